From an optimization exercise on the open Yosys and OpenROAD flow, aimed at small area; shortcuts taken in it are not production practice. At most, simulation tests tie the RTL to the original design; equivalence was not proved. The runs stand in the order in which they began. Some may have run side by side, so a run need not build on the results above it, and the first need not be the original design. The series may have gaps, and a smaller design here may also do less where the tests do not look. Only the layout flow was run in runs 1 and 2; the RTL was not checked for function there. Power is estimated from default activity; no workload was simulated.

File: design.v
module pkdec_conv (
    input  wire         clk,
    input  wire         rst,         
    input  wire         in_valid,
    input  wire         in_op,       
    input  wire [127:0] in_a,        
    input  wire [63:0]  in_gb,       
    input  wire [2:0]   in_rm,       
    output wire         out_valid,
    output wire [127:0] out_d,       
    output wire         out_vx,      
    output wire         out_xx       
);
    localparam [127:0] QNAN  = {16'h7C00, 112'd0};
    localparam [127:0] PZERO = 128'hC;
    function [11:0] dpd_decode;
        input [9:0] b;
        reg [3:0] d2, d1, d0;
        begin
            if (!b[3]) begin
                d2 = {1'b0, b[9:7]}; d1 = {1'b0, b[6:4]}; d0 = {1'b0, b[2:0]};
            end else begin
                case (b[2:1])
                    2'b00: begin d2 = {1'b0, b[9:7]}; d1 = {1'b0, b[6:4]}; d0 = {3'b100, b[0]}; end
                    2'b01: begin d2 = {1'b0, b[9:7]}; d1 = {3'b100, b[4]}; d0 = {1'b0, b[6:5], b[0]}; end
                    2'b10: begin d2 = {3'b100, b[7]}; d1 = {1'b0, b[6:4]}; d0 = {1'b0, b[9:8], b[0]}; end
                    default: begin
                        case (b[6:5])
                            2'b00: begin d2 = {3'b100, b[7]}; d1 = {3'b100, b[4]}; d0 = {1'b0, b[9:8], b[0]}; end
                            2'b01: begin d2 = {3'b100, b[7]}; d1 = {1'b0, b[9:8], b[4]}; d0 = {3'b100, b[0]}; end
                            2'b10: begin d2 = {1'b0, b[9:7]}; d1 = {3'b100, b[4]}; d0 = {3'b100, b[0]}; end
                            default: begin d2 = {3'b100, b[7]}; d1 = {3'b100, b[4]}; d0 = {3'b100, b[0]}; end
                        endcase
                    end
                endcase
            end
            dpd_decode = {d2, d1, d0};
        end
    endfunction
    function [9:0] dpd_encode;
        input [11:0] bcd;
        reg a, b, c, d, e, f, g, h, i, j, k, m;
        begin
            {a, b, c, d} = bcd[11:8];
            {e, f, g, h} = bcd[7:4];
            {i, j, k, m} = bcd[3:0];
            case ({a, e, i})
                3'b000: dpd_encode = {b, c, d, f, g, h, 1'b0, j, k, m};
                3'b001: dpd_encode = {b, c, d, f, g, h, 1'b1, 1'b0, 1'b0, m};
                3'b010: dpd_encode = {b, c, d, j, k, h, 1'b1, 1'b0, 1'b1, m};
                3'b011: dpd_encode = {b, c, d, 1'b1, 1'b0, h, 1'b1, 1'b1, 1'b1, m};
                3'b100: dpd_encode = {j, k, d, f, g, h, 1'b1, 1'b1, 1'b0, m};
                3'b101: dpd_encode = {f, g, d, 1'b0, 1'b1, h, 1'b1, 1'b1, 1'b1, m};
                3'b110: dpd_encode = {j, k, d, 1'b0, 1'b0, h, 1'b1, 1'b1, 1'b1, m};
                default: dpd_encode = {1'b0, 1'b0, d, 1'b1, 1'b1, h, 1'b1, 1'b1, 1'b1, m};
            endcase
        end
    endfunction
    integer n;
    reg         v1;
    reg         op1;
    reg [127:0] a1;
    reg [63:0]  gb1;
    reg [2:0]   rm1;
    always @(posedge clk) begin
        if (rst) v1 <= 1'b0;
        else     v1 <= in_valid;
        op1 <= in_op;
        a1  <= in_a;
        gb1 <= in_gb;
        rm1 <= in_rm;
    end
    wire [4:0]  comb_f  = a1[126:122];
    wire        d_sign  = a1[127];
    wire        d_spec  = (comb_f[4:1] == 4'b1111);           
    wire [1:0]  d_ehi   = (comb_f[4:3] == 2'b11) ? comb_f[2:1] : comb_f[4:3];
    wire [3:0]  d_msd   = (comb_f[4:3] == 2'b11) ? {3'b100, comb_f[0]} : {1'b0, comb_f[2:0]};
    wire [13:0] d_bexp  = {d_ehi, a1[121:110]};
    reg [135:0] d_coef;           
    reg [5:0]   d_ndig;           
    always @* begin
        d_coef[135:132] = d_msd;
        for (n = 0; n < 11; n = n + 1)
            d_coef[n*12 +: 12] = dpd_decode(a1[n*10 +: 10]);
        d_ndig = 6'd0;
        for (n = 0; n < 34; n = n + 1)
            if (d_coef[n*4 +: 4] != 4'd0) d_ndig = n + 1;
    end
    wire signed [63:0] gb_s  = gb1;
    wire        gb_ok   = (gb_s >= -64'sd6176) && (gb_s <= 64'sd6111);
    wire signed [15:0] diff = $signed({{2{gb1[13]}}, gb1[13:0]}) + 16'sd6176
                              - $signed({2'b00, d_bexp});
    reg         s_bad;
    reg [135:0] s_coef;
    reg [127:0] s_res;
    wire [13:0] s_bexp = gb1[13:0] + 14'd6176;
    always @* begin
        s_bad = (a1[3:0] < 4'hA) || !gb_ok;
        for (n = 1; n < 32; n = n + 1)
            if (a1[n*4 +: 4] > 4'd9) s_bad = 1'b1;
        s_coef = {12'd0, a1[127:4]};
        s_res[127]     = (a1[3:0] == 4'hB) || (a1[3:0] == 4'hD);
        s_res[126:122] = {s_bexp[13:12], 3'b000};
        s_res[121:110] = s_bexp[11:0];
        for (n = 0; n < 11; n = n + 1)
            s_res[n*10 +: 10] = dpd_encode(s_coef[n*12 +: 12]);
    end
    reg         v2, op2, sign2, inv2;
    reg [2:0]   rm2;
    reg [135:0] coef2;
    reg [5:0]   ndig2;
    reg signed [15:0] diff2;
    reg [127:0] s2d2;
    always @(posedge clk) begin
        if (rst) v2 <= 1'b0;
        else     v2 <= v1;
        op2   <= op1;
        rm2   <= rm1;
        sign2 <= d_sign;
        inv2  <= op1 ? s_bad : (d_spec || !gb_ok);
        coef2 <= d_coef;
        ndig2 <= d_ndig;
        diff2 <= diff;
        s2d2  <= s_bad ? QNAN : s_res;
    end
    reg [135:0] kept;             
    reg [3:0]   rdig;             
    reg         stick;            
    reg         lovf;             
    reg [5:0]   rsh, lsh;
    reg [279:0] wide;             
    always @* begin
        kept  = 136'd0;
        rdig  = 4'd0;
        stick = 1'b0;
        lovf  = 1'b0;
        rsh   = 6'd0;
        lsh   = 6'd0;
        wide  = 280'd0;
        if (diff2 <= 16'sd0) begin
            lsh = (diff2 < -16'sd32) ? 6'd32 : -diff2[5:0];
            lovf = (ndig2 != 6'd0) && ($signed({10'd0, ndig2}) - diff2 > 16'sd31);
            kept = coef2 << (4 * lsh);
        end else begin
            rsh  = (diff2 > 16'sd36) ? 6'd36 : diff2[5:0];
            wide = {coef2, 144'd0} >> (4 * rsh);
            kept  = wide[279:144];
            rdig  = wide[143:140];
            stick = |wide[139:0];
        end
    end
    reg         v3, op3, sign3, inv3, lovf3, stick3;
    reg [2:0]   rm3;
    reg [135:0] kept3;
    reg [3:0]   rdig3;
    reg [127:0] s2d3;
    always @(posedge clk) begin
        if (rst) v3 <= 1'b0;
        else     v3 <= v2;
        op3    <= op2;
        rm3    <= rm2;
        sign3  <= sign2;
        inv3   <= inv2;
        lovf3  <= lovf;
        kept3  <= kept;
        rdig3  <= rdig;
        stick3 <= stick;
        s2d3   <= s2d2;
    end
    wire inexact = (rdig3 != 4'd0) || stick3;
    reg  round_up;
    always @* begin
        case (rm3)
            3'd0:    round_up = (rdig3 > 4'd5) || ((rdig3 == 4'd5) && (stick3 || kept3[0]));
            3'd1:    round_up = 1'b0;
            3'd2:    round_up = inexact && !sign3;
            3'd3:    round_up = inexact && sign3;
            3'd4:    round_up = (rdig3 >= 4'd5);
            default: round_up = 1'b0;
        endcase
    end
    reg [135:0] rounded;
    reg         cy;
    always @* begin
        cy = round_up;
        for (n = 0; n < 34; n = n + 1) begin
            if (cy && (kept3[n*4 +: 4] == 4'd9)) begin
                rounded[n*4 +: 4] = 4'd0;
                cy = 1'b1;
            end else begin
                rounded[n*4 +: 4] = kept3[n*4 +: 4] + {3'd0, cy};
                cy = 1'b0;
            end
        end
    end
    reg         v4, op4, sign4, inv4, lovf4, inx4;
    reg [135:0] rnd4;
    reg [127:0] s2d4;
    always @(posedge clk) begin
        if (rst) v4 <= 1'b0;
        else     v4 <= v3;
        op4   <= op3;
        sign4 <= sign3;
        inv4  <= inv3;
        lovf4 <= lovf3;
        inx4  <= inexact;
        rnd4  <= rounded;
        s2d4  <= s2d3;
    end
    wire        d_inv  = inv4 || lovf4 || (rnd4[135:124] != 12'd0);
    reg [127:0] res;
    reg         vx, xx;
    always @* begin
        if (op4) begin
            res = s2d4;
            vx  = inv4;
            xx  = 1'b0;
        end else if (d_inv) begin
            res = PZERO;
            vx  = 1'b1;
            xx  = 1'b0;
        end else begin
            res = {rnd4[123:0], sign4 ? 4'hD : 4'hC};
            vx  = 1'b0;
            xx  = inx4;
        end
    end
    reg         v5, vx5, xx5;
    reg [127:0] res5;
    always @(posedge clk) begin
        if (rst) v5 <= 1'b0;
        else     v5 <= v4;
        res5 <= res;
        vx5  <= vx;
        xx5  <= xx;
    end
    reg         v6, vx6, xx6;
    reg [127:0] res6;
    always @(posedge clk) begin
        if (rst) v6 <= 1'b0;
        else     v6 <= v5;
        res6 <= res5;
        vx6  <= vx5;
        xx6  <= xx5;
    end
    assign out_valid = v6;
    assign out_d     = res6;
    assign out_vx    = vx6;
    assign out_xx    = xx6;
endmodule
File: run.sh
#!/bin/bash
# synth_recipe.tcl (not shown) runs the flow's synth.tcl, then flattens the netlist and writes it again
# the make line also repeats each setting of config.mk as NAME=value (left out here)
make -C /OpenROAD-flow-scripts/flow DESIGN_CONFIG=/design/flow/config.mk WORK_HOME=/design/flow/orfs CLKGATE_MAP_FILE= SYNTH_SCRIPT=/design/flow/synth_recipe.tcl finish
File: config.mk
export PLATFORM = sky130hd
export DESIGN_NAME = pkdec_conv
export DESIGN_NICKNAME = pkdec_conv
export VERILOG_FILES = /design/flow/design.v
export SDC_FILE = /design/flow/constraint.sdc
export NUM_CORES = 4
export LEC_CHECK = 0
export CAP_MARGIN = 40
export CORE_MARGIN = 2
export CORE_UTILIZATION = 30
export SLEW_MARGIN = 30
File: constraint.sdc
create_clock -name core_clock -period 6.0 [get_ports {clk}]
set_input_delay 1.2000 -clock core_clock [delete_from_list [all_inputs] [get_ports {clk}]]
set_output_delay 1.2000 -clock core_clock [all_outputs]
set_load 0.01 [all_outputs]
==> summary.txt, run 1 <==
Placed design
  • Hpwl dp: 284000 um
  • Inst Count DP: around 9000
  • GPL Wtd Cong: around 1.1
  • IO buf count: between 300 and 400

Synthesis
  • Gate Count Post-Synth: just over 6000
  • Synth Flop Type: dfxtp_1
  • Post-synth ARST share: 0%
  • Syn_nets: 6394
  • Sequential element share of the synthesized area: a little under half
  • Yosys warning count: 1
  • Number of enable flip-flop cells after synthesis: 0
  • #FFs+latches synth: between 1000 and 1500
  • Distinct cells, synth: between 90 and 100
  • Cell Area, Synth: ~55000 um2
  • Syn Area/Cell: approximately 9 um2

Die
  • Row count: approximately 160
  • Placeable core region: roughly 180000 um2
  • Initial Util: roughly 30%
  • # IOs: 330
  • Die X-Extent: between 400 and 500 um
  • Die H: between 400 and 500 um
  • Die area: about 190000 um2

Power and ir drop
  • Peak VDD IR: between 0.0002 and 0.00025 V
  • Pleak: approximately 29 nW
  • PD cells: roughly 430 nW/um2

Setup path
  • R2r setup slk: 510 ps
  • Crit start category: flip-flop
  • Worst path bufs/invs: 6
  • Max Fanout on Critical Path: 19
  • Most used cell, CP: buf_4
  • Worst Path Arrival: 6230 ps
  • Worst EP required: slightly below 7000 ps
  • Critical path type: flip-flop to flip-flop
  • Worst path cell trace: clkinv_1, ha_1, nand2b_1, a21oi_4, o31ai_4, buf_4, a221oi_1, a22oi_1, buf_4, mux2i_1, buf_4, o22ai_1, buf_4, nor4_1, nand2_1, nor4_1, buf_4, o211ai_1, o31a_1
  • Largest delay share family, worst path: compound AO/OA/AOI/OAI gates
  • Max stage delay on crit path: 870 ps
  • CP Capture Type: flip-flop
  • Slowest CP cell: a221oi_1

Hold path
  • Hold Crit Class: flip-flop to flip-flop

Cells and area
  • Share of cells above drive strength 1: roughly 17%
  • Area delta synth->final: 27.9%
  • Most common cell after layout, fill and taps aside: dfxtp_1
  • Final Util: slightly below 40%
  • Final Non-Filler Cells: between 9000 and 10000
  • Most frequent cells in the layout: 1267 x dfxtp_1, 768 x nand2_1, 672 x buf_4
  • Nets: roughly 7100

Route
  • Detail Route Antenna Nets: 0
  • Drt pass-1 iters: 6
  • Drt drc: 0
  • Total Routed Length: roughly 350000 um
  • Vias/cell: about 5.9
  • DR iter-0 viols: slightly below 8000
  • Vias post-DR: ~55000
  • WL per Instance: ~38 um

Clock tree
  • CTS Buffer Depth: 3
  • CTS sink count: ~1300
  • Clk Tree Root Cell: clkbuf_16
  • Worst-Skew Late Latency: between 800 and 900 ps
  • CTS H-tree lvls: 4
  • CTS tree: built
  • Clock transition at path regs: ~100 ps
  • Hold_buf cts: 0
  • Post CTS Setup Buffer Count: 0
  • Total CTS buffers: approximately 130
  • Post-CTS Resized: 0

STA
  • Hold Vio Cnt, Final: 0
  • Period minus WS final: between 5000 and 6000 ps
  • Fin crit share: roughly nine tenths
  • RSZ-0062 raised after global routing: no
  • Final setup fails: 0
  • Worst-Margin Slew: approximately 1000 ps
  • Setup TNS: 0 ps
  • Rel. slew slack: a little under a third
  • Max-slew violation count: 0
  • Max Clock Skew: between 60 and 70 ps
  • Fmax: ~0.18 GHz

Job
  • Max Cap Viol: 0

GRT
  • First-pass GRT wire length: 463000 um
  • Vias in the first global route: between 50000 and 60000
  • Initial antenna violation count: a little under 60
  • Largest net degree at the start of global routing: roughly 140
  • Grt ovf: 0
  • Global Route Usage Sum: ~37%

Run status
  • Status: complete, no violations
[per-stage QoR]
stage          instance area, um2  setup WS [ps]  hold slack (ps)  total power [mW]
2_1_floorplan               54700           1680              310              14.3
3_3_place_gp                64900            700              310              21.2
3_5_place_dp                65100            694              312              21.1
4_1_cts                     69700            717              304              29.6
5_1_grt                     69900            466              322              30.6
6_report                    69900            507              309              30.2
[area by class of cell]
class / instances / area, um2
clock inverter: 74 / 978
clock buffer: 169 / 3620
fill: 18200 / 111000
sequential: 1275 / 25500
multi-input combinational: 4194 / 27000
inverter: 146 / 548
timing repair buffer: 1056 / 9180
tap: 2370 / 2970
antenna: 41 / 103
[where the power goes]
part	switching [mW]	total (mW)	internal, mW
Combinational	7.93	11.8	3.91
Clock	3.71	8.57	4.87
Sequential	0.723	9.79	9.07
Total	12.4	30.2	17.9
[Yosys cell counts (all sizes together) (38+ instances only)]
library cell | n | area [um2]
a211oi | 107 | 803
a21o | 46 | 345
a21oi | 361 | 1810
a221oi | 41 | 384
a22o | 48 | 420
a22oi | 54 | 405
a31oi | 78 | 488
and2 | 54 | 338
and3 | 77 | 482
buf | 138 | 591
clkbuf | 336 | 1260
dfxtp | 1275 | 25500
ha | 104 | 1300
inv | 142 | 533
mux2 | 56 | 631
mux2i | 278 | 2780
mux4 | 56 | 1260
nand2 | 773 | 2900
nand2b | 42 | 263
nand3 | 127 | 636
nand4 | 61 | 382
nor2 | 473 | 1780
nor2b | 138 | 863
nor3 | 84 | 447
nor4 | 68 | 425
o211ai | 40 | 300
o21ai | 355 | 1780
o22ai | 144 | 901
xnor2 | 52 | 455
xor2 | 38 | 333
[worst register-to-register path, cell delays in order, from the launching register on]
cell and delay (ps):
dfxtp_4 400, clkinv_1 180, ha_1 260, nand2b_1 270, a21oi_4 380, o31ai_4 210
buf_4 300, a221oi_1 880, a22oi_1 380, buf_4 240, mux2i_1 250, buf_4 160
o22ai_1 70, buf_4 150, nor4_1 370, nand2_1 110, nor4_1 320, buf_4 180
o211ai_1 100, o31a_1 250
[layer usage]
layer	track usage [%]	share of wire [%]
met1	47.4	41
met2	51.1	40
met3	13.5	12
met4	24.6	8.0
met5	0	0.076
[sequential cells by signal (all words and copies together), names as in the netlist, 3 cells and up]
register and count:
s2d3 120, kept3 136, res5 128, diff2 16, ndig2 6, a1 128
s2d4 120, rdig3 4, gb1 64, rm2 3, rm3 3, coef2 136
rnd4 136, s2d2 120, res6 128, rm1 3
[logic make-up (layout without fill, tap and decap cells)]
family / after synthesis / after routing / synth area share (%)
xor+xnor: 90 / 90 / 1.44
simple gates: 2033 / 2033 / 17.6
fa+ha+maj: 106 / 106 / 2.45
buf+inv: 620 / 1445 / 4.39
mux: 390 / 390 / 8.55
flops: 1275 / 1275 / 46.7
compound gates: 1575 / 1575 / 18.9
other cells: 0 / 41 / 0
[path summary, 6_finish.rpt]
path	from	endpoint	cells past startpoint
worst max register to register	diff2[0]	stick3	19
worst min register to register	s2d3[92]	s2d4[92]	0
worst max-delay path	diff2[0]	stick3	19
worst min-delay path	s2d3[92]	s2d4[92]	0
==> inputs of run 2 (changes only) <==
==> design.v (replaced) <==
module pkdec_conv (
    input  wire         clk,
    input  wire         rst,         
    input  wire         in_valid,
    input  wire         in_op,       
    input  wire [127:0] in_a,        
    input  wire [63:0]  in_gb,       
    input  wire [2:0]   in_rm,       
    output wire         out_valid,
    output wire [127:0] out_d,       
    output wire         out_vx,      
    output wire         out_xx       
);
    function [11:0] dpd_decode;
        input [9:0] b;
        reg [3:0] d2, d1, d0;
        begin
            if (!b[3]) begin
                d2 = {1'b0, b[9:7]}; d1 = {1'b0, b[6:4]}; d0 = {1'b0, b[2:0]};
            end else begin
                case (b[2:1])
                    2'b00: begin d2 = {1'b0, b[9:7]}; d1 = {1'b0, b[6:4]}; d0 = {3'b100, b[0]}; end
                    2'b01: begin d2 = {1'b0, b[9:7]}; d1 = {3'b100, b[4]}; d0 = {1'b0, b[6:5], b[0]}; end
                    2'b10: begin d2 = {3'b100, b[7]}; d1 = {1'b0, b[6:4]}; d0 = {1'b0, b[9:8], b[0]}; end
                    default: begin
                        case (b[6:5])
                            2'b00: begin d2 = {3'b100, b[7]}; d1 = {3'b100, b[4]}; d0 = {1'b0, b[9:8], b[0]}; end
                            2'b01: begin d2 = {3'b100, b[7]}; d1 = {1'b0, b[9:8], b[4]}; d0 = {3'b100, b[0]}; end
                            2'b10: begin d2 = {1'b0, b[9:7]}; d1 = {3'b100, b[4]}; d0 = {3'b100, b[0]}; end
                            default: begin d2 = {3'b100, b[7]}; d1 = {3'b100, b[4]}; d0 = {3'b100, b[0]}; end
                        endcase
                    end
                endcase
            end
            dpd_decode = {d2, d1, d0};
        end
    endfunction
    function [9:0] dpd_encode;
        input [11:0] bcd;
        reg a, b, c, d, e, f, g, h, i, j, k, m;
        begin
            {a, b, c, d} = bcd[11:8];
            {e, f, g, h} = bcd[7:4];
            {i, j, k, m} = bcd[3:0];
            case ({a, e, i})
                3'b000: dpd_encode = {b, c, d, f, g, h, 1'b0, j, k, m};
                3'b001: dpd_encode = {b, c, d, f, g, h, 1'b1, 1'b0, 1'b0, m};
                3'b010: dpd_encode = {b, c, d, j, k, h, 1'b1, 1'b0, 1'b1, m};
                3'b011: dpd_encode = {b, c, d, 1'b1, 1'b0, h, 1'b1, 1'b1, 1'b1, m};
                3'b100: dpd_encode = {j, k, d, f, g, h, 1'b1, 1'b1, 1'b0, m};
                3'b101: dpd_encode = {f, g, d, 1'b0, 1'b1, h, 1'b1, 1'b1, 1'b1, m};
                3'b110: dpd_encode = {j, k, d, 1'b0, 1'b0, h, 1'b1, 1'b1, 1'b1, m};
                default: dpd_encode = {1'b0, 1'b0, d, 1'b1, 1'b1, h, 1'b1, 1'b1, 1'b1, m};
            endcase
        end
    endfunction
    integer n;
    wire        g_hi_ok = (&in_gb[63:13]) | ~(|in_gb[63:13]);
    wire [14:0] t       = {in_gb[13], in_gb[13:0]} + 15'd6176;
    wire        gb_ok   = g_hi_ok & ~t[14] & ~(t[13] & t[12]);
    wire [13:0] bexp_s  = t[13:0];
    wire [4:0]  cf      = in_a[126:122];
    wire        d_spec  = &cf[4:1];
    wire        d_big   = cf[4] & cf[3];
    wire [1:0]  d_ehi   = d_big ? cf[2:1] : cf[4:3];
    wire [3:0]  d_msd   = d_big ? {3'b100, cf[0]} : {1'b0, cf[2:0]};
    wire [13:0] d_bexp  = {d_ehi, in_a[121:110]};
    wire signed [15:0] dif = $signed({2'b00, bexp_s}) - $signed({2'b00, d_bexp});
    reg  [6:0]  s_cl;
    always @* begin
        if (dif < -16'sd31)     s_cl = 7'd0;
        else if (dif > 16'sd35) s_cl = 7'd66;
        else                    s_cl = dif[6:0] + 7'd31;
    end
    reg  [33:0] nz0;
    reg  [11:0] dd;
    always @* begin
        nz0[33] = |d_msd;
        for (n = 0; n < 11; n = n + 1) begin
            dd = dpd_decode(in_a[n*10 +: 10]);
            nz0[n*3]   = |dd[3:0];
            nz0[n*3+1] = |dd[7:4];
            nz0[n*3+2] = |dd[11:8];
        end
    end
    reg lovf;
    always @* begin
        lovf = 1'b0;
        for (n = 0; n < 34; n = n + 1)
            if (nz0[n] && (s_cl <= n)) lovf = 1'b1;
    end
    wire        d_inv   = d_spec | ~gb_ok | lovf;
    wire [6:0]  s_code  = d_inv ? 7'd127 : s_cl;
    reg  [1:0]  rmc;
    always @* begin
        case (in_rm)
            3'd0:    rmc = 2'd0;
            3'd2:    rmc = in_a[127] ? 2'd1 : 2'd2;
            3'd3:    rmc = in_a[127] ? 2'd2 : 2'd1;
            3'd4:    rmc = 2'd3;
            default: rmc = 2'd1;
        endcase
    end
    wire [3:0]  nib     = in_a[3:0];
    wire        s_neg   = (nib == 4'hB) || (nib == 4'hD);
    reg         s_bad;
    reg  [99:0] s_dec;
    always @* begin
        s_bad = (nib < 4'hA) || !gb_ok;
        for (n = 1; n < 32; n = n + 1)
            if (in_a[n*4 +: 4] > 4'd9) s_bad = 1'b1;
        for (n = 0; n < 10; n = n + 1)
            s_dec[n*10 +: 10] = dpd_encode(in_a[4 + n*12 +: 12]);
    end
    wire [3:0]  s_top   = {in_a[127], in_a[127] ? 2'b00 : in_a[126:125], in_a[124]};
    wire [123:0] p0 = in_op ? {s_neg, s_bad, 4'b0000, bexp_s, s_top, s_dec}
                            : {in_a[127], rmc, s_code, d_msd, in_a[109:0]};
    reg          v1, v2, v3, v4, v5, v6;
    reg          op1, op2, op3, op4;
    reg  [123:0] p1, p2, p3, p4;
    always @(posedge clk) begin
        if (rst) begin
            v1 <= 1'b0; v2 <= 1'b0; v3 <= 1'b0; v4 <= 1'b0; v5 <= 1'b0; v6 <= 1'b0;
        end else begin
            v1 <= in_valid; v2 <= v1; v3 <= v2; v4 <= v3; v5 <= v4; v6 <= v5;
        end
        op1 <= in_op; op2 <= op1; op3 <= op2; op4 <= op3;
        p1  <= p0;    p2  <= p1;  p3  <= p2;  p4  <= p3;
    end
    wire         sign4 = p4[123];
    wire [1:0]   rmc4  = p4[122:121];
    wire [6:0]   s4    = p4[120:114];
    wire         inv4  = s4[6] & s4[5];
    reg  [135:0] c4;              
    reg  [33:0]  nz4;
    always @* begin
        c4[135:132] = p4[113:110];
        for (n = 0; n < 11; n = n + 1)
            c4[n*12 +: 12] = dpd_decode(p4[n*10 +: 10]);
        for (n = 0; n < 34; n = n + 1)
            nz4[n] = |c4[n*4 +: 4];
    end
    wire [263:0] yw   = {c4, 128'd0};
    wire [127:0] r4   = yw >> {s4, 2'b00};
    wire [3:0]   rdig = r4[3:0];
    reg stick;
    always @* begin
        stick = 1'b0;
        for (n = 0; n < 34; n = n + 1)
            if (nz4[n] && (n + 32 < s4)) stick = 1'b1;
    end
    wire inexact = (rdig != 4'd0) || stick;
    reg  rup;
    always @* begin
        case (rmc4)
            2'd0:    rup = (rdig > 4'd5) || ((rdig == 4'd5) && (stick || r4[4]));
            2'd1:    rup = 1'b0;
            2'd2:    rup = inexact;
            default: rup = (rdig >= 4'd5);
        endcase
    end
    wire         sbad4 = p4[122];
    wire [127:0] s2d4  = sbad4 ? {16'h7C00, 112'd0}
                               : {p4[123], p4[117:116], 3'b000, p4[115:104], 6'b000000, p4[103:0]};
    wire [127:0] q4    = op4 ? s2d4 : {r4[127:4], 3'b110, sign4 & ~inv4};
    reg          rup5, vx5, xx5;
    reg  [127:0] q5;
    always @(posedge clk) begin
        q5   <= q4;
        rup5 <= ~op4 & ~inv4 & rup;
        vx5  <= op4 ? sbad4 : inv4;
        xx5  <= ~op4 & ~inv4 & inexact;
    end
    reg  [123:0] inc;
    reg          cy;
    always @* begin
        cy = rup5;
        for (n = 0; n < 31; n = n + 1) begin
            if (cy && (q5[4 + n*4 +: 4] == 4'd9)) begin
                inc[n*4 +: 4] = 4'd0;
                cy = 1'b1;
            end else begin
                inc[n*4 +: 4] = q5[4 + n*4 +: 4] + {3'd0, cy};
                cy = 1'b0;
            end
        end
    end
    reg          vx6, xx6;
    reg  [127:0] res6;
    always @(posedge clk) begin
        res6 <= {inc, q5[3:1], q5[0] & ~cy};
        vx6  <= vx5 | cy;
        xx6  <= xx5 & ~cy;
    end
    assign out_valid = v6;
    assign out_d     = res6;
    assign out_vx    = vx6;
    assign out_xx    = xx6;
endmodule
--- a/config.mk
+++ b/config.mk
@@ -6,6 +6,7 @@
 export NUM_CORES = 4
 export LEC_CHECK = 0
-export CAP_MARGIN = 40
+export ABC_AREA = 1
+export CAP_MARGIN = 20
 export CORE_MARGIN = 2
-export CORE_UTILIZATION = 30
-export SLEW_MARGIN = 30
+export CORE_UTILIZATION = 50
+export SLEW_MARGIN = 20
==> run 2 against run 1 <==
  * Largest cell class unchanged
  * Via count is 34% lower
  * Critical path depth is 13 higher
  * Synthesized cell count is 18% lower
  * Global-route usage is 2.0 points higher
  * Hold slack better by 7.0 ps
  * Register-to-register slack better by 710 ps
  * Clock power is 44% lower
  * Sequential cell count is 508 lower
  * Cell count is 33% lower
==> summary.txt, run 2 <==
Placed design
  • IO buf count: 329 (unchanged)
  • Inst Count DP: 6120 (was 9028)
  • Hpwl dp: 113000 um (was 284000 um)
  • GPL Wtd Cong: 1.10 (was 1.09)
  • Dpl cell area: 40100 um2 (was 65100 um2)

Power and ir drop
  • Pleak: 19.7 nW (was 28.7 nW)
  • Peak VDD IR: 0.000248 V (was 0.000229 V)
  • PD cells: 316 nW/um2 (was 432 nW/um2)

Cells and area
  • Nets: 5526 (was 7110)
  • Share of cells above drive strength 1: 4.48% (was 16.7%)
  • Design area: 42700 um2 (was 69900 um2)
  • Final Util: 60.0% (was 38.7%)
  • Top flop regs: q5 x128, res6 x128 (was coef2 x136, kept3 x136, rnd4 x136)
  • Area delta synth->final: 19.0% (was 27.9%)
  • Final Non-Filler Cells: 6261 (was 9325)
  • Most frequent cells in the layout: 1303 x nand2_1, 762 x dfxtp_1, 670 x o21ai_0 (was 1267 x dfxtp_1, 768 x nand2_1, 672 x buf_4)
  • Most common cell after layout, fill and taps aside: nand2_1 (was dfxtp_1)

Hold path
  • Hold_sp: p3[42] (was s2d3[92])
  • Hold Crit Class: flip-flop to flip-flop (unchanged)

GRT
  • Global Route Usage Sum: 38.8% (was 36.9%)
  • Initial antenna violation count: 13 (was 59)
  • Grt ovf: 0 (unchanged)
  • Met3 Use GR: 9.59% (was 13.5%)
  • Global routing's busiest layer: met2 (unchanged)
  • Largest net degree at the start of global routing: 129 (was 142)
  • Met2 Track Usage GR: 60.2% (was 51.1%)
  • GRT met1 Usage: 47.2% (was 47.4%)
  • Vias in the first global route: 33100 (was 51200)
  • First-pass GRT wire length: 212000 um (was 463000 um)

Route
  • Total Routed Length: 148000 um (was 355000 um)
  • Detail Route Antenna Nets: 0 (unchanged)
  • WL per Instance: 23.6 um (was 38.0 um)
  • DR iter-0 viols: 4490 (was 7754)
  • Drt pass-1 iters: 9 (was 6)
  • Vias post-DR: 36300 (was 55100)
  • Vias/cell: 5.79 (was 5.91)
  • Drt drc: 0 (unchanged)

Synthesis
  • Syn Area/Cell: 7.17 um2 (was 8.98 um2)
  • Biggest area consumer among synthesized cells: dfxtp_1 (unchanged)
  • Area contributors post-synth: dfxtp_1 43%, nand2_1 14%, o21ai_0 9.5% (was dfxtp_1 47%, nand2_1 5.3%, mux2i_1 5.1%)
  • Distinct cells, synth: 55 (was 98)
  • Sequential element share of the synthesized area: 42.8% (was 46.7%)
  • Number of enable flip-flop cells after synthesis: 0 (unchanged)
  • Cell Area, Synth: 35900 um2 (was 54700 um2)
  • Post-synth ARST share: 0% (unchanged)
  • Post-synth top area share: 42.8% (was 46.7%)
  • Count leader, synth: nand2_1 (was dfxtp_1)
  • Synth Flop Type: dfxtp_1 (unchanged)
  • Synth cell count leaders: 1303 x nand2_1, 767 x dfxtp_1, 678 x o21ai_0 (was 1275 x dfxtp_1, 772 x nand2_1, 473 x nor2_1)
  • #FFs+latches synth: 767 (was 1275)
  • Syn_nets: 5287 (was 6394)
  • Yosys warning count: 1 (unchanged)
  • Gate Count Post-Synth: 5008 (was 6089)

Setup path
  • Worst Path Arrival: 5610 ps (was 6230 ps)
  • Worst path bufs/invs: 7 (was 6)
  • Most used cell, CP: nand2_1 (was buf_4)
  • Worst EP required: 6550 ps (was 6740 ps)
  • CP Capture Type: flip-flop (unchanged)
  • Max stage delay on crit path: 530 ps (was 870 ps)
  • Crit start category: input pin (was flip-flop)
  • Max Fanout on Critical Path: 7 (was 19)
  • Critical Path Start: in_gb[5] (was diff2[0])
  • Slowest CP cell: clkdlybuf4s50_1 (was a221oi_1)
  • Critical path type: input pin to flip-flop (was flip-flop to flip-flop)
  • Worst r2r src: p4[114] (was diff2[0])
  • Largest delay share family, worst path: simple AND/OR/NAND/NOR gates (was compound AO/OA/AOI/OAI gates)

Die
  • # IOs: 330 (unchanged)
  • Row count: 98 (was 156)
  • Die X-Extent: 272 um (was 431 um)
  • Die H: 272 um (was 431 um)
  • Initial Util: 50.4% (was 30.2%)
  • Placeable core region: 71200 um2 (was 181000 um2)
  • Die area: 73900 um2 (was 186000 um2)

STA
  • Period minus WS final: 5060 ps (was 5490 ps)
  • Final setup fails: 0 (unchanged)
  • Max-slew violation count: 0 (unchanged)
  • Worst hold margin: 316 ps (was 309 ps)
  • Worst-Margin Slew: 1280 ps (was 993 ps)
  • Setup TNS: 0 ps (unchanged)
  • Fin crit share: 84.4% (was 91.6%)
  • Max Clock Skew: 42.2 ps (was 68.3 ps)
  • RSZ-0062 raised after global routing: no (unchanged)
  • Fmax: 0.198 GHz (was 0.182 GHz)
  • Hold Vio Cnt, Final: 0 (unchanged)
  • Rel. slew slack: 14.0% (was 31.9%)

Clock tree
  • CTS H-tree lvls: 3 (was 4)
  • Clock transition at path regs: 60 ps (was 100 ps)
  • Clk Tree Root Cell: clkbuf_16 (unchanged)
  • Total CTS buffers: 74 (was 132)
  • Hold_buf cts: 0 (unchanged)
  • Worst-Skew Late Latency: 660 ps (was 840 ps)
  • CTS Buffer Depth: 3 (unchanged)
  • Post-CTS Resized: 0 (unchanged)
  • CTS sink count: 767 (was 1275)
  • CTS tree: built (unchanged)
  • Post CTS Setup Buffer Count: 0 (unchanged)

Job
  • Max Cap Viol: 0 (unchanged)

Run status
  • Status: complete, no violations (unchanged)
## run 2: changes by cell type after synthesis, sizes merged, moves of 146 or more
cell | before | now
a21oi | 361 | 107
o21ai | 355 | 679
nand2 | 773 | 1304
nand3 | 127 | 273
dfxtp | 1275 | 767
clkbuf | 336 | 171
inv | 142 | 555
mux2i | 278 | 86
## run 2: final timing paths
check        endpoint  slack (ps)  depth (start not counted)
max           p1[120]         940                         32
max reg2reg    q5[18]        1220                         10
min            p4[42]         320                          0
min reg2reg    p4[42]         320                          0
## run 2: where the power goes
group / leakage [nW] / internal (mW) / switching [mW] / total (mW)
sequential: 6.41 / 5.53 / 0.276 / 5.81
clock: 1.26 / 2.77 / 2.05 / 4.82
combinational: 12.0 / 0.909 / 1.96 / 2.87
## run 2: worst register-to-register path, delay by kind of cell (launching register included)
| family | cells | cell delay, ps |
|---|---|---|
| AOI/OAI and AO/OA | 5 | 2430 |
| buffers and inverters | 2 | 790 |
| DFF | 1 | 860 |
| muxes | 1 | 300 |
| and+or+nand+nor | 2 | 200 |
## run 2: logic make-up after synthesis
kind of cell / Yosys count / share of synthesized area, %
AOI/OAI and AO/OA: 1048 / 16.5
xor gates and xnor gates: 73 / 1.78
adders and majority gates: 80 / 2.81
buffers and inverters: 798 / 8.35
DFF: 767 / 42.8
muxes: 86 / 2.40
and+or+nand+nor: 2156 / 25.3
## run 2: layout make-up
cell class	instances	area [um2]
sequential	767	15400
timing repair buffer	402	3860
fill	6595	28500
clock inverter	33	509
antenna	4	10.0
tap	950	1190
inverter	559	2110
multi-input combinational	3443	17600
clock buffer	103	2100
## run 2: routing by layer
layer	up-vias	wire (um)
met3	499	16200
met2	2144	64400
met1	16600	54900
met4	4	12200
met5	-	27
li1	17000	-
## run 2: per-stage QoR
stage               setup WS [ps]  total power [mW]
floorplan                    1350              7.33
global placement              290              8.61
detailed placement            302              8.61
CTS                           974              13.4
global route                  368              14.0
finish                        939              13.5
==> inputs of run 3 (changes only) <==
==> design.v (replaced) <==
module pkdec_conv (
    input  wire         clk,
    input  wire         rst,         
    input  wire         in_valid,
    input  wire         in_op,       
    input  wire [127:0] in_a,        
    input  wire [63:0]  in_gb,       
    input  wire [2:0]   in_rm,       
    output wire         out_valid,
    output wire [127:0] out_d,       
    output wire         out_vx,      
    output wire         out_xx       
);
    function [11:0] dpd_decode;
        input [9:0] b;
        reg p, q, r, s, t, u, v, w, x, y;
        reg big2, big1, big0, h1, l1, h0, l0;
        begin
            {p, q, r, s, t, u, v, w, x, y} = b;
            big2 = v & ((w & ~x) | (w & x & (~s | t)));
            big1 = v & ((~w & x) | (w & x & (s | ~t)));
            big0 = v & ((~w & ~x) | (w & x & (s | t)));
            h1 = (v & w & x) ? p : s;
            l1 = (v & w & x) ? q : t;
            h0 = ~v ? w : (w ? p : s);
            l0 = ~v ? x : (w ? q : t);
            dpd_decode = {big2, p & ~big2, q & ~big2, r,
                          big1, h1 & ~big1, l1 & ~big1, u,
                          big0, h0 & ~big0, l0 & ~big0, y};
        end
    endfunction
    function [9:0] dpd_encode;
        input [11:0] bcd;
        reg a, b, c, d, e, f, g, h, i, j, k, m;
        begin
            {a, b, c, d} = bcd[11:8];
            {e, f, g, h} = bcd[7:4];
            {i, j, k, m} = bcd[3:0];
            case ({a, e, i})
                3'b000: dpd_encode = {b, c, d, f, g, h, 1'b0, j, k, m};
                3'b001: dpd_encode = {b, c, d, f, g, h, 1'b1, 1'b0, 1'b0, m};
                3'b010: dpd_encode = {b, c, d, j, k, h, 1'b1, 1'b0, 1'b1, m};
                3'b011: dpd_encode = {b, c, d, 1'b1, 1'b0, h, 1'b1, 1'b1, 1'b1, m};
                3'b100: dpd_encode = {j, k, d, f, g, h, 1'b1, 1'b1, 1'b0, m};
                3'b101: dpd_encode = {f, g, d, 1'b0, 1'b1, h, 1'b1, 1'b1, 1'b1, m};
                3'b110: dpd_encode = {j, k, d, 1'b0, 1'b0, h, 1'b1, 1'b1, 1'b1, m};
                default: dpd_encode = {1'b0, 1'b0, d, 1'b1, 1'b1, h, 1'b1, 1'b1, 1'b1, m};
            endcase
        end
    endfunction
    integer i_s, i_r;
    wire        g_hi_ok = (&in_gb[63:13]) | ~(|in_gb[63:13]);
    wire [14:0] t       = {in_gb[13], in_gb[13:0]} + 15'd6176;
    wire        gb_ok   = g_hi_ok & ~t[14] & ~(t[13] & t[12]);
    wire [13:0] bexp_s  = t[13:0];
    wire [4:0]  cf      = in_a[126:122];
    wire        d_spec  = &cf[4:1];
    wire        d_big   = cf[4] & cf[3];
    wire [1:0]  d_ehi   = d_big ? cf[2:1] : cf[4:3];
    wire [3:0]  d_msd   = d_big ? {3'b100, cf[0]} : {1'b0, cf[2:0]};
    wire [13:0] d_bexp  = {d_ehi, in_a[121:110]};
    wire signed [15:0] dif = $signed({2'b00, bexp_s}) - $signed({2'b00, d_bexp});
    reg  [6:0]  s_cl;
    always @* begin
        if (dif < -16'sd31)     s_cl = 7'd0;
        else if (dif > 16'sd35) s_cl = 7'd66;
        else                    s_cl = dif[6:0] + 7'd31;
    end
    wire        d_inv   = d_spec | ~gb_ok;
    wire [6:0]  s_code  = d_inv ? 7'd127 : s_cl;
    reg  [1:0]  rmc;
    always @* begin
        case (in_rm)
            3'd0:    rmc = 2'd0;
            3'd2:    rmc = in_a[127] ? 2'd1 : 2'd2;
            3'd3:    rmc = in_a[127] ? 2'd2 : 2'd1;
            3'd4:    rmc = 2'd3;
            default: rmc = 2'd1;
        endcase
    end
    wire [3:0]  nib     = in_a[3:0];
    wire        s_neg   = (nib == 4'hB) || (nib == 4'hD);
    reg         s_bad;
    reg  [99:0] s_dec;
    always @* begin
        s_bad = (nib < 4'hA) || !gb_ok;
        for (i_s = 1; i_s < 32; i_s = i_s + 1)
            if (in_a[i_s*4 +: 4] > 4'd9) s_bad = 1'b1;
        for (i_s = 0; i_s < 10; i_s = i_s + 1)
            s_dec[i_s*10 +: 10] = dpd_encode(in_a[4 + i_s*12 +: 12]);
    end
    wire [3:0]  s_top   = {in_a[127], in_a[127] ? 2'b00 : in_a[126:125], in_a[124]};
    wire [123:0] p0;
    assign p0[0] = in_op ? s_dec[1] : in_a[0];
    assign p0[1] = in_op ? s_dec[2] : in_a[1];
    assign p0[2] = in_op ? s_dec[3] : in_a[2];
    assign p0[3] = in_op ? s_dec[5] : in_a[3];
    assign p0[4] = in_a[4];
    assign p0[5] = in_op ? s_dec[6] : in_a[5];
    assign p0[6] = in_op ? s_dec[8] : in_a[6];
    assign p0[7] = in_op ? s_dec[9] : in_a[7];
    assign p0[8] = in_a[8];
    assign p0[9] = in_op ? s_dec[11] : in_a[9];
    assign p0[10] = in_op ? s_dec[12] : in_a[10];
    assign p0[11] = in_op ? s_dec[13] : in_a[11];
    assign p0[12] = in_a[12];
    assign p0[13] = in_op ? s_dec[15] : in_a[13];
    assign p0[14] = in_op ? s_dec[16] : in_a[14];
    assign p0[15] = in_op ? s_dec[18] : in_a[15];
    assign p0[16] = in_a[16];
    assign p0[17] = in_op ? s_dec[19] : in_a[17];
    assign p0[18] = in_op ? s_dec[21] : in_a[18];
    assign p0[19] = in_op ? s_dec[22] : in_a[19];
    assign p0[20] = in_a[20];
    assign p0[21] = in_op ? s_dec[23] : in_a[21];
    assign p0[22] = in_op ? s_dec[25] : in_a[22];
    assign p0[23] = in_op ? s_dec[26] : in_a[23];
    assign p0[24] = in_a[24];
    assign p0[25] = in_op ? s_dec[28] : in_a[25];
    assign p0[26] = in_op ? s_dec[29] : in_a[26];
    assign p0[27] = in_op ? s_dec[31] : in_a[27];
    assign p0[28] = in_a[28];
    assign p0[29] = in_op ? s_dec[32] : in_a[29];
    assign p0[30] = in_op ? s_dec[33] : in_a[30];
    assign p0[31] = in_op ? s_dec[35] : in_a[31];
    assign p0[32] = in_a[32];
    assign p0[33] = in_op ? s_dec[36] : in_a[33];
    assign p0[34] = in_op ? s_dec[38] : in_a[34];
    assign p0[35] = in_op ? s_dec[39] : in_a[35];
    assign p0[36] = in_a[36];
    assign p0[37] = in_op ? s_dec[41] : in_a[37];
    assign p0[38] = in_op ? s_dec[42] : in_a[38];
    assign p0[39] = in_op ? s_dec[43] : in_a[39];
    assign p0[40] = in_a[40];
    assign p0[41] = in_op ? s_dec[45] : in_a[41];
    assign p0[42] = in_op ? s_dec[46] : in_a[42];
    assign p0[43] = in_op ? s_dec[48] : in_a[43];
    assign p0[44] = in_a[44];
    assign p0[45] = in_op ? s_dec[49] : in_a[45];
    assign p0[46] = in_op ? s_dec[51] : in_a[46];
    assign p0[47] = in_op ? s_dec[52] : in_a[47];
    assign p0[48] = in_a[48];
    assign p0[49] = in_op ? s_dec[53] : in_a[49];
    assign p0[50] = in_op ? s_dec[55] : in_a[50];
    assign p0[51] = in_op ? s_dec[56] : in_a[51];
    assign p0[52] = in_a[52];
    assign p0[53] = in_op ? s_dec[58] : in_a[53];
    assign p0[54] = in_op ? s_dec[59] : in_a[54];
    assign p0[55] = in_op ? s_dec[61] : in_a[55];
    assign p0[56] = in_a[56];
    assign p0[57] = in_op ? s_dec[62] : in_a[57];
    assign p0[58] = in_op ? s_dec[63] : in_a[58];
    assign p0[59] = in_op ? s_dec[65] : in_a[59];
    assign p0[60] = in_a[60];
    assign p0[61] = in_op ? s_dec[66] : in_a[61];
    assign p0[62] = in_op ? s_dec[68] : in_a[62];
    assign p0[63] = in_op ? s_dec[69] : in_a[63];
    assign p0[64] = in_a[64];
    assign p0[65] = in_op ? s_dec[71] : in_a[65];
    assign p0[66] = in_op ? s_dec[72] : in_a[66];
    assign p0[67] = in_op ? s_dec[73] : in_a[67];
    assign p0[68] = in_a[68];
    assign p0[69] = in_op ? s_dec[75] : in_a[69];
    assign p0[70] = in_op ? s_dec[76] : in_a[70];
    assign p0[71] = in_op ? s_dec[78] : in_a[71];
    assign p0[72] = in_a[72];
    assign p0[73] = in_op ? s_dec[79] : in_a[73];
    assign p0[74] = in_op ? s_dec[81] : in_a[74];
    assign p0[75] = in_op ? s_dec[82] : in_a[75];
    assign p0[76] = in_a[76];
    assign p0[77] = in_op ? s_dec[83] : in_a[77];
    assign p0[78] = in_op ? s_dec[85] : in_a[78];
    assign p0[79] = in_op ? s_dec[86] : in_a[79];
    assign p0[80] = in_a[80];
    assign p0[81] = in_op ? s_dec[88] : in_a[81];
    assign p0[82] = in_op ? s_dec[89] : in_a[82];
    assign p0[83] = in_op ? s_dec[90] : in_a[83];
    assign p0[84] = in_a[84];
    assign p0[85] = in_op ? s_dec[91] : in_a[85];
    assign p0[86] = in_op ? s_dec[92] : in_a[86];
    assign p0[87] = in_op ? s_dec[93] : in_a[87];
    assign p0[88] = in_a[88];
    assign p0[89] = in_op ? s_dec[94] : in_a[89];
    assign p0[90] = in_op ? s_dec[95] : in_a[90];
    assign p0[91] = in_op ? s_dec[96] : in_a[91];
    assign p0[92] = in_a[92];
    assign p0[93] = in_op ? s_dec[97] : in_a[93];
    assign p0[94] = in_op ? s_dec[98] : in_a[94];
    assign p0[95] = in_op ? s_dec[99] : in_a[95];
    assign p0[96] = in_a[96];
    assign p0[97] = in_op ? s_top[0] : in_a[97];
    assign p0[98] = in_op ? s_top[1] : in_a[98];
    assign p0[99] = in_op ? s_top[2] : in_a[99];
    assign p0[100] = in_a[100];
    assign p0[101] = in_op ? s_neg : in_a[101];
    assign p0[102] = in_op ? s_bad : in_a[102];
    assign p0[103] = in_op ? bexp_s[0] : in_a[103];
    assign p0[104] = in_a[104];
    assign p0[105] = in_op ? bexp_s[1] : in_a[105];
    assign p0[106] = in_op ? bexp_s[2] : in_a[106];
    assign p0[107] = in_op ? bexp_s[3] : in_a[107];
    assign p0[108] = in_a[108];
    assign p0[109] = in_op ? bexp_s[4] : in_a[109];
    assign p0[110] = in_op ? bexp_s[5] : d_msd[0];
    assign p0[111] = in_op ? bexp_s[6] : d_msd[1];
    assign p0[112] = in_op ? bexp_s[7] : d_msd[2];
    assign p0[113] = in_op ? bexp_s[8] : d_msd[3];
    assign p0[114] = in_op ? bexp_s[9] : s_code[0];
    assign p0[115] = in_op ? bexp_s[10] : s_code[1];
    assign p0[116] = in_op ? bexp_s[11] : s_code[2];
    assign p0[117] = in_op ? bexp_s[12] : s_code[3];
    assign p0[118] = in_op ? 1'b1 : s_code[4];
    assign p0[119] = in_op ? 1'b0 : s_code[5];
    assign p0[120] = in_op ? 1'b1 : s_code[6];
    assign p0[121] = in_op ? bexp_s[13] : rmc[0];
    assign p0[122] = in_op ? 1'b0 : rmc[1];
    assign p0[123] = in_a[127];
    reg          v1, v2, v3, v4, v5, v6;
    reg  [123:0] p1, p2, p3, p4;
    always @(posedge clk) begin
        if (rst) begin
            v1 <= 1'b0; v2 <= 1'b0; v3 <= 1'b0; v4 <= 1'b0; v5 <= 1'b0; v6 <= 1'b0;
        end else begin
            v1 <= in_valid; v2 <= v1; v3 <= v2; v4 <= v3; v5 <= v4; v6 <= v5;
        end
        p1 <= p0; p2 <= p1; p3 <= p2; p4 <= p3;
    end
    wire         op4   = p4[120] & ~p4[119] & p4[118];
    wire         sign4 = p4[123];
    wire [1:0]   rmc4  = p4[122:121];
    wire [6:0]   s4    = p4[120:114];
    wire         inv4  = s4[6] & s4[5];
    wire         sbad4 = p4[102];
    wire [255:0] c4;              
    wire [33:0]  nz4;
    assign c4[255:136] = 120'd0;
    assign c4[135:132] = p4[113:110];
    genvar gd;
    generate for (gd = 0; gd < 11; gd = gd + 1) begin : g_dec
        assign c4[gd*12 +: 12] = dpd_decode(p4[gd*10 +: 10]);
    end
    for (gd = 0; gd < 34; gd = gd + 1) begin : g_nz
        assign nz4[gd] = |c4[gd*4 +: 4];
    end endgenerate
    wire [5:0]   rot   = {~s4[5], s4[4:0]};
    wire [5:0]   nrot  = ~rot;
    wire [255:0] l1  = ({256{rot[5]}} & {c4[127:0], c4[255:128]}) | ({256{nrot[5]}} & c4);
    wire [255:0] l2  = ({256{rot[4]}} & {l1[63:0],  l1[255:64]})  | ({256{nrot[4]}} & l1);
    wire [255:0] l3  = ({256{rot[3]}} & {l2[31:0],  l2[255:32]})  | ({256{nrot[3]}} & l2);
    wire [255:0] l4  = ({256{rot[2]}} & {l3[15:0],  l3[255:16]})  | ({256{nrot[2]}} & l3);
    wire [255:0] l5  = ({256{rot[1]}} & {l4[7:0],   l4[255:8]})   | ({256{nrot[1]}} & l4);
    wire [255:0] r4w = ({256{rot[0]}} & {l5[3:0],   l5[255:4]})   | ({256{nrot[0]}} & l5);
    wire [127:0] r4    = r4w[127:0];
    wire [3:0]   rdig  = r4[3:0];
    wire [127:0] th    = {128{1'b1}} << s4;       
    wire         lovf  = |(nz4 & th[33:0]);
    wire         stick = |(nz4 & ~th[65:32]);
    wire inexact = (rdig != 4'd0) || stick;
    reg  rup;
    always @* begin
        case (rmc4)
            2'd0:    rup = (rdig > 4'd5) || ((rdig == 4'd5) && (stick || r4[4]));
            2'd1:    rup = 1'b0;
            2'd2:    rup = inexact;
            default: rup = (rdig >= 4'd5);
        endcase
    end
    wire         d2s_sel  = ~op4 & ~inv4 & ~lovf;
    wire         d2s_selh = d2s_sel & ~(s4 > 7'd64);
    wire         s2d_sel  = op4 & ~sbad4;
    wire         nan_sel  = op4 & sbad4;
    wire [127:0] q4;
    assign q4[0] = (s2d_sel & p4[4]) | (d2s_sel & sign4);
    assign q4[1] = (s2d_sel & p4[0]);
    assign q4[2] = (s2d_sel & p4[1]) | ~op4;
    assign q4[3] = (s2d_sel & p4[2]) | ~op4;
    assign q4[4] = (s2d_sel & p4[8]) | (d2s_sel & r4[4]);
    assign q4[5] = (s2d_sel & p4[3]) | (d2s_sel & r4[5]);
    assign q4[6] = (s2d_sel & p4[5]) | (d2s_sel & r4[6]);
    assign q4[7] = (s2d_sel & p4[12]) | (d2s_sel & r4[7]);
    assign q4[8] = (s2d_sel & p4[6]) | (d2s_sel & r4[8]);
    assign q4[9] = (s2d_sel & p4[7]) | (d2s_sel & r4[9]);
    assign q4[10] = (s2d_sel & p4[16]) | (d2s_sel & r4[10]);
    assign q4[11] = (s2d_sel & p4[9]) | (d2s_sel & r4[11]);
    assign q4[12] = (s2d_sel & p4[10]) | (d2s_sel & r4[12]);
    assign q4[13] = (s2d_sel & p4[11]) | (d2s_sel & r4[13]);
    assign q4[14] = (s2d_sel & p4[20]) | (d2s_sel & r4[14]);
    assign q4[15] = (s2d_sel & p4[13]) | (d2s_sel & r4[15]);
    assign q4[16] = (s2d_sel & p4[14]) | (d2s_sel & r4[16]);
    assign q4[17] = (s2d_sel & p4[24]) | (d2s_sel & r4[17]);
    assign q4[18] = (s2d_sel & p4[15]) | (d2s_sel & r4[18]);
    assign q4[19] = (s2d_sel & p4[17]) | (d2s_sel & r4[19]);
    assign q4[20] = (s2d_sel & p4[28]) | (d2s_sel & r4[20]);
    assign q4[21] = (s2d_sel & p4[18]) | (d2s_sel & r4[21]);
    assign q4[22] = (s2d_sel & p4[19]) | (d2s_sel & r4[22]);
    assign q4[23] = (s2d_sel & p4[21]) | (d2s_sel & r4[23]);
    assign q4[24] = (s2d_sel & p4[32]) | (d2s_sel & r4[24]);
    assign q4[25] = (s2d_sel & p4[22]) | (d2s_sel & r4[25]);
    assign q4[26] = (s2d_sel & p4[23]) | (d2s_sel & r4[26]);
    assign q4[27] = (s2d_sel & p4[36]) | (d2s_sel & r4[27]);
    assign q4[28] = (s2d_sel & p4[25]) | (d2s_sel & r4[28]);
    assign q4[29] = (s2d_sel & p4[26]) | (d2s_sel & r4[29]);
    assign q4[30] = (s2d_sel & p4[40]) | (d2s_sel & r4[30]);
    assign q4[31] = (s2d_sel & p4[27]) | (d2s_sel & r4[31]);
    assign q4[32] = (s2d_sel & p4[29]) | (d2s_sel & r4[32]);
    assign q4[33] = (s2d_sel & p4[30]) | (d2s_sel & r4[33]);
    assign q4[34] = (s2d_sel & p4[44]) | (d2s_sel & r4[34]);
    assign q4[35] = (s2d_sel & p4[31]) | (d2s_sel & r4[35]);
    assign q4[36] = (s2d_sel & p4[33]) | (d2s_sel & r4[36]);
    assign q4[37] = (s2d_sel & p4[48]) | (d2s_sel & r4[37]);
    assign q4[38] = (s2d_sel & p4[34]) | (d2s_sel & r4[38]);
    assign q4[39] = (s2d_sel & p4[35]) | (d2s_sel & r4[39]);
    assign q4[40] = (s2d_sel & p4[52]) | (d2s_sel & r4[40]);
    assign q4[41] = (s2d_sel & p4[37]) | (d2s_sel & r4[41]);
    assign q4[42] = (s2d_sel & p4[38]) | (d2s_sel & r4[42]);
    assign q4[43] = (s2d_sel & p4[39]) | (d2s_sel & r4[43]);
    assign q4[44] = (s2d_sel & p4[56]) | (d2s_sel & r4[44]);
    assign q4[45] = (s2d_sel & p4[41]) | (d2s_sel & r4[45]);
    assign q4[46] = (s2d_sel & p4[42]) | (d2s_sel & r4[46]);
    assign q4[47] = (s2d_sel & p4[60]) | (d2s_sel & r4[47]);
    assign q4[48] = (s2d_sel & p4[43]) | (d2s_sel & r4[48]);
    assign q4[49] = (s2d_sel & p4[45]) | (d2s_sel & r4[49]);
    assign q4[50] = (s2d_sel & p4[64]) | (d2s_sel & r4[50]);
    assign q4[51] = (s2d_sel & p4[46]) | (d2s_sel & r4[51]);
    assign q4[52] = (s2d_sel & p4[47]) | (d2s_sel & r4[52]);
    assign q4[53] = (s2d_sel & p4[49]) | (d2s_sel & r4[53]);
    assign q4[54] = (s2d_sel & p4[68]) | (d2s_sel & r4[54]);
    assign q4[55] = (s2d_sel & p4[50]) | (d2s_sel & r4[55]);
    assign q4[56] = (s2d_sel & p4[51]) | (d2s_sel & r4[56]);
    assign q4[57] = (s2d_sel & p4[72]) | (d2s_sel & r4[57]);
    assign q4[58] = (s2d_sel & p4[53]) | (d2s_sel & r4[58]);
    assign q4[59] = (s2d_sel & p4[54]) | (d2s_sel & r4[59]);
    assign q4[60] = (s2d_sel & p4[76]) | (d2s_sel & r4[60]);
    assign q4[61] = (s2d_sel & p4[55]) | (d2s_sel & r4[61]);
    assign q4[62] = (s2d_sel & p4[57]) | (d2s_sel & r4[62]);
    assign q4[63] = (s2d_sel & p4[58]) | (d2s_sel & r4[63]);
    assign q4[64] = (s2d_sel & p4[80]) | (d2s_sel & r4[64]);
    assign q4[65] = (s2d_sel & p4[59]) | (d2s_sel & r4[65]);
    assign q4[66] = (s2d_sel & p4[61]) | (d2s_sel & r4[66]);
    assign q4[67] = (s2d_sel & p4[84]) | (d2s_sel & r4[67]);
    assign q4[68] = (s2d_sel & p4[62]) | (d2s_sel & r4[68]);
    assign q4[69] = (s2d_sel & p4[63]) | (d2s_sel & r4[69]);
    assign q4[70] = (s2d_sel & p4[88]) | (d2s_sel & r4[70]);
    assign q4[71] = (s2d_sel & p4[65]) | (d2s_sel & r4[71]);
    assign q4[72] = (s2d_sel & p4[66]) | (d2s_sel & r4[72]);
    assign q4[73] = (s2d_sel & p4[67]) | (d2s_sel & r4[73]);
    assign q4[74] = (s2d_sel & p4[92]) | (d2s_sel & r4[74]);
    assign q4[75] = (s2d_sel & p4[69]) | (d2s_sel & r4[75]);
    assign q4[76] = (s2d_sel & p4[70]) | (d2s_sel & r4[76]);
    assign q4[77] = (s2d_sel & p4[96]) | (d2s_sel & r4[77]);
    assign q4[78] = (s2d_sel & p4[71]) | (d2s_sel & r4[78]);
    assign q4[79] = (s2d_sel & p4[73]) | (d2s_sel & r4[79]);
    assign q4[80] = (s2d_sel & p4[100]) | (d2s_sel & r4[80]);
    assign q4[81] = (s2d_sel & p4[74]) | (d2s_sel & r4[81]);
    assign q4[82] = (s2d_sel & p4[75]) | (d2s_sel & r4[82]);
    assign q4[83] = (s2d_sel & p4[77]) | (d2s_sel & r4[83]);
    assign q4[84] = (s2d_sel & p4[104]) | (d2s_sel & r4[84]);
    assign q4[85] = (s2d_sel & p4[78]) | (d2s_sel & r4[85]);
    assign q4[86] = (s2d_sel & p4[79]) | (d2s_sel & r4[86]);
    assign q4[87] = (s2d_sel & p4[108]) | (d2s_sel & r4[87]);
    assign q4[88] = (s2d_sel & p4[81]) | (d2s_sel & r4[88]);
    assign q4[89] = (s2d_sel & p4[82]) | (d2s_sel & r4[89]);
    assign q4[90] = (s2d_sel & p4[83]) | (d2s_sel & r4[90]);
    assign q4[91] = (s2d_sel & p4[85]) | (d2s_sel & r4[91]);
    assign q4[92] = (s2d_sel & p4[86]) | (d2s_sel & r4[92]);
    assign q4[93] = (s2d_sel & p4[87]) | (d2s_sel & r4[93]);
    assign q4[94] = (s2d_sel & p4[89]) | (d2s_sel & r4[94]);
    assign q4[95] = (s2d_sel & p4[90]) | (d2s_sel & r4[95]);
    assign q4[96] = (s2d_sel & p4[91]) | (d2s_sel & r4[96]);
    assign q4[97] = (s2d_sel & p4[93]) | (d2s_sel & r4[97]);
    assign q4[98] = (s2d_sel & p4[94]) | (d2s_sel & r4[98]);
    assign q4[99] = (s2d_sel & p4[95]) | (d2s_sel & r4[99]);
    assign q4[100] = (s2d_sel & p4[97]) | (d2s_sel & r4[100]);
    assign q4[101] = (s2d_sel & p4[98]) | (d2s_sel & r4[101]);
    assign q4[102] = (s2d_sel & p4[99]) | (d2s_sel & r4[102]);
    assign q4[103] = (s2d_sel & p4[123]) | (d2s_sel & r4[103]);
    assign q4[104] = (d2s_sel & r4[104]);
    assign q4[105] = (d2s_sel & r4[105]);
    assign q4[106] = (d2s_sel & r4[106]);
    assign q4[107] = (d2s_sel & r4[107]);
    assign q4[108] = (d2s_sel & r4[108]);
    assign q4[109] = (d2s_sel & r4[109]);
    assign q4[110] = (s2d_sel & p4[103]) | (d2s_sel & r4[110]);
    assign q4[111] = (s2d_sel & p4[105]) | (d2s_sel & r4[111]);
    assign q4[112] = (s2d_sel & p4[106]) | (d2s_sel & r4[112]);
    assign q4[113] = (s2d_sel & p4[107]) | (d2s_sel & r4[113]);
    assign q4[114] = (s2d_sel & p4[109]) | (d2s_sel & r4[114]);
    assign q4[115] = (s2d_sel & p4[110]) | (d2s_sel & r4[115]);
    assign q4[116] = (s2d_sel & p4[111]) | (d2s_sel & r4[116]);
    assign q4[117] = (s2d_sel & p4[112]) | (d2s_sel & r4[117]);
    assign q4[118] = (s2d_sel & p4[113]) | (d2s_sel & r4[118]);
    assign q4[119] = (s2d_sel & p4[114]) | (d2s_sel & r4[119]);
    assign q4[120] = (s2d_sel & p4[115]) | (d2s_selh & r4[120]);
    assign q4[121] = (s2d_sel & p4[116]) | (d2s_selh & r4[121]);
    assign q4[122] = nan_sel | (d2s_selh & r4[122]);
    assign q4[123] = nan_sel | (d2s_selh & r4[123]);
    assign q4[124] = nan_sel | (d2s_selh & r4[124]);
    assign q4[125] = (s2d_sel & p4[117]) | nan_sel | (d2s_selh & r4[125]);
    assign q4[126] = (s2d_sel & p4[121]) | nan_sel | (d2s_selh & r4[126]);
    assign q4[127] = (s2d_sel & p4[101]) | (d2s_selh & r4[127]);
    reg          rup5, vx5, xx5;
    reg  [127:0] q5;
    always @(posedge clk) begin
        q5   <= q4;
        rup5 <= d2s_sel & rup;
        vx5  <= ~s2d_sel & ~d2s_sel;
        xx5  <= d2s_sel & inexact;
    end
    reg  [123:0] inc;
    reg          cy;
    reg  [3:0]   dg;
    always @* begin
        cy = rup5;
        for (i_r = 0; i_r < 31; i_r = i_r + 1) begin
            dg = q5[4 + i_r*4 +: 4];
            inc[i_r*4]     = dg[0] ^ cy;
            inc[i_r*4 + 1] = dg[1] ^ (cy & dg[0] & ~dg[3]);
            inc[i_r*4 + 2] = dg[2] ^ (cy & dg[0] & dg[1]);
            inc[i_r*4 + 3] = dg[3] ^ (cy & dg[0] & (dg[3] | (dg[1] & dg[2])));
            cy = cy & dg[3] & dg[0];
        end
    end
    reg          vx6, xx6;
    reg  [127:0] res6;
    always @(posedge clk) begin
        res6 <= {inc, q5[3:1], q5[0] & ~cy};
        vx6  <= vx5 | cy;
        xx6  <= xx5 & ~cy;
    end
    assign out_valid = v6;
    assign out_d     = res6;
    assign out_vx    = vx6;
    assign out_xx    = xx6;
endmodule
--- a/config.mk
+++ b/config.mk
@@ -9,4 +9,6 @@
 export CAP_MARGIN = 20
 export CORE_MARGIN = 2
-export CORE_UTILIZATION = 50
+export CORE_UTILIZATION = 55
+export CTS_BUF_LIST = sky130_fd_sc_hd__clkbuf_4
+export PLACE_DENSITY = 0.65
 export SLEW_MARGIN = 20
==> run 3 against run 2 <==
  * Fmax is 9.7% higher
  * Highest routed layer unchanged
  * Critical path depth down 21
  * Sequential power down 3%
  * Setup slack better by 450 ps
  * Critical path type is now flip-flop to flip-flop
  * Largest cell class is now sequential cells
  * Core utilization grew 6.6 points
  * Die area decreased by 17%
  * Final area fell by 8.5%
==> summary.txt, run 3 <==
Synthesis
  • Yosys warning count: 1 (unchanged)
  • Biggest area consumer among synthesized cells: dfxtp_1 (unchanged)
  • Syn Area/Cell: 7.55 um2 (was 7.17 um2)
  • Distinct cells, synth: 64 (was 55)
  • Post-synth ARST share: 0% (unchanged)
  • #FFs+latches synth: 763 (was 767)
  • Number of enable flip-flop cells after synthesis: 0 (unchanged)
  • Gate Count Post-Synth: 4307 (was 5008)
  • Synth cell count leaders: 997 x nand2_1, 763 x dfxtp_1, 658 x o21ai_0 (was 1303 x nand2_1, 767 x dfxtp_1, 678 x o21ai_0)
  • Post-synth top area share: 47.0% (was 42.8%)
  • Synth Flop Type: dfxtp_1 (unchanged)
  • Area contributors post-synth: dfxtp_1 47%, nand2_1 12%, o21ai_0 10% (was dfxtp_1 43%, nand2_1 14%, o21ai_0 9.5%)
  • Cell Area, Synth: 32500 um2 (was 35900 um2)
  • Syn_nets: 4555 (was 5287)
  • Count leader, synth: nand2_1 (unchanged)
  • Sequential element share of the synthesized area: 47.0% (was 42.8%)

Hold path
  • WHS Endpoint: p4[27] (was p4[42])
  • Hold_sp: p3[27] (was p3[42])
  • Hold Crit Class: flip-flop to flip-flop (unchanged)
  • Hold path cells: 0 (unchanged)

GRT
  • First-pass GRT wire length: 193000 um (was 212000 um)
  • Grt ovf: 0 (unchanged)
  • Vias in the first global route: 31200 (was 33100)
  • Largest net degree at the start of global routing: 104 (was 129)
  • Initial antenna violation count: 12 (was 13)
  • Global Route Usage Sum: 43.4% (was 38.8%)

Cells and area
  • Reg area: 15300 um2 (was 15400 um2)
  • Multi-input logic area: 14700 um2 (was 17600 um2)
  • Layout fillers: 5022 (was 6595)
  • Most common cell after layout, fill and taps aside: nand2_1 (unchanged)
  • Area delta synth->final: 20.2% (was 19.0%)
  • Final Util: 66.6% (was 60.0%)
  • Most frequent cells in the layout: 995 x nand2_1, 758 x dfxtp_1, 657 x o21ai_0 (was 1303 x nand2_1, 762 x dfxtp_1, 670 x o21ai_0)
  • Top flop regs: q5 x128, res6 x128 (unchanged)
  • Share of cells above drive strength 1: 8.83% (was 4.48%)
  • Final Non-Filler Cells: 5610 (was 6261)
  • Nets: 4945 (was 5526)

Route
  • Drt pass-1 iters: 9 (unchanged)
  • Drt drc: 0 (unchanged)
  • Vias post-DR: 33700 (was 36300)
  • Total Routed Length: 135000 um (was 148000 um)
  • WL per Instance: 24.1 um (was 23.6 um)
  • Detail Route Antenna Nets: 0 (unchanged)
  • Vias/cell: 6.01 (was 5.79)
  • DR iter-0 viols: 4967 (was 4490)

Setup path
  • CP Capture Type: flip-flop (unchanged)
  • Worst r2r src: p4[119] (was p4[114])
  • Worst path cell trace: inv_2, nor2_1, clkinv_2, buf_4, o22ai_1, o21ai_0, mux2i_1, mux2i_1, nand2_1, nand3_1, o21ai_1
  • Largest delay share family, worst path: compound AO/OA/AOI/OAI gates (was simple AND/OR/NAND/NOR gates)
  • R2r endpoint: q5[19] (was q5[18])
  • R2r setup slk: 1390 ps (was 1220 ps)
  • Max Fanout on Critical Path: 64 (was 7)
  • Critical path type: flip-flop to flip-flop (was input pin to flip-flop)
  • Worst EP required: 6880 ps (was 6550 ps)
  • Worst Path Arrival: 5490 ps (was 5610 ps)
  • Reg2reg path depth: 11 (was 10)
  • Crit start category: flip-flop (was input pin)
  • Most used cell, CP: mux2i_1 (was nand2_1)
  • Max stage delay on crit path: 970 ps (was 530 ps)
  • Worst path bufs/invs: 3 (was 7)
  • Slowest CP cell: o21ai_0 (was clkdlybuf4s50_1)

Job
  • Max Cap Viol: 0 (unchanged)

Run status
  • Status: complete, no violations (unchanged)

Clock tree
  • CTS sink count: 763 (was 767)
  • Clk Tree Root Cell: clkbuf_4 (was clkbuf_16)
  • CTS H-tree lvls: 4 (was 3)
  • CTS tree: built (unchanged)
  • Total CTS buffers: 174 (was 74)
  • Clock transition at path regs: 80 ps (was 60 ps)
  • Post-CTS Resized: 0 (unchanged)
  • Post CTS Setup Buffer Count: 0 (unchanged)
  • Hold_buf cts: 0 (unchanged)
  • Worst-Skew Late Latency: 1050 ps (was 660 ps)
  • CTS Buffer Depth: 3 (unchanged)

STA
  • Final setup fails: 0 (unchanged)
  • Rel. slew slack: 15.7% (was 14.0%)
  • Max-slew violation count: 0 (unchanged)
  • RSZ-0062 raised after global routing: no (unchanged)
  • Period minus WS final: 4610 ps (was 5060 ps)
  • Fmax: 0.217 GHz (was 0.198 GHz)
  • Setup TNS: 0 ps (unchanged)
  • Fin crit share: 76.9% (was 84.4%)
  • Worst-Margin Slew: 1250 ps (was 1280 ps)
  • Hold Vio Cnt, Final: 0 (unchanged)
  • Max Clock Skew: 92.5 ps (was 42.2 ps)

Power and ir drop
  • Switching power: 3.71 mW (was 4.29 mW)
  • PD cells: 303 nW/um2 (was 316 nW/um2)
  • Int Pwr: 8.14 mW (was 9.22 mW)
  • Pleak: 17.6 nW (was 19.7 nW)
  • Seq pwr share: 47.4% (was 43.0%)
  • Clk pwr share: 35.2% (was 35.7%)
  • Combinational group share of total power: 17.5% (was 21.3%)
  • Peak VDD IR: 0.000187 V (was 0.000248 V)
  • Switching part of the total: 31.3% (was 31.7%)

Placed design
  • IO buf count: 329 (unchanged)
  • GPL Wtd Cong: 1.15 (was 1.10)
  • Hpwl dp: 101000 um (was 113000 um)
  • Inst Count DP: 5294 (was 6120)

Die
  • Die X-Extent: 247 um (was 272 um)
  • Die H: 247 um (was 272 um)
  • Placeable core region: 58700 um2 (was 71200 um2)
  • Die area: 61100 um2 (was 73900 um2)
  • Row count: 89 (was 98)
  • # IOs: 330 (unchanged)
  • Initial Util: 55.4% (was 50.4%)
[run 3: routing by layer]
layer	part of all wire, %	up-vias	global-route usage [%]
met3	13	567	14.5
li1	-	15300	-
met2	43	2419	65.1
met4	8.4	4	32.7
met1	36	15400	51.5
met5	0.020	-	0
[run 3: worst reg2reg max path: stages (launching register included)]
cell and delay, ps:
dfxtp_1 330, inv_2 590, nor2_1 190, clkinv_2 100
buf_4 600, o22ai_1 270, o21ai_0 970, mux2i_1 280
mux2i_1 840, nand2_1 120, nand3_1 120, o21ai_1 100
[run 3: logic make-up (layout without fill, tap and decap cells)]
logic type	after synthesis	in the layout	synth area share, %
AND/OR/NAND/NOR	1615	1615	21.0
buffers and inverters	673	1193	7.95
AO/OA/AOI/OAI	1097	1097	19.0
flip-flops	763	763	47.0
multiplexers	58	58	1.79
XOR/XNOR	52	52	1.40
other	0	10	0
adder cells (fa/ha/maj)	49	49	1.91
[run 3: worst max path at each step]
stage	end	startpoint	cells after the start
global route	q5[50]	p4[61]	14
CTS	q5[50]	p4[61]	14
global placement	p1[119]	in_gb[5]	19
floorplan	p1[119]	in_gb[5]	18
finish	q5[19]	p4[119]	11
detailed placement	p1[117]	in_gb[5]	19
[run 3: final cells by class]
cell class              count  share of cell area, %
clock inverters            52                   1.07
repair buffers            422                   10.4
flip-flops and latches    763                   39.1
multi-input cells        2871                   37.5
well taps                 773                   2.48
diodes                     10                 0.0640
inverters                 465                   4.47
clock buffers             254                   4.88
[run 3: per-stage QoR]
stage	power, mW	setup WS (ps)	hold WS [ps]	instance area (um2)
3_5_place_dp	7.63	1330	312	36700
4_1_cts	11.8	2020	289	39000
5_1_grt	12.3	1350	306	39100
3_3_place_gp	7.61	1330	310	36700
2_1_floorplan	6.66	2370	310	32500
6_report	11.9	1390	294	39100
[run 3: power groups by stage]
stage / Sequential [mW] / Combinational [mW] / Clock [mW]
global route: 5.62 / 2.17 / 4.52
floorplan: 5.59 / 1.07 / 0
finish: 5.61 / 2.07 / 4.17
detailed placement: 5.71 / 1.92 / 0
global placement: 5.69 / 1.92 / 0
CTS: 5.59 / 1.93 / 4.25
==> inputs of run 4 (changes only) <==
==> flow/run.sh (new file) <==
#!/bin/bash
# Own layout flow: the standard ORFS flow (standard.sh, unchanged
# synthesis and steps) with two settings that only change cell choices:
#  * port buffers use the smallest buffer (buf_1) instead of clkdlybuf4s50_1;
#  * after global routing, non-critical gates are downsized (RECOVER_POWER).
# All output of make (every tool) goes to flow_make.log in this folder; ORFS
# also keeps one log per step under orfs/logs/.
set -euo pipefail
export BUFFER_PORTS_ARGS="-buffer_cell sky130_fd_sc_hd__buf_1"
export RECOVER_POWER=100
bash standard.sh > flow_make.log 2>&1
==> standard.sh (new file) <==
#!/bin/bash
# synth_recipe.tcl (not shown) runs the flow's synth.tcl, then flattens the netlist and writes it again
# the make line also repeats each setting of config.mk as NAME=value (left out here)
make -C /OpenROAD-flow-scripts/flow DESIGN_CONFIG=/design/flow/config.mk WORK_HOME=/design/flow/orfs CLKGATE_MAP_FILE= SYNTH_SCRIPT=/design/flow/synth_recipe.tcl "${@:-finish}"
removed: run.sh
==> run 4 against run 3 <==
  * Now fails the layout checks on max-capacitance violations, max-slew violations
  * Clock power up 2%
  * First-iteration DRC count down 7.9%
  * Register-to-register slack worse by 510 ps
  * Final area down 6.2%
  * Core utilization down 4.1 points
  * Sequential power about the same
  * Setup slack worse by 510 ps
  * Non-clock buffer count down 25
  * Synthesized cell count unchanged
  * Critical path type unchanged
  * Largest cell class unchanged
  * Largest power group unchanged
==> summary.txt, run 4 <==
Setup path
  • R2r setup slk: 880 ps (was 1390 ps)
  • Crit start category: flip-flop (unchanged)
  • Worst EP required: 6920 ps (was 6880 ps)
  • Worst Path Arrival: 6040 ps (was 5490 ps)
  • Worst r2r src: p4[118] (was p4[119])
  • Reg2reg path depth: 13 (was 11)
  • Max Fanout on Critical Path: 56 (was 64)
  • Critical path type: flip-flop to flip-flop (unchanged)
  • R2r endpoint: q5[76] (was q5[19])
  • CP Capture Type: flip-flop (unchanged)
  • Critical Path Start: p4[118] (was p4[119])

Route
  • Detail Route Antenna Nets: 0 (unchanged)
  • DR iter-0 viols: 4574 (was 4967)
  • Vias/cell: 6.20 (was 6.01)
  • Met2 routed WL: 64100 um (was 58000 um)
  • Total Routed Length: 150000 um (was 135000 um)
  • Vias post-DR: 34700 (was 33700)
  • Drt pass-1 iters: 9 (unchanged)
  • Drt drc: 0 (unchanged)
  • WL per Instance: 26.8 um (was 24.1 um)
  • Routed wl met3: 19000 um (was 17600 um)
  • Max layer used: met5 (unchanged)
  • Routed metal-1 wire length: 52300 um (was 48200 um)

GRT
  • Grt ovf: 0 (unchanged)
  • Global Route Usage Sum: 48.0% (was 43.4%)
  • Initial antenna violation count: 14 (was 12)
  • Largest net degree at the start of global routing: 106 (was 104)
  • First-pass GRT wire length: 210000 um (was 193000 um)
  • Vias in the first global route: 32600 (was 31200)

Synthesis
  • Post-synth ARST share: 0% (unchanged)
  • Syn Area/Cell: 7.55 um2 (unchanged)
  • Post-synth top area share: 47.0% (unchanged)
  • Area contributors post-synth: dfxtp_1 47%, nand2_1 12%, o21ai_0 10% (unchanged)
  • Synth cell count leaders: 997 x nand2_1, 763 x dfxtp_1, 658 x o21ai_0 (unchanged)
  • Yosys warning count: 1 (unchanged)
  • Gate Count Post-Synth: 4307 (unchanged)
  • Syn_nets: 4555 (unchanged)
  • Count leader, synth: nand2_1 (unchanged)
  • Biggest area consumer among synthesized cells: dfxtp_1 (unchanged)
  • Distinct cells, synth: 64 (unchanged)
  • Cell Area, Synth: 32500 um2 (unchanged)
  • #FFs+latches synth: 763 (unchanged)
  • Number of enable flip-flop cells after synthesis: 0 (unchanged)
  • Sequential element share of the synthesized area: 47.0% (unchanged)
  • Synth Flop Type: dfxtp_1 (unchanged)

Power and ir drop
  • Pleak: 16.6 nW (was 17.6 nW)
  • PD cells: 325 nW/um2 (was 303 nW/um2)
  • Peak VDD IR: 0.000207 V (was 0.000187 V)

Job
  • Max Cap Viol: 2 (was 0)

Placed design
  • IO buf count: 329 (unchanged)
  • Hpwl dp: 112000 um (was 101000 um)
  • GPL Wtd Cong: 1.13 (was 1.15)
  • Inst Count DP: 5268 (was 5294)

Cells and area
  • Most frequent cells in the layout: 996 x nand2_1, 759 x dfxtp_1, 659 x o21ai_0 (was 995 x nand2_1, 758 x dfxtp_1, 657 x o21ai_0)
  • Most common cell after layout, fill and taps aside: nand2_1 (unchanged)
  • Nets: 4924 (was 4945)
  • Share of cells above drive strength 1: 7.97% (was 8.83%)
  • Reg area: 15300 um2 (about the same)
  • Final Non-Filler Cells: 5587 (was 5610)
  • Layout fillers: 5053 (was 5022)
  • Multi-input logic area: 14600 um2 (was 14700 um2)
  • Area delta synth->final: 12.8% (was 20.2%)
  • Top flop regs: q5 x128, res6 x128 (unchanged)

STA
  • Hold Vio Cnt, Final: 0 (unchanged)
  • Max-slew violation count: 136 (was 0)
  • Fin crit share: 85.3% (was 76.9%)
  • Rel. slew slack: -125% (was 15.7%)
  • RSZ-0062 raised after global routing: no (unchanged)
  • Worst hold margin: 237 ps (was 294 ps)
  • Max Clock Skew: 104 ps (was 92.5 ps)
  • Worst-Margin Slew: 3380 ps (was 1250 ps)
  • Setup TNS: 0 ps (unchanged)
  • Period minus WS final: 5120 ps (was 4610 ps)
  • Fmax: 0.195 GHz (was 0.217 GHz)
  • Final setup fails: 0 (unchanged)

Clock tree
  • Total CTS buffers: 178 (was 174)
  • Post-CTS Resized: 0 (unchanged)
  • Hold_buf cts: 0 (unchanged)
  • CTS sink count: 763 (unchanged)
  • Worst-Skew Late Latency: 1100 ps (was 1050 ps)
  • Clk Tree Root Cell: clkbuf_4 (unchanged)
  • CTS Buffer Depth: 3 (unchanged)
  • CTS tree: built (unchanged)
  • CTS H-tree lvls: 4 (unchanged)
  • Clock transition at path regs: 70 ps (was 80 ps)
  • Post CTS Setup Buffer Count: 0 (unchanged)

Hold path
  • Hold_sp: in_a[44] (was p3[27])
  • WHS Endpoint: p1[44] (was p4[27])
  • Hold path cells: 1 (was 0)
  • Hold Crit Class: input pin to flip-flop (was flip-flop to flip-flop)

Die
  • Die H: 247 um (unchanged)
  • Die X-Extent: 247 um (unchanged)
  • Die area: 61100 um2 (unchanged)
  • Initial Util: 55.4% (unchanged)
  • # IOs: 330 (unchanged)
  • Placeable core region: 58700 um2 (unchanged)
  • Row count: 89 (unchanged)

Run status
  • Status: complete, but fails checks (was complete, no violations)
  • Violated Checks: max-capacitance violations, max-slew violations
run 4: metal layers:
metal,vias to the layer above,track usage (%)
met2,2668,72.7
met4,10,39.2
met1,15900,54.7
li1,15300,-
met5,-,0
met3,768,16.6
run 4: where the power goes:
group | total (mW) | switching [mW] | internal (mW)
Clock | 4.25 | 2.16 | 2.09
Sequential | 5.62 | 0.244 | 5.38
Combinational | 2.03 | 1.53 | 0.501
run 4: layout make-up:
cell class | instances | share of cell area, %
sequential | 763 | 41.7
multi-input combinational | 2871 | 39.7
clock buffer | 254 | 5.20
timing repair buffer | 397 | 4.78
inverter | 465 | 4.77
tap | 773 | 2.64
clock inverter | 56 | 1.13
antenna | 8 | 0.0546
run 4: worst max path at each step:
stage	slack (ps)	cells after the start	endpoint
floorplan	2370	18	p1[119]
global placement	1840	14	rup5
detailed placement	1780	19	p1[119]
CTS	1910	15	q5[31]
global route	790	5	p1[41]
finish	880	13	q5[76]
run 4: logic make-up (layout without fill, tap and decap cells):
kind of cell / count (synthesis) / count (layout) / share of synthesized area (%)
buffers and inverters: 673 / 1172 / 7.95
AO/OA/AOI/OAI: 1097 / 1097 / 19.0
other: 0 / 8 / 0
adder cells (fa/ha/maj): 49 / 49 / 1.91
XOR/XNOR: 52 / 52 / 1.40
multiplexers: 58 / 58 / 1.79
flip-flops: 763 / 763 / 47.0
AND/OR/NAND/NOR: 1615 / 1615 / 21.0
run 4: worst max-delay path, cell delays in order (launching register included):
cell,delay (ps)
dfxtp_1,530
inv_1,740
nor2_1,120
clkbuf_1,290
clkinvlp_2,160
buf_4,570
o22ai_1,310
o21ai_0,810
mux2i_1,310
o21ai_0,290
clkbuf_1,380
nor2_1,70
o21ai_0,220
o21ai_0,140
run 4: through the flow:
step	util (%)	power (mW)	worst slack (ps)	cell area, um2
2_1_floorplan	-	6.66	2370	32500
3_3_place_gp	58.7	7.56	1840	34500
3_5_place_dp	58.7	7.58	1780	34500
4_1_cts	62.7	11.8	1910	36800
5_1_grt	62.5	12.3	786	36700
6_report	62.5	11.9	882	36700
==> inputs of run 5 (changes only) <==
==> flow/run.sh (replaced) <==
#!/bin/bash
# Own layout flow: the standard ORFS flow (standard.sh: unchanged synthesis
# and steps) except that the port buffers use the smallest buffer cell
# (sky130_fd_sc_hd__buf_1) instead of clkdlybuf4s50_1. Every port still gets
# its buffer. All output of make (every tool) goes to flow_make.log in this
# folder; ORFS also keeps one log per step under orfs/logs/.
set -euo pipefail
export BUFFER_PORTS_ARGS="-buffer_cell sky130_fd_sc_hd__buf_1"
bash standard.sh > flow_make.log 2>&1
--- a/config.mk
+++ b/config.mk
@@ -10,5 +10,7 @@
 export CORE_MARGIN = 2
 export CORE_UTILIZATION = 55
-export CTS_BUF_LIST = sky130_fd_sc_hd__clkbuf_4
+export CTS_BUF_LIST = sky130_fd_sc_hd__clkbuf_16
+export CTS_CLUSTER_DIAMETER = 100
+export CTS_CLUSTER_SIZE = 30
 export PLACE_DENSITY = 0.65
 export SLEW_MARGIN = 20
==> run 5 against run 4 <==
  * Clock power decreased by 32%
  * Combinational power barely moved
  * Critical endpoint is now q5[84]
  * Now clean on timing, DRC and antenna
  * Final area fell by 2.8%
  * Power shrank 12%
  * Largest cell class unchanged
  * Count of clock-buffer cells in the layout shrank 219
==> summary.txt, run 5 <==
Die
  • Die area: 61100 um2 (unchanged)
  • Row count: 89 (unchanged)
  • Placeable core region: 58700 um2 (unchanged)
  • # IOs: 330 (unchanged)
  • Die X-Extent: 247 um (unchanged)
  • Die H: 247 um (unchanged)
  • Initial Util: 55.4% (unchanged)

GRT
  • First-pass GRT wire length: 205000 um (was 210000 um)
  • Grt ovf: 0 (unchanged)
  • Largest net degree at the start of global routing: 106 (unchanged)
  • Global Route Usage Sum: 46.7% (was 48.0%)
  • Vias in the first global route: 31100 (was 32600)
  • Initial antenna violation count: 13 (was 14)

Route
  • Drt pass-1 iters: 12 (was 9)
  • DR iter-0 viols: 4613 (was 4574)
  • WL per Instance: 27.5 um (was 26.8 um)
  • Vias post-DR: 33500 (was 34700)
  • Vias/cell: 6.28 (was 6.20)
  • Drt drc: 0 (unchanged)
  • Total Routed Length: 146000 um (was 150000 um)
  • Detail Route Antenna Nets: 0 (unchanged)

Setup path
  • Worst EP required: 6490 ps (was 6920 ps)
  • Max Fanout on Critical Path: 56 (unchanged)
  • Crit start category: flip-flop (unchanged)
  • R2r setup slk: 1330 ps (was 880 ps)
  • Reg2reg path depth: 12 (was 13)
  • Worst r2r src: p4[119] (was p4[118])
  • CP Capture Type: flip-flop (unchanged)
  • R2r endpoint: q5[84] (was q5[76])
  • Worst Path Arrival: 5160 ps (was 6040 ps)
  • Critical path type: flip-flop to flip-flop (unchanged)

Synthesis
  • Compound-cell area share of the yosys netlist: 19.0% (unchanged)
  • Syn Area/Cell: 7.55 um2 (unchanged)
  • Xor and xnor area share after synthesis: 1.40% (unchanged)
  • Area contributors post-synth: dfxtp_1 47%, nand2_1 12%, o21ai_0 10% (unchanged)
  • Yosys warning count: 1 (unchanged)
  • Post-synth top area share: 47.0% (unchanged)
  • Syn_nets: 4555 (unchanged)
  • Count leader, synth: nand2_1 (unchanged)
  • #FFs+latches synth: 763 (unchanged)
  • Synth cell count leaders: 997 x nand2_1, 763 x dfxtp_1, 658 x o21ai_0 (unchanged)
  • Post-synthesis mux area share: 1.79% (unchanged)
  • Biggest area consumer among synthesized cells: dfxtp_1 (unchanged)
  • Cell Area, Synth: 32500 um2 (unchanged)
  • Synth Flop Type: dfxtp_1 (unchanged)
  • Main combinational cell family by area after synthesis: simple AND/OR/NAND/NOR gates (unchanged)
  • Sequential element share of the synthesized area: 47.0% (unchanged)
  • Gate Count Post-Synth: 4307 (unchanged)
  • Simple-gate share of the synthesized area: 21.0% (unchanged)
  • Distinct cells, synth: 64 (unchanged)
  • Number of enable flip-flop cells after synthesis: 0 (unchanged)
  • Post-synth ARST share: 0% (unchanged)
  • Post-synthesis adder-cell area fraction: 1.91% (unchanged)

Clock tree
  • CTS Buffer Depth: 3 (unchanged)
  • CTS sink count: 763 (unchanged)
  • Post-CTS Resized: 0 (unchanged)
  • Hold_buf cts: 0 (unchanged)
  • CTS H-tree lvls: 2 (was 4)
  • Worst-Skew Late Latency: 610 ps (was 1100 ps)
  • Clk Tree Root Cell: clkbuf_16 (was clkbuf_4)
  • Clock transition at path regs: 110 ps (was 70 ps)
  • Post CTS Setup Buffer Count: 0 (unchanged)
  • CTS tree: built (unchanged)
  • Total CTS buffers: 35 (was 178)

Cells and area
  • Area delta synth->final: 9.57% (was 12.8%)
  • Top flop regs: q5 x128, res6 x128 (unchanged)
  • Share of cells above drive strength 1: 3.81% (was 7.97%)
  • Nets: 4781 (was 4924)
  • Most common cell after layout, fill and taps aside: nand2_1 (unchanged)
  • Final Util: 60.7% (was 62.5%)
  • Most frequent cells in the layout: 995 x nand2_1, 758 x dfxtp_1, 657 x o21ai_0 (was 996 x nand2_1, 759 x dfxtp_1, 659 x o21ai_0)
  • Design area: 35600 um2 (was 36700 um2)

Power and ir drop
  • PD cells: 296 nW/um2 (was 325 nW/um2)
  • Peak VDD IR: 0.000309 V (was 0.000207 V)
  • Pleak: 15.9 nW (was 16.6 nW)

STA
  • Fmax: 0.214 GHz (was 0.195 GHz)
  • Max Clock Skew: 40.9 ps (was 104 ps)
  • Max-slew violation count: 0 (was 136)
  • RSZ-0062 raised after global routing: no (unchanged)
  • Final setup fails: 0 (unchanged)
  • Fin crit share: 77.9% (was 85.3%)
  • Worst-Margin Slew: 1200 ps (was 3380 ps)
  • Hold Vio Cnt, Final: 0 (unchanged)
  • Setup TNS: 0 ps (unchanged)
  • Period minus WS final: 4670 ps (was 5120 ps)
  • Rel. slew slack: 19.9% (was -125%)

Job
  • Max Cap Viol: 0 (was 2)

Run status
  • Status: complete, no violations (was complete, but fails checks)

Placed design
  • Dpl cell area: 34500 um2 (unchanged)
  • IO buf count: 329 (unchanged)
  • Hpwl dp: 112000 um (unchanged)
  • GPL Wtd Cong: 1.13 (unchanged)

Hold path
  • Hold Crit Class: flip-flop to flip-flop (was input pin to flip-flop)
  • Hold path cells: 0 (was 1)
  • Hold_sp: p1[41] (was in_a[44])
  • WHS Endpoint: p2[41] (was p1[44])
==> run 5: cell count changes in the layout (fill, tap and decap cells not counted), moves of 5 or more <==
| cell | delta |
|---|---|
| buf_4 | +12 |
| clkbuf_1 | -13 |
| clkbuf_16 | +35 |
| clkbuf_4 | -253 |
| clkinv_1 | -25 |
| clkinv_2 | -12 |
| inv_8 | -5 |
| nor2_1 | -6 |
==> run 5: area by class of cell <==
cell class / instances / area [um2]
diodes: 6 / 15.0
clock buffers: 35 / 876
clock inverters: 14 / 253
fillers: 5178 / 23100
inverters: 465 / 1750
multi-input cells: 2871 / 14700
flip-flops and latches: 763 / 15300
well taps: 773 / 967
repair buffers: 397 / 1800
==> run 5: cell families after synthesis <==
kind of cell | count (synthesis)
xor gates and xnor gates | 52
AOI/OAI and AO/OA | 1097
buffers and inverters | 673
muxes | 58
DFF | 763
adders and majority gates | 49
and+or+nand+nor | 1615
==> run 5: routing by layer <==
layer	routed length (um)	global-route usage, %	vias up
met3	18400	15.4	696
met2	63200	71.3	2530
met4	13400	35.0	12
met5	80	0	-
li1	-	-	14800
met1	51300	54.3	15400
==> run 5: where the power goes <==
group,switching [mW],total [mW],internal [mW]
registers,0.243,5.62,5.38
logic,1.52,2.02,0.505
clock network,1.67,2.89,1.22
==> run 5: per-stage QoR <==
stage | total power [mW] | worst slack [ps] | cells | hold slack [ps]
6_report | 10.5 | 1330 | 5324 | 323
3_3_place_gp | 7.56 | 1840 | 5268 | 309
2_1_floorplan | 6.66 | 2370 | 4307 | 310
4_1_cts | 10.4 | 1870 | 5317 | 333
3_5_place_dp | 7.58 | 1780 | 5268 | 312
5_1_grt | 10.8 | 1470 | 5319 | 330
==> run 5: how the worst max path moves through the flow <==
| stage | startpoint | endpoint | slack [ps] | cells past startpoint |
|---|---|---|---|---|
| CTS | p4[119] | q5[67] | 1870 | 15 |
| global placement | p4[119] | rup5 | 1840 | 14 |
| detailed placement | in_gb[5] | p1[119] | 1780 | 19 |
| finish | p4[119] | q5[84] | 1330 | 12 |
| floorplan | in_gb[5] | p1[119] | 2370 | 18 |
| global route | p4[119] | q5[84] | 1470 | 12 |
==> run 5: worst max-delay path, stage by stage (launching register included) <==
cell and delay, ps:
dfxtp_1 370, buf_4 550, nor2_1 140, buf_4 210, clkinv_2 50, buf_4 560, o22ai_1 340, o21ai_0 960
mux2i_1 310, mux2i_1 590, nor2_1 90, o21ai_0 190, o21ai_0 110
==> inputs of run 6 (changes only) <==
==> run.sh (new file) <==
#!/bin/bash
# synth_recipe.tcl (not shown) runs the flow's synth.tcl, then flattens the netlist and writes it again
# the make line also repeats each setting of config.mk as NAME=value (left out here)
make -C /OpenROAD-flow-scripts/flow DESIGN_CONFIG=/design/flow/config.mk WORK_HOME=/design/flow/orfs CLKGATE_MAP_FILE= SYNTH_SCRIPT=/design/flow/synth_recipe.tcl finish
removed: flow/run.sh
removed: standard.sh
==> run 6 against run 5 <==
  * Still clean on timing, DRC and antenna
  * Via count decreased by 3.3%
  * Global-route usage down 4.6 points
  * Die area unchanged
  * Setup slack improved by 110 ps
  * Critical path type unchanged
==> summary.txt, run 6 <==
Setup path
  • Critical path type: flip-flop to flip-flop (unchanged)
  • Worst Path Arrival: 5010 ps (was 5160 ps)
  • Max stage delay on crit path: 920 ps (was 960 ps)
  • Crit start category: flip-flop (unchanged)
  • Max Fanout on Critical Path: 6 (was 56)
  • Critical Path Start: p4[61] (was p4[119])
  • Slowest CP cell: o311ai_1 (was o21ai_0)
  • Worst EP required: 6440 ps (was 6490 ps)
  • Worst r2r src: p4[61] (was p4[119])
  • Most used cell, CP: nand2_1
  • Worst path cell trace: inv_1, o311ai_1, nand2_1, o22ai_1, inv_1, nand2_1, o21ai_0, nand2_1, o21ai_0, nand2_1, o21ai_0, nand2_1, nand2_1, o21ai_0 (was buf_4, nor2_1, buf_4, clkinv_2, buf_4, o22ai_1, o21ai_0, mux2i_1, mux2i_1, nor2_1, o21ai_0, o21ai_0)
  • CP Capture Type: flip-flop (unchanged)

Clock tree
  • Clk Tree Root Cell: clkbuf_16 (unchanged)
  • Hold_buf cts: 0 (unchanged)
  • Total CTS buffers: 30 (was 35)
  • CTS H-tree lvls: 1 (was 2)
  • Post-CTS Resized: 0 (unchanged)
  • Post CTS Setup Buffer Count: 0 (unchanged)
  • CTS sink count: 763 (unchanged)
  • CTS Buffer Depth: 3 (unchanged)
  • Worst-Skew Late Latency: 640 ps (was 610 ps)
  • Clock transition at path regs: 110 ps (about the same)
  • CTS tree: built (unchanged)

Route
  • DR iter-0 viols: 4589 (was 4613)
  • Drt drc: 0 (unchanged)
  • Detail Route Antenna Nets: 0 (unchanged)
  • WL per Instance: 24.7 um (was 27.5 um)
  • Drt pass-1 iters: 10 (was 12)
  • Vias post-DR: 32300 (was 33500)
  • Total Routed Length: 132000 um (was 146000 um)
  • Vias/cell: 6.06 (was 6.28)

Cells and area
  • Area delta synth->final: 15.6% (was 9.57%)
  • Nets: 4801 (was 4781)
  • Most frequent cells in the layout: 995 x nand2_1, 758 x dfxtp_1, 656 x o21ai_0 (was 995 x nand2_1, 758 x dfxtp_1, 657 x o21ai_0)
  • Top flop regs: q5 x128, res6 x128 (unchanged)
  • Most common cell after layout, fill and taps aside: nand2_1 (unchanged)
  • Share of cells above drive strength 1: 4.08% (was 3.81%)

Synthesis
  • Cell Area, Synth: 32500 um2 (unchanged)
  • Post-synth top area share: 47.0% (unchanged)
  • #FFs+latches synth: 763 (unchanged)
  • Synth cell count leaders: 997 x nand2_1, 763 x dfxtp_1, 658 x o21ai_0 (unchanged)
  • Post-synth ARST share: 0% (unchanged)
  • Biggest area consumer among synthesized cells: dfxtp_1 (unchanged)
  • Syn Area/Cell: 7.55 um2 (unchanged)
  • Syn_nets: 4555 (unchanged)
  • Yosys warning count: 1 (unchanged)
  • Synth Flop Type: dfxtp_1 (unchanged)
  • Area contributors post-synth: dfxtp_1 47%, nand2_1 12%, o21ai_0 10% (unchanged)
  • Count leader, synth: nand2_1 (unchanged)
  • Gate Count Post-Synth: 4307 (unchanged)
  • Sequential element share of the synthesized area: 47.0% (unchanged)
  • Number of enable flip-flop cells after synthesis: 0 (unchanged)
  • Distinct cells, synth: 64 (unchanged)

Power and ir drop
  • Pleak: 16.7 nW (was 15.9 nW)
  • Peak VDD IR: 0.000261 V (was 0.000309 V)
  • Total design power: 10.1 mW (was 10.5 mW)
  • PD cells: 269 nW/um2 (was 296 nW/um2)

Placed design
  • Hpwl dp: 101000 um (was 112000 um)
  • GPL Wtd Cong: 1.15 (was 1.13)
  • IO buf count: 329 (unchanged)

STA
  • Fin crit share: 76.1% (was 77.9%)
  • RSZ-0062 raised after global routing: no (unchanged)
  • Hold Vio Cnt, Final: 0 (unchanged)
  • Setup TNS: 0 ps (unchanged)
  • Max Clock Skew: 15.2 ps (was 40.9 ps)
  • Final setup fails: 0 (unchanged)
  • Worst-Margin Slew: 1300 ps (was 1200 ps)
  • Rel. slew slack: 12.7% (was 19.9%)
  • Max-slew violation count: 0 (unchanged)
  • Period minus WS final: 4560 ps (was 4670 ps)
  • Fmax: 0.219 GHz (was 0.214 GHz)

Die
  • Placeable core region: 58700 um2 (unchanged)
  • Die area: 61100 um2 (unchanged)
  • Initial Util: 55.4% (unchanged)
  • Die X-Extent: 247 um (unchanged)
  • Row count: 89 (unchanged)
  • # IOs: 330 (unchanged)
  • Die H: 247 um (unchanged)

GRT
  • Largest net degree at the start of global routing: 104 (was 106)
  • Initial antenna violation count: 11 (was 13)
  • Grt ovf: 0 (unchanged)
  • Global Route Usage Sum: 42.0% (was 46.7%)
  • First-pass GRT wire length: 187000 um (was 205000 um)
  • Vias in the first global route: 29500 (was 31100)

Hold path
  • Hold Crit Class: flip-flop to flip-flop (unchanged)
  • Hold_sp: p3[117] (was p1[41])

Run status
  • Status: complete, no violations (unchanged)

Job
  • Max Cap Viol: 0 (unchanged)
-- run 6: cell families after synthesis --
logic type      share of synthesized area (%)
compound gates                           19.0
xor+xnor                                 1.40
fa+ha+maj                                1.91
buf+inv                                  7.95
flops                                    47.0
mux                                      1.79
simple gates                             21.0
-- run 6: stage by stage --
stage | worst slack (ps) | hold WS, ps | cells | utilization [%] | area [um2]
after global placement | 1330 | 310 | 5294 | 62.6 | 36700
after global routing | 1540 | 334 | 5332 | 64.0 | 37600
after floorplan | 2370 | 310 | 4307 | - | 32500
final | 1440 | 329 | 5334 | 64.0 | 37600
after CTS | 1980 | 329 | 5332 | 64.0 | 37600
after detailed placement | 1330 | 312 | 5294 | 62.6 | 36700
-- run 6: path summary, 6_finish.rpt --
kind / cells past startpoint / end / slack [ps]
worst max-delay path: 14 / q5[50] / 1440
worst min-delay path: 0 / p4[117] / 330
worst max register to register: 14 / q5[50] / 1440
worst min register to register: 0 / p4[117] / 330
-- run 6: area by class of cell --
| class | count | area, um2 |
|---|---|---|
| fillers | 5201 | 21100 |
| flip-flops and latches | 763 | 15300 |
| multi-input cells | 2871 | 14700 |
| repair buffers | 422 | 4050 |
| inverters | 465 | 1750 |
| well taps | 773 | 967 |
| clock buffers | 31 | 776 |
| clock inverters | 7 | 65.1 |
| diodes | 2 | 5.00 |
-- run 6: critical path: cells and delay by family, from the launching register on --
family	cells	cell delay (ps)
AO/OA/AOI/OAI	6	2640
AND/OR/NAND/NOR	6	1080
flip-flops	1	380
buffers and inverters	2	250
-- run 6: power by group --
group / switching [mW] / internal, mW / leakage [nW]
sequential: 0.232 / 5.37 / 6.35
combinational: 1.43 / 0.641 / 9.92
clock: 1.48 / 0.947 / 0.421
-- run 6: routing by layer --
metal / routed length (um) / global-route usage [%] / share of wire, % / vias to the layer above
met3: 16600 / 11.9 / 13 / 520
met4: 11300 / 29.2 / 8.5 / 6
met5: 68 / 0 / 0.052 / -
li1: - / - / - / 14900
met2: 55800 / 63.5 / 42 / 2205
met1: 48300 / 51.7 / 37 / 14700
==> inputs of run 7 (changes only) <==
--- a/design.v
+++ b/design.v
@@ -217,5 +217,5 @@
     assign p0[123] = in_a[127];
     reg          v1, v2, v3, v4, v5, v6;
-    reg  [123:0] p1, p2, p3, p4;
+    reg  [123:0] p1, p2, p3, p3b, p4;
     always @(posedge clk) begin
         if (rst) begin
@@ -224,5 +224,5 @@
             v1 <= in_valid; v2 <= v1; v3 <= v2; v4 <= v3; v5 <= v4; v6 <= v5;
         end
-        p1 <= p0; p2 <= p1; p3 <= p2; p4 <= p3;
+        p1 <= p0; p2 <= p1; p3 <= p2; p3b <= p3; p4 <= p3b;
     end
     wire         op4   = p4[120] & ~p4[119] & p4[118];
@@ -421,14 +421,7 @@
         end
     end
-    reg          vx6, xx6;
-    reg  [127:0] res6;
-    always @(posedge clk) begin
-        res6 <= {inc, q5[3:1], q5[0] & ~cy};
-        vx6  <= vx5 | cy;
-        xx6  <= xx5 & ~cy;
-    end
     assign out_valid = v6;
-    assign out_d     = res6;
-    assign out_vx    = vx6;
-    assign out_xx    = xx6;
+    assign out_d     = {inc, q5[3:1], q5[0] & ~cy};
+    assign out_vx    = vx5 | cy;
+    assign out_xx    = xx5 & ~cy;
 endmodule
==> flow/run.sh (new file) <==
#!/bin/bash
# Own layout flow: the standard ORFS flow (standard.sh: unchanged synthesis
# and steps) except that the port buffers use the smallest buffer cell
# (sky130_fd_sc_hd__buf_1) instead of clkdlybuf4s50_1. Every port still gets
# its buffer. All output of make (every tool) goes to flow_make.log in this
# folder; ORFS also keeps one log per step under orfs/logs/.
set -euo pipefail
export BUFFER_PORTS_ARGS="-buffer_cell sky130_fd_sc_hd__buf_1"
bash standard.sh > flow_make.log 2>&1
==> standard.sh (new file) <==
#!/bin/bash
# synth_recipe.tcl (not shown) runs the flow's synth.tcl, then flattens the netlist and writes it again
# the make line also repeats each setting of config.mk as NAME=value (left out here)
make -C /OpenROAD-flow-scripts/flow DESIGN_CONFIG=/design/flow/config.mk WORK_HOME=/design/flow/orfs CLKGATE_MAP_FILE= SYNTH_SCRIPT=/design/flow/synth_recipe.tcl "${@:-finish}"
--- a/config.mk
+++ b/config.mk
@@ -12,5 +12,5 @@
 export CTS_BUF_LIST = sky130_fd_sc_hd__clkbuf_16
 export CTS_CLUSTER_DIAMETER = 100
-export CTS_CLUSTER_SIZE = 30
+export CTS_CLUSTER_SIZE = 25
 export PLACE_DENSITY = 0.65
 export SLEW_MARGIN = 20
removed: run.sh
==> run 7 against run 6 <==
  * Cell count fell by 1.7%
  * Wire length rose by 7.1%
  * Setup slack got worse by 960 ps
  * Fmax fell by 17%
  * Combinational power fell by 5%
  * Synthesized area fell by 1.4%
  * Synthesized cell count fell by 1.9%
  * Clock power rose by 16%
  * Critical path depth rose by 10
  * Via count rose by 1.7%
  * Critical path type is now flip-flop to output port
  * Sequential share of layout area rose by 2.4 points
==> summary.txt, run 7 <==
Setup path
  • Largest delay share family, worst path: simple AND/OR/NAND/NOR gates (was compound AO/OA/AOI/OAI gates)
  • Worst EP required: 4800 ps (was 6440 ps)
  • CP Capture Type: output port (was flip-flop)
  • Critical path type: flip-flop to output port (was flip-flop to flip-flop)
  • Worst path cell trace: inv_1, nor2_2, nand3_2, nor2_4, nand4_4, nor2_4, nand4_4, nor2_4, nand4_4, nor2_4, nand4_4, nor2_4, nand4_4, nor2_4, nand4_4, nor2_4, nand2_1, nor2_1, ha_1, nand2_1, nor2_1, nand2_1, o21ai_0, buf_1 (was inv_1, o311ai_1, nand2_1, o22ai_1, inv_1, nand2_1, o21ai_0, nand2_1, o21ai_0, nand2_1, o21ai_0, nand2_1, nand2_1, o21ai_0)
  • Max stage delay on crit path: 360 ps (was 920 ps)
  • Slowest CP cell: dfxtp_1 (was o311ai_1)
  • Crit start category: flip-flop (unchanged)
  • Most used cell, CP: nor2_4 (was nand2_1)
  • Worst path bufs/invs: 2 (unchanged)
  • Max Fanout on Critical Path: 3 (was 6)
  • Worst Path Arrival: 4320 ps (was 5010 ps)

Synthesis
  • Cell Area, Synth: 32100 um2 (was 32500 um2)
  • Number of enable flip-flop cells after synthesis: 0 (unchanged)
  • Sequential element share of the synthesized area: 47.3% (was 47.0%)
  • Biggest area consumer among synthesized cells: dfxtp_1 (unchanged)
  • Gate Count Post-Synth: 4224 (was 4307)
  • Synth cell count leaders: 873 x nand2_1, 757 x dfxtp_1, 659 x o21ai_0 (was 997 x nand2_1, 763 x dfxtp_1, 658 x o21ai_0)
  • Area contributors post-synth: dfxtp_1 47%, o21ai_0 10%, nand2_1 10% (was dfxtp_1 47%, nand2_1 12%, o21ai_0 10%)
  • Post-synth ARST share: 0% (unchanged)
  • Syn_nets: 4472 (was 4555)
  • #FFs+latches synth: 757 (was 763)
  • Synth Flop Type: dfxtp_1 (unchanged)
  • Distinct cells, synth: 59 (was 64)
  • Post-synth top area share: 47.3% (was 47.0%)
  • Count leader, synth: nand2_1 (unchanged)
  • Yosys warning count: 1 (unchanged)
  • Syn Area/Cell: 7.59 um2 (was 7.55 um2)

Cells and area
  • Top reg by flops: q5
  • Most common cell after layout, fill and taps aside: nand2_1 (unchanged)
  • Final Util: 61.1% (was 64.0%)
  • Design area: 35200 um2 (was 37600 um2)
  • Area delta synth->final: 9.93% (was 15.6%)
  • Most frequent cells in the layout: 871 x nand2_1, 752 x dfxtp_1, 657 x o21ai_0 (was 995 x nand2_1, 758 x dfxtp_1, 656 x o21ai_0)
  • Nets: 4715 (was 4801)
  • Share of cells above drive strength 1: 4.00% (was 4.08%)
  • Largest register FFs: about 130

Route
  • DR iter-0 viols: 4822 (was 4589)
  • Vias/cell: 6.27 (was 6.06)
  • Total Routed Length: 141000 um (was 132000 um)
  • Detail Route Antenna Nets: 0 (unchanged)
  • Vias post-DR: 32900 (was 32300)
  • Drt drc: 0 (unchanged)
  • WL per Instance: 26.9 um (was 24.7 um)
  • Drt pass-1 iters: 7 (was 10)

Die
  • Die H: 245 um (was 247 um)
  • Die X-Extent: 245 um (was 247 um)
  • # IOs: 330 (unchanged)
  • Die area: 60200 um2 (was 61100 um2)
  • Placeable core region: 57700 um2 (was 58700 um2)
  • Row count: 88 (was 89)
  • Initial Util: 55.6% (was 55.4%)

Clock tree
  • Hold_buf cts: 0 (unchanged)
  • CTS H-tree lvls: 2 (was 1)
  • Clock transition at path regs: 100 ps (was 110 ps)
  • CTS tree: built (unchanged)
  • Total CTS buffers: 38 (was 30)
  • CTS sink count: 757 (was 763)
  • Worst-Skew Late Latency: 630 ps (was 640 ps)
  • Post CTS Setup Buffer Count: 0 (unchanged)
  • Post-CTS Resized: 0 (unchanged)
  • CTS Buffer Depth: 3 (unchanged)
  • Clk Tree Root Cell: clkbuf_16 (unchanged)

Power and ir drop
  • Pleak: 15.4 nW (was 16.7 nW)
  • PD cells: 295 nW/um2 (was 269 nW/um2)
  • Peak VDD IR: 0.000290 V (was 0.000261 V)
  • Total design power: 10.4 mW (was 10.1 mW)

STA
  • Max Clock Skew: 53.6 ps (was 15.2 ps)
  • Worst-Margin Slew: 1270 ps (was 1300 ps)
  • Max-slew violation count: 0 (unchanged)
  • Rel. slew slack: 14.3% (was 12.7%)
  • RSZ-0062 raised after global routing: no (unchanged)
  • Fmax: 0.181 GHz (was 0.219 GHz)
  • Hold Vio Cnt, Final: 0 (unchanged)
  • PnR worst setup slack: 476 ps (was 1440 ps)
  • Period minus WS final: 5520 ps (was 4560 ps)
  • Final setup fails: 0 (unchanged)
  • Fin crit share: 92.1% (was 76.1%)
  • Setup TNS: 0 ps (unchanged)

GRT
  • Initial antenna violation count: 3 (was 11)
  • Largest net degree at the start of global routing: 124 (was 104)
  • Vias in the first global route: 30700 (was 29500)
  • First-pass GRT wire length: 201000 um (was 187000 um)
  • Global Route Usage Sum: 45.7% (was 42.0%)
  • Grt ovf: 0 (unchanged)

Placed design
  • Pre-CTS setup slack: 1110 ps (was 1330 ps)
  • IO buf count: 329 (unchanged)
  • Hpwl dp: 109000 um (was 101000 um)
  • Dpl cell area: 34100 um2 (was 36700 um2)
  • GPL Wtd Cong: 1.09 (was 1.15)

Hold path
  • Hold Crit Class: flip-flop to flip-flop (unchanged)

Job
  • Max Cap Viol: 0 (unchanged)

Run status
  • Status: complete, no violations (unchanged)
==> run 7: cell types whose count changed in the layout (fill, tap and decap cells not counted), sizes merged, moves of 8 or more <==
| cell | previous run | this run |
|---|---|---|
| nand2 | 998 | 873 |
| o22ai | 123 | 208 |
| mux2i | 58 | 46 |
| nand3 | 181 | 111 |
| clkbuf | 31 | 39 |
| inv | 465 | 450 |
| nor4 | 33 | 22 |
| nor2 | 269 | 353 |
| clkdlybuf4s50 | 328 | 0 |
| buf | 94 | 414 |
==> run 7: final timing paths <==
check / startpoint / end / slack [ps] / cells past startpoint
max: q5[4] / out_d[127] / 480 / 24
min: p3[123] / p3b[123] / 280 / 0
max reg2reg: p4[23] / q5[73] / 1390 / 15
min reg2reg: p3[123] / p3b[123] / 280 / 0
==> run 7: logic make-up (layout without fill, tap and decap cells) <==
kind of cell / Yosys count / in the layout / synth area share (%)
AO/OA/AOI/OAI: 1176 / 1176 / 20.8
XOR/XNOR: 52 / 52 / 1.42
adder cells (fa/ha/maj): 49 / 49 / 1.94
buffers and inverters: 661 / 913 / 7.84
flip-flops: 757 / 757 / 47.3
multiplexers: 46 / 46 / 1.44
other: 0 / 3 / 0
AND/OR/NAND/NOR: 1483 / 1483 / 19.3
==> run 7: area by class of cell <==
cell class,count,area [um2]
fill,5098,22500
sequential,757,15200
multi-input combinational,2806,14400
tap,765,957
clock buffer,38,951
clock inverter,11,144
inverter,449,1690
antenna,3,7.51
timing repair buffer,415,1920
==> run 7: worst reg2reg max path, stage by stage (launching register included) <==
cell and delay (ps):
dfxtp_1 400, nand2_1 110, inv_1 50, nand2_1 140, a21oi_1 60, a31oi_1 910, nand4_1 590, nand2_1 180
nand4_1 190, o21ai_0 240, nand3_1 360, inv_2 200, buf_12 260, buf_4 350, o21ai_0 150, o21ai_0 300
==> run 7: where the power goes <==
group | switching, mW | internal (mW) | leakage [nW]
Combinational | 1.47 | 0.501 | 8.53
Clock | 1.63 | 1.19 | 0.541
Sequential | 0.235 | 5.37 | 6.33
==> run 7: per-stage QoR <==
stage	instances	hold WS [ps]
final	5244	281
after global routing	5242	298
after CTS	5240	308
after detailed placement	5191	312
after global placement	5191	310
after floorplan	4224	310
==> run 7: per-layer routing <==
layer / vias to the layer above / wire length [um] / GRT usage (%) / share of wire (%)
met5: - / 15 / 0 / 0.011
met4: 2 / 12700 / 33.2 / 9.0
met3: 574 / 17000 / 11.2 / 12
met2: 2512 / 61700 / 71.5 / 44
met1: 15100 / 49900 / 54.9 / 35
li1: 14700 / - / - / -
==> inputs of run 8 (changes only) <==
--- a/config.mk
+++ b/config.mk
@@ -9,8 +9,8 @@
 export CAP_MARGIN = 20
 export CORE_MARGIN = 2
-export CORE_UTILIZATION = 55
+export CORE_UTILIZATION = 65
 export CTS_BUF_LIST = sky130_fd_sc_hd__clkbuf_16
 export CTS_CLUSTER_DIAMETER = 100
 export CTS_CLUSTER_SIZE = 25
-export PLACE_DENSITY = 0.65
+export PLACE_DENSITY = 0.72
 export SLEW_MARGIN = 20
==> run 8 against run 7 <==
  * Sequential cell count did not move
  * Synthesized cell count did not move
  * Synthesized area did not move
  * Register-to-register slack got worse by 70 ps
  * First-iteration DRC count rose by 26%
  * Die area fell by 15%
  * Hold slack improved by 19 ps
  * Power fell by 0.37%
  * Setup slack got worse by 130 ps
  * Final area fell by 1.1%
  * Via count rose by 2.2%
  * Critical path type unchanged
  * Largest cell class unchanged
  * Highest routed layer unchanged
==> summary.txt, run 8 <==
Run status
  • Status: complete, no violations (unchanged)

Cells and area
  • Layout fillers: 3846 (was 5098)
  • Share of cells above drive strength 1: 3.09% (was 4.00%)
  • Most common cell after layout, fill and taps aside: nand2_1 (unchanged)
  • Nets: 4676 (was 4715)
  • Top reg by flops: q5 (unchanged)
  • Most frequent cells in the layout: 871 x nand2_1, 752 x dfxtp_1, 651 x o21ai_0 (was 871 x nand2_1, 752 x dfxtp_1, 657 x o21ai_0)
  • Area delta synth->final: 8.70% (was 9.93%)
  • Reg area: 15200 um2 (unchanged)
  • Largest register FFs: 128 (unchanged)
  • Multi-input logic area: 14400 um2 (about the same)

Die
  • Die X-Extent: 226 um (was 245 um)
  • Initial Util: 65.6% (was 55.6%)
  • Die area: 51100 um2 (was 60200 um2)
  • Die H: 226 um (was 245 um)
  • Row count: 81 (was 88)
  • # IOs: 330 (unchanged)
  • Placeable core region: 48800 um2 (was 57700 um2)

Clock tree
  • Hold_buf cts: 0 (unchanged)
  • Post CTS Setup Buffer Count: 0 (unchanged)
  • Total CTS buffers: 37 (was 38)
  • Clk Tree Root Cell: clkbuf_16 (unchanged)
  • Post-CTS Resized: 0 (unchanged)
  • CTS H-tree lvls: 2 (unchanged)
  • CTS sink count: 757 (unchanged)
  • CTS Buffer Depth: 3 (unchanged)
  • Clock transition at path regs: 90 ps (was 100 ps)
  • Worst-Skew Late Latency: 640 ps (was 630 ps)
  • CTS tree: built (unchanged)

GRT
  • Met3 Use GR: 24.0% (was 11.2%)
  • Vias in the first global route: 30600 (was 30700)
  • Global routing's busiest layer: met2 (unchanged)
  • First-pass GRT wire length: 192000 um (was 201000 um)
  • Grt ovf: 0 (unchanged)
  • Met2 Track Usage GR: 75.8% (was 71.5%)
  • GRT met1 Usage: 57.9% (was 54.9%)
  • Initial antenna violation count: 15 (was 3)
  • Largest net degree at the start of global routing: 122 (was 124)
  • Global Route Usage Sum: 51.8% (was 45.7%)

Setup path
  • Crit start category: flip-flop (unchanged)
  • Max stage delay on crit path: 370 ps (was 360 ps)
  • Largest delay share family, worst path: simple AND/OR/NAND/NOR gates (unchanged)
  • Worst r2r src: p4[119] (was p4[23])
  • CP Capture Type: output port (unchanged)
  • Worst path bufs/invs: 1 (was 2)
  • R2r endpoint: q5[112] (was q5[73])
  • Worst path cell trace: nand2_1, nor2_2, nand3_2, nor2_4, nand4_4, nor2_4, nand4_4, nor2_4, nand4_4, nor2_4, nand4_4, nor2_4, nand4_4, nor2_4, nand4_4, nor2_4, nand2_1, nor2_1, ha_1, nand2_1, nor2_1, nand2_1, o21ai_0, buf_1 (was inv_1, nor2_2, nand3_2, nor2_4, nand4_4, nor2_4, nand4_4, nor2_4, nand4_4, nor2_4, nand4_4, nor2_4, nand4_4, nor2_4, nand4_4, nor2_4, nand2_1, nor2_1, ha_1, nand2_1, nor2_1, nand2_1, o21ai_0, buf_1)
  • Critical path type: flip-flop to output port (unchanged)
  • Worst EP required: 4800 ps (about the same)
  • Slowest CP cell: dfxtp_1 (unchanged)
  • Max Fanout on Critical Path: 3 (unchanged)
  • R2r setup slk: 1320 ps (was 1390 ps)
  • Reg2reg path depth: 10 (was 15)
  • Worst Path Arrival: 4450 ps (was 4320 ps)
  • Most used cell, CP: nor2_4 (unchanged)

STA
  • RSZ-0062 raised after global routing: no (unchanged)
  • Period minus WS final: 5650 ps (was 5520 ps)
  • Rel. slew slack: 19.6% (was 14.3%)
  • Max Clock Skew: 58.2 ps (was 53.6 ps)
  • Hold Vio Cnt, Final: 0 (unchanged)
  • Setup TNS: 0 ps (unchanged)
  • Final setup fails: 0 (unchanged)
  • Worst hold margin: 300 ps (was 281 ps)
  • Worst-Margin Slew: 1210 ps (was 1270 ps)
  • Fmax: 0.177 GHz (was 0.181 GHz)
  • Max-slew violation count: 0 (unchanged)
  • Fin crit share: 94.2% (was 92.1%)

Synthesis
  • Synth Flop Type: dfxtp_1 (unchanged)
  • Count leader, synth: nand2_1 (unchanged)
  • Post-synth ARST share: 0% (unchanged)
  • Gate Count Post-Synth: 4224 (unchanged)
  • Xor and xnor area share after synthesis: 1.42% (unchanged)
  • Post-synth top area share: 47.3% (unchanged)
  • Syn_nets: 4472 (unchanged)
  • Simple-gate share of the synthesized area: 19.3% (unchanged)
  • #FFs+latches synth: 757 (unchanged)
  • Post-synthesis adder-cell area fraction: 1.94% (unchanged)
  • Yosys warning count: 1 (unchanged)
  • Main combinational cell family by area after synthesis: compound AO/OA/AOI/OAI gates (unchanged)
  • Biggest area consumer among synthesized cells: dfxtp_1 (unchanged)
  • Number of enable flip-flop cells after synthesis: 0 (unchanged)
  • Cell Area, Synth: 32100 um2 (unchanged)
  • Synth cell count leaders: 873 x nand2_1, 757 x dfxtp_1, 659 x o21ai_0 (unchanged)
  • Syn Area/Cell: 7.59 um2 (unchanged)
  • Area contributors post-synth: dfxtp_1 47%, o21ai_0 10%, nand2_1 10% (unchanged)
  • Post-synthesis mux area share: 1.44% (unchanged)
  • Compound-cell area share of the yosys netlist: 20.8% (unchanged)
  • Sequential element share of the synthesized area: 47.3% (unchanged)
  • Distinct cells, synth: 59 (unchanged)

Placed design
  • Hpwl dp: 97300 um (was 109000 um)
  • IO buf count: 329 (unchanged)
  • GPL Wtd Cong: 1.25 (was 1.09)

Power and ir drop
  • Peak VDD IR: 0.000283 V (was 0.000290 V)
  • Pleak: 15.2 nW (was 15.4 nW)
  • PD cells: 297 nW/um2 (was 295 nW/um2)

Hold path
  • Hold_sp: p3b[28] (was p3[123])
  • Hold Crit Class: flip-flop to flip-flop (unchanged)
  • WHS Endpoint: p4[28] (was p3b[123])
  • Hold path cells: 0 (unchanged)

Route
  • Vias post-DR: 33600 (was 32900)
  • DR iter-0 viols: 6089 (was 4822)
  • WL per Instance: 26.5 um (was 26.9 um)
  • Drt drc: 0 (unchanged)
  • Drt pass-1 iters: 12 (was 7)
  • Vias/cell: 6.57 (was 6.27)
  • Total Routed Length: 135000 um (was 141000 um)
  • Detail Route Antenna Nets: 0 (unchanged)

Job
  • Max Cap Viol: 0 (unchanged)
-- run 8: cell types whose count changed in the layout (fill, tap and decap cells not counted), sizes merged --
cell | previous run | this run
bufinv | 0 | 1
clkbuf | 39 | 41
clkinv | 10 | 9
diode | 3 | 15
buf | 414 | 374
inv | 450 | 446
-- run 8: worst reg2reg max path, delay by kind of cell (launching register included) --
kind	cells	cell delay [ps]
buf+inv	2	720
flops	1	850
simple gates	1	90
compound gates	7	2890
-- run 8: power breakdown --
group          switching, mW  internal (mW)  total, mW
registers              0.228           5.37       5.60
logic                   1.48          0.478       1.95
clock network           1.59           1.22       2.81
-- run 8: through the flow --
stage               setup slack (ps)  cells  instance area [um2]  utilization, %  total power, mW
CTS                              408   5091                34800            71.1             10.1
global route                     110   5103                34800            71.3             10.6
global placement                1360   5046                33700            68.9             7.37
finish                           351   5113                34800            71.3             10.4
detailed placement              1150   5046                33700            68.9             7.41
floorplan                       2040   4224                32100               -             6.63
-- run 8: final cells by class --
class                   count  area share (%)
well taps                 664            2.38
flip-flops and latches    757            43.5
multi-input cells        2806            41.3
inverters                 449            4.85
clock buffers              38            2.73
repair buffers            377            4.66
clock inverters             7           0.395
diodes                     15           0.108
-- run 8: worst max path at each step --
| stage | startpoint | endpoint | slack [ps] | cells after the start |
|---|---|---|---|---|
| 2_1_floorplan | q5[7] | out_d[127] | 2040 | 23 |
| 3_3_place_gp | q5[7] | out_d[127] | 1360 | 24 |
| 3_5_place_dp | q5[7] | out_d[127] | 1150 | 24 |
| 4_1_cts | q5[7] | out_d[127] | 410 | 24 |
| 5_1_grt | q5[7] | out_d[127] | 110 | 24 |
| 6_report | q5[7] | out_d[127] | 350 | 24 |
-- run 8: kinds of logic (layout without fill, tap and decap cells) --
family,Yosys count,count (layout)
simple gates,1483,1483
compound gates,1176,1176
flops,757,757
buf+inv,661,871
xor+xnor,52,52
fa+ha+maj,49,49
mux,46,46
other cells,0,15
-- run 8: layer usage --
metal	up-vias	share of wire [%]
met2	3125	41
met1	15000	33
met4	14	10
li1	14600	-
met3	879	16
met5	-	0.14
==> inputs of run 9 (changes only) <==
--- a/config.mk
+++ b/config.mk
@@ -7,10 +7,10 @@
 export LEC_CHECK = 0
 export ABC_AREA = 1
-export CAP_MARGIN = 20
+export CAP_MARGIN = 10
 export CORE_MARGIN = 2
-export CORE_UTILIZATION = 65
+export CORE_UTILIZATION = 55
 export CTS_BUF_LIST = sky130_fd_sc_hd__clkbuf_16
 export CTS_CLUSTER_DIAMETER = 100
 export CTS_CLUSTER_SIZE = 25
-export PLACE_DENSITY = 0.72
-export SLEW_MARGIN = 20
+export PLACE_DENSITY = 0.65
+export SLEW_MARGIN = 10
==> run 9 against run 8 <==
  * Still clean
  * Clock power barely moved
  * Sequential share of layout area fell by 0.49 points
  * Via count fell by 2.1%
  * Power rose by 0.36%
  * Count of clock-buffer cells in the layout did not move
  * Combinational power barely moved
  * Hold slack got worse by 19 ps
  * Setup slack improved by 130 ps
  * Register-to-register slack improved by 80 ps
  * Synthesized cell count did not move
  * Largest cell class unchanged
==> summary.txt, run 9 <==
Run status
  • Status: complete, no violations (unchanged)

Cells and area
  • Design area: 35200 um2 (was 34800 um2)
  • Nets: 4715 (was 4676)
  • Area delta synth->final: 9.93% (was 8.70%)
  • Final Util: 61.1% (was 71.3%)
  • Top reg by flops: q5 (unchanged)
  • Largest register FFs: 128 (unchanged)
  • Final Non-Filler Cells: 5244 (was 5113)
  • Most frequent cells in the layout: 871 x nand2_1, 752 x dfxtp_1, 658 x o21ai_0 (was 871 x nand2_1, 752 x dfxtp_1, 651 x o21ai_0)
  • Most common cell after layout, fill and taps aside: nand2_1 (unchanged)
  • Share of cells above drive strength 1: 4.00% (was 3.09%)

STA
  • Worst hold margin: 281 ps (was 300 ps)
  • Max Clock Skew: 53.0 ps (was 58.2 ps)
  • Worst-Margin Slew: 1420 ps (was 1210 ps)
  • PnR worst setup slack: 477 ps (was 351 ps)
  • Hold Vio Cnt, Final: 0 (unchanged)
  • Fmax: 0.181 GHz (was 0.177 GHz)
  • RSZ-0062 raised after global routing: no (unchanged)
  • Final setup fails: 0 (unchanged)
  • Period minus WS final: 5520 ps (was 5650 ps)
  • Rel. slew slack: 4.38% (was 19.6%)
  • Setup TNS: 0 ps (unchanged)
  • Max-slew violation count: 0 (unchanged)
  • Fin crit share: 92.1% (was 94.2%)

Synthesis
  • Number of enable flip-flop cells after synthesis: 0 (unchanged)
  • Biggest area consumer among synthesized cells: dfxtp_1 (unchanged)
  • #FFs+latches synth: 757 (unchanged)
  • Yosys warning count: 1 (unchanged)
  • Synth Flop Type: dfxtp_1 (unchanged)
  • Sequential element share of the synthesized area: 47.3% (unchanged)
  • Cell Area, Synth: 32100 um2 (unchanged)
  • Synth cell count leaders: 873 x nand2_1, 757 x dfxtp_1, 659 x o21ai_0 (unchanged)
  • Post-synth ARST share: 0% (unchanged)
  • Syn Area/Cell: 7.59 um2 (unchanged)
  • Count leader, synth: nand2_1 (unchanged)
  • Post-synth top area share: 47.3% (unchanged)
  • Distinct cells, synth: 59 (unchanged)
  • Syn_nets: 4472 (unchanged)
  • Gate Count Post-Synth: 4224 (unchanged)
  • Area contributors post-synth: dfxtp_1 47%, o21ai_0 10%, nand2_1 10% (unchanged)

Power and ir drop
  • PD cells: 295 nW/um2 (was 297 nW/um2)
  • Total design power: 10.4 mW (about the same)
  • Peak VDD IR: 0.000290 V (was 0.000283 V)
  • Pleak: 15.4 nW (was 15.2 nW)

Setup path
  • Worst r2r src: p4[23] (was p4[119])
  • Largest delay share family, worst path: simple AND/OR/NAND/NOR gates (unchanged)
  • Max stage delay on crit path: 360 ps (was 370 ps)
  • Critical path type: flip-flop to output port (unchanged)
  • R2r setup slk: 1400 ps (was 1320 ps)
  • Worst path bufs/invs: 2 (was 1)
  • Reg2reg path depth: 15 (was 10)
  • Slowest CP cell: dfxtp_1 (unchanged)
  • Worst path cell trace: inv_1, nor2_2, nand3_2, nor2_4, nand4_4, nor2_4, nand4_4, nor2_4, nand4_4, nor2_4, nand4_4, nor2_4, nand4_4, nor2_4, nand4_4, nor2_4, nand2_1, nor2_1, ha_1, nand2_1, nor2_1, nand2_1, o21ai_0, buf_1 (was nand2_1, nor2_2, nand3_2, nor2_4, nand4_4, nor2_4, nand4_4, nor2_4, nand4_4, nor2_4, nand4_4, nor2_4, nand4_4, nor2_4, nand4_4, nor2_4, nand2_1, nor2_1, ha_1, nand2_1, nor2_1, nand2_1, o21ai_0, buf_1)
  • Critical Path Start: q5[4] (was q5[7])
  • Max Fanout on Critical Path: 3 (unchanged)
  • Worst EP required: 4800 ps (about the same)
  • R2r endpoint: q5[73] (was q5[112])
  • Worst Path Arrival: 4320 ps (was 4450 ps)
  • CP Capture Type: output port (unchanged)
  • Total stage count of the critical path: 24 (unchanged)
  • End of the critical path: out_d[127] (unchanged)
  • Crit start category: flip-flop (unchanged)
  • Most used cell, CP: nor2_4 (unchanged)

GRT
  • Vias in the first global route: 30700 (was 30600)
  • Grt ovf: 0 (unchanged)
  • Global Route Usage Sum: 45.7% (was 51.8%)
  • Largest net degree at the start of global routing: 124 (was 122)
  • First-pass GRT wire length: 201000 um (was 192000 um)
  • Initial antenna violation count: 3 (was 15)

Placed design
  • IO buf count: 329 (unchanged)
  • Pre-CTS setup slack: 1110 ps (was 1150 ps)
  • Dpl cell area: 34100 um2 (was 33700 um2)
  • Inst Count DP: 5191 (was 5046)
  • GPL Wtd Cong: 1.09 (was 1.25)
  • Hpwl dp: 109000 um (was 97300 um)

Die
  • Die X-Extent: 245 um (was 226 um)
  • # IOs: 330 (unchanged)
  • Initial Util: 55.6% (was 65.6%)
  • Row count: 88 (was 81)
  • Die H: 245 um (was 226 um)
  • Die area: 60200 um2 (was 51100 um2)
  • Placeable core region: 57700 um2 (was 48800 um2)

Route
  • Drt drc: 0 (unchanged)
  • Drt pass-1 iters: 10 (was 12)
  • WL per Instance: 27.0 um (was 26.5 um)
  • Total Routed Length: 141000 um (was 135000 um)
  • DR iter-0 viols: 4823 (was 6089)
  • Vias post-DR: 32900 (was 33600)
  • Detail Route Antenna Nets: 0 (unchanged)
  • Vias/cell: 6.27 (was 6.57)

Clock tree
  • Hold_buf cts: 0 (unchanged)
  • CTS tree: built (unchanged)
  • Post-CTS Resized: 0 (unchanged)
  • Clock transition at path regs: 100 ps (was 90 ps)
  • Clk Tree Root Cell: clkbuf_16 (unchanged)
  • CTS H-tree lvls: 2 (unchanged)
  • CTS sink count: 757 (unchanged)
  • Total CTS buffers: 38 (was 37)
  • Post CTS Setup Buffer Count: 0 (unchanged)
  • CTS Buffer Depth: 3 (unchanged)
  • Worst-Skew Late Latency: 630 ps (was 640 ps)

Job
  • Max Cap Viol: 0 (unchanged)

Hold path
  • Hold Crit Class: flip-flop to flip-flop (unchanged)
## run 9: metal layers
layer  global-route usage (%)  vias to the layer above  share of wire (%)
li1                         -                    14700                  -
met1                     54.9                    15100                 35
met2                     71.5                     2525                 44
met3                     11.2                      573                 12
met4                     33.2                        2                8.9
met5                        0                        -              0.011
## run 9: cells by family (layout without fill, tap and decap cells)
| group | count (synthesis) | after routing | share of synthesized area [%] |
|---|---|---|---|
| AO/OA/AOI/OAI | 1176 | 1176 | 20.8 |
| XOR/XNOR | 52 | 52 | 1.42 |
| adder cells (fa/ha/maj) | 49 | 49 | 1.94 |
| buffers and inverters | 661 | 913 | 7.84 |
| flip-flops | 757 | 757 | 47.3 |
| multiplexers | 46 | 46 | 1.44 |
| other | 0 | 3 | 0 |
| AND/OR/NAND/NOR | 1483 | 1483 | 19.3 |
## run 9: power by group
group | internal (mW) | switching [mW]
combinational | 0.501 | 1.47
sequential | 5.37 | 0.235
clock | 1.19 | 1.63
## run 9: worst min path at each step
stage / start / endpoint / slack [ps] / cells after the start
CTS: p3[123] / p3b[123] / 310 / 0
global route: p3[123] / p3b[123] / 300 / 0
global placement: p2[39] / p3[39] / 310 / 0
detailed placement: p1[66] / p2[66] / 310 / 0
finish: p3[123] / p3b[123] / 280 / 0
floorplan: p1[0] / p2[0] / 310 / 0
## run 9: final cells by class
cell class	instances	area [um2]
diodes	3	7.51
clock buffers	38	951
clock inverters	11	144
fillers	5098	22500
inverters	449	1690
multi-input cells	2806	14400
flip-flops and latches	757	15200
well taps	765	957
repair buffers	415	1920
==> inputs of run 10 (changes only) <==
--- a/design.v
+++ b/design.v
@@ -399,8 +399,10 @@
     assign q4[126] = (s2d_sel & p4[121]) | nan_sel | (d2s_selh & r4[126]);
     assign q4[127] = (s2d_sel & p4[101]) | (d2s_selh & r4[127]);
+    localparam [127:0] QINV = {{31{4'b1001}}, 4'b0000};
     reg          rup5, vx5, xx5;
-    reg  [127:0] q5;
+    reg  [127:0] q5n;
+    wire [127:0] q5 = q5n ^ QINV;
     always @(posedge clk) begin
-        q5   <= q4;
+        q5n  <= q4 ^ QINV;
         rup5 <= d2s_sel & rup;
         vx5  <= ~s2d_sel & ~d2s_sel;
--- a/config.mk
+++ b/config.mk
@@ -7,10 +7,10 @@
 export LEC_CHECK = 0
 export ABC_AREA = 1
-export CAP_MARGIN = 10
+export CAP_MARGIN = 20
 export CORE_MARGIN = 2
-export CORE_UTILIZATION = 55
+export CORE_UTILIZATION = 65
 export CTS_BUF_LIST = sky130_fd_sc_hd__clkbuf_16
 export CTS_CLUSTER_DIAMETER = 100
 export CTS_CLUSTER_SIZE = 25
-export PLACE_DENSITY = 0.65
-export SLEW_MARGIN = 10
+export PLACE_DENSITY = 0.72
+export SLEW_MARGIN = 20
==> run 10 against run 9 <==
  * Global-route usage up 3.8 points
  * Synthesized area up 0.48%
  * Critical path type unchanged
  * Power down 2.1%
  * Sequential share of layout area up 0.45 points
  * Highest routed layer unchanged
==> summary.txt, run 10 <==
Placed design
  • GPL Wtd Cong: 1.20 (was 1.09)
  • IO buf count: 329 (unchanged)
  • Hpwl dp: 94300 um (was 109000 um)
  • Dpl cell area: 33800 um2 (was 34100 um2)

Synthesis
  • Area contributors post-synth: dfxtp_1 47%, nand2_1 11%, o21ai_0 9.3% (was dfxtp_1 47%, o21ai_0 10%, nand2_1 10%)
  • Distinct cells, synth: 61 (was 59)
  • Biggest area consumer among synthesized cells: dfxtp_1 (unchanged)
  • Number of enable flip-flop cells after synthesis: 0 (unchanged)
  • Post-synth ARST share: 0% (unchanged)
  • Syn_nets: 4443 (was 4472)
  • Synth cell count leaders: 925 x nand2_1, 757 x dfxtp_1, 597 x o21ai_0 (was 873 x nand2_1, 757 x dfxtp_1, 659 x o21ai_0)
  • Gate Count Post-Synth: 4195 (was 4224)
  • Syn Area/Cell: 7.68 um2 (was 7.59 um2)
  • Sequential element share of the synthesized area: 47.0% (was 47.3%)
  • Cell Area, Synth: 32200 um2 (was 32100 um2)
  • #FFs+latches synth: 757 (unchanged)
  • Yosys warning count: 1 (unchanged)
  • Synth Flop Type: dfxtp_1 (unchanged)
  • Post-synth top area share: 47.0% (was 47.3%)
  • Count leader, synth: nand2_1 (unchanged)

Clock tree
  • Clk Tree Root Cell: clkbuf_16 (unchanged)
  • Total CTS buffers: 36 (was 38)
  • CTS sink count: 757 (unchanged)
  • CTS Buffer Depth: 3 (unchanged)
  • Post CTS Setup Buffer Count: 0 (unchanged)
  • CTS H-tree lvls: 2 (unchanged)
  • Post-CTS Resized: 0 (unchanged)
  • Worst-Skew Late Latency: 620 ps (was 630 ps)
  • Clock transition at path regs: 100 ps (about the same)
  • CTS tree: built (unchanged)
  • Hold_buf cts: 0 (unchanged)

Cells and area
  • Share of cells above drive strength 1: 3.27% (was 4.00%)
  • Most frequent cells in the layout: 925 x nand2_1, 753 x dfxtp_1, 592 x o21ai_0 (was 871 x nand2_1, 752 x dfxtp_1, 658 x o21ai_0)
  • Design area: 34900 um2 (was 35200 um2)
  • Area delta synth->final: 8.25% (was 9.93%)
  • Nets: 4641 (was 4715)
  • Largest register FFs: 128 (unchanged)
  • Layout fillers: 3933 (was 5098)
  • Most common cell after layout, fill and taps aside: nand2_1 (unchanged)
  • Final Util: 71.2% (was 61.1%)
  • Top reg by flops: q5n (was q5)

Die
  • Placeable core region: 49000 um2 (was 57700 um2)
  • # IOs: 330 (unchanged)
  • Die X-Extent: 227 um (was 245 um)
  • Die area: 51400 um2 (was 60200 um2)
  • Initial Util: 65.8% (was 55.6%)
  • Row count: 81 (was 88)
  • Die H: 227 um (was 245 um)

STA
  • Setup TNS: 0 ps (unchanged)
  • Worst hold margin: 311 ps (was 281 ps)
  • Fin crit share: 90.3% (was 92.1%)
  • Final setup fails: 0 (unchanged)
  • Rel. slew slack: 14.6% (was 4.38%)
  • Fmax: 0.184 GHz (was 0.181 GHz)
  • Worst-Margin Slew: 1280 ps (was 1420 ps)
  • Max-slew violation count: 0 (unchanged)
  • Max Clock Skew: 36.4 ps (was 53.0 ps)
  • Period minus WS final: 5420 ps (was 5520 ps)
  • Hold Vio Cnt, Final: 0 (unchanged)
  • RSZ-0062 raised after global routing: no (unchanged)

Setup path
  • Max Fanout on Critical Path: 4 (was 3)
  • CP Capture Type: output port (unchanged)
  • Slowest CP cell: nor2_4 (was dfxtp_1)
  • Critical path type: flip-flop to output port (unchanged)
  • Largest delay share family, worst path: simple AND/OR/NAND/NOR gates (unchanged)
  • Worst Path Arrival: 4220 ps (was 4320 ps)
  • Reg2reg path depth: 13 (was 15)
  • Worst r2r src: p4[43] (was p4[23])
  • Worst path bufs/invs: 2 (unchanged)
  • R2r setup slk: 1590 ps (was 1400 ps)
  • R2r endpoint: q5n[109] (was q5[73])
  • Most used cell, CP: nor2_4 (unchanged)
  • Max stage delay on crit path: 380 ps (was 360 ps)
  • Crit start category: flip-flop (unchanged)
  • Worst path cell trace: inv_1, nor2_4, nand3_2, nor2_4, nand4_4, nor2_4, nand4_4, nor2_4, nand4_4, nor2_4, nand4_4, nor2_4, nand4_4, nor2_4, nand4_4, nor2_4, nand2_1, nor3_2, ha_1, nand2_1, xnor2_1, buf_1 (was inv_1, nor2_2, nand3_2, nor2_4, nand4_4, nor2_4, nand4_4, nor2_4, nand4_4, nor2_4, nand4_4, nor2_4, nand4_4, nor2_4, nand4_4, nor2_4, nand2_1, nor2_1, ha_1, nand2_1, nor2_1, nand2_1, o21ai_0, buf_1)
  • Worst EP required: 4800 ps (about the same)

GRT
  • Vias in the first global route: 29500 (was 30700)
  • Initial antenna violation count: 15 (was 3)
  • Largest net degree at the start of global routing: 88 (was 124)
  • Global Route Usage Sum: 49.5% (was 45.7%)
  • Grt ovf: 0 (unchanged)
  • First-pass GRT wire length: 185000 um (was 201000 um)

Power and ir drop
  • PD cells: 292 nW/um2 (was 295 nW/um2)
  • Peak VDD IR: 0.000238 V (was 0.000290 V)
  • Pleak: 15.2 nW (was 15.4 nW)

Run status
  • Status: complete, no violations (unchanged)

Route
  • Vias/cell: 6.51 (was 6.27)
  • Detail Route Antenna Nets: 0 (unchanged)
  • WL per Instance: 25.6 um (was 27.0 um)
  • Total Routed Length: 130000 um (was 141000 um)
  • Drt drc: 0 (unchanged)
  • DR iter-0 viols: 5318 (was 4823)
  • Drt pass-1 iters: 11 (was 10)
  • Vias post-DR: 33000 (was 32900)

Hold path
  • Hold Crit Class: flip-flop to flip-flop (unchanged)
  • Hold_sp: p3b[36] (was p3[123])
  • Hold path cells: 0 (unchanged)
  • WHS Endpoint: p4[36] (was p3b[123])

Job
  • Max Cap Viol: 0 (unchanged)
==> run 10: worst reg2reg max path, delay by kind of cell (launching register included) <==
family,cells,cell delay (ps)
and+or+nand+nor,4,880
buffers and inverters,3,700
DFF,1,550
AOI/OAI and AO/OA,6,2220
==> run 10: worst max-delay path by stage <==
stage / endpoint / depth (start not counted) / from / slack (ps)
after CTS: out_d[121] / 22 / rup5 / 670
after floorplan: out_d[121] / 21 / rup5 / 2090
after detailed placement: out_d[122] / 22 / rup5 / 1360
after global routing: out_d[122] / 22 / rup5 / 190
after global placement: out_d[122] / 22 / rup5 / 1490
final: out_d[122] / 22 / rup5 / 580
==> run 10: where the power goes <==
group          total (mW)  internal, mW  leakage [nW]  switching (mW)
clock                2.67          1.11         0.491            1.55
combinational        1.88         0.476          8.34            1.41
sequential           5.63          5.37          6.34           0.260
==> run 10: area by class of cell <==
class / count / area, um2 / area share (%)
tap: 664 / 831 / 2.38
multi-input combinational: 2792 / 14600 / 41.9
inverter: 431 / 1620 / 4.65
antenna: 8 / 20.0 / 0.0574
clock inverter: 7 / 105 / 0.301
timing repair buffer: 375 / 1620 / 4.65
sequential: 757 / 15200 / 43.5
clock buffer: 36 / 901 / 2.58
==> run 10: metal layers <==
layer	GRT usage [%]	up-vias	share of wire, %
li1	-	14600	-
met1	56.3	14900	34
met2	72.7	2778	41
met3	21.6	807	15
met4	38.3	14	9.9
met5	1.86	-	0.071
==> run 10: stage by stage <==
step	setup WS [ps]	instances	power, mW
after floorplan	2090	4195	6.64
after global placement	1490	5017	7.36
after detailed placement	1360	5017	7.40
after CTS	671	5060	9.96
after global routing	187	5062	10.4
final	580	5070	10.2
==> run 10: cells by family (layout without fill, tap and decap cells) <==
group / count (synthesis) / count (layout) / synth area share (%)
simple gates: 1492 / 1492 / 19.8
compound gates: 1135 / 1135 / 20.3
flops: 757 / 757 / 47.0
buf+inv: 646 / 849 / 7.71
xor+xnor: 81 / 81 / 2.20
fa+ha+maj: 49 / 49 / 1.93
mux: 35 / 35 / 1.09
other cells: 0 / 8 / 0
==> inputs of run 11 (changes only) <==
--- a/design.v
+++ b/design.v
@@ -399,10 +399,8 @@
     assign q4[126] = (s2d_sel & p4[121]) | nan_sel | (d2s_selh & r4[126]);
     assign q4[127] = (s2d_sel & p4[101]) | (d2s_selh & r4[127]);
-    localparam [127:0] QINV = {{31{4'b1001}}, 4'b0000};
     reg          rup5, vx5, xx5;
-    reg  [127:0] q5n;
-    wire [127:0] q5 = q5n ^ QINV;
+    reg  [127:0] q5;
     always @(posedge clk) begin
-        q5n  <= q4 ^ QINV;
+        q5   <= q4;
         rup5 <= d2s_sel & rup;
         vx5  <= ~s2d_sel & ~d2s_sel;
--- a/config.mk
+++ b/config.mk
@@ -9,8 +9,8 @@
 export CAP_MARGIN = 20
 export CORE_MARGIN = 2
-export CORE_UTILIZATION = 65
+export CORE_UTILIZATION = 68
 export CTS_BUF_LIST = sky130_fd_sc_hd__clkbuf_16
 export CTS_CLUSTER_DIAMETER = 100
 export CTS_CLUSTER_SIZE = 25
-export PLACE_DENSITY = 0.72
+export PLACE_DENSITY = 0.76
 export SLEW_MARGIN = 20
==> run 11 against run 10 <==
  * First-iteration DRC count up 32%
  * Final area down 0.66%
  * Fmax up 0.62%
  * Cell count down 0.55%
  * Critical path type unchanged
  * Still clean
  * Critical path depth up 2
  * Hold slack worse by 11 ps
==> summary.txt, run 11 <==
Cells and area
  • Most frequent cells in the layout: 871 x nand2_1, 752 x dfxtp_1, 653 x o21ai_0 (was 925 x nand2_1, 753 x dfxtp_1, 592 x o21ai_0)
  • Area delta synth->final: 8.06% (was 8.25%)
  • Top reg by flops: q5 (was q5n)
  • Share of cells above drive strength 1: 3.00% (was 3.27%)
  • Design area: 34600 um2 (was 34900 um2)
  • Nets: 4672 (was 4641)
  • Most common cell after layout, fill and taps aside: nand2_1 (unchanged)
  • Largest register FFs: 128 (unchanged)

Clock tree
  • Total CTS buffers: 36 (unchanged)
  • CTS H-tree lvls: 2 (unchanged)
  • CTS sink count: 757 (unchanged)
  • CTS Buffer Depth: 3 (unchanged)
  • Clock transition at path regs: 100 ps (about the same)
  • Worst-Skew Late Latency: 630 ps (was 620 ps)
  • CTS tree: built (unchanged)
  • Post-CTS Resized: 0 (unchanged)
  • Clk Tree Root Cell: clkbuf_16 (unchanged)
  • Post CTS Setup Buffer Count: 0 (unchanged)
  • Hold_buf cts: 0 (unchanged)

Die
  • Placeable core region: 46600 um2 (was 49000 um2)
  • Die X-Extent: 221 um (was 227 um)
  • Die H: 221 um (was 227 um)
  • Row count: 79 (was 81)
  • # IOs: 330 (unchanged)
  • Initial Util: 68.9% (was 65.8%)
  • Die area: 48900 um2 (was 51400 um2)

STA
  • Max Clock Skew: 55.6 ps (was 36.4 ps)
  • Hold Vio Cnt, Final: 0 (unchanged)
  • Fin crit share: 89.8% (was 90.3%)
  • Final setup fails: 0 (unchanged)
  • Max-slew violation count: 0 (unchanged)
  • Fmax: 0.186 GHz (was 0.184 GHz)
  • Worst-Margin Slew: 1310 ps (was 1280 ps)
  • PnR worst setup slack: 613 ps (was 580 ps)
  • Period minus WS final: 5390 ps (was 5420 ps)
  • RSZ-0062 raised after global routing: no (unchanged)
  • Worst hold margin: 300 ps (was 311 ps)
  • Rel. slew slack: 12.3% (was 14.6%)
  • Setup TNS: 0 ps (unchanged)

Synthesis
  • Gate Count Post-Synth: 4224 (was 4195)
  • Area contributors post-synth: dfxtp_1 47%, o21ai_0 10%, nand2_1 10% (was dfxtp_1 47%, nand2_1 11%, o21ai_0 9.3%)
  • Syn_nets: 4472 (was 4443)
  • Yosys warning count: 1 (unchanged)
  • Biggest area consumer among synthesized cells: dfxtp_1 (unchanged)
  • Syn Area/Cell: 7.59 um2 (was 7.68 um2)
  • #FFs+latches synth: 757 (unchanged)
  • Distinct cells, synth: 59 (was 61)
  • Synth cell count leaders: 873 x nand2_1, 757 x dfxtp_1, 659 x o21ai_0 (was 925 x nand2_1, 757 x dfxtp_1, 597 x o21ai_0)
  • Sequential element share of the synthesized area: 47.3% (was 47.0%)
  • Post-synth ARST share: 0% (unchanged)
  • Synth Flop Type: dfxtp_1 (unchanged)
  • Post-synth top area share: 47.3% (was 47.0%)
  • Number of enable flip-flop cells after synthesis: 0 (unchanged)
  • Cell Area, Synth: 32100 um2 (was 32200 um2)
  • Count leader, synth: nand2_1 (unchanged)

Placed design
  • IO buf count: 329 (unchanged)
  • Hpwl dp: 90000 um (was 94300 um)
  • Pre-CTS setup slack: 1230 ps (was 1360 ps)
  • GPL Wtd Cong: 1.21 (was 1.20)
  • Dpl cell area: 33600 um2 (was 33800 um2)

GRT
  • Largest net degree at the start of global routing: 113 (was 88)
  • GRT met1 Usage: 56.5% (was 56.3%)
  • Grt ovf: 0 (unchanged)
  • Met3 Use GR: 26.6% (was 21.6%)
  • Global Route Usage Sum: 50.7% (was 49.5%)
  • Initial antenna violation count: 17 (was 15)
  • Global routing's busiest layer: met2 (unchanged)
  • Vias in the first global route: 30200 (was 29500)
  • First-pass GRT wire length: 185000 um (unchanged)
  • Met2 Track Usage GR: 73.3% (was 72.7%)

Run status
  • Status: complete, no violations (unchanged)

Setup path
  • Crit start category: flip-flop (unchanged)
  • Max Fanout on Critical Path: 3 (was 4)
  • Critical path type: flip-flop to output port (unchanged)
  • Worst EP required: 4800 ps (about the same)
  • Worst Path Arrival: 4190 ps (was 4220 ps)
  • Reg2reg path depth: 11 (was 13)
  • CP Capture Type: output port (unchanged)

Power and ir drop
  • PD cells: 294 nW/um2 (was 292 nW/um2)
  • Total design power: 10.2 mW (about the same)
  • Pleak: 15.1 nW (was 15.2 nW)
  • Peak VDD IR: 0.000317 V (was 0.000238 V)

Route
  • Detail Route Antenna Nets: 0 (unchanged)
  • Vias/cell: 6.63 (was 6.51)
  • Drt pass-1 iters: 16 (was 11)
  • WL per Instance: 25.5 um (was 25.6 um)
  • DR iter-0 viols: 7002 (was 5318)
  • Drt drc: 0 (unchanged)
  • Total Routed Length: 129000 um (was 130000 um)
  • Vias post-DR: 33400 (was 33000)

Job
  • Max Cap Viol: 0 (unchanged)

Hold path
  • Hold Crit Class: flip-flop to flip-flop (unchanged)
  • Hold path cells: 0 (unchanged)
==> run 11: metrics by stage <==
stage / utilization [%] / cells
finish: 74.4 / 5042
global route: 74.4 / 5038
CTS: 74.3 / 5033
detailed placement: 72.1 / 4990
global placement: 72.1 / 4990
floorplan: - / 4224
==> run 11: layout make-up <==
type / instances / area, um2
clock inverter: 7 / 105
clock buffer: 36 / 901
sequential: 757 / 15200
antenna: 6 / 15.0
timing repair buffer: 374 / 1590
inverter: 449 / 1690
tap: 607 / 759
fill: 3578 / 11900
multi-input combinational: 2806 / 14400
==> run 11: routing by layer <==
layer / wire (um) / part of all wire [%]
met3: 22000 / 17
met1: 41700 / 32
met4: 12600 / 9.8
met2: 52100 / 40
met5: 371 / 0.29
==> run 11: final timing paths <==
path,from,end,slack [ps]
max,q5[7],out_d[127],610
min,p2[48],p3[48],300
max reg2reg,p4[118],q5[19],1300
min reg2reg,p2[48],p3[48],300
==> run 11: cells by family (layout without fill, tap and decap cells) <==
family | after synthesis | after routing | synth area share, %
simple gates | 1483 | 1483 | 19.3
mux | 46 | 46 | 1.44
flops | 757 | 757 | 47.3
other cells | 0 | 6 | 0
buf+inv | 661 | 866 | 7.84
compound gates | 1176 | 1176 | 20.8
fa+ha+maj | 49 | 49 | 1.94
xor+xnor | 52 | 52 | 1.42
==> run 11: where the power goes <==
part / total [mW] / switching [mW] / internal, mW / leakage (nW)
logic: 1.91 / 1.44 / 0.472 / 8.31
clock network: 2.67 / 1.55 / 1.11 / 0.495
registers: 5.61 / 0.234 / 5.37 / 6.33
==> run 11: worst max-delay path: stages, from the launching register on <==
cell	delay [ps]
dfxtp_1	370
nand2_1	70
nor2_2	160
nand3_2	190
nor2_4	240
nand4_4	130
nor2_4	150
nand4_4	100
nor2_4	150
nand4_4	120
nor2_4	170
nand4_4	120
nor2_4	170
nand4_4	130
nor2_4	160
nand4_4	110
nor2_4	140
nand2_1	80
nor2_1	100
ha_1	190
nand2_1	90
nor2_1	120
nand2_1	60
o21ai_0	70
buf_1	170

what the ideal ports hide:
No port has a modelled driver above. Below, the same layouts with a new extraction and two added sets of constraints. Step 1 (the two cells are an assumption about what drives the block):
set clk [get_ports {clk}]
set_driving_cell -lib_cell sky130_fd_sc_hd__clkbuf_16 $clk
set_driving_cell -lib_cell sky130_fd_sc_hd__buf_2 [delete_from_list [all_inputs] $clk]
Step 2 times the ports against the registers' clock, not the clock port: input delays grow and output delays shrink by t, the midpoint of the rising clock arrivals with the driver on. a / b / c = ideal / step 1 / step 2; a / b = the first two.
run	shift t [ns]	setup slack, ns	latest minus earliest clock arrival (ns)	worst data-port slew with drivers (ns)	cell pins on the clock port's net
run 1	0.895	0.507 / 0.507 / 0.507	0.069 / 0.068	0.13	1
run 2	0.713	0.939 / 0.995 / 0.282	0.044 / 0.044	0.08	1
run 3	1.074	1.388 / 1.388 / 1.277	0.092 / 0.093	0.06	1
run 4	1.109	0.882 / 0.882 / 0.047	0.105 / 0.105	0.06	1
run 5	0.659	1.326 / 1.326 / 1.326	0.041 / 0.041	0.06	1
run 6	0.699	1.437 / 1.437 / 1.317	0.017 / 0.016	0.07	1
run 7	0.675	0.476 / 0.406 / 1.081	0.055 / 0.055	0.06	1
run 8	0.679	0.351 / 0.284 / 0.963	0.059 / 0.058	0.07	1
run 9	0.675	0.477 / 0.406 / 1.082	0.054 / 0.055	0.06	1
run 10	0.666	0.580 / 0.515 / 1.181	0.036 / 0.036	0.07	1
run 11	0.675	0.613 / 0.544 / 1.219	0.056 / 0.057	0.07	1
For run 4, which loses most, drivers alone change the setup slack by 0.000 ns; drivers and shift together by -0.835 ns.
